What follows belongs to an exercise in optimizing a design on an open flow for small area and a short achievable clock period; a production flow would make more cautious choices. RTL that was checked went through simulation tests only; none was proved equivalent to the original. Order is by start time. A run may have started before the one above it ended, and the first run may already hold edits. Not every run is shown, and edits may drop behaviour that the tests do not exercise. For runs 5, 6, 13, 20, 22, 24 to 27, 33 and 35, only the layout was checked, not whether the RTL still works. Power figures rest on the tool's default switching activity, not on a simulated workload.

File: flow/config.mk
export PLATFORM = sky130hd
export DESIGN_NAME = dec_unit
export DESIGN_NICKNAME = dec_unit
export VERILOG_FILES = /design/flow/design.v
export SDC_FILE = /design/flow/constraint.sdc
export NUM_CORES = 4
export LEC_CHECK = 0
export CAP_MARGIN = 20
export CORE_MARGIN = 2
export CORE_UTILIZATION = 40
export SLEW_MARGIN = 20
File: flow/constraint.sdc
create_clock -name core_clock -period 70.0 [get_ports {clk}]
set_input_delay 14.0000 -clock core_clock [delete_from_list [all_inputs] [get_ports {clk}]]
set_output_delay 14.0000 -clock core_clock [all_outputs]
set_load 0.01 [all_outputs]
File: flow/design.v
module dec_unit (
    input  wire         clk,
    input  wire         rst,       
    input  wire         trig,      
    input  wire [1:0]   op,        
    input  wire [127:0] a,
    input  wire [127:0] b,
    output reg  [127:0] r,         
    output wire         done,      
    output reg          cpl,       
    output reg          dov,       
    output reg          exc,       
    output reg  [15:0]  detail     
);
    reg [127:0] a_q, b_q;
    reg [1:0]   op_q;
    reg [4:0]   cnt;               
    assign done = (cnt == 5'd0);
    wire         is_chk   = op[1];
    wire [127:0] counted  = is_chk ? b : (a | b);
    wire         over15   = |counted[127:64];    
    wire         over23   = |counted[127:96];    
    wire [4:0]   latency  = over23 ? 5'd18 : over15 ? 5'd12 : 5'd6;
    function automatic [124:0] bcd_add(input [123:0] x, input [123:0] y,
                                       input cin);
        integer i;
        reg       c;
        reg [4:0] s;
        begin
            c = cin;
            for (i = 0; i < 31; i = i + 1) begin
                s = {1'b0, x[4*i +: 4]} + {1'b0, y[4*i +: 4]} + {4'd0, c};
                if (s > 5'd9) begin
                    s = s + 5'd6;
                    c = 1'b1;
                end else begin
                    c = 1'b0;
                end
                bcd_add[4*i +: 4] = s[3:0];
            end
            bcd_add[124] = c;
        end
    endfunction
    function automatic [123:0] nines(input [123:0] x);
        integer i;
        begin
            for (i = 0; i < 31; i = i + 1)
                nines[4*i +: 4] = 4'd9 - x[4*i +: 4];
        end
    endfunction
    function automatic [15:0] first_bad(input [127:0] v, input which);
        integer i;
        reg found;
        begin
            first_bad = 16'd0;
            found = 1'b0;
            for (i = 0; i < 32; i = i + 1) begin
                if (!found && ((i == 0) ? (v[3:0] < 4'hA) : (v[4*i +: 4] > 4'd9))) begin
                    found = 1'b1;
                    first_bad = 16'h0020 | ({15'd0, which} << 6) | (i[15:0] << 7);
                end
            end
        end
    endfunction
    wire         op_chk  = op_q[1];
    wire         op_sub  = (op_q == 2'b01);
    wire [15:0]  bad_a   = first_bad(a_q, 1'b0);
    wire [15:0]  bad_b   = first_bad(b_q, 1'b1);
    wire [15:0]  bad     = op_chk ? bad_b : ((bad_a != 16'd0) ? bad_a : bad_b);
    wire         invalid = (bad != 16'd0);
    wire         neg_a   = (a_q[3:0] == 4'hB) || (a_q[3:0] == 4'hD);
    wire         neg_b   = ((b_q[3:0] == 4'hB) || (b_q[3:0] == 4'hD)) ^ op_sub;
    wire [123:0] mag_a   = a_q[127:4];
    wire [123:0] mag_b   = b_q[127:4];
    wire         eff_sub = neg_a ^ neg_b;
    wire         a_ge_b  = (mag_a >= mag_b);
    wire [123:0] mag_big     = a_ge_b ? mag_a : mag_b;
    wire [123:0] mag_small   = a_ge_b ? mag_b : mag_a;
    wire [124:0] sum     = eff_sub ? bcd_add(mag_big, nines(mag_small), 1'b1)
                                   : bcd_add(mag_a, mag_b, 1'b0);
    wire [123:0] mag_r   = sum[123:0];
    wire         ovf     = !eff_sub && sum[124];
    wire         neg_r   = eff_sub ? (a_ge_b ? neg_a : neg_b) : neg_a;
    wire         zero_r  = (mag_r == 124'd0) && !ovf;
    wire [3:0]   sign_r  = (neg_r && !zero_r) ? 4'hD : 4'hC;
    wire [127:0] result  = op_chk ? b_q : {mag_r, sign_r};
    wire         res_dov = !op_chk && ovf;
    always @(posedge clk) begin
        if (rst) begin
            cnt    <= 5'd0;
            r      <= 128'd0;
            cpl    <= 1'b0;
            dov    <= 1'b0;
            exc    <= 1'b0;
            detail <= 16'd0;
        end else if (trig) begin
            a_q  <= a;
            b_q  <= b;
            op_q <= op;
            cnt  <= latency - 5'd1;
            cpl  <= 1'b0;
        end else if (cnt == 5'd1) begin
            cnt    <= 5'd0;
            cpl    <= 1'b1;
            dov    <= res_dov && !invalid;
            exc    <= invalid;
            detail <= bad;
            if (!invalid)
                r <= result;
        end else begin
            if (cnt != 5'd0)
                cnt <= cnt - 5'd1;
            cpl <= 1'b0;
        end
    end
endmodule
File: flow/run.sh
#!/bin/bash
# synth_recipe.tcl (not shown) runs the flow's synth.tcl, then flattens the netlist and writes it again
# the make line also repeats each setting of config.mk as NAME=value (left out here)
make -C /OpenROAD-flow-scripts/flow DESIGN_CONFIG=/design/flow/config.mk WORK_HOME=/design/flow/orfs CLKGATE_MAP_FILE= SYNTH_SCRIPT=/design/flow/synth_recipe.tcl finish
==> results of run 1 <==
[repair_timing]
item | in CTS | in global routing
endpoints found under the hold margin | 0 | 0
endpoints found under the setup margin | 0 | 1
resized for setup | 0 | 8
[cell usage in the layout, fill, tap and decap left out, types with 34 or more instances in the layout]
master,count
clkdlybuf4s50_1,398
a21o_1,64
a32o_1,35
clkbuf_16,48
xor2_1,43
edfxtp_1,258
dfxtp_1,143
o211ai_1,39
a211oi_1,61
nand4_1,58
nor3_1,64
nor2_1,505
xnor2_1,181
fa_1,92
nand2_1,465
inv_1,282
ha_1,466
nor4_1,62
nand2b_1,47
mux2i_1,87
a21oi_1,428
nand3_1,60
o21ai_0,285
a211o_1,34
[cells by family after synthesis]
kind of cell	after synthesis	share of synthesized area, %
AO/OA/AOI/OAI	1147	19.33
XOR/XNOR	226	5.374
adder cells (fa/ha/maj)	558	20.83
buffers and inverters	440	4.637
flip-flops	401	28.80
multiplexers	116	3.261
other	1	0.01018
AND/OR/NAND/NOR	1430	17.75
[state kept, by name, summed over array words and instances, names as in the netlist]
| register | cells |
|---|---|
| a_q | 128 |
| op_q | 2 |
| cnt | 5 |
| dov | 1 |
| exc | 1 |
| detail | 7 |
| cpl | 1 |
| r | 128 |
| b_q | 128 |
[how the worst min path moves through the flow]
stage,end,slack (ps),cells after the start
6_report,r[117],450,2
3_3_place_gp,r[66],440,2
3_5_place_dp,r[117],440,2
5_1_grt,r[48],470,2
4_1_cts,r[117],450,2
2_1_floorplan,r[119],480,2
[worst max-delay path, delay by kind of cell, from the launching register on]
family          cells  cell delay, ps
compound gates     65           19890
xor+xnor           31           10270
fa+ha+maj          93           28180
buf+inv            31            1860
flops               1             460
simple gates       36            3990
[area by class of cell]
| cell class | instances | share of cell area, % |
|---|---|---|
| Antenna cell | 2 | 0.01149 |
| Clock buffer | 61 | 2.961 |
| Clock inverter | 25 | 0.5169 |
| Inverter | 283 | 2.438 |
| Multi-Input combinational cell | 3486 | 56.55 |
| Sequential cell | 401 | 24.35 |
| Tap cell | 1186 | 3.406 |
| Timing Repair Buffer | 429 | 9.763 |
[layer usage]
metal | share of wire, % | GRT usage [%] | up-vias
met5 | 0.016 | 0 | -
met4 | 3.3 | 9.212 | 4
met3 | 7.3 | 4.576 | 202
met2 | 44 | 44.67 | 1217
met1 | 45 | 38.94 | 16040
li1 | - | - | 16170
[per-stage QoR]
stage | utilization (%) | hold slack (ps)
2_1_floorplan | - | 476.1
3_3_place_gp | 45.92 | 438.7
3_5_place_dp | 45.92 | 442.5
4_1_cts | 47.58 | 450.7
5_1_grt | 47.60 | 471.5
6_report | 47.61 | 451.6
[power by group through the flow]
stage	sequential [mW]	clock, mW	combinational (mW)
2_1_floorplan	0.282	0	0.658
3_3_place_gp	0.287	0	0.913
3_5_place_dp	0.287	0	0.921
4_1_cts	0.282	0.253	0.928
5_1_grt	0.284	0.262	1.04
6_report	0.283	0.248	0.941
==> run notes, run 1 <==
status=complete, no violations; CTS tree=built; GR Overflow Total=0; number of nets in the layout=5467; core box area=91520 sq um; DRC=0; # hold bufs at CTS=0; initial antenna violation count=3; Syn Std Cell Area=36840 sq um; number of global-route vias before repair=32250; max-slew violations=0; CP Launch Type=flop; crit-path most repeated cell=fa_1; share of post-route cells with drive strength above 1=3.842%; origin of the worst setup path=b_q[4]; port bufs=399; Avg WL per Cell=23.06 um; clk sinks=roughly 400; P_int=~800 uW; Crit Reg-Reg Startpoint=b_q[4]; power per cell area=33.78 nW/um^2; largest net degree at the start of global routing=220; postcts setup bufs=0; Mapped Cells=4319; Via density=approximately 5.7; Clock Power Share=between 10% and 20%; non-filler instance count after layout=5873; top cells by area, synth=edfxtp_1 (21%), ha_1 (16%), dfxtp_1 (7.8%); Num CTS Buffers=47; Setup crit end kind=flop; H-tree lvl count=2; r2r worst-path depth=approximately 260; CP max FO=5; FF-to-FF End=r[0]; final setup vio count=0; Synth top cells by count=nor2_1 (506), ha_1 (466), nand2_1 (466); unrepaired setup endpoints after global routing=false; Synth-to-Final Area Change=18.29%; die width=307.5 um; Layout Skew=34.36 ps; first-pass GRT wire length=202100 um; WS Path Type=reg2reg; count leader, synth=nor2_1; combinational power share=64.0%; Final Cell Area=43570 sq um; drt pass-1 iters=6; leak pwr=17.82 nW; Max transition margin=20.94%; mean post-synth cell area=8.529 sq um; Final TNS setup=0 ps; boundary pin count=409; register area share after synthesis=28.80%; VDD IR max=~17 uV; GRT Overall Usage=28.14%; Tmin final=approximately 65000 ps; post-route antenna net violation count=0; WL final=135400 um; critical path arrival=about 65000 ps; DR iter-0 viols=2951; Req. time, crit path=70510 ps; flops & latches, synth=401; switch share=47.15%; Highest Clock Rate=15.40 MHz; clock slew at reported path FFs=about 70 ps; via count=33630; Starting Density=40.25%; Post-DP HPWL=106600 um; pre-CTS WS=4092 ps; Hold Crit Class=reg2reg; post-placement cell count=5785; Final Hold Viols=0; part of the power in registers=19.2%; synthesis warning total=1; number of synthesized flops with an enable pin=258; Async S/R FF share, synth=0%; post-synth top area share=21.03%; final period utilization=92.74%; Max Cap Viol=0; gpl congestion=0.9635; DP Area=42030 sq um; min-delay src=r[117]; Final Power=~1.5 mW; Die ar.=about 95000 sq um; # rows=111; slowest stage cell, crit path=a2111oi_1; Clk Tree Root Cell=clkbuf_16; Vert. Die Dim=307.5 um; Tightest Pin Transition=around 1200 ps; PnR worst setup slack=around 5000 ps; CP peak stage delay=approximately 710 ps; most common flop cell mapped by yosys=edfxtp_1; Synth cell types=95; Worst-Skew Late Latency=650 ps; CP endpoint=r[0]; Clock Path Buffers=3; Filler cells=8835; Seq. cell area=~11000 sq um; worst reg2reg setup slack=5080 ps; area of the multi-input gates=24640 sq um; Synth area leader=edfxtp_1; P_sw=694.0 uW
==> inputs of run 2 (changes only) <==
==> flow/design.v (replaced) <==
module dec_unit (
    input  wire         clk,
    input  wire         rst,       
    input  wire         trig,      
    input  wire [1:0]   op,        
    input  wire [127:0] a,
    input  wire [127:0] b,
    output reg  [127:0] r,         
    output wire         done,      
    output reg          cpl,       
    output reg          dov,       
    output reg          exc,       
    output wire [15:0]  detail     
);
    reg [127:0] a_q, b_q;          
    reg         chk_q, sub_q;
    reg [4:0]   cnt;               
    reg         busy;
    reg         sh_q, lg_q;        
    reg         es_q;              
    reg         na_q;              
    reg         c_q;               
    reg         g_q;               
    reg         z_q;               
    reg         fa_q, fb_q;        
    reg [4:0]   ia_q, ib_q;        
    reg         bop_q;             
    reg [4:0]   bidx_q;            
    assign done   = ~busy;
    assign detail = {4'd0, bidx_q, bop_q, 1'b1, 5'd0};
    wire first  = (cnt == 5'd1);
    wire over15 = |(a_q[127:64] | b_q[127:64]);
    wire over23 = |(a_q[127:96] | b_q[127:96]);
    wire sh     = first ? ~over15 : sh_q;
    wire [4:0] pl = sh ? 5'd2 : 5'd4;             
    wire p1     = busy & (cnt != 5'd0) & (cnt <= pl);
    wire p2     = busy & es_q & ~g_q & (cnt > pl) & (cnt <= {pl[3:0], 1'b0});
    wire p2f    = busy & (cnt == pl + 5'd1);      
    wire fseg   = first | p2f;                    
    wire na_now = (a_q[3:0] == 4'hB) || (a_q[3:0] == 4'hD);
    wire nb_now = ((b_q[3:0] == 4'hB) || (b_q[3:0] == 4'hD)) ^ sub_q;
    wire es     = first ? (~chk_q & (na_now ^ nb_now)) : es_q;
    reg [31:0] sl;
    reg [7:0]  bad_a, bad_b, nz;
    reg        c;
    reg [3:0]  x, y, s, o;
    reg [4:0]  k;
    reg        co;
    integer i;
    always @* begin
        c = first ? es : (p2f ? 1'b0 : c_q);
        for (i = 0; i < 8; i = i + 1) begin
            x = a_q[4*i +: 4];
            y = b_q[4*i +: 4];
            if (es) y = {~(y[3] | y[2] | y[1]), y[2] ^ y[1], y[1], ~y[0]};
            k[0] = c;
            s[0] = x[0] ^ y[0] ^ k[0]; k[1] = (x[0] & y[0]) | (x[0] & k[0]) | (y[0] & k[0]);
            s[1] = x[1] ^ y[1] ^ k[1]; k[2] = (x[1] & y[1]) | (x[1] & k[1]) | (y[1] & k[1]);
            s[2] = x[2] ^ y[2] ^ k[2]; k[3] = (x[2] & y[2]) | (x[2] & k[2]) | (y[2] & k[2]);
            s[3] = x[3] ^ y[3] ^ k[3]; k[4] = (x[3] & y[3]) | (x[3] & k[3]) | (y[3] & k[3]);
            co = k[4] | (s[3] & (s[2] | s[1]));
            o[0] = s[0];
            o[1] = s[1] ^ co;
            o[2] = s[2] ^ (co & ~s[1]);
            o[3] = co ? (k[4] & s[1]) : s[3];
            if (p2) o = {~(o[3] | o[2] | o[1]), o[2] ^ o[1], o[1], ~o[0]};
            sl[4*i +: 4] = o;
            bad_a[i] = a_q[4*i+3] & (a_q[4*i+2] | a_q[4*i+1]);
            bad_b[i] = b_q[4*i+3] & (b_q[4*i+2] | b_q[4*i+1]);
            nz[i]    = |o;
            if (i == 0 && fseg) begin
                sl[3:0]  = b_q[3:0];           
                bad_a[0] = a_q[3:0] < 4'hA;
                bad_b[0] = b_q[3:0] < 4'hA;
                nz[0]    = 1'b0;
            end else
                c = co;
        end
    end
    function [2:0] low8(input [7:0] v);
        integer j;
        begin
            low8 = 3'd0;
            for (j = 7; j >= 0; j = j - 1)
                if (v[j]) low8 = j[2:0];
        end
    endfunction
    wire [1:0] seg    = cnt[1:0] - 2'd1;
    wire       neg_r   = es_q ? (g_q ? (na_q & ~z_q) : ~na_q)
                              : (na_q & ~(z_q & ~g_q));
    wire [3:0] sign_r  = chk_q ? a_q[3:0] : {3'b110, neg_r};
    wire       cdig    = sh_q & ~es_q & g_q;      
    wire       inv_a   = ~chk_q & fa_q;
    wire       invalid = inv_a | fb_q;
    wire       last    = lg_q ? (cnt == 5'd17) :
                         sh_q ? (cnt == 5'd5) : (cnt == 5'd11);
    wire       fin     = busy & ~trig & last;
    wire [127:0] a_ld = op[1] ? 128'd0 : a;
    wire         adv  = p1 | p2;
    always @(posedge clk) begin
        if (trig) begin
            a_q   <= a_ld;
            chk_q <= op[1];
            sub_q <= (op == 2'b01);
        end else if (adv) begin
            a_q[31:0]  <= a_q[63:32];
            a_q[63:32] <= sh ? sl : a_q[95:64];
            if (~sh)
                a_q[127:64] <= {sl, a_q[127:96]};
        end
        b_q <= trig ? b : {32'd0, b_q[127:32]};
        if (first) begin
            sh_q <= ~over15;
            lg_q <= over23;
            na_q <= na_now;
            es_q <= es;
        end
        if (adv)
            c_q <= c;
        if (p1) begin
            g_q  <= c;
            z_q  <= ~(|nz) & (first | z_q);
            fa_q <= (|bad_a) | (fa_q & ~first);
            fb_q <= (|bad_b) | (fb_q & ~first);
            if (~fa_q | first) ia_q <= {seg, low8(bad_a)};
            if (~fb_q | first) ib_q <= {seg, low8(bad_b)};
        end
        cnt    <= trig ? 5'd1 : cnt + 5'd1;
        dov    <= ~invalid & ~es_q & g_q & lg_q;
        exc    <= invalid;
        bop_q  <= ~inv_a;
        bidx_q <= inv_a ? ia_q : ib_q;
        if (rst) begin
            busy <= 1'b0;
            cpl  <= 1'b0;
            r    <= 128'd0;
        end else begin
            busy <= trig | (busy & ~last);
            cpl  <= fin;
            if (fin & ~invalid)
                r <= {a_q[127:65], a_q[64] | cdig, a_q[63:4], sign_r};
        end
    end
endmodule
--- a/flow/config.mk
+++ b/flow/config.mk
@@ -5,6 +5,7 @@
 export SDC_FILE = /design/flow/constraint.sdc
 export NUM_CORES = 4
 export LEC_CHECK = 0
+export ABC_AREA = 1
 export CAP_MARGIN = 20
 export CORE_MARGIN = 2
 export CORE_UTILIZATION = 40
==> run notes, run 2 <==
final setup vio count=0; DR iter-0 viols=approximately 1500; Synth top cells by count=nand2_1 (640), inv_1 (407), dfxtp_1 (272); largest net degree at the start of global routing=~120; port bufs=398; share of post-route cells with drive strength above 1=under 10%; count leader, synth=nand2_1; clock slew at reported path FFs=60 ps; Layout Skew=between 20 and 30 ps; postcts setup bufs=0; die width=222.7 um; CP max FO=38; Synth-to-Final Area Change=30.78%; CP peak stage delay=870 ps; Filler cells=between 4000 and 5000; DRC=0; worst reg2reg setup slack=50260 ps; Num CTS Buffers=47; clk sinks=420; synthesis warning total=1; first-pass GRT wire length=95490 um; Final Hold Viols=0; Synth cell types=just over 40; Async S/R FF share, synth=0%; CP Launch Type=flop; unrepaired setup endpoints after global routing=false; Final Hold Slack=414.6 ps; leak pwr=between 10 and 15 nW; Tmin final=19740 ps; min-delay src=b_q[35]; initial antenna violation count=4; number of nets in the layout=3033; Post-CTS Resized=0; # rows=80; critical path arrival=20060 ps; most common flop cell mapped by yosys=dfxtp_1; H-tree lvl count=2; Syn Std Cell Area=19120 sq um; post-route antenna net violation count=0; GRT Overall Usage=25.56%; VDD IR max=15.53 uV; commonest non-fill, non-tap cell in the layout=nand2_1; number of synthesized flops with an enable pin=roughly 150; Final TNS setup=0 ps; top cells by area, synth=dfxtp_1 (28%), edfxtp_1 (23%), nand2_1 (13%); GR Overflow Total=0; boundary pin count=a little over 400; Mapped Cells=2375; WS Path Type=reg2reg; Hold Crit Depth=2; WL final=around 65000 um; Req. time, crit path=between 70000 and 80000 ps; drt pass-1 iters=6; final period utilization=28.19%; Tightest Pin Transition=around 1000 ps; Setup crit end kind=flop; Hold Crit Class=reg2reg; r2r worst-path depth=93; crit-path most repeated cell=fa_1; hold path endpoint=b_q[3]; CTS tree=built; FF-to-FF End=a_q[126]; Post-DP HPWL=49700 um; flops & latches, synth=420; Top Registers=a_q (128), b_q (128), r (128); gpl congestion=roughly 0.94; number of global-route vias before repair=16130; slowest stage cell, crit path=nand2_2; Crit Reg-Reg Startpoint=a_q[102]; Avg WL per Cell=around 19 um; # hold bufs at CTS=0; register area share after synthesis=51.71%; Highest Clock Rate=50.67 MHz; Starting Density=between 40 and 50%; Via density=4.979; Clk Tree Root Cell=clkbuf_16; post-synth top area share=28.47%; via count=16810; Worst-Skew Late Latency=590 ps; Max transition margin=between 30% and 40%; Max Cap Viol=0; max-slew violations=0; mean post-synth cell area=8.052 sq um; commonest non-fill, non-tap cells in the layout=nand2_1 (639), inv_1 (406), clkdlybuf4s50_1 (397), dfxtp_1 (272), o21ai_0 (225); Clock Path Buffers=3; core box area=47450 sq um; power per cell area=32.20 nW/um^2; Synth area leader=dfxtp_1; Die ar.=49570 sq um; Vert. Die Dim=222.7 um; status=complete, no violations
## run 2: cell count changes in the layout (fill, tap and decap cells not counted), sizes merged, moves of 64 or more
cell	before	now
ha	466	23
nor2	506	104
a21oi	428	135
nand2	466	644
xnor2	182	6
dfxtp	143	272
inv	286	414
edfxtp	258	148
mux2i	87	0
nand3	62	131
nor4	67	1
a21o	64	0
## run 2: cell type report
| type | instances | area, sq um | area share [%] |
|---|---|---|---|
| diodes | 5 | 12.51 | 0.05003 |
| clock buffers | 70 | 1376 | 5.503 |
| clock inverters | 18 | 135.1 | 0.5403 |
| inverters | 412 | 1549 | 6.194 |
| multi-input cells | 1426 | 7191 | 28.75 |
| flip-flops and latches | 420 | 9889 | 39.54 |
| well taps | 615 | 769.5 | 3.077 |
| repair buffers | 410 | 4086 | 16.34 |
## run 2: worst max-delay path by stage
| stage | startpoint | endpoint | slack [ps] | cells past startpoint |
|---|---|---|---|---|
| floorplan | trig | a_q[100] | 52340 | 4 |
| global placement | a_q[105] | a_q[126] | 50800 | 93 |
| detailed placement | cnt[1] | a_q[126] | 50430 | 92 |
| CTS | a_q[103] | a_q[126] | 50350 | 93 |
| global route | cnt[1] | a_q[126] | 48770 | 92 |
| finish | a_q[102] | a_q[126] | 50260 | 93 |
## run 2: layer usage
metal	share of wire, %	global-route usage [%]	up-vias
met4	3.2	9.569	0
met2	46	41.15	683
met1	43	34.08	7833
met5	0	0	-
met3	7.9	5.091	120
li1	-	-	8173
## run 2: stage by stage
stage	utilization [%]	cell area (sq um)	cells	worst slack [ps]	power (mW)
final	52.71	25010	3376	50260	0.8054
after global routing	52.70	25000	3374	48770	0.8447
after CTS	52.64	24980	3370	50350	0.8066
after detailed placement	49.46	23470	3282	50430	0.5653
after global placement	49.46	23470	3282	50800	0.5609
after floorplan	-	19150	2383	52340	0.4602
## run 2: critical path, delay by kind of cell (launching register included)
family	cells	cell delay (ps)
AO/OA/AOI/OAI	7	1540
XOR/XNOR	2	640
adder cells (fa/ha/maj)	34	11230
buffers and inverters	29	2070
flip-flops	1	390
AND/OR/NAND/NOR	21	3560
## run 2: cell families (layout without fill, tap and decap cells)
kind of cell / count (synthesis) / count (layout) / share of synthesized area [%]
AO/OA/AOI/OAI: 425 / 425 / 12.01
XOR/XNOR: 17 / 17 / 0.7786
adder cells (fa/ha/maj): 55 / 55 / 4.855
buffers and inverters: 537 / 910 / 11.02
flip-flops: 420 / 420 / 51.71
other: 2 / 15 / 0.03927
AND/OR/NAND/NOR: 919 / 919 / 19.58
## run 2: where the power goes
group / internal [mW] / switching, mW / leakage, nW
Sequential: 0.286 / 0.0173 / 3.75
Clock: 0.140 / 0.101 / 0.742
Combinational: 0.0865 / 0.174 / 6.32
==> inputs of run 3 (changes only) <==
==> flow/design.v (replaced) <==
module dec_unit (
    input  wire         clk,
    input  wire         rst,       
    input  wire         trig,      
    input  wire [1:0]   op,        
    input  wire [127:0] a,
    input  wire [127:0] b,
    output reg  [127:0] r,         
    output wire         done,      
    output reg          cpl,       
    output reg          dov,       
    output reg          exc,       
    output wire [15:0]  detail     
);
    reg [127:0] a_q, b_q;          
    reg         chk_q;
    reg [4:0]   cnt;               
    reg         done_q;            
    reg         sh_q, lg_q;        
    reg         es_q;              
    reg         na_q;              
    reg         c_q;               
    reg         g_q;               
    reg         z_q;               
    reg         fa_q, fb_q;        
    reg [4:0]   ia_q, ib_q;        
    reg         bop_q;             
    reg [4:0]   bidx_q;            
    assign done   = done_q;
    assign detail = {4'd0, bidx_q, bop_q, 1'b1, 5'd0};
    wire first  = (cnt == 5'd1);
    wire over15 = |(a_q[127:64] | b_q[127:64]);
    wire over23 = |(a_q[127:96] | b_q[127:96]);
    wire p1     = first | (sh_q ? (cnt == 5'd2)
                                : ((cnt[4:2] == 3'd0) & (cnt[1:0] != 2'd0)) | (cnt == 5'd4));
    wire p2     = es_q & ~g_q & (sh_q ? ((cnt == 5'd3) | (cnt == 5'd4))
                                      : ((cnt[4:2] == 3'd1) & (cnt[1:0] != 2'd0)) | (cnt == 5'd8));
    wire half   = first ? ~over15 : (sh_q | (cnt > 5'd8));
    wire fseg   = first | (cnt[0] & (sh_q | cnt[3] | cnt[4] | ~cnt[1]));
    wire nin    = es_q & (p1 | p2);            
    reg [31:0] sl;
    reg [7:0]  bad_a, bad_b, nz;
    reg        c;
    reg [3:0]  x, y, o;
    reg [4:0]  t;
    reg        co, c0, c1;
    integer i;
    always @* begin
        c = first ? es_q : (fseg ? 1'b0 : c_q);
        for (i = 0; i < 8; i = i + 1) begin
            x = a_q[4*i +: 4];
            y = b_q[4*i +: 4];
            if (nin) y = {~(y[3] | y[2] | y[1]), y[2] ^ y[1], y[1], ~y[0]};
            t  = {1'b0, x} + {1'b0, y};
            c0 = t[4] | (t[3] & (t[2] | t[1]));           
            c1 = t[4] | (t[3] & (t[2] | t[1] | t[0]));    
            co = c ? c1 : c0;
            o  = t[3:0] + {1'b0, co, co, c};
            if (p2) o = {~(o[3] | o[2] | o[1]), o[2] ^ o[1], o[1], ~o[0]};
            sl[4*i +: 4] = o;
            bad_a[i] = a_q[4*i+3] & (a_q[4*i+2] | a_q[4*i+1]);
            bad_b[i] = b_q[4*i+3] & (b_q[4*i+2] | b_q[4*i+1]);
            nz[i]    = |o;
            if (i == 0 && fseg) begin
                sl[3:0]  = first ? b_q[3:0] : a_q[3:0];    
                bad_a[0] = a_q[3:0] < 4'hA;
                bad_b[0] = b_q[3:0] < 4'hA;
                nz[0]    = 1'b0;
            end else
                c = co;
        end
    end
    function [2:0] low8(input [7:0] v);
        integer j;
        begin
            low8 = 3'd0;
            for (j = 7; j >= 0; j = j - 1)
                if (v[j]) low8 = j[2:0];
        end
    endfunction
    wire [1:0] seg = cnt[1:0] - 2'd1;
    wire       neg_r   = es_q ? (g_q ? (na_q & ~z_q) : ~na_q)
                              : (na_q & ~(z_q & ~g_q));
    wire [3:0] sign_r  = chk_q ? a_q[3:0] : {3'b110, neg_r};
    wire       cdig    = sh_q & ~es_q & g_q;      
    wire       inv_a   = ~chk_q & fa_q;
    wire       invalid = inv_a | fb_q;
    wire       last    = lg_q ? (cnt == 5'd17) :
                         sh_q ? (cnt == 5'd5) : (cnt == 5'd11);
    wire       wr      = ~done_q & last;
    wire       fin     = wr & ~trig;
    wire na_ld = (a[3:0] == 4'hB) || (a[3:0] == 4'hD);
    wire nb_ld = (b[3:0] == 4'hB) || (b[3:0] == 4'hD);
    always @(posedge clk) begin
        if (trig) begin
            a_q   <= op[1] ? 128'd0 : a;
            chk_q <= op[1];
            na_q  <= na_ld;
            es_q  <= ~op[1] & (na_ld ^ nb_ld ^ op[0]);
        end else begin
            a_q[31:0]   <= a_q[63:32];
            a_q[63:32]  <= half ? sl : a_q[95:64];
            a_q[95:64]  <= a_q[127:96];
            a_q[127:96] <= half ? a_q[95:64] : sl;
        end
        b_q <= trig ? b : {32'd0, b_q[127:32]};
        if (first) begin
            sh_q <= ~over15;
            lg_q <= over23;
        end
        c_q <= c;
        if (p1) begin
            g_q  <= c;
            z_q  <= ~(|nz) & (first | z_q);
            fa_q <= (|bad_a) | (fa_q & ~first);
            fb_q <= (|bad_b) | (fb_q & ~first);
            if (~fa_q | first) ia_q <= {seg, low8(bad_a)};
            if (~fb_q | first) ib_q <= {seg, low8(bad_b)};
        end
        cnt    <= trig ? 5'd1 : cnt + 5'd1;
        dov    <= ~invalid & ~es_q & g_q & lg_q;
        exc    <= invalid;
        bop_q  <= ~inv_a;
        bidx_q <= inv_a ? ia_q : ib_q;
        if (rst) begin
            done_q <= 1'b1;
            cpl    <= 1'b0;
            r      <= 128'd0;
        end else begin
            done_q <= ~trig & (done_q | last);
            cpl    <= fin;
            if (fin & ~invalid)
                r <= {a_q[127:65], a_q[64] | cdig, a_q[63:4], sign_r};
        end
    end
endmodule
==> run notes, run 3 <==
Syn Std Cell Area=18260 sq um; min-delay src=b_q[37]; count leader, synth=nand2_1; Post-CTS Resized=0; port bufs=398; register area share after synthesis=46.98%; gpl congestion=0.8893; Final Hold Viols=0; largest net degree at the start of global routing=between 100 and 150; Num CTS Buffers=43; share of post-route cells with drive strength above 1=5.287%; commonest non-fill, non-tap cell in the layout=nand2_1; crit-path most repeated cell=buf_4; origin of the worst setup path=trig; area of the multi-input gates=7984 sq um; Highest Clock Rate=56.48 MHz; initial antenna violation count=2; post-route antenna net violation count=0; critical path arrival=18150 ps; Final TNS setup=0 ps; WS Path Type=in2reg; die width=around 220 um; number of nets in the layout=3023; number of global-route vias before repair=around 17000; Mapped Cells=2351; clk sinks=approximately 420; Final Hold Slack=around 420 ps; r2r worst-path depth=45; DRC=0; post-synth top area share=between 40% and 50%; Via density=5.143; GRT met2 Usage=between 40% and 50%; Setup crit end kind=flop; crit-path leading delay family=buffers and inverters; boundary pin count=409; worst path cell trace=buf_6, inv_4, nand3_1, nor2_4, buf_4, nand2_4, buf_4, a21oi_1, nor2_1; Vert. Die Dim=around 220 um; Die ar.=47380 sq um; Synth top cells by count=nand2_1 (477), dfxtp_1 (400), inv_1 (290); Req. time, crit path=70440 ps; H-tree lvl count=2; unrepaired setup endpoints after global routing=false; pre-CTS WS=between 50000 and 60000 ps; hold path endpoint=b_q[5]; core box area=45190 sq um; Synth area leader=dfxtp_1; Filler cells=4332; WP buf/inv=4; Layout Skew=19.80 ps; VDD IR max=18.56 uV; drt pass-1 iters=5; Synth cell types=42; Clk Tree Root Cell=clkbuf_16; leak pwr=10.50 nW; Starting Density=40.41%; Synth-to-Final Area Change=31.54%; clock slew at reported path FFs=60 ps; GRT Overall Usage=between 20% and 30%; Post-DP HPWL=around 53000 um; Seq. cell area=8578 sq um; FF-to-FF End=z_q; Clock Path Buffers=3; Max transition margin=25.36%; CP Launch Type=input port; Max Cap Viol=0; Crit Reg-Reg Startpoint=cnt[0]; Tmin final=17710 ps; routing usage on met3=3.794%; final setup vio count=0; status=complete, no violations; Final Power=840.1 uW; WL final=approximately 70000 um; # rows=78; max-slew violations=0; power per cell area=34.98 nW/um^2; PnR worst setup slack=52290 ps; Worst-Skew Late Latency=590 ps; Avg WL per Cell=20.65 um; Hold Crit Class=reg2reg; # hold bufs at CTS=0; mean post-synth cell area=7.767 sq um; first-pass GRT wire length=about 100000 um; Hold Crit Depth=2; number of synthesized flops with an enable pin=19; Async S/R FF share, synth=0%; Top Registers=a_q (128), b_q (128), r (128); DR iter-0 viols=1560; GRT busiest layer=met2; flops & latches, synth=419; CTS tree=built; top cells by area, synth=dfxtp_1 (44%), nand2_1 (9.8%), inv_1 (6.0%); slowest stage cell, crit path=buf_4; Tightest Pin Transition=1120 ps; CP max FO=104; worst reg2reg setup slack=62010 ps; via count=17000; GR Overflow Total=0; commonest non-fill, non-tap cells in the layout=nand2_1 (476), dfxtp_1 (400), clkdlybuf4s50_1 (396), inv_1 (289), a21oi_1 (163); met1 Use GR=37.90%; synthesis warning total=1; postcts setup bufs=0; most common flop cell mapped by yosys=dfxtp_1; CP peak stage delay=760 ps; final period utilization=25.29%
## run 3: cell count changes in the layout (fill, tap and decap cells not counted), moves of 46 or more
cell / before / now
ha_1: 23 / 69
inv_1: 406 / 289
dfxtp_1: 272 / 400
nor2_1: 99 / 157
o21ai_0: 225 / 151
o22ai_1: 2 / 95
nand2_1: 639 / 476
edfxtp_1: 148 / 19
## run 3: layout make-up
type	instances	share of cell area, %
diodes	1	0.01042
clock buffers	58	5.131
clock inverters	15	0.8283
inverters	319	5.006
multi-input cells	1486	33.24
flip-flops and latches	419	35.71
well taps	600	3.125
repair buffers	408	16.95
## run 3: logic make-up (layout without fill, tap and decap cells)
| family | count (synthesis) | after routing | share of synthesized area [%] |
|---|---|---|---|
| xor+xnor | 56 | 56 | 2.686 |
| flops | 419 | 419 | 46.98 |
| other cells | 2 | 11 | 0.04113 |
| fa+ha+maj | 85 | 85 | 6.482 |
| buf+inv | 454 | 800 | 9.600 |
| compound gates | 464 | 464 | 13.73 |
| simple gates | 871 | 871 | 20.48 |
## run 3: stage by stage
stage                     cells  instance area, sq um  util (%)
after floorplan            2359                 18290         -
after global placement     3231                 22570     49.94
final                      3306                 24020     53.16
after detailed placement   3231                 22570     49.94
after CTS                  3304                 24000     53.11
after global routing       3306                 24020     53.16
## run 3: metal layers
layer,share of wire [%],wire (um)
met5,0,0
met2,46,31230
met1,43,29540
met4,4.5,3092
met3,6.4,4384
## run 3: report_power, final
group | switching, mW | internal [mW]
clock | 0.100 | 0.136
combinational | 0.203 | 0.105
sequential | 0.0243 | 0.271
## run 3: worst max path at each step
stage                        end  slack [ps]  cells past startpoint
after global placement    r[112]       52030                      9
after detailed placement  r[124]       51860                      9
after global routing      r[120]       52030                      9
after floorplan            r[91]       54550                      9
final                     r[124]       52290                      9
after CTS                 r[124]       52500                      9
## run 3: tightest hold or removal path: stages (launching register included)
cell and delay (ps):
dfxtp_1 300, nand2_1 40, nand2_1 40
==> inputs of run 4 (changes only) <==
==> flow/flow/run.sh (new file) <==
#!/bin/bash
# Standard ORFS layout, with the port buffers made from the smallest buffer
# cell (every input and output port still gets its own buffer).
set -euo pipefail
export BUFFER_PORTS_ARGS="-buffer_cell sky130_fd_sc_hd__buf_1"
bash standard.sh > standard.log 2>&1
==> flow/standard.sh (new file) <==
#!/bin/bash
# synth_recipe.tcl (not shown) runs the flow's synth.tcl, then flattens the netlist and writes it again
# the make line also repeats each setting of config.mk as NAME=value (left out here)
make -C /OpenROAD-flow-scripts/flow DESIGN_CONFIG=/design/flow/config.mk WORK_HOME=/design/flow/orfs CLKGATE_MAP_FILE= SYNTH_SCRIPT=/design/flow/synth_recipe.tcl "${@:-finish}"
removed: flow/run.sh
==> run notes, run 4 <==
VDD IR max=19.00 uV; most common flop cell mapped by yosys=dfxtp_1; FF-to-FF End=z_q; Avg WL per Cell=20.40 um; Clk Tree Root Cell=clkbuf_16; count leader, synth=nand2_1; Synth-to-Final Area Change=18.33%; die width=217.7 um; post-route antenna net violation count=0; Synth area leader=dfxtp_1; mean post-synth cell area=7.767 sq um; Hold Crit Depth=2; commonest non-fill, non-tap cell in the layout=nand2_1; GRT busiest layer=met2; Synth cell types=42; WS Path Type=in2reg; share of post-route cells with drive strength above 1=~5.4%; Seq. cell area=roughly 8600 sq um; clk sinks=between 400 and 500; Worst-Skew Late Latency=570 ps; CTS tree=built; clock slew at reported path FFs=60 ps; Die ar.=about 47000 sq um; Syn Std Cell Area=18260 sq um; Hold Crit Class=reg2reg; gpl congestion=0.9231; Tightest Pin Transition=1094 ps; r2r worst-path depth=45; WL final=67660 um; Layout Skew=13.43 ps; H-tree lvl count=2; status=complete, no violations; Final TNS setup=0 ps; Highest Clock Rate=about 57 MHz; diode count=0; first-pass GRT wire length=99900 um; Final Hold Viols=0; Clock Path Buffers=3; Num CTS Buffers=45; number of synthesized flops with an enable pin=19; Vert. Die Dim=around 220 um; GR Overflow Total=0; Synth top cells by count=nand2_1 (477), dfxtp_1 (400), inv_1 (290); routing usage on met3=3.863%; critical path arrival=17990 ps; drt pass-1 iters=6; Post-CTS Resized=0; post-placement cell count=3233; CP Launch Type=input port; area of the multi-input gates=7984 sq um; post-synth top area share=43.85%; boundary pin count=409; # hold bufs at CTS=0; # rows=78; GRT Overall Usage=28.07%; pre-CTS WS=52020 ps; non-filler instance count after layout=approximately 3300; Post-DP HPWL=51670 um; CP max FO=94; DRC=0; min-delay src=b_q[43]; port bufs=~400; power per cell area=38.64 nW/um^2; leak pwr=9.522 nW; Max Cap Viol=0; hold path endpoint=b_q[11]; number of nets in the layout=3026; max-slew violations=0; Top Registers=a_q (128), b_q (128), r (128); core box area=45190 sq um; Async S/R FF share, synth=0%; commonest non-fill, non-tap cells in the layout=nand2_1 (476), dfxtp_1 (400), buf_1 (396), inv_1 (289), a21oi_1 (163); Starting Density=40.41%; DR iter-0 viols=roughly 1500; GRT met2 Usage=44.78%; flops & latches, synth=between 400 and 500; Setup crit end kind=flop; register area share after synthesis=between 40% and 50%; number of global-route vias before repair=16810; initial antenna violation count=1; synthesis warning total=1; met1 Use GR=between 30 and 40%; final setup vio count=0; Req. time, crit path=70500 ps; final period utilization=24.99%; Tmin final=17490 ps; top cells by area, synth=dfxtp_1 (44%), nand2_1 (9.8%), inv_1 (6.0%); Filler cells=~4700; unrepaired setup endpoints after global routing=false; PnR worst setup slack=52510 ps; Max transition margin=27.07%; Crit Reg-Reg Startpoint=cnt[0]; postcts setup bufs=0; largest net degree at the start of global routing=95; via count=17200; Mapped Cells=about 2400; worst reg2reg setup slack=just over 60000 ps; Via density=roughly 5.2
[run 4: cell counts after synthesis]
No cell type changed its count.
[run 4: per-layer routing]
metal	share of wire (%)	routed length (um)	vias up
met2	45	30500	689
met3	6.6	4498	143
met4	4.9	3307	0
li1	-	-	8271
met1	43	29350	8096
met5	0	0	-
[run 4: critical path, stage by stage]
cell,delay (ps)
clkbuf_4,330
inv_4,510
nand3_1,290
nor2_4,130
buf_4,800
nand2_4,720
buf_4,640
nor2_1,240
a21oi_1,60
nor2_1,110
[run 4: how the worst max path moves through the flow]
| stage | from | end | slack, ps | depth (start not counted) |
|---|---|---|---|---|
| after global routing | trig | r[117] | 52160 | 10 |
| final | trig | r[111] | 52510 | 10 |
| after floorplan | trig | r[91] | 54550 | 9 |
| after detailed placement | trig | r[104] | 52020 | 9 |
| after global placement | trig | r[109] | 52130 | 9 |
| after CTS | trig | r[104] | 52610 | 9 |
[run 4: logic make-up (layout without fill, tap and decap cells)]
logic type	after synthesis	count (layout)	share of synthesized area [%]
XOR/XNOR	56	56	2.686
other	2	10	0.04113
adder cells (fa/ha/maj)	85	85	6.482
AND/OR/NAND/NOR	871	871	20.48
buffers and inverters	454	811	9.600
AO/OA/AOI/OAI	464	464	13.73
flip-flops	419	419	46.98
[run 4: where the power goes]
part           internal (mW)  switching, mW
Clock                  0.144         0.0997
Combinational         0.0953          0.200
Sequential             0.271         0.0245
[run 4: final cells by class]
type                    instances  area share (%)
flip-flops and latches        419           39.70
clock buffers                  69           6.196
clock inverters                14          0.7760
inverters                     319           5.571
repair buffers                409           7.331
well taps                     600           3.474
multi-input cells            1486           36.95
[run 4: per-stage QoR]
step	utilization [%]	instance area, sq um	total power [mW]	hold slack, ps
2_1_floorplan	-	18290	0.4770	396.0
6_report	47.82	21610	0.8348	420.9
4_1_cts	47.82	21610	0.8283	420.2
3_5_place_dp	44.48	20100	0.5842	407.0
3_3_place_gp	44.48	20100	0.5800	406.1
5_1_grt	47.82	21610	0.8736	426.3
==> inputs of run 5 (changes only) <==
--- a/flow/design.v
+++ b/flow/design.v
@@ -22,8 +22,7 @@
     reg         c_q;               
     reg         g_q;               
     reg         z_q;               
-    reg         fa_q, fb_q;        
-    reg [4:0]   ia_q, ib_q;        
+    reg         fa_q;              
     reg         bop_q;             
     reg [4:0]   bidx_q;            
     assign done   = done_q;
@@ -63,7 +62,7 @@
             nz[i]    = |o;
             if (i == 0 && fseg) begin
                 sl[3:0]  = first ? b_q[3:0] : a_q[3:0];    
-                bad_a[0] = a_q[3:0] < 4'hA;
+                bad_a[0] = ~chk_q & (a_q[3:0] < 4'hA);
                 bad_b[0] = b_q[3:0] < 4'hA;
                 nz[0]    = 1'b0;
             end else
@@ -83,8 +82,9 @@
                               : (na_q & ~(z_q & ~g_q));
     wire [3:0] sign_r  = chk_q ? a_q[3:0] : {3'b110, neg_r};
     wire       cdig    = sh_q & ~es_q & g_q;      
-    wire       inv_a   = ~chk_q & fa_q;
-    wire       invalid = inv_a | fb_q;
+    wire       invalid = exc;
+    wire       a_bad   = |bad_a;
+    wire       b_bad   = |bad_b;
     wire       last    = lg_q ? (cnt == 5'd17) :
                          sh_q ? (cnt == 5'd5) : (cnt == 5'd11);
     wire       wr      = ~done_q & last;
@@ -112,16 +112,18 @@
         if (p1) begin
             g_q  <= c;
             z_q  <= ~(|nz) & (first | z_q);
-            fa_q <= (|bad_a) | (fa_q & ~first);
-            fb_q <= (|bad_b) | (fb_q & ~first);
-            if (~fa_q | first) ia_q <= {seg, low8(bad_a)};
-            if (~fb_q | first) ib_q <= {seg, low8(bad_b)};
+            fa_q <= a_bad | (fa_q & ~first);
+            exc  <= a_bad | b_bad | (exc & ~first);
+            if (a_bad & (~fa_q | first)) begin
+                bop_q  <= 1'b0;
+                bidx_q <= {seg, low8(bad_a)};
+            end else if (b_bad & (~exc | first)) begin
+                bop_q  <= 1'b1;
+                bidx_q <= {seg, low8(bad_b)};
+            end
         end
         cnt    <= trig ? 5'd1 : cnt + 5'd1;
         dov    <= ~invalid & ~es_q & g_q & lg_q;
-        exc    <= invalid;
-        bop_q  <= ~inv_a;
-        bidx_q <= inv_a ? ia_q : ib_q;
         if (rst) begin
             done_q <= 1'b1;
             cpl    <= 1'b0;
==> flow/flow/run.sh (replaced) <==
#!/bin/bash
# Standard ORFS layout, with the port buffers made from the smallest buffer
# cell (every input and output port still gets its own buffer), and a fanout
# limit for the buffering that repair_design does after placement.
set -euo pipefail
export BUFFER_PORTS_ARGS="-buffer_cell sky130_fd_sc_hd__buf_1"
export PRE_RESIZE_TCL="$PWD/flow/pre_resize.tcl"
bash standard.sh > standard.log 2>&1
==> flow/flow/pre_resize.tcl (new file) <==
set_max_fanout 12 [current_design]
--- a/flow/config.mk
+++ b/flow/config.mk
@@ -5,7 +5,6 @@
 export SDC_FILE = /design/flow/constraint.sdc
 export NUM_CORES = 4
 export LEC_CHECK = 0
-export ABC_AREA = 1
 export CAP_MARGIN = 20
 export CORE_MARGIN = 2
 export CORE_UTILIZATION = 40
==> run notes, run 5 <==
commonest non-fill, non-tap cells in the layout=buf_1 (396), dfxtp_1 (393), nand2_1 (347), a21oi_1 (157), mux2_2 (105); clk sinks=408; Max Cap Viol=0; status=complete, no violations; final core occ=around half; simple-gate portion of the synthesized area=between 10% and 20%; min-delay src=a_q[53]; first-pass GRT wire length=~90000 um; Worst-Skew Late Latency=590 ps; r2r worst-path depth=29; met1 Use GR=35.60%; Mapped Cells=1805; Top Registers=a_q (128), b_q (128), r (128); CP endpoint=r[123]; H-tree lvl count=2; mux cell area share after synthesis=10.40%; critical path arrival=21510 ps; commonest non-fill, non-tap cell in the layout=buf_1; Avg WL per Cell=between 20 and 25 um; synthesis warning total=1; Tmin final=21000 ps; part of the power in registers=33.9%; Hold Crit Class=reg2reg; GRT Overall Usage=27.27%; final period utilization=30.00%; post-synthesis adder-cell area fraction=6.814%; CP Launch Type=input port; CP max FO=12; initial antenna violation count=8; via count=approximately 15000; Syn Std Cell Area=17330 sq um; WL final=62490 um; core box area=42890 sq um; clock slew at reported path FFs=about 60 ps; register area share after synthesis=47.99%; Tightest Pin Transition=around 1100 ps; number of nets in the layout=approximately 2600; Layout Skew=29.23 ps; gpl congestion=0.8628; Async S/R FF share, synth=0%; P_sw=354.0 uW; Setup crit end kind=flop; Vert. Die Dim=212.2 um; Final Hold Viols=0; largest family of logic cells by synthesized area=compound AO/OA/AOI/OAI gates; worst reg2reg setup slack=roughly 60000 ps; origin of the worst setup path=trig; Post-CTS Resized=0; final setup vio count=0; share of post-route cells with drive strength above 1=9.059%; drt pass-1 iters=5; post-synth top area share=between 40% and 50%; Filler cells=4083; DRC=0; unrepaired setup endpoints after global routing=false; top cells by area, synth=dfxtp_1 (45%), nand2_1 (7.5%), mux2_2 (6.8%); DR iter-0 viols=1240; routing usage on met3=about 5.8%; power per cell area=41.12 nW/um^2; CTS tree=built; Post-DP HPWL=50060 um; Synth-to-Final Area Change=24.77%; GR Overflow Total=0; count leader, synth=dfxtp_1; Clk Tree Root Cell=clkbuf_16; # hold bufs at CTS=0; Via density=roughly 5.3; postcts setup bufs=0; mean post-synth cell area=9.603 sq um; Synth area leader=dfxtp_1; post-route antenna net violation count=0; Req. time, crit path=70500 ps; combinational power share=39.6%; leak pwr=8.324 nW; Final Cell Area=21630 sq um; Max transition margin=29.02%; flops & latches, synth=408; largest net degree at the start of global routing=17; Highest Clock Rate=47.61 MHz; Die ar.=45010 sq um; Starting Density=40.42%; VDD IR max=20.03 uV; Clock Power Share=between 20% and 30%; most common flop cell mapped by yosys=dfxtp_1; compound-cell area share of the yosys netlist=about 14%; max-slew violations=0; Seq. cell area=8318 sq um; number of global-route vias before repair=14850; port bufs=slightly below 400; switch share=between 30% and 40%; FF-to-FF End=z_q; number of synthesized flops with an enable pin=15; Num CTS Buffers=45; P_int=535.3 uW; Synth cell types=65; Crit Reg-Reg Startpoint=cnt[0]; GRT busiest layer=met2; WS Path Type=in2reg; # rows=76; Synth top cells by count=dfxtp_1 (393), nand2_1 (347), a21oi_1 (157); area of the multi-input gates=8446 sq um; DP Area=20180 sq um; xor/xnor share of the synthesized area=around 3.3%; Clock Path Buffers=3; Final TNS setup=0 ps; GRT met2 Usage=42.91%; boundary pin count=409; die width=212.2 um
## run 5: changes by cell type after synthesis, moves of 36 or more
cell	change
a22o_1	+65
and2_1	+36
inv_1	-254
mux2_2	+105
mux2i_1	+62
nand2_1	-130
nand3_1	-105
nor2_1	-126
o21ai_0	-52
o22ai_1	-92
## run 5: per-layer routing
layer  vias up  part of all wire (%)
met3       124                   7.7
met5         -                  0.12
li1       7163                     -
met2       614                    45
met4        10                   4.6
met1      7210                    43
## run 5: cell type report
| class | instances | area share [%] |
|---|---|---|
| Tap cell | 585 | 3.384 |
| Inverter | 38 | 0.6827 |
| Multi-Input combinational cell | 1253 | 39.05 |
| Antenna cell | 3 | 0.03471 |
| Sequential cell | 408 | 38.46 |
| Timing Repair Buffer | 505 | 11.73 |
| Clock buffer | 57 | 5.508 |
| Clock inverter | 24 | 1.146 |
## run 5: cell families (layout without fill, tap and decap cells)
group / count (synthesis) / in the layout
AO/OA/AOI/OAI: 391 / 391
XOR/XNOR: 65 / 65
adder cells (fa/ha/maj): 85 / 85
buffers and inverters: 152 / 624
flip-flops: 408 / 408
multiplexers: 167 / 167
other: 2 / 13
AND/OR/NAND/NOR: 535 / 535
## run 5: power groups by stage
stage                     clock (mW)  combinational [mW]  sequential, mW
after floorplan                    0               0.225           0.290
after global placement             0               0.330           0.306
after detailed placement           0               0.339           0.306
after CTS                      0.239               0.343           0.301
after global routing           0.247               0.378           0.305
final                          0.236               0.352           0.302
## run 5: per-stage QoR
| stage | instances | hold WS, ps | total power, mW | setup slack [ps] |
|---|---|---|---|---|
| finish | 2873 | 448.9 | 0.8893 | 49000 |
| global route | 2872 | 463.3 | 0.9301 | 48710 |
| CTS | 2870 | 453.2 | 0.8828 | 49010 |
| detailed placement | 2789 | 444.7 | 0.6456 | 48430 |
| global placement | 2696 | 437.3 | 0.6360 | 52500 |
| floorplan | 1813 | 432.1 | 0.5153 | 54360 |
## run 5: worst min path at each step
stage                        to  slack [ps]  cells after the start
after floorplan           r[62]         430                      2
after global placement    r[53]         440                      2
after detailed placement  r[47]         440                      2
after CTS                 r[47]         450                      2
after global routing      r[49]         460                      2
final                     r[53]         450                      2
## run 5: critical path, stage by stage
cell             delay (ps)
clkbuf_4                150
clkdlybuf4s50_1         770
inv_2                   190
clkdlybuf4s50_1         780
nand3_1                 410
or3_4                   230
clkdlybuf4s50_1         830
buf_4                   220
clkdlybuf4s50_1         790
clkdlybuf4s50_1         960
clkdlybuf4s50_1         940
clkdlybuf4s50_1         920
nand2_1                 110
a21oi_1                 180
==> inputs of run 6 (changes only) <==
==> flow/flow/run.sh (replaced) <==
#!/bin/bash
# Standard ORFS layout, with the port buffers made from the smallest buffer
# cell (every input and output port still gets its own buffer).
set -euo pipefail
export BUFFER_PORTS_ARGS="-buffer_cell sky130_fd_sc_hd__buf_1"
bash standard.sh > standard.log 2>&1
--- a/flow/config.mk
+++ b/flow/config.mk
@@ -8,4 +8,4 @@
 export CAP_MARGIN = 20
 export CORE_MARGIN = 2
 export CORE_UTILIZATION = 40
-export SLEW_MARGIN = 20
+export SLEW_MARGIN = 60
removed: flow/flow/pre_resize.tcl
==> run notes, run 6 <==
GRT met2 Usage=40.89%; Highest Clock Rate=62.89 MHz; number of nets in the layout=2511; final core occ=49.06%; WL final=59030 um; die width=212.2 um; Synth cell types=65; Layout Skew=between 30 and 40 ps; Hold Crit Class=reg2reg; max-slew violations=0; # hold bufs at CTS=0; Die ar.=45010 sq um; Final Hold Slack=449.6 ps; Synth-to-Final Area Change=21.38%; unrepaired setup endpoints after global routing=false; Avg WL per Cell=21.16 um; number of synthesized flops with an enable pin=15; Mapped Cells=1805; commonest non-fill, non-tap cells in the layout=buf_1 (395), dfxtp_1 (393), nand2_1 (347), a21oi_1 (157), mux2_2 (105); DP Area=~19000 sq um; CP peak stage delay=360 ps; Synth top cells by count=dfxtp_1 (393), nand2_1 (347), a21oi_1 (157); part of the power in registers=33.7%; post-synth top area share=between 40 and 50%; Tightest Pin Transition=593.0 ps; CTS tree=built; slowest stage cell, crit path=inv_2; GR Overflow Total=0; register area share after synthesis=47.99%; CP max FO=between 60 and 70; Synth area leader=dfxtp_1; postcts setup bufs=0; port bufs=398; synthesis warning total=1; DR iter-0 viols=1070; clk sinks=408; via count=14500; gpl congestion=0.8628; met1 Use GR=between 30% and 40%; routing usage on met3=4.993%; post-route antenna net violation count=0; Post-DP HPWL=45590 um; Via density=5.197; Setup crit end kind=flop; area of the multi-input gates=8496 sq um; number of global-route vias before repair=14080; WS Path Type=in2reg; final setup vio count=0; count leader, synth=dfxtp_1; non-filler instance count after layout=2790; share of post-route cells with drive strength above 1=about a tenth; Starting Density=just over 40%; Syn Std Cell Area=17330 sq um; commonest non-fill, non-tap cell in the layout=buf_1; top cells by area, synth=dfxtp_1 (45%), nand2_1 (7.5%), mux2_2 (6.8%); Top Registers=a_q (128), b_q (128), r (128); Post-CTS Resized=0; worst path cell trace=clkbuf_8, inv_2, nand3_1, nor3_2, buf_4, buf_8, buf_16, nand2_1, a21oi_1; Req. time, crit path=70490 ps; final period utilization=22.72%; P_sw=349.4 uW; post-placement cell count=roughly 2700; Filler cells=4180; clock slew at reported path FFs=60 ps; WP buf/inv=5; Max Cap Viol=0; mean post-synth cell area=9.603 sq um; first-pass GRT wire length=85500 um; critical path arrival=16390 ps; largest net degree at the start of global routing=86; Clock Path Buffers=3; # rows=76; combinational power share=39.1%; Num CTS Buffers=between 40 and 50; status=complete, no violations; Final TNS setup=0 ps; Final Cell Area=21040 sq um; Final Hold Viols=0; crit-path leading delay family=buffers and inverters; Hold Crit Depth=2; most common flop cell mapped by yosys=dfxtp_1; Clk Tree Root Cell=clkbuf_16; Max transition margin=60.05%; core box area=about 43000 sq um; power per cell area=approximately 43 nW/um^2; Vert. Die Dim=212.2 um; Tmin final=15900 ps; DRC=0; VDD IR max=21.09 uV; CP Launch Type=input port; switch share=39.00%; H-tree lvl count=2; GRT busiest layer=met2; Async S/R FF share, synth=0%; boundary pin count=409; leak pwr=~8 nW; initial antenna violation count=4; Worst-Skew Late Latency=580 ps; Clock Power Share=a little over a quarter; P_int=546.5 uW; CP Depth=9; Seq. cell area=approximately 8300 sq um; drt pass-1 iters=6; GRT Overall Usage=25.59%; flops & latches, synth=408; r2r worst-path depth=27
==> run 6: cell count changes in the layout (fill, tap and decap cells not counted), moves of 5 or more <==
| cell | change |
|---|---|
| clkbuf_8 | +10 |
| o21ai_1 | +7 |
| buf_4 | -8 |
| nor4_1 | -6 |
| clkdlybuf4s50_1 | -93 |
| buf_6 | +5 |
| o21ai_0 | -7 |
| nor4_2 | +6 |
==> run 6: path summary, 6_finish.rpt <==
kind,from,endpoint,slack [ps]
setup / recovery,trig,r[83],54100
hold / removal,r[12],r[12],450
setup reg to reg,cnt[0],z_q,62130
hold reg to reg,r[12],r[12],450
==> run 6: power groups by stage <==
stage | clock, mW | sequential (mW) | combinational, mW
CTS | 0.248 | 0.302 | 0.340
global placement | 0 | 0.306 | 0.330
global route | 0.257 | 0.306 | 0.375
finish | 0.244 | 0.302 | 0.350
floorplan | 0 | 0.290 | 0.225
detailed placement | 0 | 0.307 | 0.337
==> run 6: cell families (layout without fill, tap and decap cells) <==
group / after synthesis / after routing / synth area share, %
compound gates: 391 / 391 / 14.00
xor+xnor: 65 / 65 / 3.284
fa+ha+maj: 85 / 85 / 6.814
buf+inv: 152 / 540 / 3.667
flops: 408 / 408 / 47.99
mux: 167 / 167 / 10.40
other cells: 2 / 14 / 0.04333
simple gates: 535 / 535 / 13.79
==> run 6: layer usage <==
metal  part of all wire [%]  vias up
met1                     45     6905
met3                    6.6       91
li1                       -     6982
met2                     46      518
met4                    2.8        4
met5                  0.051        -
==> run 6: worst reg2reg max path, stage by stage, from the launching register on <==
cell and delay, ps:
dfxtp_1 540, inv_1 140, ha_1 290, xnor2_1 150, a21oi_1 160, o2bb2ai_1 130, and2_2 360, o21ai_2 430
buf_4 380, xnor2_1 170, ha_1 230, fa_1 400, xor2_1 210, nor2_1 90, o21ai_0 90, a221o_1 340
a2111oi_2 480, a211oi_4 130, a211oi_1 260, o21ai_1 180, ha_1 280, fa_1 640, or4_1 570, nor4_1 180
o21ai_0 170, nor4_1 310, nand2_1 90, a211oi_1 280
==> run 6: per-stage QoR <==
| step | power, mW | setup WS, ps |
|---|---|---|
| 2_1_floorplan | 0.5153 | 54360 |
| 3_3_place_gp | 0.6360 | 52500 |
| 3_5_place_dp | 0.6440 | 53550 |
| 4_1_cts | 0.8903 | 54140 |
| 5_1_grt | 0.9383 | 53930 |
| 6_report | 0.8959 | 54100 |
==> run 6: final cells by class <==
type | count | share of cell area, %
Antenna cell | 4 | 0.04758
Clock buffer | 64 | 6.423
Inverter | 38 | 0.7018
Multi-Input combinational cell | 1253 | 40.38
Tap cell | 585 | 3.479
Clock inverter | 18 | 0.8980
Timing Repair Buffer | 420 | 8.534
Sequential cell | 408 | 39.54
==> inputs of run 7 (changes only) <==
--- a/flow/design.v
+++ b/flow/design.v
@@ -16,6 +16,7 @@
     reg         chk_q;
     reg [4:0]   cnt;               
     reg         done_q;            
+    reg         pre_q;             
     reg         sh_q, lg_q;        
     reg         es_q;              
     reg         na_q;              
@@ -85,10 +86,9 @@
     wire       invalid = exc;
     wire       a_bad   = |bad_a;
     wire       b_bad   = |bad_b;
-    wire       last    = lg_q ? (cnt == 5'd17) :
-                         sh_q ? (cnt == 5'd5) : (cnt == 5'd11);
-    wire       wr      = ~done_q & last;
-    wire       fin     = wr & ~trig;
+    wire       near    = lg_q ? (cnt == 5'd16) :
+                         sh_q ? (cnt == 5'd4) : (cnt == 5'd10);
+    wire       fin     = pre_q & ~trig;
     wire na_ld = (a[3:0] == 4'hB) || (a[3:0] == 4'hD);
     wire nb_ld = (b[3:0] == 4'hB) || (b[3:0] == 4'hD);
     always @(posedge clk) begin
@@ -124,12 +124,13 @@
         end
         cnt    <= trig ? 5'd1 : cnt + 5'd1;
         dov    <= ~invalid & ~es_q & g_q & lg_q;
+        pre_q <= ~rst & ~trig & ~done_q & near;
         if (rst) begin
             done_q <= 1'b1;
             cpl    <= 1'b0;
             r      <= 128'd0;
         end else begin
-            done_q <= ~trig & (done_q | last);
+            done_q <= ~trig & (done_q | pre_q);
             cpl    <= fin;
             if (fin & ~invalid)
                 r <= {a_q[127:65], a_q[64] | cdig, a_q[63:4], sign_r};
==> run notes, run 7 <==
non-filler instance count after layout=2793; commonest non-fill, non-tap cell in the layout=buf_1; unrepaired setup endpoints after global routing=false; crit-path most repeated cell=buf_12; routing usage on met3=5.310%; # hold bufs at CTS=0; post-placement cell count=2710; post-route antenna net violation count=0; WP buf/inv=6; GRT Overall Usage=between 20% and 30%; Filler cells=4208; Synth area leader=dfxtp_1; Clock Power Share=26.6%; Via density=5.228; crit-path leading delay family=buffers and inverters; Synth top cells by count=dfxtp_1 (394), nand2_1 (350), a21oi_1 (156); number of synthesized flops with an enable pin=15; Num CTS Buffers=44; leak pwr=8.146 nW; Setup crit end kind=flop; Final TNS setup=0 ps; Syn Std Cell Area=approximately 17000 sq um; critical path arrival=16450 ps; Synth-to-Final Area Change=20.71%; GR Overflow Total=0; part of the power in registers=34.5%; largest net degree at the start of global routing=slightly above 80; slowest stage cell, crit path=buf_8; via count=14600; P_int=537.3 uW; Vert. Die Dim=~210 um; gpl congestion=0.8863; count leader, synth=dfxtp_1; CP peak stage delay=420 ps; boundary pin count=between 400 and 500; Layout Skew=approximately 25 ps; final setup vio count=0; CTS tree=built; most common flop cell mapped by yosys=dfxtp_1; WS Path Type=in2reg; commonest non-fill, non-tap cells in the layout=buf_1 (395), dfxtp_1 (394), nand2_1 (350), a21oi_1 (156), mux2_2 (105); DRC=0; mean post-synth cell area=~9.6 sq um; postcts setup bufs=0; # rows=76; Tmin final=~16000 ps; Req. time, crit path=just over 70000 ps; Max transition margin=59.53%; port bufs=398; first-pass GRT wire length=86170 um; DR iter-0 viols=1231; top cells by area, synth=dfxtp_1 (45%), nand2_1 (7.5%), mux2_2 (6.8%); number of global-route vias before repair=about 14000; WL final=59420 um; Die ar.=45320 sq um; CP Launch Type=input port; CP max FO=80; VDD IR max=about 28 uV; max-slew violations=0; Post-CTS Resized=0; Synth cell types=69; H-tree lvl count=2; worst path cell trace=clkbuf_8, inv_2, buf_6, buf_12, and3_4, buf_12, buf_8, nor2_1, a311oi_1; Worst-Skew Late Latency=between 500 and 600 ps; number of nets in the layout=around 2500; Clk Tree Root Cell=clkbuf_16; power per cell area=42.25 nW/um^2; clk sinks=about 410; Starting Density=40.52%; Clock Path Buffers=3; Final Hold Viols=0; Top Registers=a_q (128), b_q (128), r (128); Async S/R FF share, synth=0%; combinational power share=around two fifths; Final Hold Slack=between 400 and 500 ps; synthesis warning total=1; Tightest Pin Transition=601.5 ps; register area share after synthesis=47.77%; die width=212.9 um; status=complete, no violations; GRT busiest layer=met2; GRT met2 Usage=between 30% and 40%; flops & latches, synth=409; Avg WL per Cell=21.27 um; Post-DP HPWL=46080 um; switch share=39.64%; Hold Crit Class=reg2reg; worst reg2reg setup slack=between 60000 and 70000 ps; Max Cap Viol=0; met1 Use GR=36.56%; clock slew at reported path FFs=60 ps; core box area=43080 sq um; P_sw=352.9 uW; Mapped Cells=1817; initial antenna violation count=4; drt pass-1 iters=6; Highest Clock Rate=62.66 MHz; final period utilization=22.80%; share of post-route cells with drive strength above 1=10.48%; post-synth top area share=45.19%
-- run 7: power groups by stage --
stage                     Sequential, mW  Combinational (mW)  Clock [mW]
after floorplan                    0.291               0.229           0
after global placement             0.311               0.326           0
after detailed placement           0.311               0.333           0
after CTS                          0.306               0.336       0.242
after global routing               0.310               0.371       0.252
final                              0.307               0.346       0.237
-- run 7: logic make-up (layout without fill, tap and decap cells) --
logic type	Yosys count	in the layout	synth area share, %
AOI/OAI and AO/OA	393	393	13.94
xor gates and xnor gates	63	63	3.204
adders and majority gates	85	85	6.781
buffers and inverters	156	536	3.914
DFF	409	409	47.77
muxes	167	167	10.33
other	2	13	0.04303
and+or+nand+nor	542	542	14.02
-- run 7: layout make-up --
cell class	instances	area [sq um]	area share, %
multi-input cells	1260	8553	40.60
flip-flops and latches	409	8338	39.57
repair buffers	415	1790	8.498
clock buffers	59	1290	6.123
well taps	585	732.0	3.474
clock inverters	19	196.4	0.9324
inverters	43	161.4	0.7661
diodes	3	7.507	0.03563
-- run 7: routing by layer --
layer / vias up / routed length [um] / part of all wire (%)
met5: - / 13 / 0.022
met4: 2 / 1540 / 2.6
met3: 88 / 4670 / 7.9
met2: 578 / 26280 / 44
met1: 6934 / 26920 / 45
li1: 7001 / - / -
-- run 7: final timing paths --
kind | depth (start not counted) | from | endpoint
max | 9 | trig | r[2]
min | 2 | a_q[59] | r[59]
max reg2reg | 28 | cnt[0] | z_q
min reg2reg | 2 | a_q[59] | r[59]
-- run 7: stage by stage --
step                total power [mW]  area (sq um)  utilization, %  setup slack, ps
CTS                           0.8837         21010           48.76            54020
floorplan                     0.5195         17480               -            54510
global placement              0.6370         19330           44.87            52750
finish                        0.8902         21070           48.91            54040
global route                  0.9325         21070           48.91            53940
detailed placement            0.6437         19520           45.31            53400
-- run 7: worst register-to-register path: cells and delay by family, from the launching register on --
kind	cells	cell delay, ps
AND/OR/NAND/NOR	8	1200
AO/OA/AOI/OAI	9	2220
adder cells (fa/ha/maj)	5	1620
flip-flops	1	510
XOR/XNOR	3	650
buffers and inverters	3	800
==> inputs of run 8 (changes only) <==
--- a/flow/config.mk
+++ b/flow/config.mk
@@ -7,5 +7,6 @@
 export LEC_CHECK = 0
 export CAP_MARGIN = 20
 export CORE_MARGIN = 2
-export CORE_UTILIZATION = 40
+export CORE_UTILIZATION = 65
+export CTS_BUF_LIST = sky130_fd_sc_hd__clkbuf_4 sky130_fd_sc_hd__clkbuf_8
 export SLEW_MARGIN = 60
==> run notes, run 8 <==
Final Power=around 830 uW; count leader, synth=dfxtp_1; Hold Crit Class=reg2reg; leak pwr=between 8 and 9 nW; final core occ=77.92%; Starting Density=66.60%; postcts setup bufs=0; CP max FO=75; origin of the worst setup path=trig; # hold bufs at CTS=0; Syn Std Cell Area=around 17000 sq um; Synth cell types=69; VDD IR max=25.76 uV; Post-CTS Resized=0; port bufs=398; Top Registers=a_q (128), b_q (128), r (128); flops & latches, synth=409; Via density=5.895; WL final=approximately 55000 um; min-delay src=r[4]; CTS tree=built; worst reg2reg setup slack=about 63000 ps; Tmin final=16010 ps; Clk Tree Root Cell=clkbuf_8; Num CTS Buffers=61; Layout Skew=24.57 ps; unrepaired setup endpoints after global routing=false; WS Path Type=in2reg; mean post-synth cell area=9.606 sq um; share of post-route cells with drive strength above 1=11.56%; GRT Overall Usage=37.44%; clock slew at reported path FFs=around 60 ps; Vert. Die Dim=167.9 um; GR Overflow Total=0; post-synth top area share=between 40% and 50%; Max Cap Viol=0; Synth area leader=dfxtp_1; number of global-route vias before repair=14310; number of nets in the layout=2536; H-tree lvl count=2; core box area=26210 sq um; Final Hold Slack=451.4 ps; status=complete, no violations; Highest Clock Rate=62.48 MHz; Crit Reg-Reg Startpoint=cnt[0]; initial antenna violation count=0; final period utilization=22.86%; WL met1=around 22000 um; power per cell area=40.77 nW/um^2; post-route antenna net violation count=0; die width=167.9 um; Synth-to-Final Area Change=16.99%; critical path arrival=~17000 ps; via count=15130; r2r worst-path depth=28; drt pass-1 iters=6; non-filler instance count after layout=2566; Req. time, crit path=70500 ps; Final Hold Viols=0; # rows=59; first-pass GRT wire length=80960 um; Synth top cells by count=dfxtp_1 (394), nand2_1 (350), a21oi_1 (156); DRC=0; Max transition margin=roughly 55%; final setup vio count=0; max-slew violations=0; boundary pin count=409; register area share after synthesis=47.77%; Clock Path Buffers=3; Avg WL per Cell=21.26 um; Setup crit end kind=flop; most common flop cell mapped by yosys=dfxtp_1; Hold Crit Depth=2; DR iter-0 viols=1570; commonest non-fill, non-tap cells in the layout=buf_1 (396), dfxtp_1 (394), nand2_1 (350), a21oi_1 (156), mux2_2 (105); gpl congestion=0.9472; commonest non-fill, non-tap cell in the layout=buf_1; WL met2=between 20000 and 25000 um; Post-DP HPWL=41210 um; synthesis warning total=1; diode count=0; largest net degree at the start of global routing=97; Tightest Pin Transition=662.9 ps; post-placement cell count=2459; DR WL met3=4948 um; Async S/R FF share, synth=0%; top cells by area, synth=dfxtp_1 (45%), nand2_1 (7.5%), mux2_2 (6.8%); Final TNS setup=0 ps; Top Layer Used=met4; Die ar.=28180 sq um; number of synthesized flops with an enable pin=15; Worst-Skew Late Latency=620 ps; clk sinks=409; Mapped Cells=1817; CP Launch Type=input port
## run 8: layout make-up
class,count,area [sq um]
clock buffer,93,1161
tap,335,419.2
multi-input combinational,1260,8523
inverter,43,161.4
sequential,409,8338
timing repair buffer,415,1752
clock inverter,11,65.06
fill,1905,5787
## run 8: routing by layer
metal	up-vias	track usage [%]
li1	7038	-
met1	7102	50.63
met2	858	59.67
met3	129	5.595
met4	0	17.24
met5	-	0
## run 8: worst max-delay path, stage by stage
cell and delay (ps):
clkbuf_4 340, inv_2 150, buf_8 410, and3_4 420, buf_12 240, clkbuf_8 490, nor2_1 110, a311oi_1 300
## run 8: path summary, 6_finish.rpt
kind               end
setup / recovery  r[2]
hold / removal    r[4]
setup reg to reg   z_q
hold reg to reg   r[4]
## run 8: power breakdown
part	internal (mW)	total [mW]	switching (mW)	leakage, nW
Combinational	0.129	0.333	0.205	3.98
Sequential	0.269	0.304	0.0350	3.40
Clock	0.105	0.195	0.0897	0.660
## run 8: metrics by stage
stage	setup WS (ps)	cell area [sq um]
6_report	53990	20420
5_1_grt	53880	20420
4_1_cts	53990	20350
3_5_place_dp	53380	19130
3_3_place_gp	52980	19000
2_1_floorplan	54510	17480
## run 8: cell families (layout without fill, tap and decap cells)
family / after synthesis / in the layout / synth area share (%)
XOR/XNOR: 63 / 63 / 3.204
flip-flops: 409 / 409 / 47.77
other: 2 / 10 / 0.04303
multiplexers: 167 / 167 / 10.33
adder cells (fa/ha/maj): 85 / 85 / 6.781
buffers and inverters: 156 / 562 / 3.914
AO/OA/AOI/OAI: 393 / 393 / 13.94
AND/OR/NAND/NOR: 542 / 542 / 14.02
==> inputs of run 9 (changes only) <==
==> flow/flow/run.sh (replaced) <==
#!/bin/bash
# Standard ORFS layout, with the port buffers made from the smallest buffer
# cell (every input and output port still gets its own buffer), and a fanout
# limit and no delay cells for the buffering that repair_design does after
# placement.
set -euo pipefail
export BUFFER_PORTS_ARGS="-buffer_cell sky130_fd_sc_hd__buf_1"
export PRE_RESIZE_TCL="$PWD/flow/pre_resize.tcl"
bash standard.sh > standard.log 2>&1
==> flow/flow/pre_resize.tcl (new file) <==
set_dont_use [get_lib_cells {sky130_fd_sc_hd__clkdlybuf4s* sky130_fd_sc_hd__dlygate* sky130_fd_sc_hd__dlymetal*}]
set_max_fanout 16 [current_design]
==> run notes, run 9 <==
status=complete, no violations; synthesis warning total=1; pre-CTS WS=51710 ps; Synth cell types=69; CP peak stage delay=slightly below 500 ps; most common flop cell mapped by yosys=dfxtp_1; clock slew at reported path FFs=~60 ps; leak pwr=8.306 nW; Clk Tree Root Cell=clkbuf_8; Mapped Cells=1817; critical path arrival=18370 ps; die width=167.9 um; flops & latches, synth=409; DRC=0; CP Launch Type=input port; Clock Path Buffers=3; final period utilization=25.47%; postcts setup bufs=0; # hold bufs at CTS=0; Seq. cell area=8338 sq um; GR Overflow Total=0; Synth-to-Final Area Change=18.87%; via count=15740; post-synth top area share=45.19%; area of the multi-input gates=approximately 8500 sq um; GRT Overall Usage=39.55%; Die ar.=28180 sq um; crit-path leading delay family=buffers and inverters; Final TNS setup=0 ps; Highest Clock Rate=56.08 MHz; # rows=59; WP buf/inv=13; Max Cap Viol=0; mean post-synth cell area=~9.6 sq um; largest net degree at the start of global routing=17; Hold Crit Class=reg2reg; Max transition margin=60.16%; share of post-route cells with drive strength above 1=13.76%; register area share after synthesis=a little under half; boundary pin count=409; initial antenna violation count=0; post-route antenna net violation count=0; crit-path most repeated cell=buf_2; max-slew violations=0; Syn Std Cell Area=17450 sq um; core box area=26210 sq um; WS Path Type=in2reg; Top Registers=a_q (128), b_q (128), r (128); Via density=between 5 and 6; VDD IR max=30.55 uV; Async S/R FF share, synth=0%; port bufs=~400; number of synthesized flops with an enable pin=15; gpl congestion=approximately 0.95; Final Hold Viols=0; number of nets in the layout=~2600; Post-DP HPWL=44640 um; Num CTS Buffers=61; PnR worst setup slack=52170 ps; power per cell area=just over 40 nW/um^2; number of global-route vias before repair=15020; drt pass-1 iters=6; Setup crit end kind=flop; CP max FO=16; worst path cell trace=clkbuf_4, buf_2, buf_1, inv_2, buf_4, buf_2, buf_2, and3_4, buf_1, buf_1, buf_4, buf_2, buf_2, buf_2, nand2_1, a21oi_1; Tmin final=~18000 ps; Layout Skew=23.02 ps; DR iter-0 viols=1783; first-pass GRT wire length=85330 um; commonest non-fill, non-tap cell in the layout=buf_1; Worst-Skew Late Latency=620 ps; Post-CTS Resized=0; Starting Density=around two thirds; WL final=57090 um; Req. time, crit path=70540 ps; Avg WL per Cell=21.64 um; commonest non-fill, non-tap cells in the layout=buf_1 (409), dfxtp_1 (394), nand2_1 (350), a21oi_1 (156), mux2_2 (105); slowest stage cell, crit path=buf_1; Tightest Pin Transition=595.6 ps; Synth area leader=dfxtp_1; clk sinks=409; Filler cells=1840; H-tree lvl count=2; diode count=0; count leader, synth=dfxtp_1; unrepaired setup endpoints after global routing=false; top cells by area, synth=dfxtp_1 (45%), nand2_1 (7.5%), mux2_2 (6.8%); Synth top cells by count=dfxtp_1 (394), nand2_1 (350), a21oi_1 (156); Vert. Die Dim=167.9 um; final setup vio count=0; CTS tree=built
==> run 9: cell types whose count changed in the layout (fill, tap and decap cells not counted), moves of 2 or more <==
cell / before / now
buf_1: 396 / 409
clkinv_2: 8 / 13
clkbuf_4: 21 / 19
buf_2: 0 / 47
clkbuf_8: 75 / 77
buf_4: 2 / 10
buf_8: 6 / 0
buf_12: 5 / 0
bufinv_16: 0 / 4
clkdlybuf4s18_2: 2 / 0
clkbuf_2: 0 / 9
==> run 9: metrics by stage <==
stage	hold slack [ps]	instance area [sq um]	std cells	power, mW	utilization [%]
after floorplan	432.1	17480	1825	0.5195	-
after global placement	435.1	19000	2455	0.6153	72.49
after detailed placement	440.4	19330	2524	0.6261	73.77
after CTS	454.5	20730	2638	0.8419	79.12
after global routing	461.2	20750	2638	0.8944	79.17
final	453.1	20750	2638	0.8562	79.17
==> run 9: final cells by class <==
type,count,area share [%]
Clock buffer,94,5.723
Tap cell,335,2.020
Sequential cell,409,40.19
Multi-Input combinational cell,1260,41.08
Timing Repair Buffer,477,9.184
Inverter,43,0.7779
Clock inverter,20,1.031
==> run 9: worst paths after layout <==
check	from	endpoint	cells past startpoint	slack, ps
setup / recovery	trig	r[115]	16	52170
hold / removal	r[5]	r[5]	2	450
setup reg to reg	cnt[0]	z_q	26	62280
hold reg to reg	r[5]	r[5]	2	450
==> run 9: power breakdown <==
| part | switching, mW | internal (mW) | total, mW |
|---|---|---|---|
| Clock | 0.0933 | 0.123 | 0.217 |
| Combinational | 0.206 | 0.129 | 0.335 |
| Sequential | 0.0353 | 0.269 | 0.305 |
| Total | 0.335 | 0.522 | 0.856 |
==> run 9: cell families (layout without fill, tap and decap cells) <==
family                     Yosys count  count (layout)  share of synthesized area, %
adders and majority gates           85              85                         6.781
xor gates and xnor gates            63              63                         3.204
muxes                              167             167                         10.33
AOI/OAI and AO/OA                  393             393                         13.94
buffers and inverters              156             634                         3.914
and+or+nand+nor                    542             542                         14.02
other                                2              10                       0.04303
DFF                                409             409                         47.77
==> run 9: tightest hold or removal path, cell delays in order (launching register included) <==
cell     delay [ps]
dfxtp_1         310
nand2_1          50
a21oi_1          50
==> run 9: per-layer routing <==
layer / up-vias / GRT usage (%) / share of wire [%]
met5: - / 0 / 0
met4: 0 / 18.87 / 5.2
met3: 157 / 6.653 / 9.8
met2: 1010 / 62.70 / 45
met1: 7391 / 53.05 / 40
li1: 7181 / - / -
==> inputs of run 10 (changes only) <==
==> flow/flow/run.sh (replaced) <==
#!/bin/bash
# Standard ORFS layout, with the port buffers made from the smallest buffer
# cell (every input and output port still gets its own buffer), and a fanout
# no delay cells for the buffering that repair_design does after placement.
set -euo pipefail
export BUFFER_PORTS_ARGS="-buffer_cell sky130_fd_sc_hd__buf_1"
export PRE_RESIZE_TCL="$PWD/flow/pre_resize.tcl"
bash standard.sh > standard.log 2>&1
==> flow/flow/pre_resize.tcl (replaced) <==
set_dont_use [get_lib_cells {sky130_fd_sc_hd__clkdlybuf4s* sky130_fd_sc_hd__dlygate* sky130_fd_sc_hd__dlymetal*}]
--- a/flow/config.mk
+++ b/flow/config.mk
@@ -9,4 +9,4 @@
 export CORE_MARGIN = 2
 export CORE_UTILIZATION = 65
 export CTS_BUF_LIST = sky130_fd_sc_hd__clkbuf_4 sky130_fd_sc_hd__clkbuf_8
-export SLEW_MARGIN = 60
+export SLEW_MARGIN = 80
==> run notes, run 10 <==
status=complete, no violations; r2r worst-path depth=30; commonest non-fill, non-tap cells in the layout=buf_1 (403), dfxtp_1 (387), nand2_1 (350), a21oi_1 (149), mux2_2 (105); post-synth top area share=45.19%; CP peak stage delay=between 300 and 400 ps; Final TNS setup=0 ps; Avg WL per Cell=22.23 um; mean post-synth cell area=9.606 sq um; final setup vio count=0; boundary pin count=409; final period utilization=a little over a fifth; largest net degree at the start of global routing=46; Synth top cells by count=dfxtp_1 (394), nand2_1 (350), a21oi_1 (156); Post-DP HPWL=43730 um; clock slew at reported path FFs=70 ps; non-filler instance count after layout=2623; Synth-to-Final Area Change=26.19%; port bufs=398; initial antenna violation count=4; CTS tree=built; # hold bufs at CTS=0; post-route antenna net violation count=0; post-placement cell count=2501; number of nets in the layout=2578; min-delay src=a_q[61]; max-slew violations=0; CP max FO=2; H-tree lvl count=2; Tmin final=15220 ps; Num CTS Buffers=61; # rows=59; via count=15750; Post-CTS Resized=0; crit-path leading delay family=flip-flops; worst path cell trace=buf_1; most common flop cell mapped by yosys=dfxtp_1; Syn Std Cell Area=17450 sq um; Crit Reg-Reg Startpoint=cnt[0]; leak pwr=8.662 nW; Final Hold Viols=0; flops & latches, synth=409; Max Cap Viol=0; Final Cell Area=~22000 sq um; Vert. Die Dim=167.9 um; Hold Crit Class=reg2reg; Setup crit end kind=output port; slowest stage cell, crit path=dfxtp_1; first-pass GRT wire length=85300 um; CP Launch Type=flop; unrepaired setup endpoints after global routing=false; Hold Crit Depth=2; share of post-route cells with drive strength above 1=18.07%; synthesis warning total=1; VDD IR max=~25 uV; Die ar.=28180 sq um; Highest Clock Rate=65.70 MHz; top cells by area, synth=dfxtp_1 (45%), nand2_1 (7.5%), mux2_2 (6.8%); FF-to-FF End=z_q; number of global-route vias before repair=15200; Layout Skew=42.79 ps; DP Area=20110 sq um; number of synthesized flops with an enable pin=15; power per cell area=between 40 and 50 nW/um^2; Via density=6.004; Mapped Cells=1817; commonest non-fill, non-tap cell in the layout=buf_1; postcts setup bufs=0; Worst-Skew Late Latency=620 ps; Clock Path Buffers=3; WP buf/inv=1; DR iter-0 viols=around 1800; WL final=~58000 um; Req. time, crit path=56000 ps; Filler cells=1537; Top Registers=a_q (128), b_q (128), r (128); Clk Tree Root Cell=clkbuf_8; Async S/R FF share, synth=0%; register area share after synthesis=47.77%; GRT Overall Usage=39.37%; count leader, synth=dfxtp_1; critical path arrival=1220 ps; drt pass-1 iters=8; worst reg2reg setup slack=between 60000 and 70000 ps; gpl congestion=0.9472; DRC=0; WS Path Type=reg2out; Synth area leader=dfxtp_1; Starting Density=approximately two thirds; Synth cell types=69; clk sinks=409; hold path endpoint=r[61]; GR Overflow Total=0; core box area=~26000 sq um; die width=167.9 um
[run 10: cell count changes in the layout (fill, tap and decap cells not counted), moves of 8 or more]
cell	before	now
buf_12	0	20
buf_2	47	8
buf_8	0	17
clkbuf_2	9	0
nor4_1	45	16
nor4_2	5	29
o21ai_0	56	42
o21ai_4	0	8
xnor2_1	29	9
xnor2_2	0	18
xor2_1	33	11
xor2_2	1	16
[run 10: layout make-up]
type	instances	area [sq um]	share of cell area, %
clock inverter	11	68.82	0.3124
multi-input combinational	1260	9400	42.68
timing repair buffer	457	2308	10.48
clock buffer	105	1308	5.936
sequential	409	8349	37.91
tap	335	419.2	1.903
inverter	43	163.9	0.7442
antenna	3	7.507	0.03409
[run 10: worst max-delay path by stage]
stage	cells past startpoint	end	slack (ps)	start
global route	1	r[101]	54730	r[101]
global placement	7	r[3]	52980	trig
finish	1	r[101]	54780	r[101]
detailed placement	10	r[95]	54210	trig
CTS	1	r[101]	54750	r[101]
floorplan	7	a_q[32]	54510	trig
[run 10: routing by layer]
layer / share of wire, % / track usage, % / vias up / routed length, um
li1: - / - / 7137 / -
met1: 39 / 51.54 / 7410 / 22750
met2: 45 / 62.83 / 1003 / 26320
met3: 9.9 / 8.157 / 196 / 5790
met4: 5.9 / 18.68 / 2 / 3441
met5: 0.017 / 0 / - / 10
[run 10: cells by family (layout without fill, tap and decap cells)]
logic type               after synthesis  after routing  synth area share (%)
AO/OA/AOI/OAI                        393            393                 13.94
XOR/XNOR                              63             63                 3.204
adder cells (fa/ha/maj)               85             85                 6.781
buffers and inverters                156            616                 3.914
flip-flops                           409            409                 47.77
multiplexers                         167            167                 10.33
other                                  2             13               0.04303
AND/OR/NAND/NOR                      542            542                 14.02
[run 10: power breakdown]
group,switching (mW),internal (mW),leakage [nW]
sequential,0.0382,0.269,3.40
combinational,0.249,0.177,4.52
clock,0.0926,0.118,0.741
total,0.380,0.564,8.66
[run 10: metrics by stage]
stage          worst slack, ps  power, mW  utilization, %  hold slack, ps
4_1_cts                  54750     0.8828           81.98           452.9
3_3_place_gp             52980     0.6153           72.49           435.1
2_1_floorplan            54510     0.5195               -           432.1
5_1_grt                  54730     0.9834           84.04           458.8
6_report                 54780     0.9445           84.04           449.8
3_5_place_dp             54210     0.6721           76.72           440.3
==> inputs of run 11 (changes only) <==
==> flow/flow/run.sh (replaced) <==
#!/bin/bash
# Standard ORFS layout, with the port buffers made from the smallest buffer
# cell (every input and output port still gets its own buffer), and
# gain-based buffering of high-fanout nets before repair_design.
set -euo pipefail
export BUFFER_PORTS_ARGS="-buffer_cell sky130_fd_sc_hd__buf_1"
export PRE_RESIZE_TCL="$PWD/flow/pre_resize.tcl"
bash standard.sh > standard.log 2>&1
==> flow/flow/pre_resize.tcl (replaced) <==
set_dont_use [get_lib_cells {sky130_fd_sc_hd__clkdlybuf4s* sky130_fd_sc_hd__dlygate* sky130_fd_sc_hd__dlymetal*}]
repair_design -buffer_gain 4 -slew_margin 60 -cap_margin 20 -verbose
--- a/flow/config.mk
+++ b/flow/config.mk
@@ -9,4 +9,4 @@
 export CORE_MARGIN = 2
 export CORE_UTILIZATION = 65
 export CTS_BUF_LIST = sky130_fd_sc_hd__clkbuf_4 sky130_fd_sc_hd__clkbuf_8
-export SLEW_MARGIN = 80
+export SLEW_MARGIN = 60
==> run notes, run 11 <==
number of global-route vias before repair=~16000; Tightest Pin Transition=618.6 ps; Post-CTS Resized=0; number of nets in the layout=2679; Hold Crit Class=reg2reg; boundary pin count=409; Synth cell types=69; CP peak stage delay=340 ps; via count=~16000; slowest stage cell, crit path=dfxtp_1; top cells by area, synth=dfxtp_1 (45%), nand2_1 (7.5%), mux2_2 (6.8%); origin of the worst setup path=r[97]; Synth top cells by count=dfxtp_1 (394), nand2_1 (350), a21oi_1 (156); WL met2=26330 um; max-slew violations=0; Layout Skew=28.39 ps; Top Layer Used=met4; Req. time, crit path=56000 ps; count leader, synth=dfxtp_1; clk sinks=roughly 400; Syn Std Cell Area=17450 sq um; Final Hold Viols=0; Worst-Skew Late Latency=620 ps; Final TNS setup=0 ps; Mapped Cells=approximately 1800; core box area=~26000 sq um; Clk Tree Root Cell=clkbuf_8; initial antenna violation count=2; # rows=59; P_int=522.3 uW; switch share=39.94%; number of synthesized flops with an enable pin=15; # hold bufs at CTS=0; H-tree lvl count=2; CP Depth=1; power per cell area=40.36 nW/um^2; most common flop cell mapped by yosys=dfxtp_1; Synth area leader=dfxtp_1; Final Hold Slack=428.5 ps; GR Overflow Total=0; Max Cap Viol=0; Die ar.=between 20000 and 30000 sq um; P_sw=347.3 uW; drt pass-1 iters=8; WP buf/inv=1; DRC=0; Post-DP HPWL=approximately 46000 um; Vert. Die Dim=167.9 um; first-pass GRT wire length=90650 um; commonest non-fill, non-tap cell in the layout=buf_1; DR WL met3=about 7100 um; part of the power in registers=between 30% and 40%; Max transition margin=about 60%; die width=167.9 um; leak pwr=8.818 nW; CP Launch Type=flop; WS Path Type=reg2out; worst reg2reg setup slack=between 60000 and 70000 ps; Num CTS Buffers=61; CTS tree=built; r2r worst-path depth=29; Tmin final=about 15000 ps; combinational power share=43.6%; Hold Crit Depth=1; mean post-synth cell area=approximately 9.6 sq um; register area share after synthesis=47.77%; Highest Clock Rate=65.53 MHz; port bufs=398; Clock Power Share=23.3%; Starting Density=66.60%; Async S/R FF share, synth=0%; largest net degree at the start of global routing=48; CP endpoint=r[97]; share of post-route cells with drive strength above 1=approximately an eighth; Crit Reg-Reg Startpoint=cnt[0]; post-route antenna net violation count=0; critical path arrival=1260 ps; Top Registers=a_q (128), b_q (128), r (128); gpl congestion=0.9472; Clock Path Buffers=3; CP max FO=2; worst path cell trace=buf_1; GRT Overall Usage=41.98%; Via density=slightly above 6; Avg WL per Cell=22.42 um; FF-to-FF End=z_q; crit-path leading delay family=flip-flops; synthesis warning total=1; status=complete, no violations; DR iter-0 viols=2033; clock slew at reported path FFs=60 ps; flops & latches, synth=409; unrepaired setup endpoints after global routing=false; final period utilization=21.80%; Synth-to-Final Area Change=23.44%; commonest non-fill, non-tap cells in the layout=buf_1 (403), dfxtp_1 (394), nand2_1 (348), a21oi_1 (157), buf_2 (110); post-synth top area share=45.19%; VDD IR max=28.23 uV; postcts setup bufs=0; Setup crit end kind=output port; WL met1=23090 um; final setup vio count=0; WL final=60920 um
## run 11: changes by cell type in the layout (fill, tap and decap cells not counted), moves of 13 or more
cell / previous run / this run
buf_2: 8 / 110
nor4_1: 16 / 47
xnor2_2: 18 / 0
o21ai_1: 47 / 12
buf_8: 17 / 4
xor2_2: 16 / 0
nor4_2: 29 / 3
xnor2_1: 9 / 29
mux2_1: 0 / 105
xor2_1: 11 / 34
mux2_2: 105 / 0
and2_1: 35 / 0
o21ai_0: 42 / 86
and2_0: 0 / 34
## run 11: layer usage
metal | vias to the layer above | GRT usage (%)
met4 | 0 | 25.52
met3 | 261 | 9.121
li1 | 7344 | -
met5 | - | 0
met1 | 7594 | 54.55
met2 | 1237 | 64.39
## run 11: how the worst min path moves through the flow
stage	start	to	slack [ps]
6_report	b_q[43]	b_q[11]	430
5_1_grt	b_q[62]	b_q[30]	440
4_1_cts	b_q[43]	b_q[11]	430
3_5_place_dp	b_q[46]	b_q[14]	420
3_3_place_gp	a_q[61]	r[61]	440
2_1_floorplan	a_q[62]	r[62]	430
## run 11: power groups by stage
| stage | clock network [mW] | registers (mW) | logic, mW |
|---|---|---|---|
| after floorplan | 0 | 0.291 | 0.229 |
| after global placement | 0 | 0.307 | 0.309 |
| after detailed placement | 0 | 0.291 | 0.357 |
| after CTS | 0.201 | 0.287 | 0.363 |
| after global routing | 0.212 | 0.290 | 0.400 |
| final | 0.202 | 0.288 | 0.379 |
## run 11: final cells by class
class                           count  area, sq um
Tap cell                          335        419.2
Sequential cell                   409         8338
Fill cell                        1665         4661
Multi-Input combinational cell   1260         8517
Antenna cell                        2        5.005
Clock buffer                       97         1216
Timing Repair Buffer              558         2809
Inverter                           43        163.9
Clock inverter                     13        77.57
## run 11: cell families after synthesis
group	count (synthesis)	synth area share, %
AOI/OAI and AO/OA	393	13.94
xor gates and xnor gates	63	3.204
muxes	167	10.33
and+or+nand+nor	542	14.02
buffers and inverters	156	3.914
other	2	0.04303
adders and majority gates	85	6.781
DFF	409	47.77
## run 11: metrics by stage
stage | std cells | cell area (sq um) | setup slack [ps] | util, % | total power [mW]
6_report | 2717 | 21550 | 54740 | 82.22 | 0.8696
5_1_grt | 2717 | 21550 | 54730 | 82.22 | 0.9022
4_1_cts | 2715 | 21540 | 54750 | 82.20 | 0.8511
3_5_place_dp | 2605 | 20250 | 54340 | 77.26 | 0.6482
3_3_place_gp | 2455 | 19000 | 52980 | 72.49 | 0.6153
2_1_floorplan | 1825 | 17480 | 54510 | - | 0.5195
==> inputs of run 12 (changes only) <==
==> flow/flow/run.sh (replaced) <==
#!/bin/bash
# Standard ORFS layout, with the port buffers made from the smallest buffer
# cell (every input and output port still gets its own buffer), and a clock
# tree of larger sink clusters from small buffers, without dummy loads.
set -euo pipefail
export BUFFER_PORTS_ARGS="-buffer_cell sky130_fd_sc_hd__buf_1"
export CTS_ARGS="-sink_clustering_enable -repair_clock_nets -dont_use_dummy_load -sink_clustering_size 16 -sink_clustering_max_diameter 100 -buf_list {sky130_fd_sc_hd__clkbuf_4 sky130_fd_sc_hd__clkbuf_8}"
bash standard.sh > standard.log 2>&1
--- a/flow/config.mk
+++ b/flow/config.mk
@@ -8,5 +8,4 @@
 export CAP_MARGIN = 20
 export CORE_MARGIN = 2
 export CORE_UTILIZATION = 65
-export CTS_BUF_LIST = sky130_fd_sc_hd__clkbuf_4 sky130_fd_sc_hd__clkbuf_8
 export SLEW_MARGIN = 60
removed: flow/flow/pre_resize.tcl
==> run notes, run 12 <==
drt pass-1 iters=5; P_int=between 400 and 500 uW; Post-CTS Resized=0; commonest non-fill, non-tap cells in the layout=buf_1 (396), dfxtp_1 (394), nand2_1 (350), a21oi_1 (156), mux2_2 (105); Starting Density=about two thirds; max-slew violations=0; top cells by area, synth=dfxtp_1 (45%), nand2_1 (7.5%), mux2_2 (6.8%); clock slew at reported path FFs=100 ps; Syn Std Cell Area=17450 sq um; WS Path Type=in2reg; register area share after synthesis=47.77%; number of nets in the layout=2503; Via density=a little under 6; power per cell area=37.96 nW/um^2; Hold Crit Depth=2; simple-gate portion of the synthesized area=approximately 14%; initial antenna violation count=1; xor/xnor share of the synthesized area=3.204%; number of synthesized flops with an enable pin=15; Max Cap Viol=0; Req. time, crit path=70530 ps; combinational power share=44.6%; Synth top cells by count=dfxtp_1 (394), nand2_1 (350), a21oi_1 (156); flops & latches, synth=409; WL final=53340 um; port bufs=398; Setup crit end kind=flop; CP Depth=7; WP buf/inv=4; mean post-synth cell area=9.606 sq um; postcts setup bufs=0; most common flop cell mapped by yosys=dfxtp_1; Highest Clock Rate=63.47 MHz; Die ar.=28180 sq um; slowest stage cell, crit path=clkbuf_8; CTS tree=built; Clock Power Share=14.5%; Async S/R FF share, synth=0%; Clk Tree Root Cell=clkbuf_8; GR Overflow Total=0; commonest non-fill, non-tap cell in the layout=buf_1; worst path cell trace=clkbuf_4, inv_2, buf_8, and3_4, clkbuf_8, nor2_1, a311oi_1; mux cell area share after synthesis=roughly a tenth; unrepaired setup endpoints after global routing=false; largest net degree at the start of global routing=97; CP Launch Type=input port; post-synth top area share=45.19%; count leader, synth=dfxtp_1; DRC=0; Synth-to-Final Area Change=12.24%; Max transition margin=56.09%; crit-path leading delay family=buffers and inverters; H-tree lvl count=1; Clock Path Buffers=3; # rows=a little under 60; gpl congestion=~0.95; Final Hold Viols=0; largest family of logic cells by synthesized area=simple AND/OR/NAND/NOR gates; via count=14750; DR iter-0 viols=~1600; Vert. Die Dim=167.9 um; Synth area leader=dfxtp_1; post-synthesis adder-cell area fraction=around 6.8%; leak pwr=7.584 nW; status=complete, no violations; Tmin final=15760 ps; # hold bufs at CTS=0; Avg WL per Cell=approximately 21 um; core box area=between 20000 and 30000 sq um; die width=167.9 um; post-route antenna net violation count=0; share of post-route cells with drive strength above 1=approximately 8.4%; CP max FO=75; critical path arrival=16280 ps; first-pass GRT wire length=78960 um; GRT Overall Usage=36.62%; P_sw=309.2 uW; compound-cell area share of the yosys netlist=between 10% and 20%; number of global-route vias before repair=13930; final setup vio count=0; final period utilization=22.51%; Synth cell types=between 60 and 70; final core occ=74.75%; VDD IR max=slightly below 20 uV; Hold Crit Class=reg2reg; Post-DP HPWL=41210 um; Num CTS Buffers=29; r2r worst-path depth=26; synthesis warning total=1; Tightest Pin Transition=around 650 ps; Layout Skew=between 40 and 50 ps; Mapped Cells=1817; clk sinks=409; switch share=approximately two fifths; boundary pin count=409; Final TNS setup=0 ps; Worst-Skew Late Latency=about 630 ps; Top Registers=a_q (128), b_q (128), r (128); part of the power in registers=40.8%; CP peak stage delay=between 500 and 600 ps
run 12: area by class of cell:
cell class | count | area, sq um
multi-input cells | 1260 | 8523
flip-flops and latches | 409 | 8338
fillers | 2065 | 6616
repair buffers | 414 | 1747
well taps | 335 | 419.2
clock buffers | 29 | 399.1
inverters | 43 | 161.4
diodes | 1 | 2.502
run 12: layer usage:
layer	part of all wire, %	global-route usage, %
met2	45	57.74
met4	4.4	15.84
met5	0	0
met1	41	50.33
met3	9.4	5.689
run 12: cell families after synthesis:
group                    count (synthesis)
XOR/XNOR                                63
multiplexers                           167
flip-flops                             409
AND/OR/NAND/NOR                        542
adder cells (fa/ha/maj)                 85
buffers and inverters                  156
other                                    2
AO/OA/AOI/OAI                          393
run 12: worst min-delay path, cell delays in order, from the launching register on:
cell	delay, ps
dfxtp_1	320
nand2_1	50
a21oi_1	50
run 12: path summary, 6_finish.rpt:
| check | startpoint | end | slack, ps |
|---|---|---|---|
| worst max-delay path | trig | r[3] | 54240 |
| worst min-delay path | r[4] | r[4] | 460 |
| worst max register to register | cnt[0] | z_q | 62650 |
| worst min register to register | r[4] | r[4] | 460 |
run 12: stage by stage:
step                instances  area [sq um]  hold slack (ps)  setup slack (ps)  total power [mW]
detailed placement       2459         19130            440.4             53380            0.6251
finish                   2491         19590            456.7             54240            0.7436
global route             2491         19590            468.3             54070            0.7797
global placement         2455         19000            435.1             52980            0.6153
CTS                      2488         19530            459.1             54030            0.7310
floorplan                1825         17480            432.1             54510            0.5195
run 12: power by group through the flow:
stage                     sequential (mW)  combinational [mW]  clock [mW]
after detailed placement            0.307               0.318           0
after global routing                0.306               0.357       0.116
after CTS                           0.302               0.321       0.108
final                               0.304               0.332       0.108
after global placement              0.307               0.309           0
after floorplan                     0.291               0.229           0
==> inputs of run 13 (changes only) <==
--- a/flow/design.v
+++ b/flow/design.v
@@ -89,6 +89,8 @@
     wire       near    = lg_q ? (cnt == 5'd16) :
                          sh_q ? (cnt == 5'd4) : (cnt == 5'd10);
     wire       fin     = pre_q & ~trig;
+    wire       r_wr    = ~rst & fin & ~invalid;
+    wire       r_hold  = ~rst & ~(fin & ~invalid);
     wire na_ld = (a[3:0] == 4'hB) || (a[3:0] == 4'hD);
     wire nb_ld = (b[3:0] == 4'hB) || (b[3:0] == 4'hD);
     always @(posedge clk) begin
@@ -125,15 +127,14 @@
         cnt    <= trig ? 5'd1 : cnt + 5'd1;
         dov    <= ~invalid & ~es_q & g_q & lg_q;
         pre_q <= ~rst & ~trig & ~done_q & near;
+        r <= ({a_q[127:65], a_q[64] | cdig, a_q[63:4], sign_r} & {128{r_wr}})
+           | (r & {128{r_hold}});
         if (rst) begin
             done_q <= 1'b1;
             cpl    <= 1'b0;
-            r      <= 128'd0;
         end else begin
             done_q <= ~trig & (done_q | pre_q);
             cpl    <= fin;
-            if (fin & ~invalid)
-                r <= {a_q[127:65], a_q[64] | cdig, a_q[63:4], sign_r};
         end
     end
 endmodule
==> flow/flow/run.sh (replaced) <==
#!/bin/bash
# Standard ORFS layout, with the port buffers made from the smallest buffer
# cell (every input and output port still gets its own buffer), and a clock
# tree of larger sink clusters from small buffers, without dummy loads.
set -euo pipefail
export BUFFER_PORTS_ARGS="-buffer_cell sky130_fd_sc_hd__buf_1"
export CTS_ARGS="-sink_clustering_enable -repair_clock_nets -dont_use_dummy_load -sink_clustering_size 14 -sink_clustering_max_diameter 90 -buf_list {sky130_fd_sc_hd__clkbuf_4 sky130_fd_sc_hd__clkbuf_8}"
bash standard.sh > standard.log 2>&1
==> run notes, run 13 <==
worst reg2reg setup slack=62550 ps; Req. time, crit path=70440 ps; # rows=59; H-tree lvl count=2; largest net degree at the start of global routing=90; mean post-synth cell area=slightly above 10 sq um; leak pwr=7.988 nW; Tightest Pin Transition=587.5 ps; CTS tree=built; status=complete, no violations; commonest non-fill, non-tap cell in the layout=buf_1; Via density=5.863; Crit Reg-Reg Startpoint=cnt[0]; DRC=0; P_int=446.3 uW; min-delay src=r[64]; postcts setup bufs=0; final setup vio count=0; Clock Path Buffers=3; count leader, synth=dfxtp_1; Final Hold Viols=0; commonest non-fill, non-tap cells in the layout=buf_1 (397), dfxtp_1 (394), nand2_1 (170), a22o_1 (125), inv_1 (101); Highest Clock Rate=64.16 MHz; Max Cap Viol=0; Post-CTS Resized=0; VDD IR max=22.43 uV; number of nets in the layout=2389; post-synth top area share=45.70%; CP max FO=89; Post-DP HPWL=39830 um; drt pass-1 iters=6; Die ar.=27870 sq um; most common flop cell mapped by yosys=dfxtp_1; Layout Skew=69.87 ps; Avg WL per Cell=roughly 22 um; hold path endpoint=r[64]; Synth cell types=69; die width=167.0 um; top cells by area, synth=dfxtp_1 (46%), mux2_2 (6.5%), a22o_1 (6.3%); switch share=42.14%; Hold Crit Depth=2; max-slew violations=0; Syn Std Cell Area=17260 sq um; post-route antenna net violation count=0; GRT Overall Usage=35.65%; WL final=51650 um; DR iter-0 viols=1278; critical path arrival=16020 ps; number of synthesized flops with an enable pin=15; core box area=26060 sq um; Starting Density=66.23%; via count=about 14000; Clk Tree Root Cell=clkbuf_8; Setup crit end kind=flop; combinational power share=45.7%; P_sw=325.1 uW; boundary pin count=409; Vert. Die Dim=167.0 um; register area share after synthesis=between 40% and 50%; Mapped Cells=1680; initial antenna violation count=5; share of post-route cells with drive strength above 1=a little under a tenth; clk sinks=409; # hold bufs at CTS=0; unrepaired setup endpoints after global routing=false; Top Registers=a_q (128), b_q (128), r (128); Final TNS setup=0 ps; Async S/R FF share, synth=0%; gpl congestion=about 0.96; Synth area leader=dfxtp_1; Max transition margin=60.83%; FF-to-FF End=z_q; final period utilization=22.27%; WS Path Type=in2reg; Synth-to-Final Area Change=13.07%; Tmin final=15590 ps; Final Power=between 700 and 800 uW; number of global-route vias before repair=roughly 13000; part of the power in registers=39.1%; flops & latches, synth=409; r2r worst-path depth=28; Num CTS Buffers=35; first-pass GRT wire length=76660 um; port bufs=398; final core occ=about three quarters; Synth top cells by count=dfxtp_1 (394), nand2_1 (170), a22o_1 (125); power per cell area=39.53 nW/um^2; CP Launch Type=input port; synthesis warning total=1; Worst-Skew Late Latency=580 ps; Filler cells=1964; GR Overflow Total=0; Clock Power Share=between 10% and 20%; clock slew at reported path FFs=90 ps; Hold Crit Class=reg2reg
## run 13: cell count changes in the layout (fill, tap and decap cells not counted), sizes merged, moves of 6 or more
cell	change
a21oi	-125
a22o	+61
clkbuf	+6
inv	+59
nand2	-181
o21ai	+62
## run 13: through the flow
stage | instances | hold WS (ps) | setup WS (ps) | instance area [sq um]
finish | 2382 | 448.6 | 54410 | 19520
global route | 2380 | 474.5 | 54330 | 19510
CTS | 2373 | 448.1 | 54480 | 19420
detailed placement | 2338 | 434.8 | 53960 | 18940
global placement | 2333 | 437.0 | 53430 | 18800
floorplan | 1688 | 429.9 | 54610 | 17290
## run 13: logic make-up (layout without fill, tap and decap cells)
group | count (synthesis) | count (layout) | synth area share (%)
AND/OR/NAND/NOR | 361 | 361 | 10.25
buffers and inverters | 201 | 554 | 5.336
other | 2 | 16 | 0.04351
flip-flops | 409 | 409 | 48.31
multiplexers | 172 | 172 | 10.74
XOR/XNOR | 63 | 63 | 3.328
adder cells (fa/ha/maj) | 85 | 85 | 6.858
AO/OA/AOI/OAI | 387 | 387 | 15.14
## run 13: worst max-delay path by stage
stage,end,slack [ps],startpoint,cells after the start
detailed placement,a_q[92],53960,trig,7
finish,a_q[93],54410,trig,7
global placement,r[96],53430,trig,6
global route,a_q[93],54330,trig,7
CTS,a_q[93],54480,trig,7
floorplan,b_q[83],54610,trig,4
## run 13: power by group through the flow
stage               Sequential [mW]  Clock [mW]  Combinational (mW)
CTS                           0.301       0.118               0.341
global route                  0.305       0.127               0.381
finish                        0.302       0.117               0.352
floorplan                     0.291           0               0.240
detailed placement            0.306           0               0.338
global placement              0.305           0               0.327
## run 13: layer usage
layer	GRT usage [%]	share of wire (%)	vias up
met1	49.13	42	6595
li1	-	-	6587
met2	56.95	46	687
met5	0	0	-
met3	5.989	7.9	96
met4	12.56	3.5	0
## run 13: cell type report
type / count / area, sq um / share of cell area, %
tap: 335 / 419.2 / 2.148
inverter: 102 / 382.9 / 1.962
timing repair buffer: 417 / 1768 / 9.059
sequential: 409 / 8338 / 42.73
antenna: 6 / 15.01 / 0.07694
clock buffer: 35 / 481.7 / 2.468
multi-input combinational: 1078 / 8110 / 41.56
## run 13: critical path, stage by stage
cell and delay (ps):
clkbuf_4 320, nor2b_4 480, buf_6 250, buf_6 170
buf_8 440, nand2_1 130, o21ai_0 120
==> inputs of run 14 (changes only) <==
--- a/flow/design.v
+++ b/flow/design.v
@@ -91,21 +91,22 @@
     wire       fin     = pre_q & ~trig;
     wire       r_wr    = ~rst & fin & ~invalid;
     wire       r_hold  = ~rst & ~(fin & ~invalid);
+    wire ld_a  = trig & ~op[1];
+    wire t_h   = ~trig & half;                 
+    wire t_f   = ~trig & ~half;                
     wire na_ld = (a[3:0] == 4'hB) || (a[3:0] == 4'hD);
     wire nb_ld = (b[3:0] == 4'hB) || (b[3:0] == 4'hD);
     always @(posedge clk) begin
         if (trig) begin
-            a_q   <= op[1] ? 128'd0 : a;
             chk_q <= op[1];
             na_q  <= na_ld;
             es_q  <= ~op[1] & (na_ld ^ nb_ld ^ op[0]);
-        end else begin
-            a_q[31:0]   <= a_q[63:32];
-            a_q[63:32]  <= half ? sl : a_q[95:64];
-            a_q[95:64]  <= a_q[127:96];
-            a_q[127:96] <= half ? a_q[95:64] : sl;
         end
-        b_q <= trig ? b : {32'd0, b_q[127:32]};
+        a_q[31:0]   <= (a[31:0]   & {32{ld_a}}) | (a_q[63:32] & {32{~trig}});
+        a_q[63:32]  <= (a[63:32]  & {32{ld_a}}) | (sl & {32{t_h}}) | (a_q[95:64] & {32{t_f}});
+        a_q[95:64]  <= (a[95:64]  & {32{ld_a}}) | (a_q[127:96] & {32{~trig}});
+        a_q[127:96] <= (a[127:96] & {32{ld_a}}) | (a_q[95:64] & {32{t_h}}) | (sl & {32{t_f}});
+        b_q <= (b & {128{trig}}) | ({32'd0, b_q[127:32]} & {128{~trig}});
         if (first) begin
             sh_q <= ~over15;
             lg_q <= over23;
--- a/flow/config.mk
+++ b/flow/config.mk
@@ -5,7 +5,7 @@
 export SDC_FILE = /design/flow/constraint.sdc
 export NUM_CORES = 4
 export LEC_CHECK = 0
-export CAP_MARGIN = 20
+export CAP_MARGIN = 70
 export CORE_MARGIN = 2
 export CORE_UTILIZATION = 65
 export SLEW_MARGIN = 60
==> run notes, run 14 <==
Final Hold Viols=0; Vert. Die Dim=166.3 um; GRT Overall Usage=36.60%; Synth top cells by count=dfxtp_1 (394), nand2_1 (170), o21ai_0 (170); postcts setup bufs=0; DR iter-0 viols=1270; boundary pin count=409; leak pwr=8.031 nW; Synth area leader=dfxtp_1; Highest Clock Rate=64.98 MHz; DRC=0; crit-path most repeated cell=buf_16; WP buf/inv=4; Tmin final=15390 ps; port bufs=roughly 400; share of post-route cells with drive strength above 1=9.020%; flops & latches, synth=409; Final Cell Area=a little under 20000 sq um; number of synthesized flops with an enable pin=15; CP Launch Type=input port; critical path arrival=roughly 16000 ps; Synth cell types=64; number of nets in the layout=between 2000 and 2500; drt pass-1 iters=6; GR Overflow Total=0; power per cell area=39.49 nW/um^2; Worst-Skew Late Latency=580 ps; # hold bufs at CTS=0; Layout Skew=between 60 and 70 ps; Num CTS Buffers=35; first-pass GRT wire length=78330 um; Avg WL per Cell=21.92 um; core box area=25980 sq um; Mapped Cells=approximately 1700; die width=166.3 um; Post-DP HPWL=just over 40000 um; final setup vio count=0; Syn Std Cell Area=roughly 17000 sq um; PnR worst setup slack=54610 ps; unrepaired setup endpoints after global routing=false; number of global-route vias before repair=approximately 14000; post-route antenna net violation count=0; DP Area=around 19000 sq um; Final Power=approximately 770 uW; non-filler instance count after layout=2400; post-synth top area share=46.06%; # rows=59; CTS tree=built; H-tree lvl count=2; crit-path leading delay family=buffers and inverters; Filler cells=just under 2000; via count=14280; Req. time, crit path=70420 ps; CP max FO=87; Final TNS setup=0 ps; worst path cell trace=clkbuf_4, buf_12, buf_16, buf_16, mux2_2; Clock Path Buffers=3; Max Cap Viol=0; P_sw=326.8 uW; Via density=5.949; area of the multi-input gates=8005 sq um; commonest non-fill, non-tap cells in the layout=buf_1 (408), dfxtp_1 (394), nand2_1 (170), o21ai_0 (166), a22o_1 (127); combinational power share=45.3%; slowest stage cell, crit path=mux2_2; CP peak stage delay=400 ps; P_int=444.2 uW; Synth-to-Final Area Change=14.01%; pre-CTS WS=54070 ps; Async S/R FF share, synth=0%; count leader, synth=dfxtp_1; clk sinks=409; part of the power in registers=39.5%; Starting Density=65.90%; Clock Power Share=between 15 and 20%; commonest non-fill, non-tap cell in the layout=buf_1; most common flop cell mapped by yosys=dfxtp_1; Max transition margin=62.53%; post-placement cell count=2356; register area share after synthesis=slightly below 50%; max-slew violations=0; Setup crit end kind=flop; Seq. cell area=8338 sq um; mean post-synth cell area=10.16 sq um; synthesis warning total=1; largest net degree at the start of global routing=88; Die ar.=27660 sq um; Crit Reg-Reg Startpoint=cnt[0]; VDD IR max=24.55 uV; WL final=52610 um; min-delay src=a_q[117]; top cells by area, synth=dfxtp_1 (46%), mux2_2 (6.8%), a22o_1 (6.5%); switch share=42.39%; origin of the worst setup path=trig; Clk Tree Root Cell=clkbuf_8; status=complete, no violations; Top Registers=a_q (128), b_q (128), r (128); WS Path Type=in2reg; Tightest Pin Transition=562.1 ps; clock slew at reported path FFs=90 ps; Hold Crit Class=reg2reg; gpl congestion=around 0.95; initial antenna violation count=3; Post-CTS Resized=0; final period utilization=21.98%
==> run 14: cell types whose count changed after synthesis, moves of 5 or more <==
cell	change
o21ai_0	+83
o21ai_1	-71
buf_12	-7
o21ai_2	-7
buf_4	+6
mux2_1	-6
mux2_2	+5
==> run 14: layer usage <==
layer	global-route usage, %	part of all wire (%)	up-vias
met3	4.933	7.6	148
met2	58.07	46	754
li1	-	-	6607
met4	16.57	4.9	0
met5	0	0	-
met1	50.28	42	6769
==> run 14: path summary, 6_finish.rpt <==
path	end	cells after the start	slack [ps]
max reg2reg	z_q	30	62820
max	b_q[9]	5	54610
min	r[117]	1	450
min reg2reg	r[117]	1	450
==> run 14: cell type report <==
type                    count  share of cell area (%)
diodes                      3                 0.03845
clock buffers              35                   2.467
inverters                 103                   2.006
multi-input cells        1078                   41.00
flip-flops and latches    409                   42.71
well taps                 335                   2.147
repair buffers            437                   9.632
==> run 14: logic make-up (layout without fill, tap and decap cells) <==
kind of cell | count (synthesis) | count (layout) | synth area share [%]
flops | 409 | 409 | 48.69
compound gates | 390 | 390 | 15.26
simple gates | 363 | 363 | 10.23
buf+inv | 206 | 575 | 5.034
mux | 168 | 168 | 10.58
fa+ha+maj | 85 | 85 | 6.912
xor+xnor | 62 | 62 | 3.251
other cells | 2 | 13 | 0.04386
==> run 14: power by group through the flow <==
stage / Clock (mW) / Combinational, mW / Sequential [mW]
after floorplan: 0 / 0.222 / 0.291
after detailed placement: 0 / 0.332 / 0.308
after CTS: 0.118 / 0.335 / 0.303
final: 0.118 / 0.349 / 0.304
after global routing: 0.126 / 0.374 / 0.307
after global placement: 0 / 0.319 / 0.308
==> run 14: per-stage QoR <==
step	util, %	hold WS, ps
after global routing	75.13	470.0
final	75.13	446.5
after global placement	72.02	439.5
after detailed placement	73.07	440.9
after floorplan	-	429.9
after CTS	74.92	440.2
==> run 14: worst reg2reg max path, delay by kind of cell, from the launching register on <==
kind	cells	cell delay, ps
AO/OA/AOI/OAI	10	2130
XOR/XNOR	3	590
AND/OR/NAND/NOR	8	1550
buffers and inverters	5	1050
adder cells (fa/ha/maj)	4	1150
flip-flops	1	580
==> inputs of run 15 (changes only) <==
--- a/flow/config.mk
+++ b/flow/config.mk
@@ -5,7 +5,7 @@
 export SDC_FILE = /design/flow/constraint.sdc
 export NUM_CORES = 4
 export LEC_CHECK = 0
-export CAP_MARGIN = 70
+export CAP_MARGIN = 20
 export CORE_MARGIN = 2
 export CORE_UTILIZATION = 65
 export SLEW_MARGIN = 60
==> run notes, run 15 <==
Die ar.=27660 sq um; post-synth top area share=46.06%; Synth area leader=dfxtp_1; CP max FO=87; Max Cap Viol=0; postcts setup bufs=0; Worst-Skew Late Latency=560 ps; gpl congestion=0.9468; DRC=0; Synth-to-Final Area Change=13.29%; initial antenna violation count=1; core box area=25980 sq um; largest net degree at the start of global routing=88; CP peak stage delay=between 300 and 400 ps; final setup vio count=0; min-delay src=b_q[59]; Num CTS Buffers=35; number of nets in the layout=around 2400; Tightest Pin Transition=just under 600 ps; switch share=42.37%; post-route antenna net violation count=0; Highest Clock Rate=64.89 MHz; area of the multi-input gates=8009 sq um; clk sinks=slightly above 400; WS Path Type=in2reg; Final TNS setup=0 ps; Seq. cell area=around 8300 sq um; P_int=roughly 440 uW; die width=166.3 um; Post-CTS Resized=0; pre-CTS WS=54070 ps; Avg WL per Cell=approximately 22 um; top cells by area, synth=dfxtp_1 (46%), mux2_2 (6.8%), a22o_1 (6.5%); power per cell area=39.17 nW/um^2; Crit Reg-Reg Startpoint=cnt[0]; WP buf/inv=4; Synth cell types=64; P_sw=~320 uW; Synth top cells by count=dfxtp_1 (394), nand2_1 (170), o21ai_0 (170); drt pass-1 iters=6; commonest non-fill, non-tap cell in the layout=buf_1; Clock Power Share=15.5%; port bufs=398; GR Overflow Total=0; synthesis warning total=1; critical path arrival=15820 ps; mean post-synth cell area=10.16 sq um; part of the power in registers=40.0%; boundary pin count=409; first-pass GRT wire length=77290 um; combinational power share=44.5%; H-tree lvl count=2; Mapped Cells=1685; crit-path most repeated cell=buf_16; flops & latches, synth=between 400 and 500; VDD IR max=~25 uV; Clock Path Buffers=3; via count=14090; Filler cells=1978; clock slew at reported path FFs=90 ps; commonest non-fill, non-tap cells in the layout=buf_1 (397), dfxtp_1 (394), nand2_1 (170), o21ai_0 (164), a22o_1 (127); Setup crit end kind=flop; status=complete, no violations; Starting Density=65.90%; Tmin final=15410 ps; slowest stage cell, crit path=mux2_2; number of synthesized flops with an enable pin=15; max-slew violations=0; # rows=59; GRT Overall Usage=36.19%; Post-DP HPWL=around 40000 um; Syn Std Cell Area=17120 sq um; CTS tree=built; Max transition margin=~60%; Vert. Die Dim=166.3 um; Via density=a little under 6; Hold Crit Class=reg2reg; most common flop cell mapped by yosys=dfxtp_1; final period utilization=22.01%; Top Registers=a_q (128), b_q (128), r (128); register area share after synthesis=approximately half; number of global-route vias before repair=13380; Req. time, crit path=70410 ps; origin of the worst setup path=trig; Clk Tree Root Cell=clkbuf_8; WL final=52050 um; Layout Skew=between 40 and 50 ps; leak pwr=7.964 nW; count leader, synth=dfxtp_1; DR iter-0 viols=between 1000 and 1500; # hold bufs at CTS=0; worst path cell trace=clkbuf_4, buf_12, buf_16, buf_16, mux2_2; Async S/R FF share, synth=0%; CP Launch Type=input port; unrepaired setup endpoints after global routing=false; Final Hold Viols=0; PnR worst setup slack=54590 ps; crit-path leading delay family=buffers and inverters; share of post-route cells with drive strength above 1=8.672%
[run 15: cells by family (layout without fill, tap and decap cells)]
logic type	Yosys count	in the layout	share of synthesized area [%]
simple gates	363	363	10.23
xor+xnor	62	62	3.251
buf+inv	206	554	5.034
fa+ha+maj	85	85	6.912
flops	409	409	48.69
compound gates	390	390	15.26
other cells	2	11	0.04386
mux	168	168	10.58
[run 15: metal layers]
layer / global-route usage (%) / vias to the layer above / routed length [um]
met2: 57.84 / 774 / 23650
met3: 4.504 / 118 / 4295
met1: 50.35 / 6626 / 21820
li1: - / 6573 / -
met5: 0 / - / 0
met4: 14.58 / 0 / 2286
[run 15: worst reg2reg max path, stage by stage, from the launching register on]
cell and delay, ps:
dfxtp_1 570, inv_1 170, ha_1 220, or2_2 300, a311oi_1 330, o21a_1 180
buf_4 350, o21ai_2 220, buf_4 290, xnor2_1 190, ha_1 230, inv_1 70
fa_1 390, xor2_1 230, nand2_1 130, a31o_2 260, nand4_1 140, o211a_1 170
nor2_2 90, a2111oi_0 410, o21ai_1 230, ha_1 280, fa_1 680, nand2_1 100
xnor2_1 430, mux2i_1 140, o21ai_0 350
[run 15: final timing paths]
kind,endpoint,cells past startpoint,slack [ps]
max,b_q[15],5,54590
min,b_q[27],1,450
max reg2reg,a_q[58],26,62730
min reg2reg,b_q[27],1,450
[run 15: stage by stage]
stage | utilization (%) | instances | power [mW] | cell area (sq um) | hold slack (ps)
CTS | 74.56 | 2375 | 0.7507 | 19370 | 451.6
global route | 74.66 | 2377 | 0.7969 | 19400 | 470.2
floorplan | - | 1693 | 0.5130 | 17150 | 429.9
detailed placement | 72.70 | 2340 | 0.6354 | 18890 | 439.8
finish | 74.66 | 2377 | 0.7600 | 19400 | 448.1
global placement | 72.02 | 2332 | 0.6264 | 18720 | 439.5
[run 15: final cells by class]
type                    instances  area share, %
diodes                          1        0.01290
flip-flops and latches        409          42.98
well taps                     335          2.161
repair buffers                416          9.062
clock buffers                  35          2.483
inverters                     103          2.019
multi-input cells            1078          41.28
[run 15: power by group through the flow]
stage / registers [mW] / clock network [mW] / logic [mW]
6_report: 0.304 / 0.118 / 0.339
3_5_place_dp: 0.308 / 0 / 0.327
4_1_cts: 0.302 / 0.118 / 0.330
2_1_floorplan: 0.291 / 0 / 0.222
3_3_place_gp: 0.308 / 0 / 0.319
5_1_grt: 0.306 / 0.126 / 0.365
==> inputs of run 16 (changes only) <==
==> flow/flow/run.sh (replaced) <==
#!/bin/bash
# Standard ORFS layout, with the port buffers made from the smallest buffer
# cell (every input and output port still gets its own buffer), a two-level
# buffer tree for the trigger input's high-fanout nets before repair_design,
# and a clock tree of larger sink clusters from small buffers, without dummy
# loads.
set -euo pipefail
export BUFFER_PORTS_ARGS="-buffer_cell sky130_fd_sc_hd__buf_1"
export PRE_RESIZE_TCL="$PWD/flow/pre_resize.tcl"
export CTS_ARGS="-sink_clustering_enable -repair_clock_nets -dont_use_dummy_load -sink_clustering_size 14 -sink_clustering_max_diameter 90 -buf_list {sky130_fd_sc_hd__clkbuf_4 sky130_fd_sc_hd__clkbuf_8}"
bash standard.sh > standard.log 2>&1
==> flow/flow/pre_resize.tcl (new file) <==
# Split the high-fanout nets fed by the trig input into groups of nearby
# loads, each driven by its own buffer placed at the group's centre, so
# that they get a shallow two-level tree instead of a chain.
set group_size 32
set buf_cell sky130_fd_sc_hd__buf_8
set dbu [[ord::get_db_tech] getDbUnitsPerMicron]

proc load_pins_of {net} {
  set res {}
  foreach pin [get_pins -of_objects $net] {
    if {[get_property $pin direction] ne "input"} { continue }
    set inst [sta::sta_to_db_inst [get_cells -of_objects $pin]]
    set box [$inst getBBox]
    lappend res [list [expr {([$box xMin] + [$box xMax]) / 2}] [expr {([$box yMin] + [$box yMax]) / 2}] $pin]
  }
  return $res
}

proc split_net {net} {
  global group_size buf_cell dbu
  set loads [load_pins_of $net]
  set n [llength $loads]
  if {$n <= $group_size} { return }
  set k [expr {int(ceil(double($n) / $group_size))}]
  set cols [expr {int(ceil(sqrt($k)))}]
  set per_col [expr {int(ceil(double($n) / $cols))}]
  set byx [lsort -integer -index 0 $loads]
  set made 0
  for {set c 0} {$c < $cols} {incr c} {
    set col [lrange $byx [expr {$c * $per_col}] [expr {($c + 1) * $per_col - 1}]]
    if {[llength $col] == 0} { continue }
    set rows [expr {int(ceil(double([llength $col]) / $group_size))}]
    set per_row [expr {int(ceil(double([llength $col]) / $rows))}]
    set byy [lsort -integer -index 1 $col]
    for {set r 0} {$r < $rows} {incr r} {
      set grp [lrange $byy [expr {$r * $per_row}] [expr {($r + 1) * $per_row - 1}]]
      if {[llength $grp] == 0} { continue }
      set sx 0; set sy 0; set pins {}
      foreach l $grp { incr sx [lindex $l 0]; incr sy [lindex $l 1]; lappend pins [lindex $l 2] }
      set cx [expr {double($sx) / [llength $grp] / $dbu}]
      set cy [expr {double($sy) / [llength $grp] / $dbu}]
      insert_buffer -buffer_cell $buf_cell -net $net -load_pins $pins -location [list $cx $cy]
      incr made
    }
  }
  puts "trig tree: [get_full_name $net] $n loads -> $made buffers"
}

# The net the trig input buffer drives, and the high-fanout nets of the gates
# it feeds.
set port_net [get_nets -of_objects [get_ports trig]]
set inbuf_pin [lindex [load_pins_of $port_net] 0 2]
set inbuf [get_cells -of_objects $inbuf_pin]
set trig_net [get_nets -of_objects [get_pins -of_objects $inbuf -filter "direction==output"]]
set second {}
foreach l [load_pins_of $trig_net] {
  set cell [get_cells -of_objects [lindex $l 2]]
  if {[get_property [get_lib_cells -of_objects $cell] is_sequential]} { continue }
  foreach opin [get_pins -of_objects $cell -filter "direction==output"] {
    set onet [get_nets -of_objects $opin]
    if {[llength [get_pins -of_objects $onet]] > $group_size + 1} { lappend second $onet }
  }
}
split_net $trig_net
foreach net $second { split_net $net }
==> run notes, run 16 <==
# rows=59; Async S/R FF share, synth=0%; mean post-synth cell area=10.16 sq um; Vert. Die Dim=166.3 um; Mapped Cells=1685; Syn Std Cell Area=17120 sq um; status=stopped before the end; count leader, synth=dfxtp_1; die width=166.3 um; Failed at=placement repair; Starting Density=between 60% and 70%; synthesis warning total=1; flops & latches, synth=409; gpl congestion=0.9468; Synth cell types=64; Err=[ERROR STA-0100] unsupported object type Port.; post-synth top area share=between 40% and 50%; Synth top cells by count=dfxtp_1 (394), nand2_1 (170), o21ai_0 (170); register area share after synthesis=between 40% and 50%; number of synthesized flops with an enable pin=15; top cells by area, synth=dfxtp_1 (46%), mux2_2 (6.8%), a22o_1 (6.5%); port bufs=398; boundary pin count=409; most common flop cell mapped by yosys=dfxtp_1; Synth area leader=dfxtp_1
-- run 16: cells by family after synthesis --
family / synth area share [%]
xor gates and xnor gates: 3.251
DFF: 48.69
other: 0.04386
and+or+nand+nor: 10.23
adders and majority gates: 6.912
buffers and inverters: 5.034
muxes: 10.58
AOI/OAI and AO/OA: 15.26
-- run 16: worst min-delay path by stage --
| stage | endpoint | from | cells past startpoint |
|---|---|---|---|
| 2_1_floorplan | a_q[0] | a_q[32] | 2 |
| 3_3_place_gp | b_q[7] | b_q[39] | 1 |
-- run 16: power groups by stage --
stage	logic (mW)	clock network (mW)	registers (mW)
2_1_floorplan	0.222	0	0.291
3_3_place_gp	0.319	0	0.308
-- run 16: stage by stage --
stage / hold WS [ps] / total power [mW] / area [sq um] / setup WS [ps]
3_3_place_gp: 439.5 / 0.6264 / 18720 / 53360
2_1_floorplan: 429.9 / 0.5130 / 17150 / 54620
==> inputs of run 17 (changes only) <==
--- a/flow/flow/pre_resize.tcl
+++ b/flow/flow/pre_resize.tcl
@@ -48,10 +48,12 @@
 
 # The net the trig input buffer drives, and the high-fanout nets of the gates
 # it feeds.
-set port_net [get_nets -of_objects [get_ports trig]]
-set inbuf_pin [lindex [load_pins_of $port_net] 0 2]
-set inbuf [get_cells -of_objects $inbuf_pin]
-set trig_net [get_nets -of_objects [get_pins -of_objects $inbuf -filter "direction==output"]]
+set inbuf ""
+foreach it [[[[ord::get_db_block] findBTerm trig] getNet] getITerms] { set inbuf [$it getInst] }
+set trig_net ""
+foreach it [$inbuf getITerms] {
+  if {[$it isOutputSignal]} { set trig_net [get_nets [[$it getNet] getName]] }
+}
 set second {}
 foreach l [load_pins_of $trig_net] {
   set cell [get_cells -of_objects [lindex $l 2]]
==> run notes, run 17 <==
# rows=59; die width=166.3 um; Starting Density=about two thirds; post-synthesis adder-cell area fraction=under 10%; number of synthesized flops with an enable pin=15; mean post-synth cell area=10.16 sq um; count leader, synth=dfxtp_1; post-synth top area share=about 46%; Synth cell types=64; most common flop cell mapped by yosys=dfxtp_1; Async S/R FF share, synth=0%; boundary pin count=about 410; Synth area leader=dfxtp_1; simple-gate portion of the synthesized area=10.23%; top cells by area, synth=dfxtp_1 (46%), mux2_2 (6.8%), a22o_1 (6.5%); Synth top cells by count=dfxtp_1 (394), nand2_1 (170), o21ai_0 (170); Err=Error: resize.tcl, 5 liberty_cell objects do not have a is_sequential property.; compound-cell area share of the yosys netlist=15.26%; flops & latches, synth=about 400; gpl congestion=0.9468; mux cell area share after synthesis=10.58%; Failed at=placement repair; Vert. Die Dim=166.3 um; Syn Std Cell Area=17120 sq um; status=stopped before the end; port bufs=398; xor/xnor share of the synthesized area=3.251%; largest family of logic cells by synthesized area=compound AO/OA/AOI/OAI gates; Mapped Cells=between 1500 and 2000; register area share after synthesis=48.69%; synthesis warning total=1
==> run 17: worst min path at each step <==
stage,depth (start not counted),end,slack (ps)
after floorplan,2,a_q[0],430
after global placement,1,b_q[7],440
==> run 17: power groups by stage <==
stage	Sequential (mW)	Clock [mW]	Combinational, mW
after global placement	0.308	0	0.319
after floorplan	0.291	0	0.222
==> run 17: logic make-up after synthesis <==
kind of cell / after synthesis
flip-flops: 409
AO/OA/AOI/OAI: 390
other: 2
AND/OR/NAND/NOR: 363
adder cells (fa/ha/maj): 85
multiplexers: 168
XOR/XNOR: 62
buffers and inverters: 206
==> run 17: per-stage QoR <==
step | cell area, sq um | setup slack [ps] | power, mW | instances
2_1_floorplan | 17150 | 54620 | 0.5130 | 1693
3_3_place_gp | 18720 | 53360 | 0.6264 | 2332
==> inputs of run 18 (changes only) <==
==> flow/flow/pre_resize.tcl (replaced) <==
# Rebuild the buffering of the trig input's high-fanout nets: drop the
# buffers placement put on them, then split each net into groups of nearby
# loads, each driven by its own buffer at the group's centre, so that they
# get a shallow two-level tree instead of a chain. repair_design runs after.
set group_size 32
set buf_cell sky130_fd_sc_hd__buf_8
set dbu [[ord::get_db_tech] getDbUnitsPerMicron]

proc out_net {inst} {
  foreach it [$inst getITerms] { if {[$it isOutputSignal]} { return [$it getNet] } }
  return ""
}

# Remove the plain buffers that hang off db net n, so that it drives their loads.
proc flatten_net {n} {
  while 1 {
    set bufs {}
    foreach it [$n getITerms] {
      if {[$it isOutputSignal]} { continue }
      set inst [$it getInst]
      if {[string match "sky130_fd_sc_hd__buf_*" [[$inst getMaster] getName]] && [string match "place*" [$inst getName]]} {
        lappend bufs [get_cells [$inst getName]]
      }
    }
    if {[llength $bufs] == 0} { return }
    remove_buffers $bufs
  }
}

proc split_net {n} {
  global group_size buf_cell dbu
  set loads {}
  foreach it [$n getITerms] {
    if {[$it isOutputSignal]} { continue }
    set box [[$it getInst] getBBox]
    set pin [get_pins "[[$it getInst] getName]/[[$it getMTerm] getName]"]
    lappend loads [list [expr {([$box xMin] + [$box xMax]) / 2}] [expr {([$box yMin] + [$box yMax]) / 2}] $pin]
  }
  set cnt [llength $loads]
  if {$cnt <= $group_size} { return }
  set k [expr {int(ceil(double($cnt) / $group_size))}]
  set cols [expr {int(ceil(sqrt($k)))}]
  set per_col [expr {int(ceil(double($cnt) / $cols))}]
  set byx [lsort -integer -index 0 $loads]
  set made 0
  for {set c 0} {$c < $cols} {incr c} {
    set col [lrange $byx [expr {$c * $per_col}] [expr {($c + 1) * $per_col - 1}]]
    if {[llength $col] == 0} { continue }
    set rows [expr {int(ceil(double([llength $col]) / $group_size))}]
    set per_row [expr {int(ceil(double([llength $col]) / $rows))}]
    set byy [lsort -integer -index 1 $col]
    for {set r 0} {$r < $rows} {incr r} {
      set grp [lrange $byy [expr {$r * $per_row}] [expr {($r + 1) * $per_row - 1}]]
      if {[llength $grp] == 0} { continue }
      set sx 0; set sy 0; set pins {}
      foreach l $grp { incr sx [lindex $l 0]; incr sy [lindex $l 1]; lappend pins [lindex $l 2] }
      set cx [expr {double($sx) / [llength $grp] / $dbu}]
      set cy [expr {double($sy) / [llength $grp] / $dbu}]
      insert_buffer -buffer_cell $buf_cell -net [get_nets [$n getName]] -load_pins $pins -location [list $cx $cy]
      incr made
    }
  }
  puts "trig tree: [$n getName] $cnt loads -> $made buffers"
}

set inbuf ""
foreach it [[[[ord::get_db_block] findBTerm trig] getNet] getITerms] { set inbuf [$it getInst] }
set tn [out_net $inbuf]
flatten_net $tn
# High-fanout nets of the gates that trig feeds directly.
set second {}
foreach it [$tn getITerms] {
  if {[$it isOutputSignal]} { continue }
  set inst [$it getInst]
  if {[string match "*df*" [[$inst getMaster] getName]]} { continue }
  set on [out_net $inst]
  if {$on eq ""} { continue }
  flatten_net $on
  if {[llength [$on getITerms]] > $group_size + 1} { lappend second $on }
}
split_net $tn
foreach n $second { split_net $n }
==> run notes, run 18 <==
status=stopped before the end; Failed at=placement repair; Err=Error: resize.tcl, 5 can't read "group_size": no such variable; mean post-synth cell area=10.16 sq um; Vert. Die Dim=~170 um; gpl congestion=0.9468; flops & latches, synth=409; count leader, synth=dfxtp_1; synthesis warning total=1; top cells by area, synth=dfxtp_1 (46%), mux2_2 (6.8%), a22o_1 (6.5%); post-synth top area share=roughly 46%; die width=roughly 170 um; Syn Std Cell Area=17120 sq um; boundary pin count=409; port bufs=about 400; number of synthesized flops with an enable pin=15; Synth cell types=64; most common flop cell mapped by yosys=dfxtp_1; register area share after synthesis=roughly half; Synth area leader=dfxtp_1; Async S/R FF share, synth=0%; Synth top cells by count=dfxtp_1 (394), nand2_1 (170), o21ai_0 (170); Mapped Cells=about 1700; Starting Density=65.90%; # rows=between 50 and 60
run 18: cell counts after synthesis:
No cell type changed its count.
run 18: power by group through the flow:
stage	Sequential, mW	Clock, mW	Combinational, mW
after global placement	0.308	0	0.319
after floorplan	0.291	0	0.222
run 18: cell families after synthesis:
logic type,Yosys count,synth area share [%]
other,2,0.04386
adder cells (fa/ha/maj),85,6.912
flip-flops,409,48.69
AND/OR/NAND/NOR,363,10.23
XOR/XNOR,62,3.251
buffers and inverters,206,5.034
multiplexers,168,10.58
AO/OA/AOI/OAI,390,15.26
run 18: through the flow:
step	worst slack, ps	instances	power [mW]	hold slack (ps)	area, sq um
after global placement	53360	2332	0.6264	439.5	18720
after floorplan	54620	1693	0.5130	429.9	17150
run 18: worst min-delay path by stage:
stage / endpoint / slack [ps]
after floorplan: a_q[0] / 430
after global placement: b_q[7] / 440
==> inputs of run 19 (changes only) <==
--- a/flow/flow/pre_resize.tcl
+++ b/flow/flow/pre_resize.tcl
@@ -2,9 +2,9 @@
 # buffers placement put on them, then split each net into groups of nearby
 # loads, each driven by its own buffer at the group's centre, so that they
 # get a shallow two-level tree instead of a chain. repair_design runs after.
-set group_size 32
-set buf_cell sky130_fd_sc_hd__buf_8
-set dbu [[ord::get_db_tech] getDbUnitsPerMicron]
+set ::group_size 32
+set ::buf_cell sky130_fd_sc_hd__buf_8
+set ::dbu [[ord::get_db_tech] getDbUnitsPerMicron]
 
 proc out_net {inst} {
   foreach it [$inst getITerms] { if {[$it isOutputSignal]} { return [$it getNet] } }
@@ -76,7 +76,7 @@
   set on [out_net $inst]
   if {$on eq ""} { continue }
   flatten_net $on
-  if {[llength [$on getITerms]] > $group_size + 1} { lappend second $on }
+  if {[llength [$on getITerms]] > $::group_size + 1} { lappend second $on }
 }
 split_net $tn
 foreach n $second { split_net $n }
==> run notes, run 19 <==
Tmin final=15630 ps; die width=166.3 um; DRC=0; Setup crit end kind=flop; mean post-synth cell area=10.16 sq um; CTS tree=built; GR Overflow Total=0; flops & latches, synth=between 400 and 500; unrepaired setup endpoints after global routing=false; clock slew at reported path FFs=90 ps; # rows=59; count leader, synth=dfxtp_1; H-tree lvl count=2; number of synthesized flops with an enable pin=15; boundary pin count=409; VDD IR max=25.76 uV; Synth area leader=dfxtp_1; Vert. Die Dim=between 150 and 200 um; Avg WL per Cell=between 20 and 25 um; CP max FO=76; Layout Skew=between 40 and 50 ps; Async S/R FF share, synth=0%; Die ar.=27660 sq um; clk sinks=between 400 and 500; WL final=52790 um; max-slew violations=0; Synth cell types=64; WS Path Type=in2reg; number of global-route vias before repair=13520; port bufs=around 400; commonest non-fill, non-tap cells in the layout=buf_1 (397), dfxtp_1 (394), nand2_1 (170), o21ai_0 (162), a22o_1 (127); GRT Overall Usage=36.87%; Post-CTS Resized=0; Starting Density=65.90%; Synth-to-Final Area Change=13.74%; status=complete, no violations; Max transition margin=between 50% and 60%; synthesis warning total=1; # hold bufs at CTS=0; CP Launch Type=input port; Syn Std Cell Area=17120 sq um; gpl congestion=0.9468; share of post-route cells with drive strength above 1=~9%; DP Area=18960 sq um; Worst-Skew Late Latency=~560 ps; Filler cells=roughly 2000; top cells by area, synth=dfxtp_1 (46%), mux2_2 (6.8%), a22o_1 (6.5%); most common flop cell mapped by yosys=dfxtp_1; post-synth top area share=46.06%; register area share after synthesis=about half; largest net degree at the start of global routing=77; Tightest Pin Transition=643.8 ps; Synth top cells by count=dfxtp_1 (394), nand2_1 (170), o21ai_0 (170); Clk Tree Root Cell=clkbuf_8; Post-DP HPWL=40970 um; Max Cap Viol=0; number of nets in the layout=approximately 2400; Final Cell Area=19480 sq um; initial antenna violation count=2; Mapped Cells=~1700; Req. time, crit path=roughly 70000 ps; Top Registers=a_q (128), b_q (128), r (128); first-pass GRT wire length=78550 um; post-route antenna net violation count=0; Final Hold Viols=0; postcts setup bufs=0; Via density=5.936; leak pwr=between 8 and 9 nW; Highest Clock Rate=63.96 MHz; final setup vio count=0; r2r worst-path depth=26; drt pass-1 iters=8; Final TNS setup=0 ps; final period utilization=roughly 22%; Hold Crit Depth=2; critical path arrival=16090 ps; DR iter-0 viols=1294; power per cell area=39.17 nW/um^2; Clock Path Buffers=3; Num CTS Buffers=35; commonest non-fill, non-tap cell in the layout=buf_1; via count=14160; final core occ=between 70% and 80%; Hold Crit Class=reg2reg; core box area=25980 sq um
==> run 19: cell counts after synthesis <==
Identical to the previous run, type by type.
==> run 19: per-layer routing <==
layer / vias up / wire length (um) / track usage, %
li1: 6594 / - / -
met1: 6680 / 21670 / 50.67
met2: 759 / 24140 / 58.63
met3: 124 / 4589 / 5.291
met4: 0 / 2397 / 15.85
met5: - / 0 / 0
==> run 19: where the power goes <==
group | internal [mW] | switching [mW]
combinational | 0.125 | 0.217
clock | 0.0450 | 0.0722
sequential | 0.269 | 0.0354
==> run 19: path summary, 6_finish.rpt <==
kind,to,from,slack (ps)
worst max register to register,a_q[58],cnt[0],62740
worst min-delay path,a_q[85],a_q[117],450
worst min register to register,a_q[85],a_q[117],450
worst max-delay path,r[119],trig,54370
==> run 19: logic make-up (layout without fill, tap and decap cells) <==
family	count (synthesis)	in the layout	share of synthesized area (%)
flip-flops	409	409	48.69
AND/OR/NAND/NOR	363	363	10.23
XOR/XNOR	62	62	3.251
adder cells (fa/ha/maj)	85	85	6.912
AO/OA/AOI/OAI	390	390	15.26
multiplexers	168	168	10.58
buffers and inverters	206	560	5.034
other	2	13	0.04386
==> run 19: cell type report <==
class	instances	area, sq um	area share, %
clock buffer	35	481.7	2.473
inverter	103	391.6	2.011
sequential	409	8338	42.81
multi-input combinational	1078	8005	41.10
antenna	3	7.507	0.03855
timing repair buffer	422	1833	9.412
tap	335	419.2	2.152
==> run 19: worst max-delay path, stage by stage <==
cell	delay (ps)
clkbuf_4	370
buf_8	270
nand2b_1	190
nor2_1	90
nor2_4	190
buf_6	210
buf_8	410
a22o_1	240
==> run 19: stage by stage <==
stage	hold slack (ps)	cells	power (mW)	setup WS [ps]
6_report	446.2	2385	0.7629	54370
5_1_grt	447.0	2384	0.8010	54310
4_1_cts	431.3	2381	0.7515	54420
3_5_place_dp	440.9	2346	0.6366	53890
3_3_place_gp	439.5	2332	0.6264	53360
2_1_floorplan	429.9	1693	0.5130	54620
==> inputs of run 20 (changes only) <==
--- a/flow/design.v
+++ b/flow/design.v
@@ -17,6 +17,7 @@
     reg [4:0]   cnt;               
     reg         done_q;            
     reg         pre_q;             
+    reg         wr_q;              
     reg         sh_q, lg_q;        
     reg         es_q;              
     reg         na_q;              
@@ -24,6 +25,7 @@
     reg         g_q;               
     reg         z_q;               
     reg         fa_q;              
+    reg         inv_q;             
     reg         bop_q;             
     reg [4:0]   bidx_q;            
     assign done   = done_q;
@@ -83,14 +85,14 @@
                               : (na_q & ~(z_q & ~g_q));
     wire [3:0] sign_r  = chk_q ? a_q[3:0] : {3'b110, neg_r};
     wire       cdig    = sh_q & ~es_q & g_q;      
-    wire       invalid = exc;
+    wire       invalid = inv_q;
     wire       a_bad   = |bad_a;
     wire       b_bad   = |bad_b;
     wire       near    = lg_q ? (cnt == 5'd16) :
                          sh_q ? (cnt == 5'd4) : (cnt == 5'd10);
     wire       fin     = pre_q & ~trig;
-    wire       r_wr    = ~rst & fin & ~invalid;
-    wire       r_hold  = ~rst & ~(fin & ~invalid);
+    wire       r_wr    = ~rst & wr_q & ~trig;
+    wire       r_hold  = ~rst & ~(wr_q & ~trig);
     wire ld_a  = trig & ~op[1];
     wire t_h   = ~trig & half;                 
     wire t_f   = ~trig & ~half;                
@@ -116,18 +118,20 @@
             g_q  <= c;
             z_q  <= ~(|nz) & (first | z_q);
             fa_q <= a_bad | (fa_q & ~first);
-            exc  <= a_bad | b_bad | (exc & ~first);
+            inv_q <= a_bad | b_bad | (inv_q & ~first);
             if (a_bad & (~fa_q | first)) begin
                 bop_q  <= 1'b0;
                 bidx_q <= {seg, low8(bad_a)};
-            end else if (b_bad & (~exc | first)) begin
+            end else if (b_bad & (~inv_q | first)) begin
                 bop_q  <= 1'b1;
                 bidx_q <= {seg, low8(bad_b)};
             end
         end
         cnt    <= trig ? 5'd1 : cnt + 5'd1;
         dov    <= ~invalid & ~es_q & g_q & lg_q;
+        exc    <= invalid;
         pre_q <= ~rst & ~trig & ~done_q & near;
+        wr_q  <= ~rst & ~trig & ~done_q & near & ~inv_q;  
         r <= ({a_q[127:65], a_q[64] | cdig, a_q[63:4], sign_r} & {128{r_wr}})
            | (r & {128{r_hold}});
         if (rst) begin
==> flow/flow/run.sh (replaced) <==
#!/bin/bash
# Standard ORFS layout, with the port buffers made from the smallest buffer
# cell (every input and output port still gets its own buffer), and a clock
# tree of larger sink clusters from small buffers, without dummy loads.
set -euo pipefail
export BUFFER_PORTS_ARGS="-buffer_cell sky130_fd_sc_hd__buf_1"
export CTS_ARGS="-sink_clustering_enable -repair_clock_nets -dont_use_dummy_load -sink_clustering_size 14 -sink_clustering_max_diameter 90 -buf_list {sky130_fd_sc_hd__clkbuf_4 sky130_fd_sc_hd__clkbuf_8}"
bash standard.sh > standard.log 2>&1
removed: flow/flow/pre_resize.tcl
==> run notes, run 20 <==
Highest Clock Rate=63.83 MHz; Avg WL per Cell=23.34 um; first-pass GRT wire length=76510 um; Setup crit end kind=flop; unrepaired setup endpoints after global routing=false; Final Hold Slack=459.6 ps; Synth top cells by count=dfxtp_1 (396), a22o_1 (186), nand2_1 (110); Via density=between 6 and 7; most common flop cell mapped by yosys=dfxtp_1; status=complete, no violations; CTS tree=built; Tmin final=15670 ps; commonest non-fill, non-tap cell in the layout=buf_1; GRT Overall Usage=37.78%; Tightest Pin Transition=approximately 560 ps; clk sinks=between 400 and 500; worst path cell trace=clkbuf_8, inv_2, clkbuf_8, a21oi_4, buf_6, buf_8, a22o_1; core box area=25760 sq um; Post-DP HPWL=a little over 40000 um; Final Cell Area=19240 sq um; WL final=52860 um; drt pass-1 iters=6; Clock Path Buffers=3; WP buf/inv=5; VDD IR max=28.99 uV; slowest stage cell, crit path=buf_8; Layout Skew=38.91 ps; register area share after synthesis=49.56%; Top Registers=a_q (128), b_q (128), r (128); Synth cell types=61; port bufs=398; die width=165.3 um; CP Depth=7; max-slew violations=0; top cells by area, synth=dfxtp_1 (47%), a22o_1 (9.6%), mux2_2 (7.0%); Synth area leader=dfxtp_1; CP peak stage delay=430 ps; DR iter-0 viols=1237; Vert. Die Dim=between 150 and 200 um; largest net degree at the start of global routing=~110; share of post-route cells with drive strength above 1=9.469%; final setup vio count=0; # hold bufs at CTS=0; worst reg2reg setup slack=62640 ps; Starting Density=about two thirds; leak pwr=7.818 nW; Die ar.=27310 sq um; critical path arrival=16140 ps; flops & latches, synth=just over 400; Hold Crit Class=reg2reg; boundary pin count=slightly above 400; clock slew at reported path FFs=90 ps; H-tree lvl count=2; Req. time, crit path=~70000 ps; gpl congestion=slightly below 1; final core occ=74.68%; initial antenna violation count=8; Max Cap Viol=0; via count=13810; Final TNS setup=0 ps; postcts setup bufs=0; final period utilization=~22%; crit-path most repeated cell=clkbuf_8; count leader, synth=dfxtp_1; DRC=0; number of synthesized flops with an enable pin=15; Async S/R FF share, synth=0%; Final Hold Viols=0; number of nets in the layout=2270; CP Launch Type=input port; post-route antenna net violation count=0; Clk Tree Root Cell=clkbuf_8; Num CTS Buffers=35; GR Overflow Total=0; # rows=59; DP Area=around 19000 sq um; Max transition margin=61.41%; mean post-synth cell area=approximately 11 sq um; Mapped Cells=between 1500 and 2000; r2r worst-path depth=25; post-synth top area share=46.90%; Syn Std Cell Area=16900 sq um; synthesis warning total=1; number of global-route vias before repair=12850; Post-CTS Resized=0; Synth-to-Final Area Change=13.82%; crit-path leading delay family=buffers and inverters; WS Path Type=in2reg; commonest non-fill, non-tap cells in the layout=buf_1 (397), dfxtp_1 (396), a22o_1 (186), nand2_1 (110), mux2_2 (105); CP max FO=79; Worst-Skew Late Latency=570 ps; power per cell area=between 30 and 40 nW/um^2; Hold Crit Depth=2
-- run 20: cell types whose count changed after synthesis, moves of 3 or more --
cell and change:
a21oi_1 +7, a22o_1 +59, a31oi_1 +3, buf_2 +5, buf_4 -6, inv_1 -62
nand2_1 -60, nand2b_1 -4, o21ai_0 -62, xnor2_1 +7, xor2_1 -6
-- run 20: through the flow --
step / instances / total power [mW] / setup WS, ps
after floorplan: 1574 / 0.5165 / 54650
after CTS: 2255 / 0.7484 / 54330
after global placement: 2215 / 0.6221 / 53190
after global routing: 2259 / 0.7957 / 54190
final: 2265 / 0.7617 / 54330
after detailed placement: 2220 / 0.6319 / 53780
-- run 20: report_power, final --
group	switching (mW)	total, mW	leakage, nW	internal, mW
sequential	0.0354	0.305	3.41	0.270
clock	0.0739	0.119	0.252	0.0450
combinational	0.208	0.337	4.15	0.129
total	0.317	0.762	7.82	0.444
-- run 20: worst paths after layout --
path                            startpoint  endpoint
worst max-delay path                  trig    r[114]
worst min-delay path                  r[0]      r[0]
worst max register to register      cnt[0]       z_q
worst min register to register        r[0]      r[0]
-- run 20: area by class of cell --
cell class | instances | area [sq um]
flip-flops and latches | 411 | 8378
multi-input cells | 1021 | 8040
fillers | 1930 | 6524
repair buffers | 415 | 1750
clock buffers | 35 | 481.7
well taps | 335 | 419.2
inverters | 40 | 150.1
diodes | 8 | 20.02
-- run 20: tightest hold or removal path, stage by stage (launching register included) --
cell,delay [ps]
dfxtp_1,330
nand2_1,40
o21ai_0,50
-- run 20: cell families (layout without fill, tap and decap cells) --
group / after synthesis / count (layout) / share of synthesized area, %
adders and majority gates: 86 / 86 / 7.061
buffers and inverters: 142 / 490 / 3.553
xor gates and xnor gates: 63 / 63 / 3.346
DFF: 411 / 411 / 49.56
other: 2 / 18 / 0.04443
AOI/OAI and AO/OA: 391 / 391 / 16.65
muxes: 168 / 168 / 10.73
and+or+nand+nor: 303 / 303 / 9.060
-- run 20: layer usage --
| layer | part of all wire, % | GRT usage (%) |
|---|---|---|
| met1 | 40 | 48.36 |
| met2 | 46 | 61.38 |
| met3 | 9.2 | 8.017 |
| met4 | 5.0 | 17.55 |
| met5 | 0.025 | 0 |
==> inputs of run 21 (changes only) <==
--- a/flow/design.v
+++ b/flow/design.v
@@ -17,7 +17,6 @@
     reg [4:0]   cnt;               
     reg         done_q;            
     reg         pre_q;             
-    reg         wr_q;              
     reg         sh_q, lg_q;        
     reg         es_q;              
     reg         na_q;              
@@ -25,7 +24,6 @@
     reg         g_q;               
     reg         z_q;               
     reg         fa_q;              
-    reg         inv_q;             
     reg         bop_q;             
     reg [4:0]   bidx_q;            
     assign done   = done_q;
@@ -85,14 +83,14 @@
                               : (na_q & ~(z_q & ~g_q));
     wire [3:0] sign_r  = chk_q ? a_q[3:0] : {3'b110, neg_r};
     wire       cdig    = sh_q & ~es_q & g_q;      
-    wire       invalid = inv_q;
+    wire       invalid = exc;
     wire       a_bad   = |bad_a;
     wire       b_bad   = |bad_b;
     wire       near    = lg_q ? (cnt == 5'd16) :
                          sh_q ? (cnt == 5'd4) : (cnt == 5'd10);
     wire       fin     = pre_q & ~trig;
-    wire       r_wr    = ~rst & wr_q & ~trig;
-    wire       r_hold  = ~rst & ~(wr_q & ~trig);
+    wire       r_wr    = ~rst & fin & ~invalid;
+    wire       r_hold  = ~rst & ~(fin & ~invalid);
     wire ld_a  = trig & ~op[1];
     wire t_h   = ~trig & half;                 
     wire t_f   = ~trig & ~half;                
@@ -118,20 +116,18 @@
             g_q  <= c;
             z_q  <= ~(|nz) & (first | z_q);
             fa_q <= a_bad | (fa_q & ~first);
-            inv_q <= a_bad | b_bad | (inv_q & ~first);
+            exc  <= a_bad | b_bad | (exc & ~first);
             if (a_bad & (~fa_q | first)) begin
                 bop_q  <= 1'b0;
                 bidx_q <= {seg, low8(bad_a)};
-            end else if (b_bad & (~inv_q | first)) begin
+            end else if (b_bad & (~exc | first)) begin
                 bop_q  <= 1'b1;
                 bidx_q <= {seg, low8(bad_b)};
             end
         end
         cnt    <= trig ? 5'd1 : cnt + 5'd1;
         dov    <= ~invalid & ~es_q & g_q & lg_q;
-        exc    <= invalid;
         pre_q <= ~rst & ~trig & ~done_q & near;
-        wr_q  <= ~rst & ~trig & ~done_q & near & ~inv_q;  
         r <= ({a_q[127:65], a_q[64] | cdig, a_q[63:4], sign_r} & {128{r_wr}})
            | (r & {128{r_hold}});
         if (rst) begin
==> flow/flow/run.sh (replaced) <==
#!/bin/bash
# Standard ORFS layout, with the port buffers made from the smallest buffer
# cell (every input and output port still gets its own buffer), a two-level
# buffer tree for the trigger input's high-fanout nets before repair_design,
# and a clock tree of larger sink clusters from small buffers, without dummy
# loads.
set -euo pipefail
export BUFFER_PORTS_ARGS="-buffer_cell sky130_fd_sc_hd__buf_1"
export PRE_RESIZE_TCL="$PWD/flow/pre_resize.tcl"
export CTS_ARGS="-sink_clustering_enable -repair_clock_nets -dont_use_dummy_load -sink_clustering_size 14 -sink_clustering_max_diameter 90 -buf_list {sky130_fd_sc_hd__clkbuf_4 sky130_fd_sc_hd__clkbuf_8}"
bash standard.sh > standard.log 2>&1
==> flow/flow/pre_resize.tcl (new file) <==
# Rebuild the buffering of the high-fanout nets in the trig input's cone: drop the
# buffers placement put on them, then split each net into groups of nearby
# loads, each driven by its own buffer at the group's centre, so that they
# get a shallow two-level tree instead of a chain. repair_design runs after.
set ::group_size 32
set ::buf_cell sky130_fd_sc_hd__buf_8
set ::dbu [[ord::get_db_tech] getDbUnitsPerMicron]

proc out_net {inst} {
  foreach it [$inst getITerms] { if {[$it isOutputSignal]} { return [$it getNet] } }
  return ""
}

# The placement buffers that hang off db net n.
proc place_bufs {n} {
  set bufs {}
  foreach it [$n getITerms] {
    if {[$it isOutputSignal]} { continue }
    set inst [$it getInst]
    if {[string match "sky130_fd_sc_hd__buf_*" [[$inst getMaster] getName]] && [string match "place*" [$inst getName]]} {
      lappend bufs [$inst getName]
    }
  }
  return $bufs
}

proc split_net {n} {
  global group_size buf_cell dbu
  set loads {}
  foreach it [$n getITerms] {
    if {[$it isOutputSignal]} { continue }
    set box [[$it getInst] getBBox]
    set pin [get_pins "[[$it getInst] getName]/[[$it getMTerm] getName]"]
    lappend loads [list [expr {([$box xMin] + [$box xMax]) / 2}] [expr {([$box yMin] + [$box yMax]) / 2}] $pin]
  }
  set cnt [llength $loads]
  if {$cnt <= $group_size} { return }
  set k [expr {int(ceil(double($cnt) / $group_size))}]
  set cols [expr {int(ceil(sqrt($k)))}]
  set per_col [expr {int(ceil(double($cnt) / $cols))}]
  set byx [lsort -integer -index 0 $loads]
  set made 0
  for {set c 0} {$c < $cols} {incr c} {
    set col [lrange $byx [expr {$c * $per_col}] [expr {($c + 1) * $per_col - 1}]]
    if {[llength $col] == 0} { continue }
    set rows [expr {int(ceil(double([llength $col]) / $group_size))}]
    set per_row [expr {int(ceil(double([llength $col]) / $rows))}]
    set byy [lsort -integer -index 1 $col]
    for {set r 0} {$r < $rows} {incr r} {
      set grp [lrange $byy [expr {$r * $per_row}] [expr {($r + 1) * $per_row - 1}]]
      if {[llength $grp] == 0} { continue }
      set sx 0; set sy 0; set pins {}
      foreach l $grp { incr sx [lindex $l 0]; incr sy [lindex $l 1]; lappend pins [lindex $l 2] }
      set cx [expr {double($sx) / [llength $grp] / $dbu}]
      set cy [expr {double($sy) / [llength $grp] / $dbu}]
      insert_buffer -buffer_cell $buf_cell -net [get_nets [$n getName]] -load_pins $pins -location [list $cx $cy]
      incr made
    }
  }
  puts "trig tree: [$n getName] $cnt loads -> $made buffers"
}

set inbuf ""
foreach it [[[[ord::get_db_block] findBTerm trig] getNet] getITerms] { set inbuf [$it getInst] }

# The nets in the fanout cone of trig, through up to four gates.
proc cone_nets {inbuf} {
  set tn [out_net $inbuf]
  set nets [list $tn]
  set front [list $tn]
  set seen [dict create [$tn getName] 1]
  for {set depth 0} {$depth < 4} {incr depth} {
    set next {}
    foreach n $front {
      foreach it [$n getITerms] {
        if {[$it isOutputSignal]} { continue }
        set inst [$it getInst]
        if {[string match "*df*" [[$inst getMaster] getName]]} { continue }
        set on [out_net $inst]
        if {$on eq "" || [dict exists $seen [$on getName]]} { continue }
        dict set seen [$on getName] 1
        lappend nets $on
        lappend next $on
      }
    }
    set front $next
  }
  return $nets
}

# Drop the placement buffers in the cone, walking it afresh after each net.
while 1 {
  set bufs {}
  foreach n [cone_nets $inbuf] {
    set bufs [place_bufs $n]
    if {[llength $bufs]} { break }
  }
  if {[llength $bufs] == 0} { break }
  remove_buffers [get_cells [lindex $bufs 0]]
}
foreach n [cone_nets $inbuf] {
  if {[llength [$n getITerms]] > $::group_size + 1} { split_net $n }
}
==> run notes, run 21 <==
status=complete, no violations; number of nets in the layout=2399; post-synth top area share=46.06%; first-pass GRT wire length=79440 um; Via density=between 5 and 6; Syn Std Cell Area=17120 sq um; Post-CTS Resized=0; WL final=53470 um; synthesis warning total=1; Crit Reg-Reg Startpoint=cnt[0]; flops & latches, synth=409; most common flop cell mapped by yosys=dfxtp_1; final period utilization=22.03%; final core occ=approximately three quarters; gpl congestion=0.9468; FF-to-FF End=a_q[58]; Synth top cells by count=dfxtp_1 (394), nand2_1 (170), o21ai_0 (170); number of synthesized flops with an enable pin=15; die width=166.3 um; Hold Crit Class=reg2reg; unrepaired setup endpoints after global routing=false; count leader, synth=dfxtp_1; mean post-synth cell area=10.16 sq um; critical path arrival=roughly 16000 ps; GRT Overall Usage=a little under two fifths; DR iter-0 viols=1598; Tmin final=between 15000 and 20000 ps; Num CTS Buffers=35; Avg WL per Cell=22.38 um; Final Hold Viols=0; Starting Density=65.90%; share of post-route cells with drive strength above 1=9.069%; drt pass-1 iters=7; H-tree lvl count=2; Vert. Die Dim=166.3 um; clk sinks=409; commonest non-fill, non-tap cell in the layout=buf_1; Clock Path Buffers=3; CP endpoint=r[48]; Setup crit end kind=flop; GR Overflow Total=0; # hold bufs at CTS=0; r2r worst-path depth=25; CP max FO=32; Max transition margin=56.96%; port bufs=about 400; postcts setup bufs=0; Final TNS setup=0 ps; Filler cells=roughly 2000; power per cell area=39.08 nW/um^2; Req. time, crit path=70460 ps; # rows=59; boundary pin count=409; Tightest Pin Transition=639.7 ps; number of global-route vias before repair=13580; Top Registers=a_q (128), b_q (128), r (128); Mapped Cells=approximately 1700; Max Cap Viol=0; Synth area leader=dfxtp_1; Synth cell types=64; commonest non-fill, non-tap cells in the layout=buf_1 (397), dfxtp_1 (394), nand2_1 (170), o21ai_0 (164), a22o_1 (127); Async S/R FF share, synth=0%; clock slew at reported path FFs=90 ps; max-slew violations=0; CTS tree=built; DRC=0; register area share after synthesis=48.69%; initial antenna violation count=3; Clk Tree Root Cell=clkbuf_8; Post-DP HPWL=41520 um; post-route antenna net violation count=0; worst reg2reg setup slack=~63000 ps; VDD IR max=24.10 uV; CP Launch Type=input port; Worst-Skew Late Latency=roughly 570 ps; leak pwr=8.045 nW; WS Path Type=in2reg; Die ar.=between 20000 and 30000 sq um; Synth-to-Final Area Change=14.15%; Layout Skew=between 60 and 70 ps; origin of the worst setup path=trig; final setup vio count=0; core box area=25980 sq um; via count=14270; Highest Clock Rate=64.85 MHz; top cells by area, synth=dfxtp_1 (46%), mux2_2 (6.8%), a22o_1 (6.5%); largest net degree at the start of global routing=67
[run 21: cell count changes after synthesis, moves of 3 or more]
cell | before | now
a21oi_1 | 37 | 30
a22o_1 | 186 | 127
buf_2 | 9 | 4
nand2_1 | 110 | 170
buf_4 | 11 | 17
o21ai_0 | 108 | 170
nand2b_1 | 5 | 9
xor2_1 | 26 | 32
xnor2_1 | 36 | 29
a31oi_1 | 4 | 1
inv_1 | 40 | 102
[run 21: cells by family after synthesis]
| group | share of synthesized area [%] |
|---|---|
| mux | 10.58 |
| other cells | 0.04386 |
| buf+inv | 5.034 |
| fa+ha+maj | 6.912 |
| xor+xnor | 3.251 |
| simple gates | 10.23 |
| compound gates | 15.26 |
| flops | 48.69 |
[run 21: stage by stage]
step           area (sq um)  power (mW)  hold WS, ps  setup slack [ps]  cells
2_1_floorplan         17150      0.5130        429.9             54620   1693
3_3_place_gp          18720      0.6264        439.5             53360   2332
3_5_place_dp          19030      0.6364        440.9             54080   2350
4_1_cts               19510      0.7523        441.7             54620   2385
5_1_grt               19550      0.8003        447.7             54550   2389
6_report              19550      0.7638        438.9             54580   2389
[run 21: routing by layer]
metal	part of all wire, %	GRT usage, %	vias up
met3	9.2	5.148	134
met2	45	59.08	835
met5	0	0	-
li1	-	-	6598
met1	41	51.25	6707
met4	4.8	17.17	0
[run 21: worst min path at each step]
stage	startpoint	to	slack, ps	cells after the start
4_1_cts	a_q[117]	r[117]	440	1
5_1_grt	a_q[118]	a_q[86]	450	2
3_5_place_dp	b_q[40]	b_q[8]	440	1
6_report	a_q[117]	r[117]	440	1
2_1_floorplan	a_q[32]	a_q[0]	430	2
3_3_place_gp	b_q[39]	b_q[7]	440	1
[run 21: cell type report]
| cell class | instances | area [sq um] | share of cell area, % |
|---|---|---|---|
| Tap cell | 335 | 419.2 | 2.144 |
| Antenna cell | 3 | 7.507 | 0.03841 |
| Timing Repair Buffer | 426 | 1897 | 9.704 |
| Multi-Input combinational cell | 1078 | 8011 | 40.99 |
| Inverter | 103 | 391.6 | 2.004 |
| Sequential cell | 409 | 8338 | 42.66 |
| Clock buffer | 35 | 481.7 | 2.464 |
[run 21: power breakdown]
| part | internal [mW] | total (mW) | switching (mW) |
|---|---|---|---|
| Clock | 0.0450 | 0.118 | 0.0727 |
| Combinational | 0.125 | 0.342 | 0.217 |
| Sequential | 0.269 | 0.304 | 0.0355 |
| Total | 0.438 | 0.764 | 0.325 |
[run 21: critical path: stages]
cell	delay, ps
clkbuf_4	380
buf_8	280
nand2b_1	230
nor2_1	90
nor2_4	400
buf_8	300
a22o_1	180
==> inputs of run 22 (changes only) <==
--- a/flow/design.v
+++ b/flow/design.v
@@ -17,6 +17,7 @@
     reg [4:0]   cnt;               
     reg         done_q;            
     reg         pre_q;             
+    reg         wr_q;              
     reg         sh_q, lg_q;        
     reg         es_q;              
     reg         na_q;              
@@ -24,6 +25,7 @@
     reg         g_q;               
     reg         z_q;               
     reg         fa_q;              
+    reg         inv_q;             
     reg         bop_q;             
     reg [4:0]   bidx_q;            
     assign done   = done_q;
@@ -83,14 +85,14 @@
                               : (na_q & ~(z_q & ~g_q));
     wire [3:0] sign_r  = chk_q ? a_q[3:0] : {3'b110, neg_r};
     wire       cdig    = sh_q & ~es_q & g_q;      
-    wire       invalid = exc;
+    wire       invalid = inv_q;
     wire       a_bad   = |bad_a;
     wire       b_bad   = |bad_b;
     wire       near    = lg_q ? (cnt == 5'd16) :
                          sh_q ? (cnt == 5'd4) : (cnt == 5'd10);
     wire       fin     = pre_q & ~trig;
-    wire       r_wr    = ~rst & fin & ~invalid;
-    wire       r_hold  = ~rst & ~(fin & ~invalid);
+    wire       r_wr    = ~rst & wr_q & ~trig;
+    wire       r_hold  = ~rst & ~(wr_q & ~trig);
     wire ld_a  = trig & ~op[1];
     wire t_h   = ~trig & half;                 
     wire t_f   = ~trig & ~half;                
@@ -116,18 +118,20 @@
             g_q  <= c;
             z_q  <= ~(|nz) & (first | z_q);
             fa_q <= a_bad | (fa_q & ~first);
-            exc  <= a_bad | b_bad | (exc & ~first);
+            inv_q <= a_bad | b_bad | (inv_q & ~first);
             if (a_bad & (~fa_q | first)) begin
                 bop_q  <= 1'b0;
                 bidx_q <= {seg, low8(bad_a)};
-            end else if (b_bad & (~exc | first)) begin
+            end else if (b_bad & (~inv_q | first)) begin
                 bop_q  <= 1'b1;
                 bidx_q <= {seg, low8(bad_b)};
             end
         end
         cnt    <= trig ? 5'd1 : cnt + 5'd1;
         dov    <= ~invalid & ~es_q & g_q & lg_q;
+        exc    <= invalid;
         pre_q <= ~rst & ~trig & ~done_q & near;
+        wr_q  <= ~rst & ~trig & ~done_q & near & ~inv_q;  
         r <= ({a_q[127:65], a_q[64] | cdig, a_q[63:4], sign_r} & {128{r_wr}})
            | (r & {128{r_hold}});
         if (rst) begin
==> run notes, run 22 <==
status=complete, no violations; CTS tree=built; Num CTS Buffers=35; max-slew violations=0; final setup vio count=0; largest net degree at the start of global routing=67; part of the power in registers=40.1%; Clock Power Share=15.5%; P_sw=316.6 uW; non-filler instance count after layout=~2300; Final Hold Slack=442.6 ps; Synth top cells by count=dfxtp_1 (396), a22o_1 (186), nand2_1 (110); Vert. Die Dim=165.3 um; VDD IR max=23.30 uV; flops & latches, synth=411; Mapped Cells=1566; Post-DP HPWL=around 42000 um; critical path arrival=16010 ps; DRC=0; Avg WL per Cell=approximately 24 um; unrepaired setup endpoints after global routing=false; clk sinks=411; Max Cap Viol=0; H-tree lvl count=2; power per cell area=approximately 40 nW/um^2; number of global-route vias before repair=13070; final period utilization=22.22%; Clock Path Buffers=3; Max transition margin=59.08%; register area share after synthesis=about 50%; switch share=41.56%; CP max FO=32; drt pass-1 iters=5; Clk Tree Root Cell=clkbuf_8; Top Registers=a_q (128), b_q (128), r (128); CP Launch Type=input port; Layout Skew=46.23 ps; combinational power share=44.4%; most common flop cell mapped by yosys=dfxtp_1; clock slew at reported path FFs=about 110 ps; post-synth top area share=~47%; top cells by area, synth=dfxtp_1 (47%), a22o_1 (9.6%), mux2_2 (7.0%); P_int=445.2 uW; DP Area=18900 sq um; mean post-synth cell area=10.79 sq um; WL final=around 54000 um; GRT Overall Usage=38.73%; Req. time, crit path=approximately 70000 ps; core box area=roughly 26000 sq um; GR Overflow Total=0; WS Path Type=in2reg; Hold Crit Class=reg2reg; Syn Std Cell Area=around 17000 sq um; Synth-to-Final Area Change=14.96%; Filler cells=1893; gpl congestion=0.9879; count leader, synth=dfxtp_1; Final Cell Area=just under 20000 sq um; # hold bufs at CTS=0; die width=~170 um; first-pass GRT wire length=77760 um; Highest Clock Rate=64.31 MHz; Tmin final=15550 ps; port bufs=398; post-placement cell count=2235; Die ar.=between 20000 and 30000 sq um; # rows=59; leak pwr=7.915 nW; number of synthesized flops with an enable pin=15; postcts setup bufs=0; Setup crit end kind=flop; post-route antenna net violation count=0; Synth cell types=61; Worst-Skew Late Latency=560 ps; Starting Density=between 60% and 70%; share of post-route cells with drive strength above 1=10.12%; Via density=6.146; commonest non-fill, non-tap cells in the layout=buf_1 (397), dfxtp_1 (396), a22o_1 (186), nand2_1 (110), mux2_2 (105); number of nets in the layout=2284; Final TNS setup=0 ps; Tightest Pin Transition=609.4 ps; via count=14010; boundary pin count=between 400 and 500; Final Power=roughly 760 uW; Synth area leader=dfxtp_1; commonest non-fill, non-tap cell in the layout=buf_1; synthesis warning total=1; Post-CTS Resized=0; initial antenna violation count=8; Final Hold Viols=0; DR iter-0 viols=1431; Async S/R FF share, synth=0%
==> run 22: layout make-up <==
cell class | count | area, sq um | area share [%]
multi-input cells | 1021 | 8040 | 41.38
diodes | 8 | 20.02 | 0.1030
well taps | 335 | 419.2 | 2.157
inverters | 40 | 150.1 | 0.7726
flip-flops and latches | 411 | 8378 | 43.11
repair buffers | 429 | 1943 | 9.999
clock buffers | 35 | 481.7 | 2.479
==> run 22: path summary, 6_finish.rpt <==
path / from / slack (ps) / endpoint / cells after the start
worst min register to register: b_q[32] / 440 / b_q[0] / 1
worst min-delay path: b_q[32] / 440 / b_q[0] / 1
worst max-delay path: trig / 54450 / r[44] / 7
worst max register to register: cnt[0] / 62720 / z_q / 25
==> run 22: power groups by stage <==
stage	clock network, mW	logic [mW]	registers (mW)
2_1_floorplan	0	0.224	0.292
3_3_place_gp	0	0.313	0.309
3_5_place_dp	0	0.324	0.309
4_1_cts	0.118	0.328	0.304
5_1_grt	0.126	0.361	0.308
6_report	0.118	0.338	0.306
==> run 22: metrics by stage <==
step / setup slack (ps) / util (%)
floorplan: 54650 / -
global placement: 53190 / 71.85
detailed placement: 53980 / 73.35
CTS: 54530 / 75.22
global route: 54460 / 75.36
finish: 54450 / 75.43
==> run 22: cells by family (layout without fill, tap and decap cells) <==
kind of cell | after synthesis | count (layout) | share of synthesized area [%]
AOI/OAI and AO/OA | 391 | 391 | 16.65
muxes | 168 | 168 | 10.73
other | 2 | 18 | 0.04443
adders and majority gates | 86 | 86 | 7.061
DFF | 411 | 411 | 49.56
and+or+nand+nor | 303 | 303 | 9.060
xor gates and xnor gates | 63 | 63 | 3.346
buffers and inverters | 142 | 504 | 3.553
==> run 22: metal layers <==
metal | vias to the layer above | track usage (%) | wire length, um
met5 | - | 0 | 44
met4 | 6 | 20.95 | 3294
met3 | 178 | 7.218 | 4852
met2 | 773 | 61.44 | 24670
met1 | 6665 | 50.24 | 21490
li1 | 6384 | - | -
==> run 22: worst max-delay path: stages <==
cell	delay, ps
clkbuf_4	370
buf_8	270
inv_2	170
buf_8	210
a21oi_4	460
buf_8	320
a22o_1	180
==> inputs of run 23 (changes only) <==
--- a/flow/design.v
+++ b/flow/design.v
@@ -25,7 +25,6 @@
     reg         g_q;               
     reg         z_q;               
     reg         fa_q;              
-    reg         inv_q;             
     reg         bop_q;             
     reg [4:0]   bidx_q;            
     assign done   = done_q;
@@ -85,7 +84,7 @@
                               : (na_q & ~(z_q & ~g_q));
     wire [3:0] sign_r  = chk_q ? a_q[3:0] : {3'b110, neg_r};
     wire       cdig    = sh_q & ~es_q & g_q;      
-    wire       invalid = inv_q;
+    wire       invalid = exc;
     wire       a_bad   = |bad_a;
     wire       b_bad   = |bad_b;
     wire       near    = lg_q ? (cnt == 5'd16) :
@@ -118,20 +117,19 @@
             g_q  <= c;
             z_q  <= ~(|nz) & (first | z_q);
             fa_q <= a_bad | (fa_q & ~first);
-            inv_q <= a_bad | b_bad | (inv_q & ~first);
+            exc  <= a_bad | b_bad | (exc & ~first);
             if (a_bad & (~fa_q | first)) begin
                 bop_q  <= 1'b0;
                 bidx_q <= {seg, low8(bad_a)};
-            end else if (b_bad & (~inv_q | first)) begin
+            end else if (b_bad & (~exc | first)) begin
                 bop_q  <= 1'b1;
                 bidx_q <= {seg, low8(bad_b)};
             end
         end
         cnt    <= trig ? 5'd1 : cnt + 5'd1;
         dov    <= ~invalid & ~es_q & g_q & lg_q;
-        exc    <= invalid;
         pre_q <= ~rst & ~trig & ~done_q & near;
-        wr_q  <= ~rst & ~trig & ~done_q & near & ~inv_q;  
+        wr_q  <= ~rst & ~trig & ~done_q & near & ~exc;    
         r <= ({a_q[127:65], a_q[64] | cdig, a_q[63:4], sign_r} & {128{r_wr}})
            | (r & {128{r_hold}});
         if (rst) begin
==> flow/flow/run.sh (replaced) <==
#!/bin/bash
# Standard ORFS layout, with the port buffers made from the smallest buffer
# cell (every input and output port still gets its own buffer), and a clock
# tree of larger sink clusters from small buffers, without dummy loads.
set -euo pipefail
export BUFFER_PORTS_ARGS="-buffer_cell sky130_fd_sc_hd__buf_1"
export CTS_ARGS="-sink_clustering_enable -repair_clock_nets -dont_use_dummy_load -sink_clustering_size 14 -sink_clustering_max_diameter 90 -buf_list {sky130_fd_sc_hd__clkbuf_4 sky130_fd_sc_hd__clkbuf_8}"
bash standard.sh > standard.log 2>&1
removed: flow/flow/pre_resize.tcl
==> run notes, run 23 <==
first-pass GRT wire length=74580 um; count leader, synth=dfxtp_1; Synth area leader=dfxtp_1; top cells by area, synth=dfxtp_1 (47%), a22o_1 (9.6%), mux2_2 (7.0%); core box area=25330 sq um; Hold Crit Class=reg2reg; CP max FO=around 80; Tightest Pin Transition=slightly above 600 ps; most common flop cell mapped by yosys=dfxtp_1; Tmin final=15470 ps; number of synthesized flops with an enable pin=15; final setup vio count=0; clock slew at reported path FFs=90 ps; Post-DP HPWL=39430 um; Final Hold Viols=0; Num CTS Buffers=35; WS Path Type=in2reg; Synth top cells by count=dfxtp_1 (395), a22o_1 (186), nand2_1 (110); Filler cells=1827; number of nets in the layout=2271; Async S/R FF share, synth=0%; DR iter-0 viols=1213; Worst-Skew Late Latency=560 ps; Crit Reg-Reg Startpoint=cnt[0]; pre-CTS WS=53990 ps; Avg WL per Cell=22.86 um; status=complete, no violations; number of global-route vias before repair=12930; Vert. Die Dim=165.2 um; commonest non-fill, non-tap cell in the layout=buf_1; r2r worst-path depth=27; Final TNS setup=0 ps; Max transition margin=between 50% and 60%; Post-CTS Resized=0; Top Registers=a_q (128), b_q (128), r (128); boundary pin count=409; VDD IR max=22.82 uV; Req. time, crit path=70460 ps; CTS tree=built; area of the multi-input gates=8084 sq um; leak pwr=7.831 nW; register area share after synthesis=49.50%; worst reg2reg setup slack=62520 ps; synthesis warning total=1; CP Launch Type=input port; Synth-to-Final Area Change=14.07%; post-synth top area share=46.84%; mean post-synth cell area=10.79 sq um; Seq. cell area=between 8000 and 9000 sq um; die width=165.2 um; non-filler instance count after layout=approximately 2300; critical path arrival=15920 ps; Highest Clock Rate=64.65 MHz; flops & latches, synth=410; H-tree lvl count=2; Max Cap Viol=0; largest net degree at the start of global routing=95; via count=13680; CP endpoint=a_q[111]; gpl congestion=0.9615; Clk Tree Root Cell=clkbuf_8; final core occ=76.04%; GRT Overall Usage=~37%; drt pass-1 iters=7; max-slew violations=0; Clock Path Buffers=3; Mapped Cells=1565; # hold bufs at CTS=0; Synth cell types=61; share of post-route cells with drive strength above 1=9.828%; DP Area=18700 sq um; Starting Density=around two thirds; Setup crit end kind=flop; Final Cell Area=19260 sq um; final period utilization=between 20% and 30%; DRC=0; WL final=51590 um; postcts setup bufs=0; FF-to-FF End=z_q; unrepaired setup endpoints after global routing=false; port bufs=398; commonest non-fill, non-tap cells in the layout=buf_1 (397), dfxtp_1 (395), a22o_1 (186), nand2_1 (110), mux2_2 (105); post-route antenna net violation count=0; GR Overflow Total=0; # rows=58; clk sinks=410; post-placement cell count=~2200; origin of the worst setup path=trig; power per cell area=around 40 nW/um^2; Layout Skew=50.40 ps; Die ar.=27280 sq um; initial antenna violation count=4; Via density=6.059; Syn Std Cell Area=16880 sq um; PnR worst setup slack=roughly 55000 ps
## run 23: worst min-delay path by stage
| stage | startpoint | end | cells after the start |
|---|---|---|---|
| after global routing | b_q[38] | b_q[6] | 1 |
| after floorplan | pre_q | cpl | 1 |
| final | r[2] | r[2] | 2 |
| after global placement | r[64] | r[64] | 2 |
| after detailed placement | b_q[47] | b_q[15] | 1 |
| after CTS | r[2] | r[2] | 2 |
## run 23: report_power, final
group / total [mW] / internal (mW) / switching, mW
clock: 0.117 / 0.0450 / 0.0724
combinational: 0.336 / 0.131 / 0.205
sequential: 0.302 / 0.269 / 0.0331
total: 0.756 / 0.446 / 0.310
## run 23: area by class of cell
type / count / share of cell area (%)
flip-flops and latches: 410 / 43.40
multi-input cells: 1021 / 41.97
repair buffers: 417 / 9.154
clock buffers: 35 / 2.501
well taps: 330 / 2.144
inverters: 40 / 0.7796
diodes: 4 / 0.05197
## run 23: cell families after synthesis
family	share of synthesized area [%]
AOI/OAI and AO/OA	16.67
xor gates and xnor gates	3.350
adders and majority gates	7.070
buffers and inverters	3.557
DFF	49.50
muxes	10.74
other	0.04448
and+or+nand+nor	9.071
## run 23: metrics by stage
| step | hold slack (ps) | total power [mW] |
|---|---|---|
| 4_1_cts | 463.7 | 0.7427 |
| 6_report | 460.1 | 0.7560 |
| 3_5_place_dp | 441.2 | 0.6269 |
| 3_3_place_gp | 433.3 | 0.6145 |
| 2_1_floorplan | 430.9 | 0.5159 |
| 5_1_grt | 469.9 | 0.7937 |
## run 23: critical path: stages
cell,delay [ps]
clkbuf_4,380
inv_2,110
nor2_4,290
buf_6,230
buf_6,180
clkbuf_8,450
nand2_1,120
o21ai_0,90
## run 23: per-layer routing
metal  GRT usage (%)  vias to the layer above  part of all wire (%)
met5               0                        -                     0
met4           16.44                        0                   4.7
met3           5.170                      125                   8.5
met2           59.34                      748                    47
met1           49.03                     6452                    40
li1                -                     6351                     -
==> inputs of run 24 (changes only) <==
--- a/flow/design.v
+++ b/flow/design.v
@@ -17,7 +17,7 @@
     reg [4:0]   cnt;               
     reg         done_q;            
     reg         pre_q;             
-    reg         wr_q;              
+    reg         wrn_q;             
     reg         sh_q, lg_q;        
     reg         es_q;              
     reg         na_q;              
@@ -25,6 +25,7 @@
     reg         g_q;               
     reg         z_q;               
     reg         fa_q;              
+    reg         inv_q;             
     reg         bop_q;             
     reg [4:0]   bidx_q;            
     assign done   = done_q;
@@ -84,14 +85,14 @@
                               : (na_q & ~(z_q & ~g_q));
     wire [3:0] sign_r  = chk_q ? a_q[3:0] : {3'b110, neg_r};
     wire       cdig    = sh_q & ~es_q & g_q;      
-    wire       invalid = exc;
+    wire       invalid = inv_q;
     wire       a_bad   = |bad_a;
     wire       b_bad   = |bad_b;
     wire       near    = lg_q ? (cnt == 5'd16) :
                          sh_q ? (cnt == 5'd4) : (cnt == 5'd10);
     wire       fin     = pre_q & ~trig;
-    wire       r_wr    = ~rst & wr_q & ~trig;
-    wire       r_hold  = ~rst & ~(wr_q & ~trig);
+    wire       r_wr    = ~(rst | wrn_q | trig);
+    wire       r_hold  = ~rst & (wrn_q | trig);
     wire ld_a  = trig & ~op[1];
     wire t_h   = ~trig & half;                 
     wire t_f   = ~trig & ~half;                
@@ -117,19 +118,20 @@
             g_q  <= c;
             z_q  <= ~(|nz) & (first | z_q);
             fa_q <= a_bad | (fa_q & ~first);
-            exc  <= a_bad | b_bad | (exc & ~first);
+            inv_q <= a_bad | b_bad | (inv_q & ~first);
             if (a_bad & (~fa_q | first)) begin
                 bop_q  <= 1'b0;
                 bidx_q <= {seg, low8(bad_a)};
-            end else if (b_bad & (~exc | first)) begin
+            end else if (b_bad & (~inv_q | first)) begin
                 bop_q  <= 1'b1;
                 bidx_q <= {seg, low8(bad_b)};
             end
         end
         cnt    <= trig ? 5'd1 : cnt + 5'd1;
         dov    <= ~invalid & ~es_q & g_q & lg_q;
+        exc    <= invalid;
         pre_q <= ~rst & ~trig & ~done_q & near;
-        wr_q  <= ~rst & ~trig & ~done_q & near & ~exc;    
+        wrn_q <= ~(~rst & ~trig & ~done_q & near & ~inv_q);  
         r <= ({a_q[127:65], a_q[64] | cdig, a_q[63:4], sign_r} & {128{r_wr}})
            | (r & {128{r_hold}});
         if (rst) begin
==> flow/flow/run.sh (replaced) <==
#!/bin/bash
# Standard ORFS layout, with the port buffers made from the smallest buffer
# cell (every input and output port still gets its own buffer), a two-level
# buffer tree for the trigger input's high-fanout nets before repair_design,
# and a clock tree of larger sink clusters from small buffers, without dummy
# loads.
set -euo pipefail
export BUFFER_PORTS_ARGS="-buffer_cell sky130_fd_sc_hd__buf_1"
export PRE_RESIZE_TCL="$PWD/flow/pre_resize.tcl"
export CTS_ARGS="-sink_clustering_enable -repair_clock_nets -dont_use_dummy_load -sink_clustering_size 14 -sink_clustering_max_diameter 90 -buf_list {sky130_fd_sc_hd__clkbuf_4 sky130_fd_sc_hd__clkbuf_8}"
bash standard.sh > standard.log 2>&1
==> flow/flow/pre_resize.tcl: back to that of run 21 <==
==> run notes, run 24 <==
status=complete, no violations; commonest non-fill, non-tap cell in the layout=buf_1; number of nets in the layout=2394; slowest stage cell, crit path=nor2b_4; Synth area leader=dfxtp_1; WL final=54740 um; port bufs=398; Final Hold Slack=between 400 and 500 ps; CP max FO=32; Synth cell types=62; drt pass-1 iters=5; Via density=5.949; most common flop cell mapped by yosys=dfxtp_1; Max Cap Viol=0; unrepaired setup endpoints after global routing=false; power per cell area=38.72 nW/um^2; pre-CTS WS=54240 ps; final core occ=75.43%; post-route antenna net violation count=0; Seq. cell area=8378 sq um; # hold bufs at CTS=0; Final Hold Viols=0; post-placement cell count=2346; Highest Clock Rate=65.67 MHz; count leader, synth=dfxtp_1; area of the multi-input gates=between 8000 and 9000 sq um; boundary pin count=about 410; WP buf/inv=3; critical path arrival=15720 ps; postcts setup bufs=0; synthesis warning total=1; Synth top cells by count=dfxtp_1 (396), nand2_1 (166), o21ai_0 (164); CTS tree=built; # rows=59; crit-path leading delay family=buffers and inverters; register area share after synthesis=between 40% and 50%; Clk Tree Root Cell=clkbuf_8; top cells by area, synth=dfxtp_1 (46%), mux2_2 (7.0%), a22o_1 (6.4%); WS Path Type=in2reg; Die ar.=27690 sq um; PnR worst setup slack=54770 ps; via count=around 14000; Post-CTS Resized=0; initial antenna violation count=3; Tmin final=15230 ps; non-filler instance count after layout=around 2400; post-synth top area share=about 46%; Starting Density=65.98%; gpl congestion=about 0.95; Final TNS setup=0 ps; leak pwr=8.038 nW; max-slew violations=0; flops & latches, synth=between 400 and 500; Hold Crit Class=reg2reg; Layout Skew=55.24 ps; commonest non-fill, non-tap cells in the layout=buf_1 (397), dfxtp_1 (396), nand2_1 (166), o21ai_0 (159), a22o_1 (126); Clock Path Buffers=3; core box area=25980 sq um; Worst-Skew Late Latency=560 ps; VDD IR max=27.29 uV; H-tree lvl count=2; share of post-route cells with drive strength above 1=about a tenth; die width=166.4 um; clk sinks=411; CP peak stage delay=460 ps; Setup crit end kind=flop; number of synthesized flops with an enable pin=15; GR Overflow Total=0; DR iter-0 viols=1393; largest net degree at the start of global routing=44; DRC=0; CP Launch Type=input port; first-pass GRT wire length=80870 um; Mapped Cells=1681; Synth-to-Final Area Change=14.33%; Async S/R FF share, synth=0%; mean post-synth cell area=10.20 sq um; Vert. Die Dim=about 170 um; worst path cell trace=clkbuf_4, buf_8, nor2b_4, buf_8, nand2_1, o21ai_0; clock slew at reported path FFs=90 ps; number of global-route vias before repair=13700; Num CTS Buffers=35; Post-DP HPWL=42640 um; final period utilization=a little over a fifth; GRT Overall Usage=38.15%; final setup vio count=0; crit-path most repeated cell=buf_8; Req. time, crit path=70500 ps; Tightest Pin Transition=621.4 ps; Filler cells=approximately 1900; Max transition margin=58.19%; Top Registers=a_q (128), b_q (128), r (128); Syn Std Cell Area=17140 sq um; Avg WL per Cell=between 20 and 25 um
==> run 24: cell types whose count changed after synthesis, sizes merged, moves of 6 or more <==
cell,previous run,this run
inv,40,101
a22o,186,126
nand2,110,166
o21ai,111,166
xnor2,36,29
xor2,26,32
==> run 24: kinds of logic (layout without fill, tap and decap cells) <==
logic type / Yosys count / after routing / share of synthesized area (%)
AND/OR/NAND/NOR: 358 / 358 / 10.19
XOR/XNOR: 61 / 61 / 3.116
multiplexers: 169 / 169 / 10.64
other: 2 / 14 / 0.04381
flip-flops: 411 / 411 / 48.87
AO/OA/AOI/OAI: 390 / 390 / 15.25
buffers and inverters: 204 / 561 / 4.926
adder cells (fa/ha/maj): 86 / 86 / 6.963
==> run 24: final timing paths <==
kind,from,end,slack (ps),cells after the start
setup / recovery,trig,a_q[29],54770,6
hold / removal,a_q[61],a_q[29],450,2
setup reg to reg,cnt[0],z_q,62440,27
hold reg to reg,a_q[61],a_q[29],450,2
==> run 24: metrics by stage <==
step	cell area [sq um]	power [mW]
6_report	19600	0.7589
3_3_place_gp	18750	0.6174
4_1_cts	19590	0.7475
5_1_grt	19600	0.7992
2_1_floorplan	17170	0.5140
3_5_place_dp	19100	0.6309
==> run 24: per-layer routing <==
layer	global-route usage, %	wire length (um)	vias to the layer above
li1	-	-	6607
met1	51.03	21920	6665
met2	60.44	25020	769
met3	6.745	4795	148
met4	18.03	3011	0
met5	0	0	-
==> run 24: layout make-up <==
cell class	instances	area share (%)
Inverter	102	1.960
Sequential cell	411	42.75
Clock buffer	35	2.458
Tap cell	335	2.139
Multi-Input combinational cell	1074	41.05
Timing Repair Buffer	424	9.601
Antenna cell	4	0.05107
==> run 24: worst register-to-register path, stage by stage, from the launching register on <==
cell and delay (ps):
dfxtp_1 590, inv_1 190, ha_1 240, or2_2 300, a311oi_1 290, o21a_1 180, buf_4 380, o21ai_2 140
buf_4 270, mux2_2 320, ha_1 340, and3_1 200, o21ai_0 370, o211ai_1 200, and4b_4 260, o2111a_1 250
nor2_2 310, a211o_1 250, nand2_1 100, o211ai_2 390, ha_1 300, a21o_1 150, a21oi_1 170, xor2_1 190
o21ai_0 220, nor4_1 430, nand3_1 220, nor3_1 170
==> run 24: power by group <==
group          switching (mW)  internal (mW)
Sequential             0.0335          0.270
Clock                  0.0738         0.0450
Combinational           0.212          0.125
Total                   0.319          0.440
==> inputs of run 25 (changes only) <==
==> flow/flow/run.sh (replaced) <==
#!/bin/bash
# Standard ORFS layout, with the port buffers made from the smallest buffer
# cell (every input and output port still gets its own buffer), and a clock
# tree of larger sink clusters from small buffers, without dummy loads.
set -euo pipefail
export BUFFER_PORTS_ARGS="-buffer_cell sky130_fd_sc_hd__buf_1"
export CTS_ARGS="-sink_clustering_enable -repair_clock_nets -dont_use_dummy_load -sink_clustering_size 14 -sink_clustering_max_diameter 90 -buf_list {sky130_fd_sc_hd__clkbuf_4 sky130_fd_sc_hd__clkbuf_8}"
bash standard.sh > standard.log 2>&1
removed: flow/flow/pre_resize.tcl
==> run notes, run 25 <==
status=complete, no violations; largest family of logic cells by synthesized area=compound AO/OA/AOI/OAI gates; Starting Density=65.98%; core box area=approximately 26000 sq um; post-placement cell count=2334; WP buf/inv=6; power per cell area=39.16 nW/um^2; post-route antenna net violation count=0; final period utilization=22.90%; max-slew violations=0; Tmin final=16030 ps; pre-CTS WS=53430 ps; WL final=53700 um; CP Depth=9; Synth top cells by count=dfxtp_1 (396), nand2_1 (166), o21ai_0 (164); final core occ=74.85%; xor/xnor share of the synthesized area=3.116%; post-synthesis adder-cell area fraction=a little under 7%; H-tree lvl count=2; WS Path Type=in2reg; CP Launch Type=input port; Req. time, crit path=around 70000 ps; # rows=59; DR iter-0 viols=~1300; Filler cells=1897; share of post-route cells with drive strength above 1=8.850%; compound-cell area share of the yosys netlist=15.25%; Post-CTS Resized=0; count leader, synth=dfxtp_1; unrepaired setup endpoints after global routing=false; synthesis warning total=1; boundary pin count=409; number of synthesized flops with an enable pin=15; Highest Clock Rate=62.37 MHz; CTS tree=built; Die ar.=27690 sq um; Via density=just under 6; CP max FO=85; Max transition margin=59.58%; drt pass-1 iters=6; number of global-route vias before repair=roughly 13000; critical path arrival=16520 ps; commonest non-fill, non-tap cell in the layout=buf_1; Worst-Skew Late Latency=580 ps; via count=14080; top cells by area, synth=dfxtp_1 (46%), mux2_2 (7.0%), a22o_1 (6.4%); PnR worst setup slack=53970 ps; Synth area leader=dfxtp_1; mean post-synth cell area=between 10 and 15 sq um; initial antenna violation count=3; largest net degree at the start of global routing=92; leak pwr=7.959 nW; worst path cell trace=clkbuf_8, buf_12, buf_16, nor2b_4, buf_8, buf_12, buf_12, nand2_1, o21ai_0; GR Overflow Total=0; flops & latches, synth=411; Tightest Pin Transition=600.7 ps; Vert. Die Dim=between 150 and 200 um; area of the multi-input gates=8039 sq um; most common flop cell mapped by yosys=dfxtp_1; Clk Tree Root Cell=clkbuf_8; first-pass GRT wire length=78920 um; Synth cell types=62; commonest non-fill, non-tap cells in the layout=buf_1 (397), dfxtp_1 (396), nand2_1 (166), o21ai_0 (159), a22o_1 (126); crit-path most repeated cell=buf_12; Final Hold Slack=448.8 ps; non-filler instance count after layout=~2400; DP Area=18950 sq um; Max Cap Viol=0; die width=166.4 um; Final Power=761.5 uW; Final Cell Area=19450 sq um; r2r worst-path depth=27; Syn Std Cell Area=17140 sq um; crit-path leading delay family=buffers and inverters; slowest stage cell, crit path=nor2b_4; Setup crit end kind=flop; Synth-to-Final Area Change=13.44%; Post-DP HPWL=41490 um; gpl congestion=0.9477; number of nets in the layout=2382; Crit Reg-Reg Startpoint=cnt[0]; Final Hold Viols=0; port bufs=398; DRC=0; GRT Overall Usage=a little under two fifths; Top Registers=a_q (128), b_q (128), r (128); clk sinks=411; post-synth top area share=46.24%; register area share after synthesis=between 40% and 50%; # hold bufs at CTS=0; min-delay src=a_q[63]; Mapped Cells=between 1500 and 2000; Hold Crit Class=reg2reg; Async S/R FF share, synth=0%; mux cell area share after synthesis=10.64%; Clock Path Buffers=3; VDD IR max=25.76 uV; final setup vio count=0; Final TNS setup=0 ps; Avg WL per Cell=about 23 um; postcts setup bufs=0; Hold Crit Depth=2; Seq. cell area=between 8000 and 9000 sq um; clock slew at reported path FFs=roughly 100 ps; simple-gate portion of the synthesized area=10.19%; Layout Skew=roughly 50 ps; origin of the worst setup path=trig; CP peak stage delay=560 ps; Num CTS Buffers=35
[run 25: path summary, 6_finish.rpt]
path | end | slack (ps)
max | a_q[127] | 53970
min | a_q[31] | 450
max reg2reg | z_q | 62380
min reg2reg | a_q[31] | 450
[run 25: where the power goes]
part / internal [mW] / switching (mW)
logic: 0.124 / 0.214
registers: 0.270 / 0.0333
clock network: 0.0450 / 0.0747
total: 0.439 / 0.322
[run 25: cell type report]
type | count | area share, %
multi-input combinational | 1074 | 41.33
antenna | 4 | 0.05147
inverter | 102 | 1.975
tap | 335 | 2.155
sequential | 411 | 43.08
clock buffer | 35 | 2.477
timing repair buffer | 412 | 8.929
[run 25: cells by family (layout without fill, tap and decap cells)]
logic type / count (synthesis) / count (layout)
flip-flops: 411 / 411
multiplexers: 169 / 169
AND/OR/NAND/NOR: 358 / 358
XOR/XNOR: 61 / 61
other: 2 / 14
buffers and inverters: 204 / 549
AO/OA/AOI/OAI: 390 / 390
adder cells (fa/ha/maj): 86 / 86
[run 25: per-layer routing]
| metal | routed length [um] | part of all wire [%] | GRT usage [%] |
|---|---|---|---|
| met5 | 0 | 0 | 0 |
| met1 | 22330 | 42 | 50.36 |
| met3 | 4064 | 7.6 | 4.981 |
| met4 | 2497 | 4.6 | 15.63 |
| met2 | 24810 | 46 | 59.76 |
[run 25: tightest hold or removal path, stage by stage, from the launching register on]
cell     delay [ps]
dfxtp_1         320
inv_1            40
o21ai_0          60
==> inputs of run 26 (changes only) <==
==> flow/flow/run.sh (replaced) <==
#!/bin/bash
# Standard ORFS layout, with the port buffers made from the smallest buffer
# cell (every input and output port still gets its own buffer), a two-level
# buffer tree for the trigger input's high-fanout nets before repair_design,
# and a clock tree of larger sink clusters from small buffers, without dummy
# loads.
set -euo pipefail
export BUFFER_PORTS_ARGS="-buffer_cell sky130_fd_sc_hd__buf_1"
export PRE_RESIZE_TCL="$PWD/flow/pre_resize.tcl"
export CTS_ARGS="-sink_clustering_enable -repair_clock_nets -dont_use_dummy_load -sink_clustering_size 14 -sink_clustering_max_diameter 90 -buf_list {sky130_fd_sc_hd__clkbuf_4 sky130_fd_sc_hd__clkbuf_8}"
bash standard.sh > standard.log 2>&1
==> flow/flow/pre_resize.tcl: back to that of run 21 <==
--- a/flow/config.mk
+++ b/flow/config.mk
@@ -8,4 +8,4 @@
 export CAP_MARGIN = 20
 export CORE_MARGIN = 2
 export CORE_UTILIZATION = 65
-export SLEW_MARGIN = 60
+export SLEW_MARGIN = 20
==> run notes, run 26 <==
Vert. Die Dim=166.4 um; initial antenna violation count=4; CP Launch Type=input port; WS Path Type=in2reg; boundary pin count=approximately 410; P_int=~440 uW; # rows=59; unrepaired setup endpoints after global routing=false; Synth top cells by count=dfxtp_1 (396), nand2_1 (166), o21ai_0 (164); Setup crit end kind=flop; core box area=25980 sq um; Layout Skew=41.99 ps; H-tree lvl count=2; clock slew at reported path FFs=90 ps; postcts setup bufs=0; number of global-route vias before repair=13670; worst path cell trace=clkbuf_4, buf_8, nor3_2, buf_8, o21ai_0, nand2_1; drt pass-1 iters=5; non-filler instance count after layout=2383; final setup vio count=0; Clock Path Buffers=3; Req. time, crit path=around 71000 ps; Async S/R FF share, synth=0%; WP buf/inv=3; DRC=0; count leader, synth=dfxtp_1; Mapped Cells=1681; top cells by area, synth=dfxtp_1 (46%), mux2_2 (7.0%), a22o_1 (6.4%); Final Hold Viols=0; Final Power=757.8 uW; Hold Crit Class=reg2reg; Clk Tree Root Cell=clkbuf_8; Synth-to-Final Area Change=13.71%; WL met2=24450 um; commonest non-fill, non-tap cell in the layout=buf_1; Clock Power Share=15.7%; # hold bufs at CTS=0; leak pwr=8.004 nW; Max transition margin=24.75%; Post-DP HPWL=42510 um; final period utilization=between 20% and 30%; post-route antenna net violation count=0; register area share after synthesis=48.87%; CP peak stage delay=850 ps; Starting Density=65.98%; die width=around 170 um; critical path arrival=about 16000 ps; Num CTS Buffers=35; Top Layer Used=met4; combinational power share=44.3%; Final TNS setup=0 ps; Synth cell types=62; Final Hold Slack=between 400 and 500 ps; crit-path most repeated cell=buf_8; Tightest Pin Transition=1129 ps; post-placement cell count=2344; GRT Overall Usage=between 30% and 40%; switch share=42.18%; Die ar.=27690 sq um; DR WL met3=5078 um; Worst-Skew Late Latency=roughly 580 ps; status=complete, no violations; clk sinks=between 400 and 500; Max Cap Viol=0; share of post-route cells with drive strength above 1=8.855%; synthesis warning total=1; VDD IR max=~25 uV; max-slew violations=0; gpl congestion=about 0.95; part of the power in registers=40.0%; Tmin final=~16000 ps; commonest non-fill, non-tap cells in the layout=buf_1 (397), dfxtp_1 (396), nand2_1 (166), o21ai_0 (164), a22o_1 (126); mean post-synth cell area=a little over 10 sq um; port bufs=398; Top Registers=a_q (128), b_q (128), r (128); slowest stage cell, crit path=nor3_2; worst reg2reg setup slack=62350 ps; Avg WL per Cell=22.96 um; largest net degree at the start of global routing=67; Highest Clock Rate=64.40 MHz; Post-CTS Resized=0; CP max FO=32; GR Overflow Total=0; via count=14300; power per cell area=38.87 nW/um^2; Synth area leader=dfxtp_1; most common flop cell mapped by yosys=dfxtp_1; DR iter-0 viols=about 1500; Filler cells=1878; Via density=6.002; Syn Std Cell Area=17140 sq um; post-synth top area share=46.24%; flops & latches, synth=411; crit-path leading delay family=simple AND/OR/NAND/NOR gates; CTS tree=built; number of synthesized flops with an enable pin=15; WL met1=21780 um; WL final=54710 um; first-pass GRT wire length=79790 um; P_sw=319.7 uW; number of nets in the layout=2392
## run 26: cell counts after synthesis
No cell type changed its count.
## run 26: routing by layer
metal  global-route usage [%]  vias to the layer above
met5                        0                        -
met4                    20.35                        0
met3                    7.388                      166
met2                    59.31                      839
met1                    50.02                     6698
li1                         -                     6599
## run 26: cell families (layout without fill, tap and decap cells)
kind of cell	count (synthesis)	after routing	share of synthesized area, %
AOI/OAI and AO/OA	390	390	15.25
and+or+nand+nor	358	358	10.19
xor gates and xnor gates	61	61	3.116
adders and majority gates	86	86	6.963
DFF	411	411	48.87
buffers and inverters	204	559	4.926
other	2	14	0.04381
muxes	169	169	10.64
## run 26: final timing paths
kind	start	end	depth (start not counted)
min reg2reg	r[64]	r[64]	2
max reg2reg	cnt[0]	z_q	27
min	r[64]	r[64]	2
max	trig	r[64]	6
## run 26: worst register-to-register path: cells and delay by family (launching register included)
kind                       cells  cell delay [ps]
xor gates and xnor gates       1              210
adders and majority gates      3              860
buffers and inverters          3              820
DFF                            1              610
AOI/OAI and AO/OA             11             2670
and+or+nand+nor                8             1990
muxes                          1              320
## run 26: area by class of cell
class / instances / area, sq um / area share, %
flip-flops and latches: 411 / 8378 / 42.98
well taps: 335 / 419.2 / 2.150
clock buffers: 35 / 481.7 / 2.471
repair buffers: 422 / 1836 / 9.415
multi-input cells: 1074 / 7986 / 40.97
inverters: 102 / 384.1 / 1.970
diodes: 4 / 10.01 / 0.05134
## run 26: per-stage QoR
| step | instance area [sq um] | worst slack, ps | util [%] |
|---|---|---|---|
| 6_report | 19490 | 54470 | 75.02 |
| 5_1_grt | 19490 | 54520 | 75.01 |
| 4_1_cts | 19480 | 54570 | 74.99 |
| 2_1_floorplan | 17170 | 54610 | - |
| 3_5_place_dp | 19000 | 53990 | 73.13 |
| 3_3_place_gp | 18750 | 52760 | 72.14 |
## run 26: power groups by stage
stage | sequential, mW | clock, mW | combinational [mW]
6_report | 0.303 | 0.119 | 0.336
5_1_grt | 0.306 | 0.128 | 0.362
4_1_cts | 0.301 | 0.119 | 0.324
3_5_place_dp | 0.307 | 0 | 0.321
3_3_place_gp | 0.306 | 0 | 0.311
2_1_floorplan | 0.292 | 0 | 0.222
==> inputs of run 27 (changes only) <==
--- a/flow/flow/pre_resize.tcl
+++ b/flow/flow/pre_resize.tcl
@@ -3,7 +3,7 @@
 # loads, each driven by its own buffer at the group's centre, so that they
 # get a shallow two-level tree instead of a chain. repair_design runs after.
 set ::group_size 32
-set ::buf_cell sky130_fd_sc_hd__buf_8
+set ::buf_cell sky130_fd_sc_hd__buf_6
 set ::dbu [[ord::get_db_tech] getDbUnitsPerMicron]
 
 proc out_net {inst} {
--- a/flow/config.mk
+++ b/flow/config.mk
@@ -8,4 +8,4 @@
 export CAP_MARGIN = 20
 export CORE_MARGIN = 2
 export CORE_UTILIZATION = 65
-export SLEW_MARGIN = 20
+export SLEW_MARGIN = 60
==> run notes, run 27 <==
Num CTS Buffers=35; Async S/R FF share, synth=0%; flops & latches, synth=411; CTS tree=built; Synth-to-Final Area Change=13.86%; Top Registers=a_q (128), b_q (128), r (128); CP Launch Type=input port; port bufs=398; Final Cell Area=19520 sq um; Die ar.=27690 sq um; mean post-synth cell area=10.20 sq um; xor/xnor share of the synthesized area=3.116%; switch share=between 40% and 50%; WS Path Type=in2reg; post-route antenna net violation count=0; postcts setup bufs=0; count leader, synth=dfxtp_1; GR Overflow Total=0; via count=roughly 14000; Clk Tree Root Cell=clkbuf_8; mux cell area share after synthesis=approximately a tenth; slowest stage cell, crit path=nor2b_4; combinational power share=44.5%; post-synthesis adder-cell area fraction=6.962%; CP peak stage delay=420 ps; Tmin final=15270 ps; gpl congestion=about 0.95; Post-CTS Resized=0; Crit Reg-Reg Startpoint=cnt[0]; drt pass-1 iters=5; Tightest Pin Transition=roughly 570 ps; largest net degree at the start of global routing=44; origin of the worst setup path=trig; final setup vio count=0; CP endpoint=a_q[29]; Max transition margin=61.60%; Avg WL per Cell=22.90 um; P_int=roughly 440 uW; VDD IR max=26.54 uV; DRC=0; power per cell area=38.96 nW/um^2; synthesis warning total=1; Hold Crit Class=reg2reg; boundary pin count=409; number of synthesized flops with an enable pin=15; post-synth top area share=46.24%; worst reg2reg setup slack=62440 ps; Starting Density=65.98%; Via density=5.989; Max Cap Viol=0; crit-path most repeated cell=buf_6; first-pass GRT wire length=between 80000 and 90000 um; Synth cell types=62; P_sw=321.0 uW; core box area=25980 sq um; critical path arrival=15760 ps; worst path cell trace=clkbuf_4, buf_6, nor2b_4, buf_6, nand2_1, o21ai_0; compound-cell area share of the yosys netlist=between 10% and 20%; Clock Path Buffers=3; GRT Overall Usage=37.96%; # rows=59; Synth top cells by count=dfxtp_1 (396), nand2_1 (166), o21ai_0 (164); DR iter-0 viols=1496; final period utilization=between 20% and 30%; die width=166.4 um; clk sinks=411; unrepaired setup endpoints after global routing=false; share of post-route cells with drive strength above 1=approximately a tenth; H-tree lvl count=2; Layout Skew=40.20 ps; # hold bufs at CTS=0; number of global-route vias before repair=13590; clock slew at reported path FFs=90 ps; Synth area leader=dfxtp_1; Final Hold Viols=0; max-slew violations=0; part of the power in registers=39.9%; Mapped Cells=roughly 1700; number of nets in the layout=2394; top cells by area, synth=dfxtp_1 (46%), mux2_2 (7.0%), a22o_1 (6.4%); Req. time, crit path=between 70000 and 80000 ps; Vert. Die Dim=roughly 170 um; DP Area=19010 sq um; commonest non-fill, non-tap cells in the layout=buf_1 (397), dfxtp_1 (396), nand2_1 (166), o21ai_0 (158), a22o_1 (126); Post-DP HPWL=42460 um; CP max FO=32; Final TNS setup=0 ps; simple-gate portion of the synthesized area=10.19%; FF-to-FF End=z_q; commonest non-fill, non-tap cell in the layout=buf_1; Setup crit end kind=flop; largest family of logic cells by synthesized area=compound AO/OA/AOI/OAI gates; most common flop cell mapped by yosys=dfxtp_1; status=complete, no violations; Worst-Skew Late Latency=560 ps; Clock Power Share=about 16%; WL final=approximately 55000 um; Highest Clock Rate=65.47 MHz; register area share after synthesis=48.87%; leak pwr=8.011 nW; Syn Std Cell Area=17140 sq um; initial antenna violation count=5; r2r worst-path depth=27
[run 27: cell counts after synthesis]
Identical to the previous run, type by type.
[run 27: final cells by class]
| type | count | area (sq um) |
|---|---|---|
| antenna | 5 | 12.51 |
| clock buffer | 35 | 481.7 |
| fill | 1896 | 6465 |
| inverter | 102 | 384.1 |
| multi-input combinational | 1074 | 8045 |
| sequential | 411 | 8378 |
| tap | 335 | 419.2 |
| timing repair buffer | 424 | 1799 |
[run 27: logic make-up (layout without fill, tap and decap cells)]
| family | Yosys count | count (layout) |
|---|---|---|
| flops | 411 | 411 |
| compound gates | 390 | 390 |
| simple gates | 358 | 358 |
| buf+inv | 204 | 561 |
| mux | 169 | 169 |
| fa+ha+maj | 86 | 86 |
| xor+xnor | 61 | 61 |
| other cells | 2 | 15 |
[run 27: power by group through the flow]
| stage | clock network [mW] | registers [mW] | logic [mW] |
|---|---|---|---|
| after global routing | 0.127 | 0.306 | 0.365 |
| after detailed placement | 0 | 0.308 | 0.322 |
| after global placement | 0 | 0.306 | 0.311 |
| after floorplan | 0 | 0.292 | 0.222 |
| after CTS | 0.119 | 0.302 | 0.326 |
| final | 0.119 | 0.303 | 0.338 |
[run 27: layer usage]
metal	routed length [um]	global-route usage, %	vias to the layer above
met3	4732	5.982	158
met4	3385	20.24	0
met5	0	0	-
li1	-	-	6615
met2	24360	58.66	785
met1	22180	51.58	6731
[run 27: metrics by stage]
step / worst slack (ps) / power [mW] / hold WS (ps) / utilization (%) / instances
2_1_floorplan: 54610 / 0.5140 / 405.2 / - / 1689
3_3_place_gp: 52760 / 0.6174 / 428.6 / 72.14 / 2329
3_5_place_dp: 54250 / 0.6296 / 438.6 / 73.18 / 2345
4_1_cts: 54820 / 0.7468 / 454.3 / 75.03 / 2380
5_1_grt: 54720 / 0.7987 / 468.6 / 75.10 / 2384
6_report: 54730 / 0.7604 / 455.2 / 75.12 / 2386
[run 27: how the worst min path moves through the flow]
stage                        from       to  slack [ps]  cells past startpoint
after floorplan             inv_q      exc         410                      0
after global placement      r[64]    r[64]         430                      2
after detailed placement    r[64]    r[64]         440                      2
after CTS                   r[64]    r[64]         450                      2
after global routing      b_q[53]  b_q[21]         470                      1
final                       r[64]    r[64]         460                      2
[run 27: critical path, delay by kind of cell]
family / cells / cell delay, ps
compound gates: 1 / 100
buf+inv: 3 / 1020
simple gates: 2 / 610
==> inputs of run 28 (changes only) <==
--- a/flow/design.v
+++ b/flow/design.v
@@ -13,6 +13,8 @@
     output wire [15:0]  detail     
 );
     reg [127:0] a_q, b_q;          
+    wire [127:0] at = a_q ^ {{32{1'b1}}, 32'd0, {32{1'b1}}, 32'd0};
+    wire [127:0] bt = b_q ^ {{32{1'b1}}, 32'd0, {32{1'b1}}, 32'd0};
     reg         chk_q;
     reg [4:0]   cnt;               
     reg         done_q;            
@@ -31,8 +33,8 @@
     assign done   = done_q;
     assign detail = {4'd0, bidx_q, bop_q, 1'b1, 5'd0};
     wire first  = (cnt == 5'd1);
-    wire over15 = |(a_q[127:64] | b_q[127:64]);
-    wire over23 = |(a_q[127:96] | b_q[127:96]);
+    wire over15 = |(at[127:64] | bt[127:64]);
+    wire over23 = |(at[127:96] | bt[127:96]);
     wire p1     = first | (sh_q ? (cnt == 5'd2)
                                 : ((cnt[4:2] == 3'd0) & (cnt[1:0] != 2'd0)) | (cnt == 5'd4));
     wire p2     = es_q & ~g_q & (sh_q ? ((cnt == 5'd3) | (cnt == 5'd4))
@@ -50,8 +52,8 @@
     always @* begin
         c = first ? es_q : (fseg ? 1'b0 : c_q);
         for (i = 0; i < 8; i = i + 1) begin
-            x = a_q[4*i +: 4];
-            y = b_q[4*i +: 4];
+            x = at[4*i +: 4];
+            y = bt[4*i +: 4];
             if (nin) y = {~(y[3] | y[2] | y[1]), y[2] ^ y[1], y[1], ~y[0]};
             t  = {1'b0, x} + {1'b0, y};
             c0 = t[4] | (t[3] & (t[2] | t[1]));           
@@ -60,13 +62,13 @@
             o  = t[3:0] + {1'b0, co, co, c};
             if (p2) o = {~(o[3] | o[2] | o[1]), o[2] ^ o[1], o[1], ~o[0]};
             sl[4*i +: 4] = o;
-            bad_a[i] = a_q[4*i+3] & (a_q[4*i+2] | a_q[4*i+1]);
-            bad_b[i] = b_q[4*i+3] & (b_q[4*i+2] | b_q[4*i+1]);
+            bad_a[i] = at[4*i+3] & (at[4*i+2] | at[4*i+1]);
+            bad_b[i] = bt[4*i+3] & (bt[4*i+2] | bt[4*i+1]);
             nz[i]    = |o;
             if (i == 0 && fseg) begin
-                sl[3:0]  = first ? b_q[3:0] : a_q[3:0];    
-                bad_a[0] = ~chk_q & (a_q[3:0] < 4'hA);
-                bad_b[0] = b_q[3:0] < 4'hA;
+                sl[3:0]  = first ? bt[3:0] : at[3:0];      
+                bad_a[0] = ~chk_q & (at[3:0] < 4'hA);
+                bad_b[0] = bt[3:0] < 4'hA;
                 nz[0]    = 1'b0;
             end else
                 c = co;
@@ -83,7 +85,7 @@
     wire [1:0] seg = cnt[1:0] - 2'd1;
     wire       neg_r   = es_q ? (g_q ? (na_q & ~z_q) : ~na_q)
                               : (na_q & ~(z_q & ~g_q));
-    wire [3:0] sign_r  = chk_q ? a_q[3:0] : {3'b110, neg_r};
+    wire [3:0] sign_r  = chk_q ? at[3:0] : {3'b110, neg_r};
     wire       cdig    = sh_q & ~es_q & g_q;      
     wire       invalid = inv_q;
     wire       a_bad   = |bad_a;
@@ -104,11 +106,12 @@
             na_q  <= na_ld;
             es_q  <= ~op[1] & (na_ld ^ nb_ld ^ op[0]);
         end
-        a_q[31:0]   <= (a[31:0]   & {32{ld_a}}) | (a_q[63:32] & {32{~trig}});
-        a_q[63:32]  <= (a[63:32]  & {32{ld_a}}) | (sl & {32{t_h}}) | (a_q[95:64] & {32{t_f}});
-        a_q[95:64]  <= (a[95:64]  & {32{ld_a}}) | (a_q[127:96] & {32{~trig}});
-        a_q[127:96] <= (a[127:96] & {32{ld_a}}) | (a_q[95:64] & {32{t_h}}) | (sl & {32{t_f}});
-        b_q <= (b & {128{trig}}) | ({32'd0, b_q[127:32]} & {128{~trig}});
+        a_q[31:0]   <=   (a[31:0]   & {32{ld_a}}) | (at[63:32] & {32{~trig}});
+        a_q[63:32]  <= ~((a[63:32]  & {32{ld_a}}) | (sl & {32{t_h}}) | (at[95:64] & {32{t_f}}));
+        a_q[95:64]  <=   (a[95:64]  & {32{ld_a}}) | (at[127:96] & {32{~trig}});
+        a_q[127:96] <= ~((a[127:96] & {32{ld_a}}) | (at[95:64] & {32{t_h}}) | (sl & {32{t_f}}));
+        b_q <= ((b & {128{trig}}) | ({32'd0, bt[127:32]} & {128{~trig}}))
+             ^ {{32{1'b1}}, 32'd0, {32{1'b1}}, 32'd0};
         if (first) begin
             sh_q <= ~over15;
             lg_q <= over23;
@@ -132,7 +135,7 @@
         exc    <= invalid;
         pre_q <= ~rst & ~trig & ~done_q & near;
         wrn_q <= ~(~rst & ~trig & ~done_q & near & ~inv_q);  
-        r <= ({a_q[127:65], a_q[64] | cdig, a_q[63:4], sign_r} & {128{r_wr}})
+        r <= ({at[127:65], at[64] | cdig, at[63:4], sign_r} & {128{r_wr}})
            | (r & {128{r_hold}});
         if (rst) begin
             done_q <= 1'b1;
==> flow/flow/run.sh (replaced) <==
#!/bin/bash
# Standard ORFS layout, with the port buffers made from the smallest buffer
# cell (every input and output port still gets its own buffer), and a clock
# tree of larger sink clusters from small buffers, without dummy loads.
set -euo pipefail
export BUFFER_PORTS_ARGS="-buffer_cell sky130_fd_sc_hd__buf_1"
export CTS_ARGS="-sink_clustering_enable -repair_clock_nets -dont_use_dummy_load -sink_clustering_size 14 -sink_clustering_max_diameter 90 -buf_list {sky130_fd_sc_hd__clkbuf_4 sky130_fd_sc_hd__clkbuf_8}"
bash standard.sh > standard.log 2>&1
removed: flow/flow/pre_resize.tcl
==> run notes, run 28 <==
Post-DP HPWL=39980 um; gpl congestion=0.9524; boundary pin count=409; via count=approximately 14000; Synth-to-Final Area Change=13.38%; VDD IR max=26.15 uV; number of global-route vias before repair=13390; commonest non-fill, non-tap cell in the layout=buf_1; post-synth top area share=47.52%; number of nets in the layout=2446; Clk Tree Root Cell=clkbuf_8; core box area=25180 sq um; clock slew at reported path FFs=about 90 ps; leak pwr=7.828 nW; Post-CTS Resized=0; status=complete, no violations; GR Overflow Total=0; mean post-synth cell area=9.523 sq um; Final TNS setup=0 ps; Final Hold Viols=0; Worst-Skew Late Latency=560 ps; unrepaired setup endpoints after global routing=false; max-slew violations=0; worst reg2reg setup slack=62350 ps; die width=164.2 um; Crit Reg-Reg Startpoint=cnt[0]; Highest Clock Rate=64.94 MHz; WS Path Type=in2reg; Vert. Die Dim=164.2 um; final period utilization=22.00%; critical path arrival=roughly 16000 ps; Tightest Pin Transition=574.1 ps; postcts setup bufs=0; drt pass-1 iters=6; H-tree lvl count=2; DP Area=18420 sq um; Via density=5.883; initial antenna violation count=2; Synth top cells by count=dfxtp_1 (396), nand2_1 (266), o21ai_0 (231); port bufs=around 400; largest net degree at the start of global routing=103; Clock Path Buffers=3; count leader, synth=dfxtp_1; top cells by area, synth=dfxtp_1 (48%), o21ai_0 (6.9%), nand2_1 (6.0%); Syn Std Cell Area=16680 sq um; min-delay src=b_q[122]; WL final=51140 um; share of post-route cells with drive strength above 1=4.051%; synthesis warning total=1; # hold bufs at CTS=0; clk sinks=411; Starting Density=66.25%; commonest non-fill, non-tap cells in the layout=buf_1 (397), dfxtp_1 (396), nand2_1 (266), o21ai_0 (220), mux2i_1 (95); CTS tree=built; Layout Skew=44.41 ps; Tmin final=15400 ps; Synth area leader=dfxtp_1; power per cell area=~39 nW/um^2; flops & latches, synth=411; DR iter-0 viols=1672; register area share after synthesis=50.22%; Hold Crit Class=reg2reg; Filler cells=1932; most common flop cell mapped by yosys=dfxtp_1; Req. time, crit path=70470 ps; Die ar.=26960 sq um; number of synthesized flops with an enable pin=15; Async S/R FF share, synth=0%; # rows=58; post-route antenna net violation count=0; final setup vio count=0; Max Cap Viol=0; GRT Overall Usage=37.54%; Max transition margin=61.38%; Num CTS Buffers=35; origin of the worst setup path=trig; Avg WL per Cell=21.05 um; Final Cell Area=~19000 sq um; Mapped Cells=between 1500 and 2000; Setup crit end kind=flop; CP Launch Type=input port; Synth cell types=68; first-pass GRT wire length=approximately 76000 um; Top Registers=a_q (128), b_q (128), r (128); CP max FO=92; DRC=0
==> run 28: cell types whose count changed after synthesis, sizes merged, moves of 62 or more <==
cell / delta
mux2: -95
a21oi: +62
inv: -62
a22o: -68
nand2: +101
o21ai: +69
==> run 28: cell families (layout without fill, tap and decap cells) <==
family                     Yosys count  after routing  share of synthesized area (%)
and+or+nand+nor                    485            485                          12.97
AOI/OAI and AO/OA                  454            454                          16.19
DFF                                411            411                          50.22
buffers and inverters              147            485                          3.750
muxes                              106            106                          6.465
adders and majority gates           86             86                          7.155
xor gates and xnor gates            61             61                          3.202
other                                2             11                        0.04501
==> run 28: through the flow <==
| stage | util (%) | total power [mW] | hold WS, ps | cells | worst slack [ps] |
|---|---|---|---|---|---|
| 2_1_floorplan | - | 0.5100 | 388.2 | 1760 | 54720 |
| 3_3_place_gp | 72.58 | 0.5975 | 395.2 | 2390 | 53180 |
| 3_5_place_dp | 73.15 | 0.6084 | 396.2 | 2393 | 54030 |
| 4_1_cts | 75.06 | 0.7258 | 403.8 | 2428 | 54590 |
| 5_1_grt | 75.11 | 0.7740 | 424.7 | 2428 | 54480 |
| 6_report | 75.12 | 0.7341 | 399.2 | 2429 | 54600 |
==> run 28: final timing paths <==
kind,to,depth (start not counted)
worst max-delay path,r[72],6
worst min-delay path,b_q[90],1
worst max register to register,z_q,26
worst min register to register,b_q[90],1
==> run 28: final cells by class <==
class / instances / area, sq um / share of cell area (%)
well taps: 330 / 412.9 / 2.183
repair buffers: 411 / 1708 / 9.029
flip-flops and latches: 411 / 8378 / 44.29
inverters: 39 / 146.4 / 0.7739
diodes: 1 / 2.502 / 0.01323
clock buffers: 35 / 481.7 / 2.547
multi-input cells: 1202 / 7786 / 41.16
==> run 28: metal layers <==
metal / GRT usage, % / wire length [um]
met1: 51.65 / 21400
met2: 60.97 / 23720
met3: 5.051 / 4142
met4: 12.96 / 1866
met5: 0 / 13
==> run 28: power breakdown <==
| part | internal (mW) | leakage [nW] | switching [mW] |
|---|---|---|---|
| Sequential | 0.270 | 3.42 | 0.0337 |
| Clock | 0.0450 | 0.252 | 0.0742 |
| Combinational | 0.121 | 4.16 | 0.191 |
| Total | 0.435 | 7.83 | 0.299 |
==> run 28: critical path, stage by stage <==
cell and delay (ps):
buf_8 400, nor2_1 150, nor2_4 110, buf_6 390, clkbuf_8 540, a22o_1 220
==> inputs of run 29 (changes only) <==
==> flow/flow/run.sh (replaced) <==
#!/bin/bash
# Standard ORFS layout, with the port buffers made from the smallest buffer
# cell (every input and output port still gets its own buffer), a two-level
# buffer tree for the trigger input's high-fanout nets before repair_design,
# and a clock tree of larger sink clusters from small buffers, without dummy
# loads.
set -euo pipefail
export BUFFER_PORTS_ARGS="-buffer_cell sky130_fd_sc_hd__buf_1"
export PRE_RESIZE_TCL="$PWD/flow/pre_resize.tcl"
export CTS_ARGS="-sink_clustering_enable -repair_clock_nets -dont_use_dummy_load -sink_clustering_size 14 -sink_clustering_max_diameter 90 -buf_list {sky130_fd_sc_hd__clkbuf_4 sky130_fd_sc_hd__clkbuf_8}"
bash standard.sh > standard.log 2>&1
==> flow/flow/pre_resize.tcl: back to that of run 27 <==
==> run notes, run 29 <==
status=complete, no violations; worst path cell trace=clkbuf_4, buf_6, inv_1, nor2_4, buf_6, nand2_1, o21ai_0; flops & latches, synth=between 400 and 500; first-pass GRT wire length=77570 um; die width=about 160 um; slowest stage cell, crit path=clkbuf_4; Via density=5.928; post-placement cell count=between 2000 and 2500; boundary pin count=a little over 400; # hold bufs at CTS=0; unrepaired setup endpoints after global routing=false; Layout Skew=59.09 ps; Async S/R FF share, synth=0%; critical path arrival=15730 ps; number of nets in the layout=about 2500; Starting Density=approximately 66%; core box area=25180 sq um; final setup vio count=0; CP max FO=32; VDD IR max=26.39 uV; drt pass-1 iters=5; Hold Crit Class=reg2reg; WP buf/inv=4; P_sw=299.6 uW; initial antenna violation count=2; power per cell area=slightly below 40 nW/um^2; Post-DP HPWL=41590 um; leak pwr=7.915 nW; most common flop cell mapped by yosys=dfxtp_1; crit-path most repeated cell=buf_6; Synth-to-Final Area Change=14.26%; GRT Overall Usage=38.52%; WL final=52700 um; Synth cell types=68; register area share after synthesis=around 50%; switch share=40.74%; clk sinks=411; crit-path leading delay family=buffers and inverters; Max Cap Viol=0; CTS tree=built; Max transition margin=55.72%; Avg WL per Cell=21.55 um; synthesis warning total=1; Final TNS setup=0 ps; max-slew violations=0; DRC=0; Vert. Die Dim=164.2 um; via count=14500; Syn Std Cell Area=16680 sq um; post-synth top area share=between 40% and 50%; WS Path Type=in2reg; Req. time, crit path=70460 ps; CP Launch Type=input port; commonest non-fill, non-tap cells in the layout=buf_1 (397), dfxtp_1 (396), nand2_1 (266), o21ai_0 (220), mux2i_1 (95); non-filler instance count after layout=2446; gpl congestion=~0.95; Mapped Cells=1752; Post-CTS Resized=0; Tightest Pin Transition=658.1 ps; Final Hold Viols=0; CP peak stage delay=between 300 and 400 ps; clock slew at reported path FFs=80 ps; share of post-route cells with drive strength above 1=4.823%; mean post-synth cell area=9.523 sq um; # rows=58; H-tree lvl count=2; count leader, synth=dfxtp_1; GR Overflow Total=0; combinational power share=42.5%; number of synthesized flops with an enable pin=15; top cells by area, synth=dfxtp_1 (48%), o21ai_0 (6.9%), nand2_1 (6.0%); Clk Tree Root Cell=clkbuf_8; Final Hold Slack=383.6 ps; commonest non-fill, non-tap cell in the layout=buf_1; DR iter-0 viols=1566; Filler cells=1906; Num CTS Buffers=35; port bufs=398; Clock Power Share=16.3%; Top Registers=a_q (128), b_q (128), r (128); number of global-route vias before repair=13440; part of the power in registers=roughly two fifths; largest net degree at the start of global routing=41; Tmin final=15280 ps; P_int=435.7 uW; Worst-Skew Late Latency=570 ps; post-route antenna net violation count=0; postcts setup bufs=0; Die ar.=26960 sq um; Clock Path Buffers=3; Synth area leader=dfxtp_1; Synth top cells by count=dfxtp_1 (396), nand2_1 (266), o21ai_0 (231); Setup crit end kind=flop; final period utilization=between 20% and 30%; Highest Clock Rate=between 60 and 70 MHz
==> run 29: cell counts after synthesis <==
No cell type changed its count.
==> run 29: final cells by class <==
cell class / count / area, sq um / area share (%)
Timing Repair Buffer: 428 / 1848 / 9.695
Tap cell: 330 / 412.9 / 2.166
Multi-Input combinational cell: 1202 / 7792 / 40.88
Inverter: 39 / 146.4 / 0.7680
Antenna cell: 1 / 2.502 / 0.01313
Clock buffer: 35 / 481.7 / 2.527
Sequential cell: 411 / 8378 / 43.95
==> run 29: final timing paths <==
check / to / cells past startpoint / slack, ps / from
setup / recovery: a_q[25] / 7 / 54720 / trig
hold / removal: b_q[90] / 1 / 380 / b_q[122]
setup reg to reg: z_q / 26 / 62260 / cnt[0]
hold reg to reg: b_q[90] / 1 / 380 / b_q[122]
==> run 29: kinds of logic after synthesis <==
family                   count (synthesis)  share of synthesized area [%]
other                                    2                        0.04501
AO/OA/AOI/OAI                          454                          16.19
AND/OR/NAND/NOR                        485                          12.97
flip-flops                             411                          50.22
adder cells (fa/ha/maj)                 86                          7.155
buffers and inverters                  147                          3.750
multiplexers                           106                          6.465
XOR/XNOR                                61                          3.202
==> run 29: through the flow <==
step	cell area, sq um	worst slack [ps]	power [mW]	utilization (%)
final	19060	54720	0.7353	75.70
after global placement	18280	53180	0.5975	72.58
after global routing	19060	54740	0.7753	75.69
after floorplan	16710	54720	0.5100	-
after detailed placement	18570	54230	0.6094	73.75
after CTS	19050	54780	0.7260	75.66
==> run 29: power groups by stage <==
stage,combinational (mW),sequential [mW],clock (mW)
after detailed placement,0.302,0.307,0
after global placement,0.291,0.306,0
final,0.312,0.303,0.120
after global routing,0.342,0.306,0.128
after floorplan,0.220,0.290,0
after CTS,0.305,0.302,0.119
==> run 29: layer usage <==
| metal | share of wire, % | GRT usage, % |
|---|---|---|
| met1 | 40 | 53.08 |
| met5 | 0.025 | 0 |
| met2 | 46 | 61.73 |
| met3 | 9.8 | 5.126 |
| met4 | 4.0 | 14.91 |
==> inputs of run 30 (changes only) <==
--- a/flow/flow/run.sh
+++ b/flow/flow/run.sh
@@ -7,5 +7,5 @@
 set -euo pipefail
 export BUFFER_PORTS_ARGS="-buffer_cell sky130_fd_sc_hd__buf_1"
 export PRE_RESIZE_TCL="$PWD/flow/pre_resize.tcl"
-export CTS_ARGS="-sink_clustering_enable -repair_clock_nets -dont_use_dummy_load -sink_clustering_size 14 -sink_clustering_max_diameter 90 -buf_list {sky130_fd_sc_hd__clkbuf_4 sky130_fd_sc_hd__clkbuf_8}"
+export CTS_ARGS="-sink_clustering_enable -repair_clock_nets -dont_use_dummy_load -sink_clustering_size 12 -sink_clustering_max_diameter 80 -buf_list {sky130_fd_sc_hd__clkbuf_4 sky130_fd_sc_hd__clkbuf_8}"
 bash standard.sh > standard.log 2>&1
==> run notes, run 30 <==
boundary pin count=roughly 410; Max Cap Viol=0; WS Path Type=in2reg; pre-CTS WS=54230 ps; final period utilization=21.85%; FF-to-FF End=z_q; Starting Density=66.25%; Async S/R FF share, synth=0%; gpl congestion=0.9524; power per cell area=a little under 40 nW/um^2; CP peak stage delay=400 ps; routing usage on met3=5.808%; Req. time, crit path=70460 ps; number of nets in the layout=2468; WL final=roughly 53000 um; Hold Crit Class=reg2reg; # hold bufs at CTS=0; commonest non-fill, non-tap cells in the layout=buf_1 (397), dfxtp_1 (396), nand2_1 (266), o21ai_0 (220), mux2i_1 (95); synthesis warning total=1; commonest non-fill, non-tap cell in the layout=buf_1; Synth-to-Final Area Change=14.67%; flops & latches, synth=411; post-placement cell count=2410; Syn Std Cell Area=~17000 sq um; DRC=0; r2r worst-path depth=26; via count=14510; origin of the worst setup path=trig; Mapped Cells=1752; crit-path most repeated cell=buf_6; top cells by area, synth=dfxtp_1 (48%), o21ai_0 (6.9%), nand2_1 (6.0%); max-slew violations=0; Worst-Skew Late Latency=570 ps; drt pass-1 iters=8; Via density=5.919; final core occ=75.97%; CP endpoint=a_q[31]; Max transition margin=60.52%; slowest stage cell, crit path=clkbuf_4; VDD IR max=26.69 uV; die width=164.2 um; worst reg2reg setup slack=62300 ps; GR Overflow Total=0; worst path cell trace=clkbuf_4, buf_6, inv_1, nor2_4, buf_6, nand2_1, o21ai_0; Post-CTS Resized=0; Post-DP HPWL=41590 um; count leader, synth=dfxtp_1; postcts setup bufs=0; share of post-route cells with drive strength above 1=roughly 5.0%; clock slew at reported path FFs=roughly 80 ps; Final Hold Viols=0; Avg WL per Cell=21.56 um; GRT busiest layer=met2; Final TNS setup=0 ps; most common flop cell mapped by yosys=dfxtp_1; Die ar.=26960 sq um; number of synthesized flops with an enable pin=15; mean post-synth cell area=9.523 sq um; DR iter-0 viols=1486; Tmin final=15300 ps; Synth top cells by count=dfxtp_1 (396), nand2_1 (266), o21ai_0 (231); GRT Overall Usage=around two fifths; Layout Skew=49.16 ps; status=complete, no violations; critical path arrival=between 15000 and 20000 ps; leak pwr=around 8.0 nW; Highest Clock Rate=65.37 MHz; Synth area leader=dfxtp_1; met1 Use GR=52.43%; non-filler instance count after layout=2451; CP max FO=32; Setup crit end kind=flop; Top Registers=a_q (128), b_q (128), r (128); Crit Reg-Reg Startpoint=cnt[0]; Final Power=744.2 uW; CTS tree=built; largest net degree at the start of global routing=41; # rows=58; unrepaired setup endpoints after global routing=false; Clock Path Buffers=3; initial antenna violation count=2; first-pass GRT wire length=77670 um; Synth cell types=slightly below 70; clk sinks=slightly above 400; CP Launch Type=input port; post-route antenna net violation count=0; area of the multi-input gates=7792 sq um; Num CTS Buffers=40; final setup vio count=0; Filler cells=between 1500 and 2000; Tightest Pin Transition=roughly 590 ps; register area share after synthesis=50.22%; Clk Tree Root Cell=clkbuf_8; Vert. Die Dim=164.2 um; number of global-route vias before repair=13460; port bufs=398; Seq. cell area=8378 sq um; core box area=25180 sq um; post-synth top area share=a little under half; H-tree lvl count=2; GRT met2 Usage=62.08%; PnR worst setup slack=54700 ps
## run 30: cell types whose count changed in the layout (fill, tap and decap cells not counted), sizes merged
cell and change:
clkbuf +5
## run 30: worst min path at each step
stage                       start  endpoint  slack (ps)  cells after the start
after CTS                 b_q[33]    b_q[1]         410                      1
after global placement    b_q[48]   b_q[16]         400                      1
final                     b_q[33]    b_q[1]         400                      1
after global routing      b_q[81]   b_q[49]         440                      1
after detailed placement  b_q[48]   b_q[16]         390                      1
after floorplan           b_q[32]    b_q[0]         390                      1
## run 30: metal layers
layer  up-vias  share of wire, %
met3       123               9.7
met5         -             0.025
met4         2               4.2
met1      6804                40
li1       6788                 -
met2       790                46
## run 30: cells by family (layout without fill, tap and decap cells)
group	Yosys count	count (layout)	synth area share [%]
AND/OR/NAND/NOR	485	485	12.97
AO/OA/AOI/OAI	454	454	16.19
flip-flops	411	411	50.22
buffers and inverters	147	507	3.750
multiplexers	106	106	6.465
adder cells (fa/ha/maj)	86	86	7.155
XOR/XNOR	61	61	3.202
other	2	11	0.04501
## run 30: cell type report
type,instances,share of cell area (%)
inverter,39,0.7652
tap,330,2.158
timing repair buffer,428,9.660
multi-input combinational,1202,40.73
clock buffer,40,2.878
sequential,411,43.79
antenna,1,0.01308
## run 30: per-stage QoR
step                      instance area (sq um)  hold WS [ps]
after floorplan                           16710         388.2
after global placement                    18280         395.2
after detailed placement                  18570         394.4
after CTS                                 19120         407.7
after global routing                      19130         437.6
final                                     19130         404.6
## run 30: power by group
part	switching [mW]	internal, mW
Sequential	0.0338	0.270
Clock	0.0763	0.0511
Combinational	0.192	0.121
Total	0.302	0.442
## run 30: worst max-delay path, delay by kind of cell
kind            cells  cell delay (ps)
buf+inv             4             1190
simple gates        2              460
compound gates      1               80
==> inputs of run 31 (changes only) <==
--- a/flow/flow/run.sh
+++ b/flow/flow/run.sh
@@ -7,5 +7,5 @@
 set -euo pipefail
 export BUFFER_PORTS_ARGS="-buffer_cell sky130_fd_sc_hd__buf_1"
 export PRE_RESIZE_TCL="$PWD/flow/pre_resize.tcl"
-export CTS_ARGS="-sink_clustering_enable -repair_clock_nets -dont_use_dummy_load -sink_clustering_size 12 -sink_clustering_max_diameter 80 -buf_list {sky130_fd_sc_hd__clkbuf_4 sky130_fd_sc_hd__clkbuf_8}"
+export CTS_ARGS="-sink_clustering_enable -repair_clock_nets -dont_use_dummy_load -sink_clustering_size 14 -sink_clustering_max_diameter 90 -buf_list {sky130_fd_sc_hd__clkbuf_4 sky130_fd_sc_hd__clkbuf_8}"
 bash standard.sh > standard.log 2>&1
--- a/flow/flow/pre_resize.tcl
+++ b/flow/flow/pre_resize.tcl
@@ -2,8 +2,8 @@
 # buffers placement put on them, then split each net into groups of nearby
 # loads, each driven by its own buffer at the group's centre, so that they
 # get a shallow two-level tree instead of a chain. repair_design runs after.
-set ::group_size 32
-set ::buf_cell sky130_fd_sc_hd__buf_6
+set ::group_size 24
+set ::buf_cell sky130_fd_sc_hd__buf_4
 set ::dbu [[ord::get_db_tech] getDbUnitsPerMicron]
 
 proc out_net {inst} {
==> run notes, run 31 <==
Synth area leader=dfxtp_1; commonest non-fill, non-tap cells in the layout=buf_1 (397), dfxtp_1 (396), nand2_1 (266), o21ai_0 (218), mux2i_1 (95); share of post-route cells with drive strength above 1=between 5 and 6%; CP max FO=22; power per cell area=just under 40 nW/um^2; via count=14590; Syn Std Cell Area=16680 sq um; pre-CTS WS=roughly 54000 ps; WP buf/inv=3; count leader, synth=dfxtp_1; most common flop cell mapped by yosys=dfxtp_1; Starting Density=66.25%; H-tree lvl count=2; combinational power share=42.7%; Max Cap Viol=0; Avg WL per Cell=21.69 um; worst path cell trace=clkbuf_4, buf_4, nor2_1, nor2_4, buf_4, nand2_1, o21ai_0; Req. time, crit path=70450 ps; area of the multi-input gates=7785 sq um; Post-CTS Resized=0; Clock Power Share=16.1%; post-route antenna net violation count=0; final period utilization=22.11%; final core occ=75.61%; top cells by area, synth=dfxtp_1 (48%), o21ai_0 (6.9%), nand2_1 (6.0%); Layout Skew=about 56 ps; core box area=between 20000 and 30000 sq um; crit-path most repeated cell=buf_4; number of synthesized flops with an enable pin=15; DR iter-0 viols=between 1500 and 2000; Max transition margin=57.43%; post-synth top area share=47.52%; Async S/R FF share, synth=0%; Filler cells=1912; max-slew violations=0; boundary pin count=409; leak pwr=7.931 nW; # rows=58; GR Overflow Total=0; Tmin final=15480 ps; Die ar.=26960 sq um; Worst-Skew Late Latency=560 ps; Via density=5.937; unrepaired setup endpoints after global routing=false; Mapped Cells=1752; Vert. Die Dim=164.2 um; Clock Path Buffers=3; Synth cell types=between 60 and 70; Synth top cells by count=dfxtp_1 (396), nand2_1 (266), o21ai_0 (231); VDD IR max=26.43 uV; commonest non-fill, non-tap cell in the layout=buf_1; # hold bufs at CTS=0; Highest Clock Rate=~65 MHz; post-placement cell count=2421; Seq. cell area=8378 sq um; die width=164.2 um; mean post-synth cell area=approximately 9.5 sq um; final setup vio count=0; CP Launch Type=input port; port bufs=about 400; WS Path Type=in2reg; flops & latches, synth=411; postcts setup bufs=0; register area share after synthesis=approximately half; WL final=53290 um; Hold Crit Class=reg2reg; largest net degree at the start of global routing=between 40 and 50; PnR worst setup slack=54520 ps; Top Registers=a_q (128), b_q (128), r (128); crit-path leading delay family=buffers and inverters; P_int=435.5 uW; Post-DP HPWL=42250 um; Setup crit end kind=flop; CTS tree=built; Final TNS setup=0 ps; CP peak stage delay=around 450 ps; P_sw=301.4 uW; GRT Overall Usage=between 30 and 40%; Clk Tree Root Cell=clkbuf_8; DRC=0; Tightest Pin Transition=634.0 ps; switch share=40.90%; number of nets in the layout=2474; drt pass-1 iters=6; critical path arrival=15930 ps; Synth-to-Final Area Change=14.12%; first-pass GRT wire length=78290 um; synthesis warning total=1; initial antenna violation count=3; Num CTS Buffers=35; gpl congestion=0.9524; clock slew at reported path FFs=90 ps; number of global-route vias before repair=13520; clk sinks=between 400 and 500; part of the power in registers=41.2%; status=complete, no violations; slowest stage cell, crit path=nor2_4; Final Hold Viols=0; Final Power=736.9 uW; non-filler instance count after layout=2457
run 31: changes by cell type in the layout (fill, tap and decap cells not counted), sizes merged:
cell	previous run	this run
buf	427	438
clkbuf	41	36
run 31: metal layers:
| layer | part of all wire [%] | up-vias | GRT usage [%] |
|---|---|---|---|
| li1 | - | 6803 | - |
| met1 | 41 | 6790 | 52.46 |
| met2 | 46 | 845 | 62.21 |
| met3 | 9.4 | 147 | 6.338 |
| met4 | 4.5 | 2 | 16.31 |
| met5 | 0.028 | - | 0 |
run 31: path summary, 6_finish.rpt:
| path | slack (ps) | depth (start not counted) | end | startpoint |
|---|---|---|---|---|
| worst max-delay path | 54520 | 7 | r[59] | trig |
| worst min-delay path | 400 | 1 | b_q[95] | b_q[127] |
| worst max register to register | 62380 | 26 | z_q | cnt[0] |
| worst min register to register | 400 | 1 | b_q[95] | b_q[127] |
run 31: metrics by stage:
stage	cell area, sq um	hold slack [ps]
final	19040	396.9
after global routing	19040	419.7
after CTS	19040	391.8
after detailed placement	18560	394.4
after global placement	18280	395.2
after floorplan	16710	388.2
run 31: cell type report:
type	count	share of cell area, %
well taps	330	2.169
clock buffers	35	2.530
inverters	39	0.7689
diodes	1	0.01314
repair buffers	439	9.627
multi-input cells	1202	40.89
flip-flops and latches	411	44.00
run 31: logic make-up after synthesis:
| kind of cell | Yosys count | synth area share (%) |
|---|---|---|
| compound gates | 454 | 16.19 |
| other cells | 2 | 0.04501 |
| simple gates | 485 | 12.97 |
| flops | 411 | 50.22 |
| fa+ha+maj | 86 | 7.155 |
| buf+inv | 147 | 3.750 |
| xor+xnor | 61 | 3.202 |
| mux | 106 | 6.465 |
run 31: power by group through the flow:
stage                     clock (mW)  sequential, mW  combinational [mW]
after floorplan                    0           0.290               0.220
final                          0.119           0.304               0.314
after global placement             0           0.306               0.291
after CTS                      0.119           0.302               0.307
after global routing           0.127           0.306               0.344
after detailed placement           0           0.307               0.304
run 31: worst reg2reg max path: stages, from the launching register on:
cell and delay, ps:
dfxtp_1 580, inv_1 170, ha_1 220, or2_2 310, a311oi_1 400, o21a_2 540
o21ai_4 240, buf_4 300, xnor2_1 170, ha_1 220, fa_1 400, xor2_1 200
nor2_1 90, o21ai_0 90, a221oi_1 340, o2111a_1 280, nor2_4 90, a211o_1 320
nand3_1 100, nand2_1 150, ha_1 270, fa_1 640, nor4_1 400, o211ai_1 170
nor3_1 300, nand3_1 120, nor3_1 290
==> inputs of run 32 (changes only) <==
--- a/flow/flow/pre_resize.tcl
+++ b/flow/flow/pre_resize.tcl
@@ -2,8 +2,8 @@
 # buffers placement put on them, then split each net into groups of nearby
 # loads, each driven by its own buffer at the group's centre, so that they
 # get a shallow two-level tree instead of a chain. repair_design runs after.
-set ::group_size 24
-set ::buf_cell sky130_fd_sc_hd__buf_4
+set ::group_size 32
+set ::buf_cell sky130_fd_sc_hd__buf_6
 set ::dbu [[ord::get_db_tech] getDbUnitsPerMicron]
 
 proc out_net {inst} {
--- a/flow/config.mk
+++ b/flow/config.mk
@@ -7,5 +7,5 @@
 export LEC_CHECK = 0
 export CAP_MARGIN = 20
 export CORE_MARGIN = 2
-export CORE_UTILIZATION = 65
+export CORE_UTILIZATION = 70
 export SLEW_MARGIN = 60
==> run notes, run 32 <==
status=complete, no violations; Async S/R FF share, synth=0%; Top Registers=a_q (128), b_q (128), r (128); CP max FO=32; Syn Std Cell Area=16680 sq um; Max Cap Viol=0; commonest non-fill, non-tap cells in the layout=buf_1 (397), dfxtp_1 (396), nand2_1 (266), o21ai_0 (223), mux2i_1 (95); critical path arrival=15740 ps; postcts setup bufs=0; Vert. Die Dim=158.4 um; Seq. cell area=8378 sq um; r2r worst-path depth=26; CTS tree=built; H-tree lvl count=2; Final Hold Viols=0; synthesis warning total=1; Layout Skew=43.86 ps; hold path endpoint=b_q[89]; commonest non-fill, non-tap cell in the layout=buf_1; WL met1=20480 um; Clock Path Buffers=3; VDD IR max=about 22 uV; number of synthesized flops with an enable pin=15; Clk Tree Root Cell=clkbuf_8; Synth-to-Final Area Change=14.15%; Synth area leader=dfxtp_1; FF-to-FF End=z_q; clock slew at reported path FFs=90 ps; port bufs=between 300 and 400; Top Layer Used=met5; CP Depth=7; Synth cell types=68; unrepaired setup endpoints after global routing=false; DR iter-0 viols=1578; Starting Density=71.29%; CP Launch Type=input port; final period utilization=21.87%; die width=158.4 um; Avg WL per Cell=21.54 um; Die ar.=25080 sq um; Synth top cells by count=dfxtp_1 (396), nand2_1 (266), o21ai_0 (231); crit-path most repeated cell=buf_6; WP buf/inv=4; worst path cell trace=clkbuf_4, buf_6, inv_1, nor2_4, buf_6, nand2_1, o21ai_0; register area share after synthesis=between 50 and 60%; final core occ=81.38%; number of global-route vias before repair=13590; Num CTS Buffers=35; first-pass GRT wire length=76670 um; largest net degree at the start of global routing=67; leak pwr=7.903 nW; Post-CTS Resized=0; min-delay src=b_q[121]; Max transition margin=60.45%; worst reg2reg setup slack=62180 ps; Mapped Cells=1752; # hold bufs at CTS=0; area of the multi-input gates=7779 sq um; CP peak stage delay=roughly 400 ps; post-placement cell count=2398; share of post-route cells with drive strength above 1=4.775%; core box area=23400 sq um; number of nets in the layout=2463; boundary pin count=409; count leader, synth=dfxtp_1; Hold Crit Class=reg2reg; clk sinks=411; WL final=52540 um; power per cell area=38.68 nW/um^2; Hold Crit Depth=1; crit-path leading delay family=buffers and inverters; post-synth top area share=47.52%; most common flop cell mapped by yosys=dfxtp_1; Setup crit end kind=flop; top cells by area, synth=dfxtp_1 (48%), o21ai_0 (6.9%), nand2_1 (6.0%); origin of the worst setup path=trig; max-slew violations=0; DRC=0; Crit Reg-Reg Startpoint=cnt[0]; final setup vio count=0; non-filler instance count after layout=2439; Final TNS setup=0 ps; Worst-Skew Late Latency=570 ps; gpl congestion=~0.98; via count=14690; DR WL met3=5519 um; mean post-synth cell area=9.523 sq um; WS Path Type=in2reg; Via density=6.021; GRT Overall Usage=40.89%; Filler cells=1600; WL met2=23690 um; # rows=56; slowest stage cell, crit path=clkbuf_4; GR Overflow Total=0; post-route antenna net violation count=0; Tightest Pin Transition=590.0 ps; initial antenna violation count=3; Req. time, crit path=between 70000 and 80000 ps; Post-DP HPWL=40950 um; Highest Clock Rate=65.32 MHz; Tmin final=around 15000 ps; flops & latches, synth=slightly above 400; drt pass-1 iters=7
[run 32: cell counts after synthesis]
No cell type changed its count.
[run 32: report_power, final]
| part | internal, mW | switching, mW |
|---|---|---|
| registers | 0.270 | 0.0332 |
| clock network | 0.0450 | 0.0729 |
| logic | 0.121 | 0.195 |
[run 32: cells by family after synthesis]
logic type	after synthesis	synth area share (%)
AND/OR/NAND/NOR	485	12.97
buffers and inverters	147	3.750
AO/OA/AOI/OAI	454	16.19
XOR/XNOR	61	3.202
multiplexers	106	6.465
flip-flops	411	50.22
adder cells (fa/ha/maj)	86	7.155
other	2	0.04501
[run 32: worst reg2reg max path: stages (launching register included)]
cell and delay, ps:
dfxtp_1 580, inv_1 190, ha_1 230, or2_2 300
a311oi_1 440, o21a_2 550, o21ai_4 240, buf_4 300
xnor2_1 170, ha_1 220, fa_1 400, xor2_1 200
nor2_1 90, o21ai_0 90, a221oi_1 360, o2111a_1 290
nor2_4 90, a211o_1 320, nand3_1 110, nand2_1 150
ha_1 270, fa_1 660, nor4_1 480, o211ai_1 190
nor3_1 300, nand3_1 130, nor3_1 280
[run 32: area by class of cell]
type	instances	area share [%]
Sequential cell	411	43.99
Timing Repair Buffer	428	9.704
Tap cell	319	2.096
Inverter	39	0.7687
Clock buffer	35	2.529
Multi-Input combinational cell	1202	40.84
Antenna cell	5	0.06570
[run 32: worst max-delay path by stage]
stage,end,slack [ps]
2_1_floorplan,b_q[36],54720
3_3_place_gp,r[3],53990
3_5_place_dp,a_q[88],54240
4_1_cts,a_q[29],54790
5_1_grt,a_q[29],54670
6_report,a_q[29],54690
[run 32: layer usage]
layer  vias up  global-route usage (%)
met5         -                       0
met4         2                   20.21
met3       170                   8.356
met2       890                   64.43
met1      6838                   53.92
li1       6785                       -
[run 32: stage by stage]
stage / setup slack (ps) / instance area, sq um / hold WS (ps) / power [mW]
after floorplan: 54720 / 16710 / 388.2 / 0.5100
after global placement: 53990 / 18270 / 390.9 / 0.5966
after detailed placement: 54240 / 18520 / 396.7 / 0.6090
after CTS: 54790 / 19000 / 380.7 / 0.7243
after global routing: 54670 / 19030 / 406.6 / 0.7741
final: 54690 / 19040 / 378.5 / 0.7366
==> inputs of run 33 (changes only) <==
--- a/flow/design.v
+++ b/flow/design.v
@@ -55,11 +55,18 @@
             x = at[4*i +: 4];
             y = bt[4*i +: 4];
             if (nin) y = {~(y[3] | y[2] | y[1]), y[2] ^ y[1], y[1], ~y[0]};
+            if (i < 3) begin
+                t  = {1'b0, x} + {1'b0, y} + {4'd0, c};
+                co = t[4] | (t[3] & (t[2] | t[1]));
+                o  = t[3:0] + {1'b0, co, co, 1'b0};
+                c0 = 1'b0; c1 = 1'b0;
+            end else begin
             t  = {1'b0, x} + {1'b0, y};
             c0 = t[4] | (t[3] & (t[2] | t[1]));           
             c1 = t[4] | (t[3] & (t[2] | t[1] | t[0]));    
             co = c ? c1 : c0;
             o  = t[3:0] + {1'b0, co, co, c};
+            end
             if (p2) o = {~(o[3] | o[2] | o[1]), o[2] ^ o[1], o[1], ~o[0]};
             sl[4*i +: 4] = o;
             bad_a[i] = at[4*i+3] & (at[4*i+2] | at[4*i+1]);
--- a/flow/config.mk
+++ b/flow/config.mk
@@ -7,5 +7,5 @@
 export LEC_CHECK = 0
 export CAP_MARGIN = 20
 export CORE_MARGIN = 2
-export CORE_UTILIZATION = 70
+export CORE_UTILIZATION = 65
 export SLEW_MARGIN = 60
==> run notes, run 33 <==
synthesis warning total=1; leak pwr=about 7.5 nW; Mapped Cells=1729; clk sinks=between 400 and 500; Filler cells=1933; Avg WL per Cell=21.73 um; mean post-synth cell area=9.473 sq um; Clock Path Buffers=3; boundary pin count=just over 400; Top Registers=a_q (128), b_q (128), r (128); GR Overflow Total=0; simple-gate portion of the synthesized area=13.42%; mux cell area share after synthesis=3.758%; largest net degree at the start of global routing=59; Layout Skew=around 48 ps; port bufs=roughly 400; non-filler instance count after layout=2419; status=complete, no violations; via count=between 10000 and 15000; Seq. cell area=between 8000 and 9000 sq um; Max Cap Viol=0; Worst-Skew Late Latency=580 ps; Die ar.=26480 sq um; die width=162.7 um; VDD IR max=23.50 uV; xor/xnor share of the synthesized area=3.262%; DR iter-0 viols=1543; Max transition margin=58.52%; number of nets in the layout=approximately 2400; Via density=5.928; post-route antenna net violation count=0; Post-DP HPWL=about 41000 um; largest family of logic cells by synthesized area=compound AO/OA/AOI/OAI gates; H-tree lvl count=2; WL final=52560 um; Async S/R FF share, synth=0%; max-slew violations=0; Hold Crit Class=reg2reg; flops & latches, synth=around 410; number of global-route vias before repair=13610; compound-cell area share of the yosys netlist=about 18%; Final Cell Area=18730 sq um; Synth cell types=67; first-pass GRT wire length=77520 um; CTS tree=built; DRC=0; Req. time, crit path=slightly above 70000 ps; Synth top cells by count=dfxtp_1 (396), nand2_1 (302), o21ai_0 (221); Synth-to-Final Area Change=14.32%; CP Launch Type=input port; power per cell area=37.50 nW/um^2; Final Hold Viols=0; register area share after synthesis=51.15%; count leader, synth=dfxtp_1; Final TNS setup=0 ps; Final Hold Slack=408.9 ps; WS Path Type=in2reg; core box area=24960 sq um; initial antenna violation count=1; area of the multi-input gates=7505 sq um; # rows=58; Highest Clock Rate=64.96 MHz; # hold bufs at CTS=0; post-synthesis adder-cell area fraction=6.829%; Tightest Pin Transition=617.4 ps; unrepaired setup endpoints after global routing=false; CP max FO=32; post-placement cell count=~2400; Synth area leader=dfxtp_1; Syn Std Cell Area=16380 sq um; postcts setup bufs=0; Clk Tree Root Cell=clkbuf_8; drt pass-1 iters=5; DP Area=approximately 18000 sq um; post-synth top area share=48.40%; clock slew at reported path FFs=around 90 ps; final period utilization=21.99%; commonest non-fill, non-tap cell in the layout=buf_1; commonest non-fill, non-tap cells in the layout=buf_1 (397), dfxtp_1 (396), nand2_1 (302), o21ai_0 (219), a21oi_1 (103); critical path arrival=15850 ps; Final Power=702.3 uW; share of post-route cells with drive strength above 1=5.029%; Tmin final=15390 ps; Vert. Die Dim=approximately 160 um; GRT Overall Usage=a little under 40%; final setup vio count=0; Setup crit end kind=flop; Post-CTS Resized=0; gpl congestion=0.9480; top cells by area, synth=dfxtp_1 (48%), nand2_1 (6.9%), o21ai_0 (6.8%); Num CTS Buffers=35; number of synthesized flops with an enable pin=15; Starting Density=65.61%; most common flop cell mapped by yosys=dfxtp_1
-- run 33: cell types whose count changed in the layout (fill, tap and decap cells not counted), moves of 10 or more --
cell,before,now
a211oi_1,4,14
ha_1,69,59
inv_1,38,24
mux2i_1,95,39
nand2_1,266,302
nor2_1,88,61
-- run 33: power breakdown --
group          total (mW)  switching [mW]  internal, mW
combinational       0.285           0.177         0.108
sequential          0.299          0.0315         0.267
clock               0.119          0.0736        0.0450
-- run 33: worst paths after layout --
kind	from	endpoint	slack [ps]	cells past startpoint
max	trig	a_q[35]	54610	7
min	b_q[38]	b_q[6]	410	1
max reg2reg	cnt[0]	z_q	59230	36
min reg2reg	b_q[38]	b_q[6]	410	1
-- run 33: metrics by stage --
stage	setup WS [ps]	util, %
after floorplan	54700	-
after global placement	52950	71.77
after detailed placement	54090	72.95
after CTS	54700	74.88
after global routing	54590	75.01
final	54610	75.01
-- run 33: final cells by class --
| type | count | area share (%) |
|---|---|---|
| sequential | 411 | 44.74 |
| multi-input combinational | 1187 | 40.08 |
| inverter | 25 | 0.5011 |
| clock buffer | 35 | 2.572 |
| timing repair buffer | 430 | 9.889 |
| antenna | 1 | 0.01336 |
| tap | 330 | 2.205 |
-- run 33: logic make-up (layout without fill, tap and decap cells) --
kind of cell | Yosys count | in the layout
adders and majority gates | 78 | 78
and+or+nand+nor | 499 | 499
DFF | 411 | 411
xor gates and xnor gates | 61 | 61
AOI/OAI and AO/OA | 481 | 481
muxes | 58 | 58
other | 2 | 11
buffers and inverters | 139 | 490
-- run 33: metal layers --
layer	up-vias	global-route usage (%)	part of all wire [%]
met3	157	8.683	10
met5	-	0	0
li1	6724	-	-
met4	0	20.88	5.6
met1	6618	50.74	39
met2	840	61.04	45
-- run 33: critical path: stages --
cell and delay, ps:
clkbuf_4 360, buf_6 280, inv_2 240, nor2_4 380
buf_6 330, a32o_1 180, a21oi_1 50
==> inputs of run 34 (changes only) <==
--- a/flow/design.v
+++ b/flow/design.v
@@ -59,13 +59,14 @@
                 t  = {1'b0, x} + {1'b0, y} + {4'd0, c};
                 co = t[4] | (t[3] & (t[2] | t[1]));
                 o  = t[3:0] + {1'b0, co, co, 1'b0};
-                c0 = 1'b0; c1 = 1'b0;
+                c0 = 1'b0;
+                c1 = 1'b0;
             end else begin
-            t  = {1'b0, x} + {1'b0, y};
-            c0 = t[4] | (t[3] & (t[2] | t[1]));           
-            c1 = t[4] | (t[3] & (t[2] | t[1] | t[0]));    
-            co = c ? c1 : c0;
-            o  = t[3:0] + {1'b0, co, co, c};
+                t  = {1'b0, x} + {1'b0, y};
+                c0 = t[4] | (t[3] & (t[2] | t[1]));
+                c1 = t[4] | (t[3] & (t[2] | t[1] | t[0]));
+                co = c ? c1 : c0;
+                o  = t[3:0] + {1'b0, co, co, c};
             end
             if (p2) o = {~(o[3] | o[2] | o[1]), o[2] ^ o[1], o[1], ~o[0]};
             sl[4*i +: 4] = o;
@@ -127,7 +128,7 @@
         if (p1) begin
             g_q  <= c;
             z_q  <= ~(|nz) & (first | z_q);
-            fa_q <= a_bad | (fa_q & ~first);
+            fa_q  <= a_bad | (fa_q & ~first);
             inv_q <= a_bad | b_bad | (inv_q & ~first);
             if (a_bad & (~fa_q | first)) begin
                 bop_q  <= 1'b0;
==> run notes, run 34 <==
status=complete, no violations; initial antenna violation count=1; simple-gate portion of the synthesized area=~13%; critical path arrival=about 16000 ps; CP max FO=32; first-pass GRT wire length=77520 um; Synth-to-Final Area Change=14.32%; final period utilization=between 20% and 30%; CTS tree=built; Max transition margin=58.52%; top cells by area, synth=dfxtp_1 (48%), nand2_1 (6.9%), o21ai_0 (6.8%); max-slew violations=0; Num CTS Buffers=35; Final Hold Viols=0; Die ar.=26480 sq um; Vert. Die Dim=162.7 um; largest net degree at the start of global routing=59; gpl congestion=~0.95; Worst-Skew Late Latency=just under 600 ps; DP Area=about 18000 sq um; flops & latches, synth=411; xor/xnor share of the synthesized area=3.262%; FF-to-FF End=z_q; Final Cell Area=18730 sq um; H-tree lvl count=2; mean post-synth cell area=9.473 sq um; register area share after synthesis=51.15%; Layout Skew=between 40 and 50 ps; Hold Crit Depth=1; DR iter-0 viols=1543; # rows=58; Highest Clock Rate=64.96 MHz; hold path endpoint=b_q[6]; final setup vio count=0; post-route antenna net violation count=0; GR Overflow Total=0; Syn Std Cell Area=16380 sq um; Req. time, crit path=around 70000 ps; Final TNS setup=0 ps; CP Launch Type=input port; Async S/R FF share, synth=0%; GRT Overall Usage=roughly two fifths; most common flop cell mapped by yosys=dfxtp_1; number of global-route vias before repair=13610; boundary pin count=409; pre-CTS WS=54090 ps; Synth cell types=67; share of post-route cells with drive strength above 1=under 10%; post-synthesis adder-cell area fraction=6.829%; VDD IR max=23.50 uV; count leader, synth=dfxtp_1; power per cell area=37.50 nW/um^2; DRC=0; WL final=52560 um; commonest non-fill, non-tap cells in the layout=buf_1 (397), dfxtp_1 (396), nand2_1 (302), o21ai_0 (219), a21oi_1 (103); Top Registers=a_q (128), b_q (128), r (128); post-placement cell count=2382; Mapped Cells=about 1700; worst reg2reg setup slack=59230 ps; die width=162.7 um; port bufs=~400; commonest non-fill, non-tap cell in the layout=buf_1; compound-cell area share of the yosys netlist=between 10% and 20%; WS Path Type=in2reg; unrepaired setup endpoints after global routing=false; post-synth top area share=48.40%; number of synthesized flops with an enable pin=15; leak pwr=7.540 nW; Synth top cells by count=dfxtp_1 (396), nand2_1 (302), o21ai_0 (221); non-filler instance count after layout=2419; largest family of logic cells by synthesized area=compound AO/OA/AOI/OAI gates; Clock Path Buffers=3; Via density=between 5 and 6; Tmin final=15390 ps; Clk Tree Root Cell=clkbuf_8; core box area=about 25000 sq um; Post-CTS Resized=0; Post-DP HPWL=40720 um; clock slew at reported path FFs=90 ps; Avg WL per Cell=between 20 and 25 um; Setup crit end kind=flop; mux cell area share after synthesis=3.758%; r2r worst-path depth=36; via count=14340; postcts setup bufs=0; synthesis warning total=1; Tightest Pin Transition=617.4 ps; min-delay src=b_q[38]; clk sinks=411; number of nets in the layout=2429; Synth area leader=dfxtp_1; Crit Reg-Reg Startpoint=cnt[0]; # hold bufs at CTS=0; PnR worst setup slack=approximately 55000 ps; Hold Crit Class=reg2reg; Max Cap Viol=0; drt pass-1 iters=5; Starting Density=approximately 66%
-- run 34: cell counts in the layout (fill, tap and decap cells not counted) --
No cell type changed its count.
-- run 34: area by class of cell --
cell class,instances,area [sq um]
antenna,1,2.502
tap,330,412.9
multi-input combinational,1187,7505
timing repair buffer,430,1852
sequential,411,8378
clock buffer,35,481.7
inverter,25,93.84
fill,1933,6238
-- run 34: per-layer routing --
metal / share of wire, % / routed length [um] / track usage (%)
met1: 39 / 20380 / 50.74
met2: 45 / 23840 / 61.04
met3: 10 / 5386 / 8.683
met4: 5.6 / 2949 / 20.88
met5: 0 / 0 / 0
-- run 34: critical path, stage by stage --
cell,delay [ps]
clkbuf_4,360
buf_6,280
inv_2,240
nor2_4,380
buf_6,330
a32o_1,180
a21oi_1,50
-- run 34: worst max-delay path by stage --
stage	start	endpoint	cells after the start
2_1_floorplan	trig	a_q[103]	6
3_3_place_gp	trig	a_q[35]	6
3_5_place_dp	trig	a_q[35]	7
4_1_cts	trig	a_q[35]	7
5_1_grt	trig	a_q[35]	7
6_report	trig	a_q[35]	7
-- run 34: stage by stage --
step | util (%) | total power, mW | hold WS, ps
2_1_floorplan | - | 0.4796 | 385.2
3_3_place_gp | 71.77 | 0.5630 | 394.3
3_5_place_dp | 72.95 | 0.5718 | 395.5
4_1_cts | 74.88 | 0.6882 | 401.9
5_1_grt | 75.01 | 0.7337 | 430.0
6_report | 75.01 | 0.7022 | 408.9
-- run 34: kinds of logic after synthesis --
| logic type | Yosys count |
|---|---|
| buffers and inverters | 139 |
| AOI/OAI and AO/OA | 481 |
| and+or+nand+nor | 499 |
| xor gates and xnor gates | 61 |
| DFF | 411 |
| other | 2 |
| adders and majority gates | 78 |
| muxes | 58 |
-- run 34: power by group --
| group | switching [mW] | internal [mW] |
|---|---|---|
| Combinational | 0.177 | 0.108 |
| Sequential | 0.0315 | 0.267 |
| Clock | 0.0736 | 0.0450 |
==> inputs of run 35 (changes only) <==
--- a/flow/design.v
+++ b/flow/design.v
@@ -104,8 +104,6 @@
     wire       r_wr    = ~(rst | wrn_q | trig);
     wire       r_hold  = ~rst & (wrn_q | trig);
     wire ld_a  = trig & ~op[1];
-    wire t_h   = ~trig & half;                 
-    wire t_f   = ~trig & ~half;                
     wire na_ld = (a[3:0] == 4'hB) || (a[3:0] == 4'hD);
     wire nb_ld = (b[3:0] == 4'hB) || (b[3:0] == 4'hD);
     always @(posedge clk) begin
@@ -115,9 +113,9 @@
             es_q  <= ~op[1] & (na_ld ^ nb_ld ^ op[0]);
         end
         a_q[31:0]   <=   (a[31:0]   & {32{ld_a}}) | (at[63:32] & {32{~trig}});
-        a_q[63:32]  <= ~((a[63:32]  & {32{ld_a}}) | (sl & {32{t_h}}) | (at[95:64] & {32{t_f}}));
+        a_q[63:32]  <= ~((a[63:32]  & {32{ld_a}}) | ((half ? sl : at[95:64]) & {32{~trig}}));
         a_q[95:64]  <=   (a[95:64]  & {32{ld_a}}) | (at[127:96] & {32{~trig}});
-        a_q[127:96] <= ~((a[127:96] & {32{ld_a}}) | (at[95:64] & {32{t_h}}) | (sl & {32{t_f}}));
+        a_q[127:96] <= ~((a[127:96] & {32{ld_a}}) | ((half ? at[95:64] : sl) & {32{~trig}}));
         b_q <= ((b & {128{trig}}) | ({32'd0, bt[127:32]} & {128{~trig}}))
              ^ {{32{1'b1}}, 32'd0, {32{1'b1}}, 32'd0};
         if (first) begin
==> run notes, run 35 <==
status=complete, no violations; Synth top cells by count=dfxtp_1 (396), nand2_1 (258), o21ai_0 (227); final setup vio count=0; Top Registers=a_q (128), b_q (128), r (128); PnR worst setup slack=54560 ps; top cells by area, synth=dfxtp_1 (48%), o21ai_0 (6.9%), nand2_1 (5.9%); r2r worst-path depth=37; clk sinks=411; Post-DP HPWL=slightly above 40000 um; core box area=25040 sq um; number of nets in the layout=approximately 2400; CTS tree=built; Syn Std Cell Area=~16000 sq um; first-pass GRT wire length=77520 um; DRC=0; port bufs=398; Mapped Cells=~1700; via count=14320; Tmin final=15450 ps; Final TNS setup=0 ps; share of post-route cells with drive strength above 1=5.470%; Final Cell Area=18760 sq um; Max Cap Viol=0; number of synthesized flops with an enable pin=15; critical path arrival=roughly 16000 ps; Req. time, crit path=just over 70000 ps; synthesis warning total=1; Synth area leader=dfxtp_1; register area share after synthesis=50.97%; power per cell area=38.89 nW/um^2; FF-to-FF End=z_q; Post-CTS Resized=0; postcts setup bufs=0; # hold bufs at CTS=0; post-synth top area share=between 40% and 50%; Synth-to-Final Area Change=14.11%; final period utilization=22.06%; pre-CTS WS=54110 ps; number of global-route vias before repair=13520; Starting Density=65.65%; CP endpoint=a_q[31]; drt pass-1 iters=6; unrepaired setup endpoints after global routing=false; Clock Path Buffers=3; GR Overflow Total=0; leak pwr=7.664 nW; Tightest Pin Transition=approximately 640 ps; Seq. cell area=about 8400 sq um; # rows=58; final core occ=74.91%; WL final=52820 um; Clk Tree Root Cell=clkbuf_8; Layout Skew=50.73 ps; post-route antenna net violation count=0; CP max FO=32; most common flop cell mapped by yosys=dfxtp_1; worst reg2reg setup slack=just under 60000 ps; Via density=between 5 and 6; DR iter-0 viols=around 1600; WS Path Type=in2reg; Max transition margin=57.23%; Worst-Skew Late Latency=580 ps; Filler cells=1958; VDD IR max=21.73 uV; initial antenna violation count=1; Highest Clock Rate=~65 MHz; max-slew violations=0; commonest non-fill, non-tap cell in the layout=buf_1; mean post-synth cell area=9.640 sq um; GRT Overall Usage=38.88%; boundary pin count=roughly 410; Avg WL per Cell=22.04 um; die width=163.0 um; Vert. Die Dim=163.0 um; Synth cell types=62; Num CTS Buffers=35; Setup crit end kind=flop; count leader, synth=dfxtp_1; DP Area=between 15000 and 20000 sq um; Final Hold Slack=408.7 ps; Crit Reg-Reg Startpoint=cnt[0]; CP Launch Type=input port; gpl congestion=roughly 0.95; flops & latches, synth=411; Hold Crit Class=reg2reg; origin of the worst setup path=trig; Final Hold Viols=0; commonest non-fill, non-tap cells in the layout=buf_1 (397), dfxtp_1 (396), nand2_1 (258), o21ai_0 (226), a21oi_1 (92); Die ar.=26570 sq um; largest net degree at the start of global routing=72; H-tree lvl count=2; Async S/R FF share, synth=0%; area of the multi-input gates=7541 sq um; clock slew at reported path FFs=100 ps
run 35: cell count changes after synthesis, moves of 5 or more:
cell,previous run,this run
nand2_1,302,258
mux2i_1,39,73
a21oi_1,104,92
nor3_1,19,7
nor2_1,63,74
o211a_1,7,0
buf_1,12,6
buf_6,1,7
mux2_2,13,19
o21ai_0,221,227
mux2_1,5,0
run 35: final cells by class:
type / instances / share of cell area [%]
Clock buffer: 35 / 2.568
Inverter: 28 / 0.5604
Antenna cell: 1 / 0.01334
Timing Repair Buffer: 429 / 9.780
Tap cell: 330 / 2.201
Sequential cell: 411 / 44.67
Multi-Input combinational cell: 1163 / 40.21
run 35: kinds of logic after synthesis:
group                      synth area share (%)
buffers and inverters                     3.867
other                                   0.04569
DFF                                       50.97
xor gates and xnor gates                  3.304
AOI/OAI and AO/OA                         16.77
and+or+nand+nor                           12.42
adders and majority gates                 6.867
muxes                                     5.748
run 35: how the worst min path moves through the flow:
stage,start,endpoint,depth (start not counted)
2_1_floorplan,inv_q,exc,0
3_3_place_gp,b_q[45],b_q[13],1
3_5_place_dp,b_q[42],b_q[10],1
4_1_cts,b_q[42],b_q[10],1
5_1_grt,b_q[56],b_q[24],1
6_report,b_q[42],b_q[10],1
run 35: routing by layer:
metal | track usage (%) | vias up | share of wire, %
met5 | 0 | - | 0
met1 | 50.57 | 6687 | 39
li1 | - | 6640 | -
met3 | 6.399 | 165 | 9.1
met2 | 63.71 | 824 | 47
met4 | 18.06 | 0 | 5.2
run 35: per-stage QoR:
stage / power, mW / cells
floorplan: 0.4957 / 1713
global placement: 0.5868 / 2342
detailed placement: 0.5970 / 2361
CTS: 0.7142 / 2396
global route: 0.7660 / 2397
finish: 0.7295 / 2397
run 35: critical path, cell delays in order:
cell      delay [ps]
clkbuf_4         370
buf_6            290
inv_1            250
nor2_4           370
buf_6            330
nand2_1           80
o21ai_0          140
run 35: where the power goes:
group	switching [mW]	internal, mW
registers	0.0326	0.269
clock network	0.0742	0.0450
logic	0.190	0.119

## separate check: timing with driven ports
The results above use ideal ports. As a check the final layouts listed here were re-extracted and re-timed, cells and wires unchanged.
Step 1 (the two cells are an assumption about what drives the block):
set clk [get_ports {clk}]
set_driving_cell -lib_cell sky130_fd_sc_hd__clkbuf_16 $clk
set_driving_cell -lib_cell sky130_fd_sc_hd__buf_2 [delete_from_list [all_inputs] $clk]
Step 2 times the ports against the registers' clock, not the clock port: input delays grow and output delays shrink by t, the midpoint of the rising clock arrivals with the driver on.
Slacks: ideal ports / drivers / drivers and shift; pairs: ideal ports / drivers.
run	t (ns)	slack for setup (ns)	slew at the worst register clock pin (ns)
run 1	0.704	5.080 / 5.080 / 5.080	0.07 / 0.07
run 2	0.633	50.264 / 50.264 / 50.264	0.06 / 0.06
run 3	0.637	52.295 / 52.319 / 51.682	0.07 / 0.07
run 4	0.622	52.506 / 52.544 / 51.922	0.07 / 0.07
run 5	0.625	48.998 / 49.026 / 48.401	0.07 / 0.07
run 6	0.623	54.099 / 54.121 / 53.497	0.07 / 0.07
run 7	0.633	54.040 / 54.064 / 53.432	0.07 / 0.07
run 8	0.659	53.995 / 54.023 / 53.364	0.07 / 0.07
run 9	0.655	52.169 / 52.193 / 51.537	0.08 / 0.08
run 10	0.649	54.780 / 54.732 / 54.275	0.07 / 0.07
run 11	0.653	54.740 / 54.690 / 54.174	0.07 / 0.07
run 12	0.657	54.245 / 54.274 / 53.617	0.11 / 0.11
run 13	0.591	54.414 / 54.433 / 53.843	0.10 / 0.10
run 14	0.597	54.611 / 54.637 / 54.041	0.10 / 0.10
run 15	0.587	54.590 / 54.618 / 54.031	0.10 / 0.10
run 19	0.587	54.365 / 54.393 / 53.806	0.09 / 0.09
run 20	0.597	54.332 / 54.344 / 53.747	0.10 / 0.10
run 21	0.584	54.580 / 54.605 / 54.022	0.09 / 0.09
run 22	0.584	54.449 / 54.462 / 53.878	0.11 / 0.11
run 23	0.580	54.532 / 54.547 / 53.967	0.10 / 0.10
run 24	0.584	54.772 / 54.758 / 54.211	0.11 / 0.11
run 25	0.611	53.967 / 53.981 / 53.370	0.11 / 0.11
run 26	0.603	54.472 / 54.495 / 53.893	0.10 / 0.10
run 27	0.588	54.727 / 54.745 / 54.157	0.11 / 0.11
run 28	0.583	54.601 / 54.590 / 54.007	0.12 / 0.12
run 29	0.586	54.724 / 54.744 / 54.159	0.12 / 0.12
run 30	0.597	54.702 / 54.722 / 54.125	0.10 / 0.10
run 31	0.576	54.524 / 54.532 / 53.956	0.11 / 0.11
run 32	0.587	54.690 / 54.706 / 54.120	0.11 / 0.11
run 33	0.599	54.606 / 54.628 / 54.029	0.10 / 0.10
run 34	0.599	54.606 / 54.628 / 54.029	0.10 / 0.10
run 35	0.597	54.555 / 54.575 / 53.978	0.10 / 0.10
After both steps setup and hold are still met in every run listed. The setup slack of run 9, which loses most, moves by +0.024 ns with the drivers and by -0.632 ns with both steps.
